Background: an optimization exercise with open tools, aiming at small area, a short achievable clock period and few clock cycles per item. Do not read the settings as production practice. RTL that was checked went through simulation tests only; none was proved equivalent to the original. Order is by start time. A run may have started before the one above it ended, and the first run may already hold edits. Not every run is shown, and edits may drop behaviour that the tests do not exercise. For runs 1 and 2, only the layout was checked, not whether the RTL still works.

## flow/design.v

```verilog
module sun_stage (
    input  wire        clk,
    input  wire        rst,
    input  wire        in_valid,
    output wire        in_ready,
    input  wire        in_safe,
    input  wire [15:0] in_s,
    input  wire [15:0] in_g,
    input  wire [15:0] in_red,
    input  wire [15:0] in_grn,
    input  wire [15:0] in_blu,
    output wire        out_valid,
    input  wire        out_ready,
    output wire [15:0] out_red,
    output wire [15:0] out_grn,
    output wire [15:0] out_blu
);
    localparam [2:0] S_IDLE = 3'd0,
                     S_SQRT = 3'd1,
                     S_BEND = 3'd2,
                     S_GAIN = 3'd3,
                     S_OUT  = 3'd4;
    reg  [2:0]  state;
    reg  [3:0]  cnt;
    wire [15:0] s_lo   = (in_s < in_g) ? in_g : in_s;
    wire [15:0] s_safe = (s_lo > 16'd40960) ? 16'd40960 : s_lo;
    wire [15:0] su_in  = in_safe ? s_safe : in_s;
    reg  [15:0] su;
    reg  [15:0] v_r, v_g, v_b;
    reg  [31:0] rad_r, rad_g, rad_b;    
    reg  [17:0] rem_r, rem_g, rem_b;
    reg  [15:0] q_r, q_g, q_b;
    wire [17:0] rs_r = {rem_r[15:0], rad_r[31:30]};
    wire [17:0] rs_g = {rem_g[15:0], rad_g[31:30]};
    wire [17:0] rs_b = {rem_b[15:0], rad_b[31:30]};
    wire [17:0] tr_r = {q_r, 2'b01};
    wire [17:0] tr_g = {q_g, 2'b01};
    wire [17:0] tr_b = {q_b, 2'b01};
    wire        ge_r = rs_r >= tr_r;
    wire        ge_g = rs_g >= tr_g;
    wire        ge_b = rs_b >= tr_b;
    reg  [16:0] bh;         
    reg  [16:0] d;          
    reg  [16:0] w;          
    reg  [16:0] kg, kb;     
    reg  [16:0] g_r, g_g, g_b;
    wire        day    = su >= 16'd16384;
    wire [15:0] su_day = su - 16'd16384;
    wire [34:0] bh_p   = su_day * 18'd174766 + 35'd131072;
    wire [31:0] d_p    = su * 16'd58982;
    wire [32:0] kg_p   = w * 16'd19661;
    wire [32:0] kb_p   = w * 16'd45875;
    wire [33:0] gg_p   = d * kg;
    wire [33:0] gb_p   = d * kb;
    reg  [15:0] t_r, t_g, t_b;
    reg  [15:0] o_r, o_g, o_b;
    wire [15:0] dq_r = q_r - v_r;       
    wire [15:0] dq_g = q_g - v_g;
    wire [15:0] dq_b = q_b - v_b;
    wire [32:0] bp_r = bh * dq_r + 33'd32768;
    wire [32:0] bp_g = bh * dq_g + 33'd32768;
    wire [32:0] bp_b = bh * dq_b + 33'd32768;
    wire [16:0] tn_r = v_r + bp_r[32:16];
    wire [16:0] tn_g = v_g + bp_g[32:16];
    wire [16:0] tn_b = v_b + bp_b[32:16];
    wire [33:0] gp_r = t_r * g_r + 34'd32768;
    wire [33:0] gp_g = t_g * g_g + 34'd32768;
    wire [33:0] gp_b = t_b * g_b + 34'd32768;
    function [15:0] sat16(input [17:0] x);
        sat16 = (x > 18'd65535) ? 16'hFFFF : x[15:0];
    endfunction
    assign in_ready  = (state == S_IDLE);
    assign out_valid = (state == S_OUT);
    assign out_red   = o_r;
    assign out_grn   = o_g;
    assign out_blu   = o_b;
    always @(posedge clk) begin
        if (rst) begin
            state <= S_IDLE;
            cnt   <= 4'd0;
        end else begin
            case (state)
                S_IDLE: begin
                    if (in_valid) begin
                        su    <= su_in;
                        v_r   <= in_red;
                        v_g   <= in_grn;
                        v_b   <= in_blu;
                        rad_r <= {in_red, 16'd0} - in_red;
                        rad_g <= {in_grn, 16'd0} - in_grn;
                        rad_b <= {in_blu, 16'd0} - in_blu;
                        rem_r <= 18'd0;
                        rem_g <= 18'd0;
                        rem_b <= 18'd0;
                        q_r   <= 16'd0;
                        q_g   <= 16'd0;
                        q_b   <= 16'd0;
                        cnt   <= 4'd0;
                        state <= S_SQRT;
                    end
                end
                S_SQRT: begin
                    rad_r <= rad_r << 2;
                    rad_g <= rad_g << 2;
                    rad_b <= rad_b << 2;
                    rem_r <= ge_r ? rs_r - tr_r : rs_r;
                    rem_g <= ge_g ? rs_g - tr_g : rs_g;
                    rem_b <= ge_b ? rs_b - tr_b : rs_b;
                    q_r   <= {q_r[14:0], ge_r};
                    q_g   <= {q_g[14:0], ge_g};
                    q_b   <= {q_b[14:0], ge_b};
                    case (cnt)
                        4'd0: begin
                            if (day) begin
                                bh <= bh_p[34:18];
                                d  <= 17'd65536;
                                w  <= 17'd0;
                            end else begin
                                bh <= 17'd0;
                                d  <= 17'd6554 + d_p[30:14];
                                w  <= {(16'd16384 - su), 2'b00};
                            end
                        end
                        4'd1: begin
                            kg <= 17'd65536 - kg_p[32:16];
                            kb <= 17'd65536 - kb_p[32:16];
                        end
                        4'd2: begin
                            g_r <= d;
                            g_g <= gg_p[32:16];
                            g_b <= gb_p[32:16];
                        end
                        default: ;
                    endcase
                    cnt <= cnt + 4'd1;
                    if (cnt == 4'd15)
                        state <= S_BEND;
                end
                S_BEND: begin
                    t_r   <= sat16({1'b0, tn_r});
                    t_g   <= sat16({1'b0, tn_g});
                    t_b   <= sat16({1'b0, tn_b});
                    state <= S_GAIN;
                end
                S_GAIN: begin
                    o_r   <= sat16(gp_r[33:16]);
                    o_g   <= sat16(gp_g[33:16]);
                    o_b   <= sat16(gp_b[33:16]);
                    state <= S_OUT;
                end
                S_OUT: begin
                    if (out_ready)
                        state <= S_IDLE;
                end
                default: state <= S_IDLE;
            endcase
        end
    end
endmodule
```

## flow/config.mk

```make
export PLATFORM = sky130hd
export DESIGN_NAME = sun_stage
export DESIGN_NICKNAME = sun_stage
export VERILOG_FILES = /design/flow/design.v
export SDC_FILE = /design/flow/constraint.sdc
export NUM_CORES = 4
export LEC_CHECK = 0
export CAP_MARGIN = 20
export CORE_MARGIN = 2
export CORE_UTILIZATION = 40
export SLEW_MARGIN = 20
```

## flow/run.sh

```bash
#!/bin/bash
# synth_recipe.tcl (not shown) runs the flow's synth.tcl, then flattens the netlist and writes it again
# the make line also repeats each setting of config.mk as NAME=value (left out here)
make -C /OpenROAD-flow-scripts/flow DESIGN_CONFIG=/design/flow/config.mk WORK_HOME=/design/flow/orfs CLKGATE_MAP_FILE= SYNTH_SCRIPT=/design/flow/synth_recipe.tcl finish
```

## flow/constraint.sdc

```tcl
create_clock -name core_clock -period 12.0 [get_ports {clk}]
set_input_delay 2.4000 -clock core_clock [delete_from_list [all_inputs] [get_ports {clk}]]
set_output_delay 2.4000 -clock core_clock [all_outputs]
set_load 0.01 [all_outputs]
```

==> results.toml, run 1 <==
[run_status]
status = "complete, no violations"

[placed_design]
place.detailed.hpwl_mm = 222.8
weighted_congestion_at_the_end_of_routability_driven_global_placement = 0.8862
placement.io_buffers = 134

[clock_tree]
tritoncts_clock_tree = "built"
tritoncts.num_buffers = 68
clock_tree.buffer_depth = 3
number_of_gates_resized_after_cts = 0
clk_transition_reported_paths_ps = 70
numClockSinks = 493
ctsRootBufferMaster = "clkbuf_16"
worstSkewPairLatency_ps = 730
cts_setup_buffers = 0
cts_hold_repair.buffers = 0
cts_htree_levels = 3

[synthesis]
synth_nets = 15740
synth_top_area_cell = "fa_1"
post_synth_most_frequent_cells = "inv_1 (2689), fa_1 (1992), nand2_1 (1574)"
synthesis.area_um2 = 113100
synth.area.top_cells = "fa_1 (35%), ha_1 (17%), edfxtp_1 (13%), inv_1 (8.9%), nand2_1 (5.2%)"
synthDominantCellAreaShare_pct = 35.25
synth-seq-area-share_pct = 13.02
ys.warnings.count = 1
yosysMostFrequentCell = "inv_1"
netlist_instances = 12120
number_of_flops_mapped_to_enable_cells_by_yosys = 486
synth_seq_cells = 493
synthesis.area_per_instance_um2 = 9.338
synth_top_flop_cell = "edfxtp_1"
synth-async-reset-ratio_pct = 0
synth.lib_cells_used.distinct = 97

[setup_path]
startpoint = "v_g[0]"
crit_buf_inv = 4
slowest_stage = "xor2_1"
critical_path.max_fanout = 16
r2r_cells = 41
worst_setup_path_start_kind = "flop"
cpMostUsedCell = "fa_1"
r2r_start = "v_g[0]"
worstSetupPathType = "flop to flop"
timing.critical_path.arrival_ps = 11590
r2r_setup_slack_ps = 830
endpoint_kind = "flop"
worstReg2RegEnd = "t_g[2]"
kind_of_cell_with_the_highest_combined_delay_on_the_critical_path = "adder cells"
max_stage_delay_ps = 670
worst-endpoint-required_ps = 12420

[hold_path]
hold_path_startpoint = "rad_g[11]"
worstHoldEndpoint = "rad_g[13]"
hold_class = "flop to flop"
hold_path_depth = 2

[global_route]
busiest_metal_layer_after_global_routing = "met2"
grt_pass1_vias = 83340
globalRouteMet2Util_pct = 33.09
grt_util_all_layers_pct = 20.15
grt_max_degree = 78
grt_first_pass_wirelength_mm = 461.1
global_route.usage.met3_pct = 2.385
number_of_antenna_violations_at_the_first_check_in_global_routing = 22
grt.met1_usage_pct = 28.95
grt_overflow_total = 0

[sta]
worstMarginPinSlew_ps = 1057
slew_headroom_pct = 29.54
timing.final.crit_share_pct = 93.08
final-setup-viol-count = 0
clock-skew-final_ps = 58.79
final_hold_viol_count = 0
setup_total_negative_slack_ps = 0
setup_repair_after_global_routing_missed_its_margin = "no"
finalCriticalPeriod_ps = 11170
final_max_slew_viol_count = 0
fmaxAchievable_mhz = 89.53

[final_layout]
syn2layout_area_growth_pct = 6.834
post_route_cells_drive_above_1_share_pct = 2.730
layout.core_utilization_pct = 42.89
layout.filler_cells = 27670
design.final.nets = 15620

[routing]
viasPerCell = 5.022
drt_iter0_markers = 4287
route.detailed.drc = 0
detail_route.first_pass.iterations = 6
vias = 79350
ant_nets = 0
wl_per_cell_um = 17.75
drt_wl_total_mm = 280.5

[floorplan]
floorplan.die_area_um2 = 287100
floorplan.die.width_um = 535.8
fp-row-count = 195
start_util_pct = 40.15
num_io_pins = 135
fp.coreArea_um2 = 281800
chipHeight_um = 535.8

[flow_run]
timing.max_cap.violations = 0
-- routing by layer --
metal | wire length (µm) | up-vias
li1 | - | 37240
met1 | 131700 | 40010
met2 | 129500 | 1823
met3 | 14910 | 279
met4 | 4396 | 0
met5 | 0 | -
-- cell type report --
type | count | area (µm²) | area share [%]
tap | 3743 | 4683 | 3.874
clock inverter | 47 | 543.0 | 0.4492
inverter | 2689 | 10090 | 8.350
timing repair buffer | 266 | 2352 | 1.946
antenna | 5 | 12.51 | 0.01035
sequential | 493 | 14730 | 12.19
clock buffer | 77 | 1757 | 1.453
multi-input combinational | 8481 | 86700 | 71.73
-- cell families (layout without fill, tap and decap cells) --
family	count (synthesis)	in the layout	synth area share, %
compound gates	999	999	5.771
buf+inv	3142	3079	10.45
other cells	0	5	0
mux	62	62	0.5596
simple gates	3520	3520	15.03
fa+ha+maj	3540	3540	52.36
flops	493	493	13.02
xor+xnor	360	360	2.799
-- tightest hold or removal path, stage by stage, from the launching register on --
cell	delay (ps)
edfxtp_1	320
nand2_1	40
o21ai_0	60
-- per-stage QoR --
stage | worst slack [ps] | std cells | hold WS, ps | area [µm²]
CTS | 546.3 | 15790 | 509.1 | 120800
floorplan | 1793 | 12120 | 424.4 | 113100
global route | 43.45 | 15800 | 533.9 | 120900
finish | 830.4 | 15800 | 500.9 | 120900
global placement | 819.9 | 15670 | 496.3 | 118500
detailed placement | 618.2 | 15670 | 491.4 | 118500
-- registers in the layout, indices dropped and copies added, names as in the netlist, 17 cells and up --
register  count
kb           17
rad_g        32
kg           17
rad_b        32
g_r          17
d            17
rad_r        32
bh           17
g_g          17
g_b          17
-- worst max path at each step --
stage | to | slack (ps) | cells past startpoint
5_1_grt | t_b[2] | 40 | 39
4_1_cts | t_r[15] | 550 | 40
6_report | t_g[2] | 830 | 41
3_5_place_dp | t_r[15] | 620 | 40
2_1_floorplan | t_b[11] | 1790 | 43
3_3_place_gp | t_r[4] | 820 | 40
-- cell usage in the layout (no fill, tap or decap), types with 71 or more instances in the layout --
cell type        Yosys  final
nand2b_1           104    104
clkdlybuf4s50_1      0    134
a21oi_1            264    262
o21a_1              71     71
nor3_1             108    107
o21ai_0            220    220
ha_1              1548   1547
fa_1              1992   1992
and2_1             796    793
nand3_1            113    113
inv_1             2689   2689
a21o_1             118    118
edfxtp_1           486    486
nand2_1           1574   1574
xnor2_1            226    223
nor2b_1            129    129
buf_4                0    130
xor2_1             133    132
nor2_1             394    392
Power of run 1 is not shown: default switching activity piles up to over one toggle a cycle in this logic, so the estimate is an artifact.
==> run 2: changes to the inputs <==
==> flow/design.v (replaced) <==
module sun_stage (
    input  wire        clk,
    input  wire        rst,
    input  wire        in_valid,
    output wire        in_ready,
    input  wire        in_safe,
    input  wire [15:0] in_s,
    input  wire [15:0] in_g,
    input  wire [15:0] in_red,
    input  wire [15:0] in_grn,
    input  wire [15:0] in_blu,
    output wire        out_valid,
    input  wire        out_ready,
    output wire [15:0] out_red,
    output wire [15:0] out_grn,
    output wire [15:0] out_blu
);
    reg         sv;                  
    wire        en = ~sv;
    assign in_ready = en;
    wire [15:0] s_c  = (in_s > 16'd40960) ? 16'd40960 : in_s;
    wire [15:0] g_c  = (in_g > 16'd40960) ? 16'd40960 : in_g;
    wire [15:0] su_n = in_safe ? ((s_c > g_c) ? s_c : g_c) : in_s;
    reg         vl0;
    reg  [15:0] su0, v0_r, v0_g, v0_b;
    always @(posedge clk) begin
        if (rst) vl0 <= 1'b0;
        else if (en) vl0 <= in_valid;
        if (en) begin
            su0  <= su_n;
            v0_r <= in_red;
            v0_g <= in_grn;
            v0_b <= in_blu;
        end
    end
    wire [31:0] n1_r = {v0_r, 16'd0} - {16'd0, v0_r};
    wire        s0_r_neg = 1'b0;
    wire [3:0] s0_r_sh = {2'b00, n1_r[31:30]};
    wire [3:0] s0_r_op = {2'b00, 2'b01};
    wire [3:0] s0_r_r = s0_r_neg ? s0_r_sh + s0_r_op : s0_r_sh - s0_r_op;
    wire [0:0] s0_r_q = ~s0_r_r[3];
    wire        s1_r_neg = s0_r_r[3];
    wire [4:0] s1_r_sh = {s0_r_r[2:0], n1_r[29:28]};
    wire [4:0] s1_r_op = {{2'd0, s0_r_q}, s1_r_neg, 1'b1};
    wire [4:0] s1_r_r = s1_r_neg ? s1_r_sh + s1_r_op : s1_r_sh - s1_r_op;
    wire [1:0] s1_r_q = {s0_r_q, ~s1_r_r[4]};
    reg  [15:0] v1_r;
    reg  [1:0] Q1_r;
    reg  [4:0] R1_r;
    always @(posedge clk) if (en) begin
        v1_r <= v0_r;
        Q1_r <= s1_r_q;
        R1_r <= s1_r_r;
    end
    wire [31:0] n1_g = {v0_g, 16'd0} - {16'd0, v0_g};
    wire        s0_g_neg = 1'b0;
    wire [3:0] s0_g_sh = {2'b00, n1_g[31:30]};
    wire [3:0] s0_g_op = {2'b00, 2'b01};
    wire [3:0] s0_g_r = s0_g_neg ? s0_g_sh + s0_g_op : s0_g_sh - s0_g_op;
    wire [0:0] s0_g_q = ~s0_g_r[3];
    wire        s1_g_neg = s0_g_r[3];
    wire [4:0] s1_g_sh = {s0_g_r[2:0], n1_g[29:28]};
    wire [4:0] s1_g_op = {{2'd0, s0_g_q}, s1_g_neg, 1'b1};
    wire [4:0] s1_g_r = s1_g_neg ? s1_g_sh + s1_g_op : s1_g_sh - s1_g_op;
    wire [1:0] s1_g_q = {s0_g_q, ~s1_g_r[4]};
    reg  [15:0] v1_g;
    reg  [1:0] Q1_g;
    reg  [4:0] R1_g;
    always @(posedge clk) if (en) begin
        v1_g <= v0_g;
        Q1_g <= s1_g_q;
        R1_g <= s1_g_r;
    end
    wire [31:0] n1_b = {v0_b, 16'd0} - {16'd0, v0_b};
    wire        s0_b_neg = 1'b0;
    wire [3:0] s0_b_sh = {2'b00, n1_b[31:30]};
    wire [3:0] s0_b_op = {2'b00, 2'b01};
    wire [3:0] s0_b_r = s0_b_neg ? s0_b_sh + s0_b_op : s0_b_sh - s0_b_op;
    wire [0:0] s0_b_q = ~s0_b_r[3];
    wire        s1_b_neg = s0_b_r[3];
    wire [4:0] s1_b_sh = {s0_b_r[2:0], n1_b[29:28]};
    wire [4:0] s1_b_op = {{2'd0, s0_b_q}, s1_b_neg, 1'b1};
    wire [4:0] s1_b_r = s1_b_neg ? s1_b_sh + s1_b_op : s1_b_sh - s1_b_op;
    wire [1:0] s1_b_q = {s0_b_q, ~s1_b_r[4]};
    reg  [15:0] v1_b;
    reg  [1:0] Q1_b;
    reg  [4:0] R1_b;
    always @(posedge clk) if (en) begin
        v1_b <= v0_b;
        Q1_b <= s1_b_q;
        R1_b <= s1_b_r;
    end
    reg         vl1;
    always @(posedge clk) if (rst) vl1 <= 1'b0; else if (en) vl1 <= vl0;
    reg  [15:0] su1;
    always @(posedge clk) if (en) su1 <= su0;
    wire [31:0] n2_r = {v1_r, 16'd0} - {16'd0, v1_r};
    wire        s2_r_neg = R1_r[4];
    wire [5:0] s2_r_sh = {R1_r[3:0], n2_r[27:26]};
    wire [5:0] s2_r_op = {{2'd0, Q1_r}, s2_r_neg, 1'b1};
    wire [5:0] s2_r_r = s2_r_neg ? s2_r_sh + s2_r_op : s2_r_sh - s2_r_op;
    wire [2:0] s2_r_q = {Q1_r, ~s2_r_r[5]};
    wire        s3_r_neg = s2_r_r[5];
    wire [6:0] s3_r_sh = {s2_r_r[4:0], n2_r[25:24]};
    wire [6:0] s3_r_op = {{2'd0, s2_r_q}, s3_r_neg, 1'b1};
    wire [6:0] s3_r_r = s3_r_neg ? s3_r_sh + s3_r_op : s3_r_sh - s3_r_op;
    wire [3:0] s3_r_q = {s2_r_q, ~s3_r_r[6]};
    reg  [15:0] v2_r;
    reg  [3:0] Q2_r;
    reg  [6:0] R2_r;
    always @(posedge clk) if (en) begin
        v2_r <= v1_r;
        Q2_r <= s3_r_q;
        R2_r <= s3_r_r;
    end
    wire [31:0] n2_g = {v1_g, 16'd0} - {16'd0, v1_g};
    wire        s2_g_neg = R1_g[4];
    wire [5:0] s2_g_sh = {R1_g[3:0], n2_g[27:26]};
    wire [5:0] s2_g_op = {{2'd0, Q1_g}, s2_g_neg, 1'b1};
    wire [5:0] s2_g_r = s2_g_neg ? s2_g_sh + s2_g_op : s2_g_sh - s2_g_op;
    wire [2:0] s2_g_q = {Q1_g, ~s2_g_r[5]};
    wire        s3_g_neg = s2_g_r[5];
    wire [6:0] s3_g_sh = {s2_g_r[4:0], n2_g[25:24]};
    wire [6:0] s3_g_op = {{2'd0, s2_g_q}, s3_g_neg, 1'b1};
    wire [6:0] s3_g_r = s3_g_neg ? s3_g_sh + s3_g_op : s3_g_sh - s3_g_op;
    wire [3:0] s3_g_q = {s2_g_q, ~s3_g_r[6]};
    reg  [15:0] v2_g;
    reg  [3:0] Q2_g;
    reg  [6:0] R2_g;
    always @(posedge clk) if (en) begin
        v2_g <= v1_g;
        Q2_g <= s3_g_q;
        R2_g <= s3_g_r;
    end
    wire [31:0] n2_b = {v1_b, 16'd0} - {16'd0, v1_b};
    wire        s2_b_neg = R1_b[4];
    wire [5:0] s2_b_sh = {R1_b[3:0], n2_b[27:26]};
    wire [5:0] s2_b_op = {{2'd0, Q1_b}, s2_b_neg, 1'b1};
    wire [5:0] s2_b_r = s2_b_neg ? s2_b_sh + s2_b_op : s2_b_sh - s2_b_op;
    wire [2:0] s2_b_q = {Q1_b, ~s2_b_r[5]};
    wire        s3_b_neg = s2_b_r[5];
    wire [6:0] s3_b_sh = {s2_b_r[4:0], n2_b[25:24]};
    wire [6:0] s3_b_op = {{2'd0, s2_b_q}, s3_b_neg, 1'b1};
    wire [6:0] s3_b_r = s3_b_neg ? s3_b_sh + s3_b_op : s3_b_sh - s3_b_op;
    wire [3:0] s3_b_q = {s2_b_q, ~s3_b_r[6]};
    reg  [15:0] v2_b;
    reg  [3:0] Q2_b;
    reg  [6:0] R2_b;
    always @(posedge clk) if (en) begin
        v2_b <= v1_b;
        Q2_b <= s3_b_q;
        R2_b <= s3_b_r;
    end
    reg         vl2;
    always @(posedge clk) if (rst) vl2 <= 1'b0; else if (en) vl2 <= vl1;
    reg  [15:0] su2;
    always @(posedge clk) if (en) su2 <= su1;
    wire [31:0] n3_r = {v2_r, 16'd0} - {16'd0, v2_r};
    wire        s4_r_neg = R2_r[6];
    wire [7:0] s4_r_sh = {R2_r[5:0], n3_r[23:22]};
    wire [7:0] s4_r_op = {{2'd0, Q2_r}, s4_r_neg, 1'b1};
    wire [7:0] s4_r_r = s4_r_neg ? s4_r_sh + s4_r_op : s4_r_sh - s4_r_op;
    wire [4:0] s4_r_q = {Q2_r, ~s4_r_r[7]};
    reg  [15:0] v3_r;
    reg  [4:0] Q3_r;
    reg  [7:0] R3_r;
    always @(posedge clk) if (en) begin
        v3_r <= v2_r;
        Q3_r <= s4_r_q;
        R3_r <= s4_r_r;
    end
    wire [31:0] n3_g = {v2_g, 16'd0} - {16'd0, v2_g};
    wire        s4_g_neg = R2_g[6];
    wire [7:0] s4_g_sh = {R2_g[5:0], n3_g[23:22]};
    wire [7:0] s4_g_op = {{2'd0, Q2_g}, s4_g_neg, 1'b1};
    wire [7:0] s4_g_r = s4_g_neg ? s4_g_sh + s4_g_op : s4_g_sh - s4_g_op;
    wire [4:0] s4_g_q = {Q2_g, ~s4_g_r[7]};
    reg  [15:0] v3_g;
    reg  [4:0] Q3_g;
    reg  [7:0] R3_g;
    always @(posedge clk) if (en) begin
        v3_g <= v2_g;
        Q3_g <= s4_g_q;
        R3_g <= s4_g_r;
    end
    wire [31:0] n3_b = {v2_b, 16'd0} - {16'd0, v2_b};
    wire        s4_b_neg = R2_b[6];
    wire [7:0] s4_b_sh = {R2_b[5:0], n3_b[23:22]};
    wire [7:0] s4_b_op = {{2'd0, Q2_b}, s4_b_neg, 1'b1};
    wire [7:0] s4_b_r = s4_b_neg ? s4_b_sh + s4_b_op : s4_b_sh - s4_b_op;
    wire [4:0] s4_b_q = {Q2_b, ~s4_b_r[7]};
    reg  [15:0] v3_b;
    reg  [4:0] Q3_b;
    reg  [7:0] R3_b;
    always @(posedge clk) if (en) begin
        v3_b <= v2_b;
        Q3_b <= s4_b_q;
        R3_b <= s4_b_r;
    end
    reg         vl3;
    always @(posedge clk) if (rst) vl3 <= 1'b0; else if (en) vl3 <= vl2;
    reg  [15:0] su3;
    always @(posedge clk) if (en) su3 <= su2;
    wire [31:0] n4_r = {v3_r, 16'd0} - {16'd0, v3_r};
    wire        s5_r_neg = R3_r[7];
    wire [8:0] s5_r_sh = {R3_r[6:0], n4_r[21:20]};
    wire [8:0] s5_r_op = {{2'd0, Q3_r}, s5_r_neg, 1'b1};
    wire [8:0] s5_r_r = s5_r_neg ? s5_r_sh + s5_r_op : s5_r_sh - s5_r_op;
    wire [5:0] s5_r_q = {Q3_r, ~s5_r_r[8]};
    reg  [15:0] v4_r;
    reg  [5:0] Q4_r;
    reg  [8:0] R4_r;
    always @(posedge clk) if (en) begin
        v4_r <= v3_r;
        Q4_r <= s5_r_q;
        R4_r <= s5_r_r;
    end
    wire [31:0] n4_g = {v3_g, 16'd0} - {16'd0, v3_g};
    wire        s5_g_neg = R3_g[7];
    wire [8:0] s5_g_sh = {R3_g[6:0], n4_g[21:20]};
    wire [8:0] s5_g_op = {{2'd0, Q3_g}, s5_g_neg, 1'b1};
    wire [8:0] s5_g_r = s5_g_neg ? s5_g_sh + s5_g_op : s5_g_sh - s5_g_op;
    wire [5:0] s5_g_q = {Q3_g, ~s5_g_r[8]};
    reg  [15:0] v4_g;
    reg  [5:0] Q4_g;
    reg  [8:0] R4_g;
    always @(posedge clk) if (en) begin
        v4_g <= v3_g;
        Q4_g <= s5_g_q;
        R4_g <= s5_g_r;
    end
    wire [31:0] n4_b = {v3_b, 16'd0} - {16'd0, v3_b};
    wire        s5_b_neg = R3_b[7];
    wire [8:0] s5_b_sh = {R3_b[6:0], n4_b[21:20]};
    wire [8:0] s5_b_op = {{2'd0, Q3_b}, s5_b_neg, 1'b1};
    wire [8:0] s5_b_r = s5_b_neg ? s5_b_sh + s5_b_op : s5_b_sh - s5_b_op;
    wire [5:0] s5_b_q = {Q3_b, ~s5_b_r[8]};
    reg  [15:0] v4_b;
    reg  [5:0] Q4_b;
    reg  [8:0] R4_b;
    always @(posedge clk) if (en) begin
        v4_b <= v3_b;
        Q4_b <= s5_b_q;
        R4_b <= s5_b_r;
    end
    reg         vl4;
    always @(posedge clk) if (rst) vl4 <= 1'b0; else if (en) vl4 <= vl3;
    reg  [15:0] su4;
    always @(posedge clk) if (en) su4 <= su3;
    wire [31:0] n5_r = {v4_r, 16'd0} - {16'd0, v4_r};
    wire        s6_r_neg = R4_r[8];
    wire [9:0] s6_r_sh = {R4_r[7:0], n5_r[19:18]};
    wire [9:0] s6_r_op = {{2'd0, Q4_r}, s6_r_neg, 1'b1};
    wire [9:0] s6_r_r = s6_r_neg ? s6_r_sh + s6_r_op : s6_r_sh - s6_r_op;
    wire [6:0] s6_r_q = {Q4_r, ~s6_r_r[9]};
    reg  [15:0] v5_r;
    reg  [6:0] Q5_r;
    reg  [9:0] R5_r;
    always @(posedge clk) if (en) begin
        v5_r <= v4_r;
        Q5_r <= s6_r_q;
        R5_r <= s6_r_r;
    end
    wire [31:0] n5_g = {v4_g, 16'd0} - {16'd0, v4_g};
    wire        s6_g_neg = R4_g[8];
    wire [9:0] s6_g_sh = {R4_g[7:0], n5_g[19:18]};
    wire [9:0] s6_g_op = {{2'd0, Q4_g}, s6_g_neg, 1'b1};
    wire [9:0] s6_g_r = s6_g_neg ? s6_g_sh + s6_g_op : s6_g_sh - s6_g_op;
    wire [6:0] s6_g_q = {Q4_g, ~s6_g_r[9]};
    reg  [15:0] v5_g;
    reg  [6:0] Q5_g;
    reg  [9:0] R5_g;
    always @(posedge clk) if (en) begin
        v5_g <= v4_g;
        Q5_g <= s6_g_q;
        R5_g <= s6_g_r;
    end
    wire [31:0] n5_b = {v4_b, 16'd0} - {16'd0, v4_b};
    wire        s6_b_neg = R4_b[8];
    wire [9:0] s6_b_sh = {R4_b[7:0], n5_b[19:18]};
    wire [9:0] s6_b_op = {{2'd0, Q4_b}, s6_b_neg, 1'b1};
    wire [9:0] s6_b_r = s6_b_neg ? s6_b_sh + s6_b_op : s6_b_sh - s6_b_op;
    wire [6:0] s6_b_q = {Q4_b, ~s6_b_r[9]};
    reg  [15:0] v5_b;
    reg  [6:0] Q5_b;
    reg  [9:0] R5_b;
    always @(posedge clk) if (en) begin
        v5_b <= v4_b;
        Q5_b <= s6_b_q;
        R5_b <= s6_b_r;
    end
    reg         vl5;
    always @(posedge clk) if (rst) vl5 <= 1'b0; else if (en) vl5 <= vl4;
    reg  [15:0] su5;
    always @(posedge clk) if (en) su5 <= su4;
    wire [31:0] n6_r = {v5_r, 16'd0} - {16'd0, v5_r};
    wire        s7_r_neg = R5_r[9];
    wire [10:0] s7_r_sh = {R5_r[8:0], n6_r[17:16]};
    wire [10:0] s7_r_op = {{2'd0, Q5_r}, s7_r_neg, 1'b1};
    wire [10:0] s7_r_r = s7_r_neg ? s7_r_sh + s7_r_op : s7_r_sh - s7_r_op;
    wire [7:0] s7_r_q = {Q5_r, ~s7_r_r[10]};
    reg  [15:0] v6_r;
    reg  [7:0] Q6_r;
    reg  [10:0] R6_r;
    always @(posedge clk) if (en) begin
        v6_r <= v5_r;
        Q6_r <= s7_r_q;
        R6_r <= s7_r_r;
    end
    wire [31:0] n6_g = {v5_g, 16'd0} - {16'd0, v5_g};
    wire        s7_g_neg = R5_g[9];
    wire [10:0] s7_g_sh = {R5_g[8:0], n6_g[17:16]};
    wire [10:0] s7_g_op = {{2'd0, Q5_g}, s7_g_neg, 1'b1};
    wire [10:0] s7_g_r = s7_g_neg ? s7_g_sh + s7_g_op : s7_g_sh - s7_g_op;
    wire [7:0] s7_g_q = {Q5_g, ~s7_g_r[10]};
    reg  [15:0] v6_g;
    reg  [7:0] Q6_g;
    reg  [10:0] R6_g;
    always @(posedge clk) if (en) begin
        v6_g <= v5_g;
        Q6_g <= s7_g_q;
        R6_g <= s7_g_r;
    end
    wire [31:0] n6_b = {v5_b, 16'd0} - {16'd0, v5_b};
    wire        s7_b_neg = R5_b[9];
    wire [10:0] s7_b_sh = {R5_b[8:0], n6_b[17:16]};
    wire [10:0] s7_b_op = {{2'd0, Q5_b}, s7_b_neg, 1'b1};
    wire [10:0] s7_b_r = s7_b_neg ? s7_b_sh + s7_b_op : s7_b_sh - s7_b_op;
    wire [7:0] s7_b_q = {Q5_b, ~s7_b_r[10]};
    reg  [15:0] v6_b;
    reg  [7:0] Q6_b;
    reg  [10:0] R6_b;
    always @(posedge clk) if (en) begin
        v6_b <= v5_b;
        Q6_b <= s7_b_q;
        R6_b <= s7_b_r;
    end
    reg         vl6;
    always @(posedge clk) if (rst) vl6 <= 1'b0; else if (en) vl6 <= vl5;
    reg  [15:0] su6;
    always @(posedge clk) if (en) su6 <= su5;
    wire [31:0] n7_r = {v6_r, 16'd0} - {16'd0, v6_r};
    wire        s8_r_neg = R6_r[10];
    wire [11:0] s8_r_sh = {R6_r[9:0], n7_r[15:14]};
    wire [11:0] s8_r_op = {{2'd0, Q6_r}, s8_r_neg, 1'b1};
    wire [11:0] s8_r_r = s8_r_neg ? s8_r_sh + s8_r_op : s8_r_sh - s8_r_op;
    wire [8:0] s8_r_q = {Q6_r, ~s8_r_r[11]};
    reg  [15:0] v7_r;
    reg  [8:0] Q7_r;
    reg  [11:0] R7_r;
    always @(posedge clk) if (en) begin
        v7_r <= v6_r;
        Q7_r <= s8_r_q;
        R7_r <= s8_r_r;
    end
    wire [31:0] n7_g = {v6_g, 16'd0} - {16'd0, v6_g};
    wire        s8_g_neg = R6_g[10];
    wire [11:0] s8_g_sh = {R6_g[9:0], n7_g[15:14]};
    wire [11:0] s8_g_op = {{2'd0, Q6_g}, s8_g_neg, 1'b1};
    wire [11:0] s8_g_r = s8_g_neg ? s8_g_sh + s8_g_op : s8_g_sh - s8_g_op;
    wire [8:0] s8_g_q = {Q6_g, ~s8_g_r[11]};
    reg  [15:0] v7_g;
    reg  [8:0] Q7_g;
    reg  [11:0] R7_g;
    always @(posedge clk) if (en) begin
        v7_g <= v6_g;
        Q7_g <= s8_g_q;
        R7_g <= s8_g_r;
    end
    wire [31:0] n7_b = {v6_b, 16'd0} - {16'd0, v6_b};
    wire        s8_b_neg = R6_b[10];
    wire [11:0] s8_b_sh = {R6_b[9:0], n7_b[15:14]};
    wire [11:0] s8_b_op = {{2'd0, Q6_b}, s8_b_neg, 1'b1};
    wire [11:0] s8_b_r = s8_b_neg ? s8_b_sh + s8_b_op : s8_b_sh - s8_b_op;
    wire [8:0] s8_b_q = {Q6_b, ~s8_b_r[11]};
    reg  [15:0] v7_b;
    reg  [8:0] Q7_b;
    reg  [11:0] R7_b;
    always @(posedge clk) if (en) begin
        v7_b <= v6_b;
        Q7_b <= s8_b_q;
        R7_b <= s8_b_r;
    end
    reg         vl7;
    always @(posedge clk) if (rst) vl7 <= 1'b0; else if (en) vl7 <= vl6;
    reg  [15:0] su7;
    always @(posedge clk) if (en) su7 <= su6;
    wire [31:0] n8_r = {v7_r, 16'd0} - {16'd0, v7_r};
    wire        s9_r_neg = R7_r[11];
    wire [12:0] s9_r_sh = {R7_r[10:0], n8_r[13:12]};
    wire [12:0] s9_r_op = {{2'd0, Q7_r}, s9_r_neg, 1'b1};
    wire [12:0] s9_r_r = s9_r_neg ? s9_r_sh + s9_r_op : s9_r_sh - s9_r_op;
    wire [9:0] s9_r_q = {Q7_r, ~s9_r_r[12]};
    reg  [15:0] v8_r;
    reg  [9:0] Q8_r;
    reg  [12:0] R8_r;
    always @(posedge clk) if (en) begin
        v8_r <= v7_r;
        Q8_r <= s9_r_q;
        R8_r <= s9_r_r;
    end
    wire [31:0] n8_g = {v7_g, 16'd0} - {16'd0, v7_g};
    wire        s9_g_neg = R7_g[11];
    wire [12:0] s9_g_sh = {R7_g[10:0], n8_g[13:12]};
    wire [12:0] s9_g_op = {{2'd0, Q7_g}, s9_g_neg, 1'b1};
    wire [12:0] s9_g_r = s9_g_neg ? s9_g_sh + s9_g_op : s9_g_sh - s9_g_op;
    wire [9:0] s9_g_q = {Q7_g, ~s9_g_r[12]};
    reg  [15:0] v8_g;
    reg  [9:0] Q8_g;
    reg  [12:0] R8_g;
    always @(posedge clk) if (en) begin
        v8_g <= v7_g;
        Q8_g <= s9_g_q;
        R8_g <= s9_g_r;
    end
    wire [31:0] n8_b = {v7_b, 16'd0} - {16'd0, v7_b};
    wire        s9_b_neg = R7_b[11];
    wire [12:0] s9_b_sh = {R7_b[10:0], n8_b[13:12]};
    wire [12:0] s9_b_op = {{2'd0, Q7_b}, s9_b_neg, 1'b1};
    wire [12:0] s9_b_r = s9_b_neg ? s9_b_sh + s9_b_op : s9_b_sh - s9_b_op;
    wire [9:0] s9_b_q = {Q7_b, ~s9_b_r[12]};
    reg  [15:0] v8_b;
    reg  [9:0] Q8_b;
    reg  [12:0] R8_b;
    always @(posedge clk) if (en) begin
        v8_b <= v7_b;
        Q8_b <= s9_b_q;
        R8_b <= s9_b_r;
    end
    reg         vl8;
    always @(posedge clk) if (rst) vl8 <= 1'b0; else if (en) vl8 <= vl7;
    reg  [15:0] su8;
    always @(posedge clk) if (en) su8 <= su7;
    wire [31:0] n9_r = {v8_r, 16'd0} - {16'd0, v8_r};
    wire        s10_r_neg = R8_r[12];
    wire [13:0] s10_r_sh = {R8_r[11:0], n9_r[11:10]};
    wire [13:0] s10_r_op = {{2'd0, Q8_r}, s10_r_neg, 1'b1};
    wire [13:0] s10_r_r = s10_r_neg ? s10_r_sh + s10_r_op : s10_r_sh - s10_r_op;
    wire [10:0] s10_r_q = {Q8_r, ~s10_r_r[13]};
    reg  [15:0] v9_r;
    reg  [10:0] Q9_r;
    reg  [13:0] R9_r;
    always @(posedge clk) if (en) begin
        v9_r <= v8_r;
        Q9_r <= s10_r_q;
        R9_r <= s10_r_r;
    end
    wire [31:0] n9_g = {v8_g, 16'd0} - {16'd0, v8_g};
    wire        s10_g_neg = R8_g[12];
    wire [13:0] s10_g_sh = {R8_g[11:0], n9_g[11:10]};
    wire [13:0] s10_g_op = {{2'd0, Q8_g}, s10_g_neg, 1'b1};
    wire [13:0] s10_g_r = s10_g_neg ? s10_g_sh + s10_g_op : s10_g_sh - s10_g_op;
    wire [10:0] s10_g_q = {Q8_g, ~s10_g_r[13]};
    reg  [15:0] v9_g;
    reg  [10:0] Q9_g;
    reg  [13:0] R9_g;
    always @(posedge clk) if (en) begin
        v9_g <= v8_g;
        Q9_g <= s10_g_q;
        R9_g <= s10_g_r;
    end
    wire [31:0] n9_b = {v8_b, 16'd0} - {16'd0, v8_b};
    wire        s10_b_neg = R8_b[12];
    wire [13:0] s10_b_sh = {R8_b[11:0], n9_b[11:10]};
    wire [13:0] s10_b_op = {{2'd0, Q8_b}, s10_b_neg, 1'b1};
    wire [13:0] s10_b_r = s10_b_neg ? s10_b_sh + s10_b_op : s10_b_sh - s10_b_op;
    wire [10:0] s10_b_q = {Q8_b, ~s10_b_r[13]};
    reg  [15:0] v9_b;
    reg  [10:0] Q9_b;
    reg  [13:0] R9_b;
    always @(posedge clk) if (en) begin
        v9_b <= v8_b;
        Q9_b <= s10_b_q;
        R9_b <= s10_b_r;
    end
    reg         vl9;
    always @(posedge clk) if (rst) vl9 <= 1'b0; else if (en) vl9 <= vl8;
    reg  [15:0] su9;
    always @(posedge clk) if (en) su9 <= su8;
    wire [31:0] n10_r = {v9_r, 16'd0} - {16'd0, v9_r};
    wire        s11_r_neg = R9_r[13];
    wire [14:0] s11_r_sh = {R9_r[12:0], n10_r[9:8]};
    wire [14:0] s11_r_op = {{2'd0, Q9_r}, s11_r_neg, 1'b1};
    wire [14:0] s11_r_r = s11_r_neg ? s11_r_sh + s11_r_op : s11_r_sh - s11_r_op;
    wire [11:0] s11_r_q = {Q9_r, ~s11_r_r[14]};
    reg  [15:0] v10_r;
    reg  [11:0] Q10_r;
    reg  [14:0] R10_r;
    always @(posedge clk) if (en) begin
        v10_r <= v9_r;
        Q10_r <= s11_r_q;
        R10_r <= s11_r_r;
    end
    wire [31:0] n10_g = {v9_g, 16'd0} - {16'd0, v9_g};
    wire        s11_g_neg = R9_g[13];
    wire [14:0] s11_g_sh = {R9_g[12:0], n10_g[9:8]};
    wire [14:0] s11_g_op = {{2'd0, Q9_g}, s11_g_neg, 1'b1};
    wire [14:0] s11_g_r = s11_g_neg ? s11_g_sh + s11_g_op : s11_g_sh - s11_g_op;
    wire [11:0] s11_g_q = {Q9_g, ~s11_g_r[14]};
    reg  [15:0] v10_g;
    reg  [11:0] Q10_g;
    reg  [14:0] R10_g;
    always @(posedge clk) if (en) begin
        v10_g <= v9_g;
        Q10_g <= s11_g_q;
        R10_g <= s11_g_r;
    end
    wire [31:0] n10_b = {v9_b, 16'd0} - {16'd0, v9_b};
    wire        s11_b_neg = R9_b[13];
    wire [14:0] s11_b_sh = {R9_b[12:0], n10_b[9:8]};
    wire [14:0] s11_b_op = {{2'd0, Q9_b}, s11_b_neg, 1'b1};
    wire [14:0] s11_b_r = s11_b_neg ? s11_b_sh + s11_b_op : s11_b_sh - s11_b_op;
    wire [11:0] s11_b_q = {Q9_b, ~s11_b_r[14]};
    reg  [15:0] v10_b;
    reg  [11:0] Q10_b;
    reg  [14:0] R10_b;
    always @(posedge clk) if (en) begin
        v10_b <= v9_b;
        Q10_b <= s11_b_q;
        R10_b <= s11_b_r;
    end
    reg         vl10;
    always @(posedge clk) if (rst) vl10 <= 1'b0; else if (en) vl10 <= vl9;
    reg  [15:0] su10;
    always @(posedge clk) if (en) su10 <= su9;
    wire [31:0] n11_r = {v10_r, 16'd0} - {16'd0, v10_r};
    wire        s12_r_neg = R10_r[14];
    wire [15:0] s12_r_sh = {R10_r[13:0], n11_r[7:6]};
    wire [15:0] s12_r_op = {{2'd0, Q10_r}, s12_r_neg, 1'b1};
    wire [15:0] s12_r_r = s12_r_neg ? s12_r_sh + s12_r_op : s12_r_sh - s12_r_op;
    wire [12:0] s12_r_q = {Q10_r, ~s12_r_r[15]};
    reg  [15:0] v11_r;
    reg  [12:0] Q11_r;
    reg  [15:0] R11_r;
    always @(posedge clk) if (en) begin
        v11_r <= v10_r;
        Q11_r <= s12_r_q;
        R11_r <= s12_r_r;
    end
    wire [31:0] n11_g = {v10_g, 16'd0} - {16'd0, v10_g};
    wire        s12_g_neg = R10_g[14];
    wire [15:0] s12_g_sh = {R10_g[13:0], n11_g[7:6]};
    wire [15:0] s12_g_op = {{2'd0, Q10_g}, s12_g_neg, 1'b1};
    wire [15:0] s12_g_r = s12_g_neg ? s12_g_sh + s12_g_op : s12_g_sh - s12_g_op;
    wire [12:0] s12_g_q = {Q10_g, ~s12_g_r[15]};
    reg  [15:0] v11_g;
    reg  [12:0] Q11_g;
    reg  [15:0] R11_g;
    always @(posedge clk) if (en) begin
        v11_g <= v10_g;
        Q11_g <= s12_g_q;
        R11_g <= s12_g_r;
    end
    wire [31:0] n11_b = {v10_b, 16'd0} - {16'd0, v10_b};
    wire        s12_b_neg = R10_b[14];
    wire [15:0] s12_b_sh = {R10_b[13:0], n11_b[7:6]};
    wire [15:0] s12_b_op = {{2'd0, Q10_b}, s12_b_neg, 1'b1};
    wire [15:0] s12_b_r = s12_b_neg ? s12_b_sh + s12_b_op : s12_b_sh - s12_b_op;
    wire [12:0] s12_b_q = {Q10_b, ~s12_b_r[15]};
    reg  [15:0] v11_b;
    reg  [12:0] Q11_b;
    reg  [15:0] R11_b;
    always @(posedge clk) if (en) begin
        v11_b <= v10_b;
        Q11_b <= s12_b_q;
        R11_b <= s12_b_r;
    end
    reg         vl11;
    always @(posedge clk) if (rst) vl11 <= 1'b0; else if (en) vl11 <= vl10;
    reg  [15:0] su11;
    always @(posedge clk) if (en) su11 <= su10;
    wire [31:0] n12_r = {v11_r, 16'd0} - {16'd0, v11_r};
    wire        s13_r_neg = R11_r[15];
    wire [16:0] s13_r_sh = {R11_r[14:0], n12_r[5:4]};
    wire [16:0] s13_r_op = {{2'd0, Q11_r}, s13_r_neg, 1'b1};
    wire [16:0] s13_r_r = s13_r_neg ? s13_r_sh + s13_r_op : s13_r_sh - s13_r_op;
    wire [13:0] s13_r_q = {Q11_r, ~s13_r_r[16]};
    reg  [15:0] v12_r;
    reg  [13:0] Q12_r;
    reg  [16:0] R12_r;
    always @(posedge clk) if (en) begin
        v12_r <= v11_r;
        Q12_r <= s13_r_q;
        R12_r <= s13_r_r;
    end
    wire [31:0] n12_g = {v11_g, 16'd0} - {16'd0, v11_g};
    wire        s13_g_neg = R11_g[15];
    wire [16:0] s13_g_sh = {R11_g[14:0], n12_g[5:4]};
    wire [16:0] s13_g_op = {{2'd0, Q11_g}, s13_g_neg, 1'b1};
    wire [16:0] s13_g_r = s13_g_neg ? s13_g_sh + s13_g_op : s13_g_sh - s13_g_op;
    wire [13:0] s13_g_q = {Q11_g, ~s13_g_r[16]};
    reg  [15:0] v12_g;
    reg  [13:0] Q12_g;
    reg  [16:0] R12_g;
    always @(posedge clk) if (en) begin
        v12_g <= v11_g;
        Q12_g <= s13_g_q;
        R12_g <= s13_g_r;
    end
    wire [31:0] n12_b = {v11_b, 16'd0} - {16'd0, v11_b};
    wire        s13_b_neg = R11_b[15];
    wire [16:0] s13_b_sh = {R11_b[14:0], n12_b[5:4]};
    wire [16:0] s13_b_op = {{2'd0, Q11_b}, s13_b_neg, 1'b1};
    wire [16:0] s13_b_r = s13_b_neg ? s13_b_sh + s13_b_op : s13_b_sh - s13_b_op;
    wire [13:0] s13_b_q = {Q11_b, ~s13_b_r[16]};
    reg  [15:0] v12_b;
    reg  [13:0] Q12_b;
    reg  [16:0] R12_b;
    always @(posedge clk) if (en) begin
        v12_b <= v11_b;
        Q12_b <= s13_b_q;
        R12_b <= s13_b_r;
    end
    reg         vl12;
    always @(posedge clk) if (rst) vl12 <= 1'b0; else if (en) vl12 <= vl11;
    reg  [15:0] su12;
    always @(posedge clk) if (en) su12 <= su11;
    wire [31:0] n13_r = {v12_r, 16'd0} - {16'd0, v12_r};
    wire        s14_r_neg = R12_r[16];
    wire [17:0] s14_r_sh = {R12_r[15:0], n13_r[3:2]};
    wire [17:0] s14_r_op = {{2'd0, Q12_r}, s14_r_neg, 1'b1};
    wire [17:0] s14_r_r = s14_r_neg ? s14_r_sh + s14_r_op : s14_r_sh - s14_r_op;
    wire [14:0] s14_r_q = {Q12_r, ~s14_r_r[17]};
    reg  [15:0] v13_r;
    reg  [14:0] Q13_r;
    reg  [17:0] R13_r;
    always @(posedge clk) if (en) begin
        v13_r <= v12_r;
        Q13_r <= s14_r_q;
        R13_r <= s14_r_r;
    end
    wire [31:0] n13_g = {v12_g, 16'd0} - {16'd0, v12_g};
    wire        s14_g_neg = R12_g[16];
    wire [17:0] s14_g_sh = {R12_g[15:0], n13_g[3:2]};
    wire [17:0] s14_g_op = {{2'd0, Q12_g}, s14_g_neg, 1'b1};
    wire [17:0] s14_g_r = s14_g_neg ? s14_g_sh + s14_g_op : s14_g_sh - s14_g_op;
    wire [14:0] s14_g_q = {Q12_g, ~s14_g_r[17]};
    reg  [15:0] v13_g;
    reg  [14:0] Q13_g;
    reg  [17:0] R13_g;
    always @(posedge clk) if (en) begin
        v13_g <= v12_g;
        Q13_g <= s14_g_q;
        R13_g <= s14_g_r;
    end
    wire [31:0] n13_b = {v12_b, 16'd0} - {16'd0, v12_b};
    wire        s14_b_neg = R12_b[16];
    wire [17:0] s14_b_sh = {R12_b[15:0], n13_b[3:2]};
    wire [17:0] s14_b_op = {{2'd0, Q12_b}, s14_b_neg, 1'b1};
    wire [17:0] s14_b_r = s14_b_neg ? s14_b_sh + s14_b_op : s14_b_sh - s14_b_op;
    wire [14:0] s14_b_q = {Q12_b, ~s14_b_r[17]};
    reg  [15:0] v13_b;
    reg  [14:0] Q13_b;
    reg  [17:0] R13_b;
    always @(posedge clk) if (en) begin
        v13_b <= v12_b;
        Q13_b <= s14_b_q;
        R13_b <= s14_b_r;
    end
    reg         vl13;
    always @(posedge clk) if (rst) vl13 <= 1'b0; else if (en) vl13 <= vl12;
    wire        gday  = su12 >= 16'd16384;
    wire [15:0] su_dy = su12 - 16'd16384;
    wire [34:0] bh_p  = su_dy * 18'd174766 + 35'd131072;
    wire [31:0] d_p   = su12[13:0] * 16'd58982;
    wire [14:0] wq    = 15'd16384 - {1'b0, su12[13:0]};    
    wire [32:0] xg_p  = wq * 17'd78644;
    wire [32:0] xb_p  = wq * 18'd183500;
    reg         day13;
    reg  [15:0] bh13, d13, kg13, kb13;
    always @(posedge clk) if (en) begin
        day13 <= gday;
        bh13  <= bh_p[33:18];
        d13   <= 16'd6554 + d_p[29:14];
        kg13  <= 16'd0 - xg_p[31:16];
        kb13  <= 16'd0 - xb_p[31:16];
    end
    wire [31:0] n14_r = {v13_r, 16'd0} - {16'd0, v13_r};
    wire        s15_r_neg = R13_r[17];
    wire [18:0] s15_r_sh = {R13_r[16:0], n14_r[1:0]};
    wire [18:0] s15_r_op = {{2'd0, Q13_r}, s15_r_neg, 1'b1};
    wire [18:0] s15_r_r = s15_r_neg ? s15_r_sh + s15_r_op : s15_r_sh - s15_r_op;
    wire [15:0] s15_r_q = {Q13_r, ~s15_r_r[18]};
    reg  [15:0] v14_r;
    reg  [15:0] Q14_r;
    always @(posedge clk) if (en) begin
        v14_r <= v13_r;
        Q14_r <= s15_r_q;
    end
    wire [31:0] n14_g = {v13_g, 16'd0} - {16'd0, v13_g};
    wire        s15_g_neg = R13_g[17];
    wire [18:0] s15_g_sh = {R13_g[16:0], n14_g[1:0]};
    wire [18:0] s15_g_op = {{2'd0, Q13_g}, s15_g_neg, 1'b1};
    wire [18:0] s15_g_r = s15_g_neg ? s15_g_sh + s15_g_op : s15_g_sh - s15_g_op;
    wire [15:0] s15_g_q = {Q13_g, ~s15_g_r[18]};
    reg  [15:0] v14_g;
    reg  [15:0] Q14_g;
    always @(posedge clk) if (en) begin
        v14_g <= v13_g;
        Q14_g <= s15_g_q;
    end
    wire [31:0] n14_b = {v13_b, 16'd0} - {16'd0, v13_b};
    wire        s15_b_neg = R13_b[17];
    wire [18:0] s15_b_sh = {R13_b[16:0], n14_b[1:0]};
    wire [18:0] s15_b_op = {{2'd0, Q13_b}, s15_b_neg, 1'b1};
    wire [18:0] s15_b_r = s15_b_neg ? s15_b_sh + s15_b_op : s15_b_sh - s15_b_op;
    wire [15:0] s15_b_q = {Q13_b, ~s15_b_r[18]};
    reg  [15:0] v14_b;
    reg  [15:0] Q14_b;
    always @(posedge clk) if (en) begin
        v14_b <= v13_b;
        Q14_b <= s15_b_q;
    end
    reg         vl14;
    always @(posedge clk) if (rst) vl14 <= 1'b0; else if (en) vl14 <= vl13;
    wire [31:0] gg_p = d13 * kg13;
    wire [31:0] gb_p = d13 * kb13;
    reg         day14;
    reg  [15:0] ar14, ag14, ab14;
    always @(posedge clk) if (en) begin
        day14 <= day13;
        ar14  <= day13 ? bh13 : d13;
        ag14  <= day13 ? bh13 : gg_p[31:16];
        ab14  <= day13 ? bh13 : gb_p[31:16];
    end
    reg         vl15;
    always @(posedge clk) if (rst) vl15 <= 1'b0; else if (en) vl15 <= vl14;
    reg  [15:0] a15_r, a15_g, a15_b, m15_r, m15_g, m15_b, h15_r, h15_g, h15_b;
    always @(posedge clk) if (en) begin
        a15_r <= ar14;
        m15_r <= day14 ? Q14_r - v14_r : v14_r;
        h15_r <= day14 ? v14_r : 16'd0;
        a15_g <= ag14;
        m15_g <= day14 ? Q14_g - v14_g : v14_g;
        h15_g <= day14 ? v14_g : 16'd0;
        a15_b <= ab14;
        m15_b <= day14 ? Q14_b - v14_b : v14_b;
        h15_b <= day14 ? v14_b : 16'd0;
    end
    wire [32:0] p_r = a15_r * m15_r + {1'b0, h15_r, 16'h8000};
    wire [32:0] p_g = a15_g * m15_g + {1'b0, h15_g, 16'h8000};
    wire [32:0] p_b = a15_b * m15_b + {1'b0, h15_b, 16'h8000};
    reg         ov;
    reg  [15:0] o_r, o_g, o_b, k_r, k_g, k_b;
    wire        take = ov & out_ready;
    always @(posedge clk) begin
        if (rst) begin
            ov <= 1'b0;
            sv <= 1'b0;
        end else if (sv) begin
            if (take) begin
                sv <= 1'b0;
            end
        end else if (!ov || take) begin
            ov <= vl15;
        end else if (vl15) begin
            sv <= 1'b1;
        end
        if (sv) begin
            if (take) begin
                o_r <= k_r; o_g <= k_g; o_b <= k_b;
            end
        end else if (!ov || take) begin
            o_r <= p_r[31:16]; o_g <= p_g[31:16]; o_b <= p_b[31:16];
        end else begin
            k_r <= p_r[31:16]; k_g <= p_g[31:16]; k_b <= p_b[31:16];
        end
    end
    assign out_valid = ov;
    assign out_red   = o_r;
    assign out_grn   = o_g;
    assign out_blu   = o_b;
endmodule
--- a/flow/config.mk
+++ b/flow/config.mk
@@ -5,7 +5,9 @@
 export SDC_FILE = /design/flow/constraint.sdc
 export NUM_CORES = 4
 export LEC_CHECK = 0
+export ABC_CLOCK_PERIOD_IN_PS = 5000
 export CAP_MARGIN = 20
 export CORE_MARGIN = 2
-export CORE_UTILIZATION = 40
+export CORE_UTILIZATION = 55
+export SETUP_SLACK_MARGIN = 5
 export SLEW_MARGIN = 20
==> run 2 against run 1 <==
Still clean on timing, DRC and antenna. Flip-flop and latch count grew 1668. Non-clock buffer count grew 521. Area after synthesis grew 32%. Critical path type unchanged. Highest routed layer is now met5.
==> results.toml, run 2 <==
[sta]
setup_repair_after_global_routing_missed_its_margin = "yes"
clock-skew-final_ps = 123.9
final_hold_viol_count = 0
timing.final.crit_share_pct = 62.45
final-setup-viol-count = 0
slew_headroom_pct = 19.78
final_max_slew_viol_count = 0
finalCriticalPeriod_ps = 7494
setup_total_negative_slack_ps = 0
fmaxAchievable_mhz = 133.4
worstMarginPinSlew_ps = 1195

[floorplan]
fp.coreArea_um2 = 268600
chipHeight_um = 524.2
floorplan.die_area_um2 = 274800
num_io_pins = 135
floorplan.die.width_um = 524.2
fp-row-count = 190
start_util_pct = 55.41

[final_layout]
biggestRegsByFlops = "R13_b (18), R13_g (18), R13_r (18)"
syn2layout_area_growth_pct = 13.66
layout.filler_cells = 20910
post_route_cells_drive_above_1_share_pct = 10.59
design.final.nets = 15950
layout_commonest_cell = "edfxtp_1"
register_area_um2 = 64710
layout_common_cells = "edfxtp_1 (2143), inv_1 (1926), ha_1 (1386)"
area_used_by_multi_input_combinational_logic_um2 = 78110
design_area_um2 = 169200

[setup_path]
cpMostUsedCell = "fa_1"
worstSetupPathType = "flop to flop"
critical_path.max_fanout = 5
worst_setup_path_start_kind = "flop"
timing.critical_path.arrival_ps = 8060
max_stage_delay_ps = 570
endpoint_kind = "flop"
slowest_stage = "fa_1"
worst-endpoint-required_ps = 12560

[synthesis]
synth-seq-area-share_pct = 43.47
synthesis.area_um2 = 148800
netlist_instances = 12400
synthDominantCellAreaShare_pct = 43.23
synth_compound_area_share_pct = 5.756
yosysMostFrequentCell = "edfxtp_1"
number_of_flops_mapped_to_enable_cells_by_yosys = 2143
synth-async-reset-ratio_pct = 0
synth_comb_area_leader = "adder cells"
yosys.area_share.adder_pct = 29.42
synth-simple-area-share_pct = 9.125
synth_nets = 15220
ys.warnings.count = 1
synth_top_flop_cell = "edfxtp_1"
synth-xor-area-share_pct = 6.025
post_synth_most_frequent_cells = "edfxtp_1 (2143), inv_1 (1960), ha_1 (1459)"
muxShareOfSynthArea_pct = 0.5228
synth.area.top_cells = "edfxtp_1 (43%), fa_1 (17%), ha_1 (12%), inv_1 (4.9%), xnor2_1 (4.6%)"
synthesis.area_per_instance_um2 = 12.01
synth_seq_cells = 2161
synth.lib_cells_used.distinct = 93
synth_top_area_cell = "edfxtp_1"

[clock_tree]
cts_htree_levels = 4
clock_tree.buffer_depth = 4
cts_hold_repair.buffers = 0
tritoncts.num_buffers = 228
worstSkewPairLatency_ps = 920
numClockSinks = 2161
tritoncts_clock_tree = "built"
clk_transition_reported_paths_ps = 60
ctsRootBufferMaster = "clkbuf_16"

[placed_design]
placement.cell_area_um2 = 154200
place.detailed.hpwl_mm = 231.4
placement.io_buffers = 134
weighted_congestion_at_the_end_of_routability_driven_global_placement = 0.8848

[global_route]
grt_overflow_total = 0
globalRouteMet2Util_pct = 40.05
grt_pass1_vias = 95560
grt_first_pass_wirelength_mm = 516.4
busiest_metal_layer_after_global_routing = "met2"
number_of_antenna_violations_at_the_first_check_in_global_routing = 11
grt_util_all_layers_pct = 23.85
grt_max_degree = 203
grt.met1_usage_pct = 32.26
global_route.usage.met3_pct = 3.148

[flow_run]
timing.max_cap.violations = 0

[routing]
detail_route.first_pass.iterations = 5
route.detailed.drc = 0
viasPerCell = 5.356
drt_iter0_markers = 5269
drt_wl_total_mm = 322.5
wl_per_cell_um = 19.12
vias = 90320
ant_nets = 0

[hold_path]
hold_class = "flop to flop"

[run_status]
status = "complete, no violations"
==> run 2: cell count changes after synthesis, moves of 36 or more <==
cell,delta
and2_1,-248
inv_1,-729
ha_1,-89
xor2_1,+103
clkbuf_1,-167
nand3_1,-36
xnor2_1,+562
o21ai_0,+127
a21boi_0,+57
a21o_1,+58
nor4_1,+63
fa_1,-717
nand2_1,-406
edfxtp_1,+1657
==> run 2: final cells by class <==
class / instances / share of cell area (%)
clock inverter: 140 / 0.8446
tap: 3552 / 2.627
inverter: 1961 / 4.383
clock buffer: 272 / 3.500
antenna: 4 / 0.005916
timing repair buffer: 787 / 4.220
sequential: 2161 / 38.25
multi-input combinational: 7988 / 46.17
==> run 2: what timing repair did <==
action                                  in CTS  in global routing
gates resized for setup                    295                215
pin swaps                                  134                151
cloned                                       2                  5
setup buffers                              437                134
endpoints found under the setup margin     118                 76
==> run 2: worst paths after layout <==
check | startpoint | endpoint | slack [ps] | cells past startpoint
max | su12[1] | kg13[15] | 4510 | 28
max reg2reg | su12[1] | kg13[15] | 4510 | 28
min reg2reg | v12_g[5] | v13_g[5] | 350 | 0
min | v12_g[5] | v13_g[5] | 350 | 0
==> run 2: kinds of logic (layout without fill, tap and decap cells) <==
family                     after synthesis  count (layout)
and+or+nand+nor                       2819            2819
adders and majority gates             2735            2735
buffers and inverters                 2249            3160
DFF                                   2161            2161
AOI/OAI and AO/OA                     1337            1337
xor gates and xnor gates              1024            1024
muxes                                   73              73
other                                    0               4
==> run 2: layer usage <==
layer	routed length (µm)	vias to the layer above
met5	40	-
met4	10830	6
met3	16720	558
met2	153700	2011
met1	141200	44870
li1	-	42880
==> run 2: critical path, delay by kind of cell, from the launching register on <==
family | cells | cell delay, ps
xor gates and xnor gates | 2 | 390
DFF | 1 | 430
buffers and inverters | 6 | 710
adders and majority gates | 8 | 3020
AOI/OAI and AO/OA | 8 | 1440
and+or+nand+nor | 4 | 1140
==> run 2: stage by stage <==
step	hold WS, ps	setup slack [ps]	instances	util (%)
floorplan	400.3	4109	12400	-
global placement	400.2	3301	15870	57.41
detailed placement	404.5	3147	15870	57.41
CTS	341.0	4435	16720	62.08
global route	345.7	4214	16860	62.98
finish	353.9	4506	16870	62.98
Power of run 2 is left out for the same reason.
==> run 3: too many edits to list; what changed since run 2 <==
flow/design.v: 773 -> 3533 lines; modules unchanged: 0
  sun_stage: edited, 773 -> 3533 lines, shown in part
==> module sun_stage, changes in run 3, first 48 of 3017 lines <==
@@ -18,16 +18,15 @@
     reg         sv;                  
     wire        en = ~sv;
     assign in_ready = en;
-    wire [15:0] s_c  = (in_s > 16'd40960) ? 16'd40960 : in_s;
-    wire [15:0] g_c  = (in_g > 16'd40960) ? 16'd40960 : in_g;
-    wire [15:0] su_n = in_safe ? ((s_c > g_c) ? s_c : g_c) : in_s;
-    reg         vl0;
-    reg  [15:0] su0, v0_r, v0_g, v0_b;
+    reg         vl0, sf0;
+    reg  [15:0] s0, g0, v0_r, v0_g, v0_b;
     always @(posedge clk) begin
         if (rst) vl0 <= 1'b0;
         else if (en) vl0 <= in_valid;
         if (en) begin
-            su0  <= su_n;
+            sf0  <= in_safe;
+            s0   <= in_s;
+            g0   <= in_g;
             v0_r <= in_red;
             v0_g <= in_grn;
             v0_b <= in_blu;
@@ -44,13 +43,18 @@
     wire [4:0] s1_r_op = {{2'd0, s0_r_q}, s1_r_neg, 1'b1};
     wire [4:0] s1_r_r = s1_r_neg ? s1_r_sh + s1_r_op : s1_r_sh - s1_r_op;
     wire [1:0] s1_r_q = {s0_r_q, ~s1_r_r[4]};
+    wire        s2_r_neg = s1_r_r[4];
+    wire [5:0] s2_r_sh = {s1_r_r[3:0], n1_r[27:26]};
+    wire [5:0] s2_r_op = {{2'd0, s1_r_q}, s2_r_neg, 1'b1};
+    wire [5:0] s2_r_r = s2_r_neg ? s2_r_sh + s2_r_op : s2_r_sh - s2_r_op;
+    wire [2:0] s2_r_q = {s1_r_q, ~s2_r_r[5]};
     reg  [15:0] v1_r;
-    reg  [1:0] Q1_r;
-    reg  [4:0] R1_r;
+    reg  [2:0] Q1_r;
+    reg  [5:0] R1_r;
     always @(posedge clk) if (en) begin
         v1_r <= v0_r;
-        Q1_r <= s1_r_q;
-        R1_r <= s1_r_r;
+        Q1_r <= s2_r_q;
+        R1_r <= s2_r_r;
     end
     wire [31:0] n1_g = {v0_g, 16'd0} - {16'd0, v0_g};
     wire        s0_g_neg = 1'b0;
@@ -63,13 +67,18 @@
     wire [4:0] s1_g_op = {{2'd0, s0_g_q}, s1_g_neg, 1'b1};
     wire [4:0] s1_g_r = s1_g_neg ? s1_g_sh + s1_g_op : s1_g_sh - s1_g_op;
--- a/flow/config.mk
+++ b/flow/config.mk
@@ -5,7 +5,7 @@
 export SDC_FILE = /design/flow/constraint.sdc
 export NUM_CORES = 4
 export LEC_CHECK = 0
-export ABC_CLOCK_PERIOD_IN_PS = 5000
+export ABC_CLOCK_PERIOD_IN_PS = 4000
 export CAP_MARGIN = 20
 export CORE_MARGIN = 2
 export CORE_UTILIZATION = 55
==> run 3 against run 2 <==
Cell count down 4.9%. Critical endpoint is now bh12[15]. Hold slack better by 40 ps. Largest cell class is now registers. Sequential share of layout area up 8.2 points. Routed wire length down 5.4%. Global-route usage down 1.9 points. Register-to-register slack better by 2100 ps.
==> results.toml, run 3 <==
[sta]
fmaxAchievable_mhz = 185.4
setup_total_negative_slack_ps = 0
final_hold_viol_count = 0
timing.final.crit_share_pct = 44.94
setup_repair_after_global_routing_missed_its_margin = "no"
final-setup-viol-count = 0
setup_slack_ps = 6607
worstMarginPinSlew_ps = 1115
final_max_slew_viol_count = 0
finalCriticalPeriod_ps = 5393
clock-skew-final_ps = 48.41
slew_headroom_pct = 25.64

[floorplan]
chipHeight_um = 531.8
fp.coreArea_um2 = 276700
floorplan.die.width_um = 531.8
start_util_pct = 55.37
floorplan.die_area_um2 = 282900
fp-row-count = 193
num_io_pins = 135

[synthesis]
synth-xor-area-share_pct = 5.630
synth_seq_cells = 2602
synthesis.area_per_instance_um2 = 12.86
muxShareOfSynthArea_pct = 0.6801
post_synth_most_frequent_cells = "edfxtp_1 (2583), inv_1 (1672), fa_1 (1153)"
synth-seq-area-share_pct = 50.87
synth.area.top_cells = "edfxtp_1 (51%), fa_1 (15%), ha_1 (7.9%), xnor2_1 (4.3%), inv_1 (4.1%)"
synth_compound_area_share_pct = 5.663
synth-async-reset-ratio_pct = 0
netlist_instances = 11920
synthesis.area_um2 = 153200
yosys.area_share.adder_pct = 22.97
synth_nets = 14130
synthDominantCellAreaShare_pct = 50.62
synth_top_flop_cell = "edfxtp_1"
synth_comb_area_leader = "adder cells"
synth-simple-area-share_pct = 9.391
ys.warnings.count = 1
synth.lib_cells_used.distinct = 81
synth_top_area_cell = "edfxtp_1"
number_of_flops_mapped_to_enable_cells_by_yosys = 2583
yosysMostFrequentCell = "edfxtp_1"

[setup_path]
r2r_cells = 18
worst_setup_path_start_kind = "flop"
critical_path.max_fanout = 3
endpoint_kind = "flop"
worst-endpoint-required_ps = 12600
timing.critical_path.arrival_ps = 6000
worstSetupPathType = "flop to flop"

[final_layout]
register_area_um2 = 77950
syn2layout_area_growth_pct = 9.618
post_route_cells_drive_above_1_share_pct = 4.802
layout_commonest_cell = "edfxtp_1"
layout_common_cells = "edfxtp_1 (2583), inv_1 (1671), fa_1 (1153)"
design.final.nets = 14310
area_used_by_multi_input_combinational_logic_um2 = 67950
layout.filler_cells = 21650

[routing]
vias = 85650
wl_per_cell_um = 19.03
drt_wl_total_mm = 305.2
ant_nets = 0
viasPerCell = 5.342
drt_iter0_markers = 5209
detail_route.first_pass.iterations = 7
route.detailed.drc = 0

[global_route]
number_of_antenna_violations_at_the_first_check_in_global_routing = 6
grt_overflow_total = 0
grt_first_pass_wirelength_mm = 493.9
grt_util_all_layers_pct = 21.94
grt_pass1_vias = 90910
grt_max_degree = 216

[clock_tree]
number_of_gates_resized_after_cts = 0
cts_setup_buffers = 0
tritoncts.num_buffers = 288
clk_transition_reported_paths_ps = 60
worstSkewPairLatency_ps = 890
numClockSinks = 2602
tritoncts_clock_tree = "built"
cts_htree_levels = 5
ctsRootBufferMaster = "clkbuf_16"
cts_hold_repair.buffers = 0
clock_tree.buffer_depth = 4

[placed_design]
weighted_congestion_at_the_end_of_routability_driven_global_placement = 0.8626
placement.io_buffers = 134
dp_worst_setup_slack_ps = 6612
place.detailed.hpwl_mm = 220.7

[hold_path]
hold_path_depth = 0
hold_class = "flop to flop"

[run_status]
status = "complete, no violations"

[flow_run]
timing.max_cap.violations = 0
-- run 3: cell count changes after synthesis, sizes merged, moves of 27 or more --
cell and change:
edfxtp +440, xnor2 -42, fa -122, inv -288
and3 -29, and2 +366, ha -491, mux2 +27
a21oi +56, nand2 -407
-- run 3: layer usage --
layer,global-route usage [%],wire length [µm],vias up,share of wire (%)
met3,3.558,15710,474,5.1
li1,-,-,40720,-
met1,30.79,138800,42630,45
met2,35.75,143000,1819,47
met4,5.753,7703,0,2.5
met5,0,0,-,0
-- run 3: cell families (layout without fill, tap and decap cells) --
group / after synthesis / count (layout)
other: 0 / 1
adders and majority gates: 2121 / 2121
DFF: 2602 / 2602
and+or+nand+nor: 2789 / 2789
buffers and inverters: 1960 / 2368
AOI/OAI and AO/OA: 1367 / 1367
xor gates and xnor gates: 985 / 985
muxes: 96 / 96
-- run 3: worst max-delay path: stages, from the launching register on --
cell,delay (ps)
edfxtp_1,420
inv_1,130
fa_1,560
inv_1,50
fa_1,480
inv_1,60
fa_1,500
inv_1,50
ha_1,320
and4_1,240
a221oi_1,260
o31ai_1,120
a311oi_1,630
nor3_1,190
o31ai_1,480
o22ai_1,210
o21a_1,220
o21ai_0,140
nand2b_1,70
-- run 3: metrics by stage --
stage / instance area, µm² / std cells / hold WS, ps / utilization (%)
final: 168000 / 16030 / 394.2 / 60.70
after global routing: 168000 / 16030 / 408.7 / 60.70
after CTS: 167900 / 16030 / 390.0 / 60.69
after detailed placement: 158600 / 15520 / 404.5 / 57.32
after global placement: 158600 / 15520 / 400.3 / 57.32
after floorplan: 153300 / 11920 / 400.3 / -
-- run 3: cell type report --
type                            instances  area share (%)
Antenna cell                            1        0.001490
Inverter                             1672           3.746
Timing Repair Buffer                  186           1.095
Multi-Input combinational cell       7358           40.45
Sequential cell                      2602           46.40
Tap cell                             3705           2.760
Clock inverter                        153          0.9631
Clock buffer                          357           4.583
-- run 3: worst paths after layout --
check / from / to / slack [ps]
worst min register to register: v13_r[9] / v14_r[9] / 390
worst min-delay path: v13_r[9] / v14_r[9] / 390
worst max register to register: sd511[5] / bh12[15] / 6610
worst max-delay path: sd511[5] / bh12[15] / 6610
Testbench counts for the RTL of run 3, summed over its fixed seeds: cycles 24,144, items 24,000.
Power of run 3 is left out for the same reason.
--- run 4: outline of the changes from run 3 ---
flow/design.v: 3533 -> 3550 lines; modules unchanged: 0
  sun_stage: edited, 3533 -> 3550 lines, shown in part
==> module sun_stage, changes in run 4, first 58 of 2692 lines <==
@@ -16,14 +16,30 @@
     output wire [15:0] out_blu
 );
     reg         sv;                  
-    wire        en = ~sv;
-    assign in_ready = en;
+    reg         rdy;                 
+    assign in_ready = rdy;
+    wire        e0 = ~sv | ~vl0;    
+    wire        e1 = ~sv | ~vl1;    
+    wire        e2 = ~sv | ~vl2;    
+    wire        e3 = ~sv | ~vl3;    
+    wire        e4 = ~sv | ~vl4;    
+    wire        e5 = ~sv | ~vl5;    
+    wire        e6 = ~sv | ~vl6;    
+    wire        e7 = ~sv | ~vl7;    
+    wire        e8 = ~sv | ~vl8;    
+    wire        e9 = ~sv | ~vl9;    
+    wire        e10 = ~sv | ~vl10;    
+    wire        e11 = ~sv | ~vl11;    
+    wire        e12 = ~sv | ~vl12;    
+    wire        e13 = ~sv | ~vl13;    
+    wire        e14 = ~sv | ~vl14;    
+    wire        e15 = ~sv | ~vl15;    
     reg         vl0, sf0;
     reg  [15:0] s0, g0, v0_r, v0_g, v0_b;
     always @(posedge clk) begin
         if (rst) vl0 <= 1'b0;
-        else if (en) vl0 <= in_valid;
-        if (en) begin
+        else if (e0) vl0 <= in_valid & rdy;
+        if (e0) begin
             sf0  <= in_safe;
             s0   <= in_s;
             g0   <= in_g;
@@ -51,7 +67,7 @@
     reg  [15:0] v1_r;
     reg  [2:0] Q1_r;
     reg  [5:0] R1_r;
-    always @(posedge clk) if (en) begin
+    always @(posedge clk) if (e1) begin
         v1_r <= v0_r;
         Q1_r <= s2_r_q;
         R1_r <= s2_r_r;
@@ -75,7 +91,7 @@
     reg  [15:0] v1_g;
     reg  [2:0] Q1_g;
     reg  [5:0] R1_g;
-    always @(posedge clk) if (en) begin
+    always @(posedge clk) if (e1) begin
         v1_g <= v0_g;
         Q1_g <= s2_g_q;
         R1_g <= s2_g_r;
@@ -99,16 +115,16 @@
     reg  [15:0] v1_b;
     reg  [2:0] Q1_b;
     reg  [5:0] R1_b;
-    always @(posedge clk) if (en) begin
==> run 4 against run 3 <==
Still clean. Routed wire length fell by 1.0%. Fmax rose by 4.1%. Cell count fell by 2.4%. Hold slack improved by 8.1 ps. Die area fell by 3.0%. Clock skew fell by 1.9 ps. Synthesized cell count fell by 1.8%.
==> results.toml, run 4 <==
[run_status]
status = "complete, no violations"

[sta]
setup_repair_after_global_routing_missed_its_margin = "no"
slew_headroom_pct = 25.37
final_hold_viol_count = 0
setup_total_negative_slack_ps = 0
finalCriticalPeriod_ps = 5181
fmaxAchievable_mhz = 193.0
final-setup-viol-count = 0
clock-skew-final_ps = 46.46
final_max_slew_viol_count = 0
timing.hold.ws_ps = 402.2
worstMarginPinSlew_ps = 1119
timing.final.crit_share_pct = 43.17

[synthesis]
synthesis.area_per_instance_um2 = 12.69
ys.warnings.count = 1
netlist_instances = 11710
muxShareOfSynthArea_pct = 0.7025
yosysMostFrequentCell = "edfxtp_1"
synth.area.top_cells = "edfxtp_1 (49%), fa_1 (16%), ha_1 (8.1%), xnor2_1 (4.3%), inv_1 (4.3%)"
yosys.area_share.adder_pct = 23.75
synth_compound_area_share_pct = 5.988
synth_top_flop_cell = "edfxtp_1"
synth-seq-area-share_pct = 49.59
synthesis.area_um2 = 148500
synth_seq_cells = 2459
synth_comb_area_leader = "adder cells"
synth-xor-area-share_pct = 5.720
synth-async-reset-ratio_pct = 0
synthDominantCellAreaShare_pct = 49.33
number_of_flops_mapped_to_enable_cells_by_yosys = 2440
synth-simple-area-share_pct = 9.239
synth_top_area_cell = "edfxtp_1"
synth_nets = 13920
post_synth_most_frequent_cells = "edfxtp_1 (2440), inv_1 (1700), fa_1 (1158)"
synth.lib_cells_used.distinct = 81

[global_route]
grt_first_pass_wirelength_mm = 485.2
grt_max_degree = 180
grt_overflow_total = 0
grt_pass1_vias = 88860
grt_util_all_layers_pct = 22.56
number_of_antenna_violations_at_the_first_check_in_global_routing = 5

[routing]
drt_iter0_markers = 5099
detail_route.first_pass.iterations = 5
wl_per_cell_um = 19.29
ant_nets = 0
vias = 83810
route.detailed.drc = 0
viasPerCell = 5.353
drt_wl_total_mm = 302.0

[placed_design]
placement.io_buffers = 134
place.detailed.hpwl_mm = 225.8
placement.cell_area_um2 = 153800
weighted_congestion_at_the_end_of_routability_driven_global_placement = 0.8582

[clock_tree]
cts_setup_buffers = 0
worstSkewPairLatency_ps = 880
tritoncts_clock_tree = "built"
clock_tree.buffer_depth = 4
cts_hold_repair.buffers = 0
cts_htree_levels = 5
tritoncts.num_buffers = 276
numClockSinks = 2459
number_of_gates_resized_after_cts = 0
clk_transition_reported_paths_ps = 60
ctsRootBufferMaster = "clkbuf_16"

[final_layout]
syn2layout_area_growth_pct = 9.548
layout.filler_cells = 21030
layout_common_cells = "edfxtp_1 (2440), inv_1 (1699), fa_1 (1158)"
layout_commonest_cell = "edfxtp_1"
design.final.nets = 14100
post_route_cells_drive_above_1_share_pct = 4.760
design_area_um2 = 162700

[floorplan]
start_util_pct = 55.34
fp.coreArea_um2 = 268400
num_io_pins = 135
floorplan.die_area_um2 = 274200
floorplan.die.width_um = 523.7
chipHeight_um = 523.7
fp-row-count = 190

[setup_path]
critical_path.max_fanout = 5
worstSetupPathType = "flop to flop"
endpoint_kind = "flop"
worst_setup_path_start_kind = "flop"
timing.critical_path.arrival_ps = 5790
worst-endpoint-required_ps = 12600

[hold_path]
hold_class = "flop to flop"

[flow_run]
timing.max_cap.violations = 0
[run 4: cell count changes after synthesis, sizes merged, moves of 17 or more]
| cell | previous run | this run |
|---|---|---|
| nand2b | 80 | 105 |
| and3 | 18 | 36 |
| inv | 1672 | 1700 |
| nor3 | 148 | 103 |
| nand2 | 762 | 745 |
| mux2i | 31 | 48 |
| o21a | 82 | 59 |
| edfxtp | 2583 | 2440 |
| and2 | 914 | 875 |
| nor2b | 106 | 76 |
[run 4: worst paths after layout]
| path | startpoint | end | cells past startpoint | slack, ps |
|---|---|---|---|---|
| max | snt11[5] | xg12[11] | 15 | 6820 |
| min | su9[4] | su10[4] | 0 | 400 |
| max reg2reg | snt11[5] | xg12[11] | 15 | 6820 |
| min reg2reg | su9[4] | su10[4] | 0 | 400 |
[run 4: cell families (layout without fill, tap and decap cells)]
kind of cell             after synthesis  in the layout
AND/OR/NAND/NOR                     2675           2675
flip-flops                          2459           2459
adder cells (fa/ha/maj)             2125           2125
buffers and inverters               1982           2379
AO/OA/AOI/OAI                       1396           1396
XOR/XNOR                             970            970
multiplexers                          98             98
other                                  0              3
[run 4: area by class of cell]
type	instances	area [µm²]	share of cell area, %
inverter	1700	6381	3.922
antenna	3	7.507	0.004614
multi-input combinational	7264	67600	41.54
sequential	2459	73650	45.27
clock buffer	339	7436	4.570
clock inverter	154	1440	0.8851
tap	3552	4444	2.731
timing repair buffer	186	1755	1.079
[run 4: worst max-delay path, cell delays in order, from the launching register on]
cell and delay (ps):
edfxtp_1 500, fa_1 590, inv_1 80, ha_1 280, inv_1 60, fa_1 460
ha_1 300, a21o_1 160, a21o_1 170, a221oi_1 870, a31oi_1 320, o41a_1 430
a21oi_1 230, o21bai_1 120, a21o_1 190, xor2_1 140
[run 4: through the flow]
step / setup WS [ps] / cells / utilization [%]
after floorplan: 5561 / 11710 / -
after global placement: 6862 / 15160 / 57.30
after detailed placement: 6880 / 15160 / 57.30
after CTS: 6823 / 15650 / 60.61
after global routing: 6485 / 15660 / 60.62
final: 6819 / 15660 / 60.63
[run 4: routing by layer]
| metal | up-vias | global-route usage [%] | wire (µm) |
|---|---|---|---|
| met1 | 41670 | 31.20 | 135000 |
| met3 | 463 | 3.290 | 15060 |
| met4 | 0 | 6.890 | 9172 |
| li1 | 39910 | - | - |
| met2 | 1770 | 37.14 | 142800 |
| met5 | - | 0 | 0 |
Testbench counts for the RTL of run 4, summed over its fixed seeds: cycles 24,136, items 24,000.
Power of run 4 is left out for the same reason.
==> run 5: changes to the inputs <==
==> flow/flow/run.sh (new file) <==
#!/bin/bash
set -euo pipefail
sed -e 's/SETUP_SLACK_MARGIN=[0-9.]*/SETUP_SLACK_MARGIN=8/' standard.sh > standard_tight.sh
bash standard_tight.sh > standard.log 2>&1
==> flow/standard.sh (new file) <==
#!/bin/bash
# synth_recipe.tcl (not shown) runs the flow's synth.tcl, then flattens the netlist and writes it again
# the make line also repeats each setting of config.mk as NAME=value (left out here)
make -C /OpenROAD-flow-scripts/flow DESIGN_CONFIG=/design/flow/config.mk WORK_HOME=/design/flow/orfs CLKGATE_MAP_FILE= SYNTH_SCRIPT=/design/flow/synth_recipe.tcl "${@:-finish}"
removed: flow/run.sh
==> run 5 against run 4 <==
Hold slack about the same. Register-to-register slack improved by 930 ps. Critical path type unchanged. Flip-flop and latch count unchanged. Core utilization increased by 2.1 points. Cell area increased by 3.5%. Sequential share of layout area decreased by 1.5 points. Critical path depth unchanged. Via count increased by 2.5%. Fmax increased by 22%.
==> results.toml, run 5 <==
[global_route]
grt_util_all_layers_pct = 22.95
number_of_antenna_violations_at_the_first_check_in_global_routing = 4
grt_pass1_vias = 90160
grt_overflow_total = 0
grt_first_pass_wirelength_mm = 493.5
grt_max_degree = 166

[final_layout]
design_area_um2 = 168300
layout_commonest_cell = "edfxtp_1"
layout.filler_cells = 20520
syn2layout_area_growth_pct = 13.33
layout_common_cells = "edfxtp_1 (2440), inv_1 (1653), fa_1 (1093)"
design.final.nets = 14550
post_route_cells_drive_above_1_share_pct = 10.63

[routing]
ant_nets = 0
detail_route.first_pass.iterations = 6
drt_iter0_markers = 5033
viasPerCell = 5.331
route.detailed.drc = 0
wl_per_cell_um = 19.30
drt_wl_total_mm = 311.1
vias = 85930

[clock_tree]
numClockSinks = 2459
ctsRootBufferMaster = "clkbuf_16"
tritoncts.num_buffers = 277
tritoncts_clock_tree = "built"
worstSkewPairLatency_ps = 900
cts_htree_levels = 5
clk_transition_reported_paths_ps = 60
clock_tree.buffer_depth = 4

[synthesis]
netlist_instances = 11710
synth-async-reset-ratio_pct = 0
synth_seq_cells = 2459
ys.warnings.count = 1
synthesis.area_um2 = 148500
synthesis.area_per_instance_um2 = 12.69
yosysMostFrequentCell = "edfxtp_1"
synth-seq-area-share_pct = 49.59
post_synth_most_frequent_cells = "edfxtp_1 (2440), inv_1 (1700), fa_1 (1158)"
number_of_flops_mapped_to_enable_cells_by_yosys = 2440
synth.lib_cells_used.distinct = 81
synth_top_flop_cell = "edfxtp_1"
synthDominantCellAreaShare_pct = 49.33
synth.area.top_cells = "edfxtp_1 (49%), fa_1 (16%), ha_1 (8.1%), xnor2_1 (4.3%), inv_1 (4.3%)"
synth_nets = 13920
synth_top_area_cell = "edfxtp_1"

[sta]
final-setup-viol-count = 0
setup_slack_ps = 7752
final_hold_viol_count = 0
finalCriticalPeriod_ps = 4248
slew_headroom_pct = 28.09
timing.hold.ws_ps = 401.9
final_max_slew_viol_count = 0
timing.final.crit_share_pct = 35.40
worstMarginPinSlew_ps = 1079
setup_repair_after_global_routing_missed_its_margin = "yes"
setup_total_negative_slack_ps = 0
clock-skew-final_ps = 56.83
fmaxAchievable_mhz = 235.4

[floorplan]
num_io_pins = 135
floorplan.die_area_um2 = 274200
chipHeight_um = 523.7
fp-row-count = 190
start_util_pct = 55.34
fp.coreArea_um2 = 268400
floorplan.die.width_um = 523.7

[placed_design]
dp_worst_setup_slack_ps = 7073
place.detailed.hpwl_mm = 222.0
weighted_congestion_at_the_end_of_routability_driven_global_placement = 0.8809
placement.io_buffers = 134
placement.cell_area_um2 = 153900

[setup_path]
cell_chain_of_the_critical_path = "fa_1, inv_2, ha_4, inv_2, fa_1, ha_1, a21o_1, a21o_1, a221oi_4, a31oi_4, o41a_1, nand4_1, a41oi_2, a21o_1, xnor2_1"
worst_setup_path_start_kind = "flop"
critical_path.max_fanout = 3
timing.critical_path.arrival_ps = 4850
worstSetupPathType = "flop to flop"
cpMostUsedCell = "a21o_1"
endpoint_kind = "flop"
max_stage_delay_ps = 600
worst-endpoint-required_ps = 12600
slowest_stage = "fa_1"

[flow_run]
timing.max_cap.violations = 0

[run_status]
status = "complete, no violations"

[hold_path]
hold_class = "flop to flop"
## run 5: cell counts after synthesis
Identical to the previous run, type by type.
## run 5: layout make-up
type / instances / area [µm²] / share of cell area [%]
clock buffer: 333 / 7266 / 4.316
timing repair buffer: 641 / 6087 / 3.616
antenna: 4 / 10.01 / 0.005946
inverter: 1700 / 6381 / 3.791
multi-input combinational: 7264 / 68840 / 40.89
sequential: 2459 / 73660 / 43.76
clock inverter: 168 / 1652 / 0.9811
tap: 3552 / 4444 / 2.640
## run 5: worst paths after layout
path	from	endpoint	slack [ps]	depth (start not counted)
setup / recovery	snt11[5]	xg12[13]	7750	15
hold / removal	su2[15]	su3[15]	400	0
setup reg to reg	snt11[5]	xg12[13]	7750	15
hold reg to reg	su2[15]	su3[15]	400	0
## run 5: critical path: cells and delay by family (launching register included)
family                   cells  cell delay, ps
XOR/XNOR                     1             130
AO/OA/AOI/OAI                7            1600
AND/OR/NAND/NOR              1             130
buffers and inverters        2              90
flip-flops                   1             420
adder cells (fa/ha/maj)      4            1610
## run 5: cell families (layout without fill, tap and decap cells)
family / Yosys count / in the layout / share of synthesized area [%]
flops: 2459 / 2459 / 49.59
buf+inv: 1982 / 2842 / 5.012
other cells: 0 / 4 / 0
compound gates: 1396 / 1396 / 5.988
xor+xnor: 970 / 970 / 5.720
mux: 98 / 98 / 0.7025
simple gates: 2675 / 2675 / 9.239
fa+ha+maj: 2125 / 2125 / 23.75
## run 5: timing repair
action,CTS,global route
resized for setup,281,238
endpoints found under the setup margin,212,180
endpoints found under the hold margin,0,0
cloned,6,3
pin swaps,236,172
setup buffers,322,130
hold buffers,0,0
## run 5: per-layer routing
layer / up-vias / routed length (µm) / part of all wire, % / GRT usage [%]
met3: 548 / 16420 / 5.3 / 3.189
met1: 42600 / 137500 / 44 / 31.76
met2: 1908 / 145800 / 47 / 37.52
li1: 40880 / - / - / -
met5: - / 0 / 0 / 0
met4: 0 / 11440 / 3.7 / 7.830
## run 5: stage by stage
step                utilization [%]  std cells
global placement              57.33      15150
detailed placement            57.33      15150
CTS                           61.94      15980
global route                  62.72      16120
floorplan                         -      11710
finish                        62.72      16120
Power of run 5 is left out for the same reason.
==> run 6: changes to the inputs <==
==> flow/flow/run.sh (replaced) <==
#!/bin/bash
set -euo pipefail
sed -e 's/SETUP_SLACK_MARGIN=[0-9.]*/SETUP_SLACK_MARGIN=8.5/' standard.sh > standard_tight.sh
bash standard_tight.sh > standard.log 2>&1
--- a/flow/config.mk
+++ b/flow/config.mk
@@ -8,6 +8,6 @@
 export ABC_CLOCK_PERIOD_IN_PS = 4000
 export CAP_MARGIN = 20
 export CORE_MARGIN = 2
-export CORE_UTILIZATION = 55
+export CORE_UTILIZATION = 65
 export SETUP_SLACK_MARGIN = 5
 export SLEW_MARGIN = 20
==> run 6 against run 5 <==
Cell area grew 3.2%. Critical path depth grew 1. Routed wire length grew 5.0%. Hold slack lost 4.3 ps. Sequential share of layout area shrank 1.3 points. Register-to-register slack lost 20 ps. Global-route usage grew 5.2 points. Via count grew 4.6%. First-iteration DRC count grew 20%. Die area shrank 15%. Largest cell class unchanged.
==> results.toml, run 6 <==
[routing]
viasPerCell = 5.648
ant_nets = 0
route.detailed.drc = 0
vias = 89870
drt_wl_total_mm = 326.6
drt_iter0_markers = 6064
wl_per_cell_um = 20.52
detail_route.first_pass.iterations = 6

[placed_design]
dp_worst_setup_slack_ps = 7422
weighted_congestion_at_the_end_of_routability_driven_global_placement = 0.8928
place.detailed.hpwl_mm = 223.9
placement.io_buffers = 134

[sta]
final_hold_viol_count = 0
finalCriticalPeriod_ps = 4273
setup_slack_ps = 7727
clock-skew-final_ps = 77.95
worstMarginPinSlew_ps = 1013
timing.final.crit_share_pct = 35.61
slew_headroom_pct = 32.47
setup_total_negative_slack_ps = 0
fmaxAchievable_mhz = 234.0
final_max_slew_viol_count = 0
setup_repair_after_global_routing_missed_its_margin = "yes"
final-setup-viol-count = 0

[global_route]
grt_max_degree = 95
grt_first_pass_wirelength_mm = 508.4
number_of_antenna_violations_at_the_first_check_in_global_routing = 8
grt_pass1_vias = 94200
grt_overflow_total = 0
grt_util_all_layers_pct = 28.15

[synthesis]
synth-seq-area-share_pct = 49.59
synthesis.area_um2 = 148500
synth-async-reset-ratio_pct = 0
synth_top_area_cell = "edfxtp_1"
post_synth_most_frequent_cells = "edfxtp_1 (2440), inv_1 (1700), fa_1 (1158)"
synthesis.area_per_instance_um2 = 12.69
synth.lib_cells_used.distinct = 81
synth_top_flop_cell = "edfxtp_1"
ys.warnings.count = 1
netlist_instances = 11710
yosysMostFrequentCell = "edfxtp_1"
synthDominantCellAreaShare_pct = 49.33
synth_seq_cells = 2459
synth.area.top_cells = "edfxtp_1 (49%), fa_1 (16%), ha_1 (8.1%), xnor2_1 (4.3%), inv_1 (4.3%)"
number_of_flops_mapped_to_enable_cells_by_yosys = 2440
synth_nets = 13920

[final_layout]
design.final.nets = 14930
layout_common_cells = "edfxtp_1 (2440), inv_1 (1519), fa_1 (936)"
syn2layout_area_growth_pct = 16.93
post_route_cells_drive_above_1_share_pct = 18.73
layout_commonest_cell = "edfxtp_1"
area_used_by_multi_input_combinational_logic_um2 = 71740
layout.filler_cells = 13950
layout.core_utilization_pct = 76.42
register_area_um2 = 73660

[clock_tree]
tritoncts_clock_tree = "built"
clk_transition_reported_paths_ps = 60
clock_tree.buffer_depth = 4
worstSkewPairLatency_ps = 960
ctsRootBufferMaster = "clkbuf_16"
cts_htree_levels = 5
numClockSinks = 2459
tritoncts.num_buffers = 276

[setup_path]
worstSetupPathType = "flop to flop"
worstReg2RegEnd = "xg12[11]"
endpoint_kind = "flop"
critical_path.max_fanout = 4
r2r_start = "snt11[1]"
worst-endpoint-required_ps = 12640
r2r_setup_slack_ps = 7730
worst_setup_path_start_kind = "flop"
timing.critical_path.arrival_ps = 4920
r2r_cells = 16

[floorplan]
start_util_pct = 65.35
num_io_pins = 135
chipHeight_um = 482.0
floorplan.die.width_um = 482.0
floorplan.die_area_um2 = 232400
fp.coreArea_um2 = 227300
fp-row-count = 175

[hold_path]
hold_path_depth = 0
hold_path_startpoint = "su8[0]"
worstHoldEndpoint = "su9[0]"
hold_class = "flop to flop"

[flow_run]
timing.max_cap.violations = 0

[run_status]
status = "complete, no violations"
[run 6: worst max-delay path by stage]
stage                  start  endpoint  cells past startpoint
CTS                 snt11[1]  xg12[11]                     16
floorplan                 sv  Q10_b[0]                      4
finish              snt11[1]  xg12[11]                     16
global route        snt11[6]  xg12[11]                     15
global placement    snt11[1]  xg12[11]                     16
detailed placement  snt11[6]  xg12[11]                     14
[run 6: cell type report]
| cell class | count | share of cell area (%) |
|---|---|---|
| repair buffers | 1014 | 5.549 |
| well taps | 3009 | 2.168 |
| flip-flops and latches | 2459 | 42.41 |
| diodes | 2 | 0.002882 |
| multi-input cells | 7264 | 41.31 |
| clock buffers | 320 | 4.121 |
| inverters | 1700 | 3.674 |
| clock inverters | 145 | 0.7679 |
[run 6: timing repair]
action,in CTS,in global routing
cloned,12,0
pin swaps,408,438
endpoints found under the setup margin,407,438
setup buffers,602,215
hold buffers,0,0
resized for setup,933,613
[run 6: kinds of logic (layout without fill, tap and decap cells)]
kind of cell,Yosys count,after routing,synth area share [%]
muxes,98,98,0.7025
buffers and inverters,1982,3179,5.012
other,0,2,0
adders and majority gates,2125,2125,23.75
DFF,2459,2459,49.59
and+or+nand+nor,2675,2675,9.239
xor gates and xnor gates,970,970,5.720
AOI/OAI and AO/OA,1396,1396,5.988
[run 6: layer usage]
layer | vias up | wire length [µm] | track usage (%)
li1 | 41560 | - | -
met1 | 44690 | 133400 | 37.39
met2 | 2849 | 158600 | 46.78
met3 | 779 | 20180 | 4.660
met4 | 0 | 14390 | 11.07
met5 | - | 0 | 0
[run 6: worst max-delay path: stages, from the launching register on]
cell and delay, ps:
edfxtp_1 490, fa_1 550, inv_2 60, ha_4 260, inv_2 30, fa_1 520
ha_4 220, a21o_1 150, a21o_1 170, a221oi_4 300, buf_12 150, a31oi_4 90
o41a_1 440, a21oi_2 160, o21bai_1 100, a21o_1 180, xor2_1 150
[run 6: through the flow]
step                instances  hold slack, ps  area (µm²)
finish                  15910           397.6      173700
global route            15910           408.1      173700
global placement        14620           401.3      153800
CTS                     15700           399.9      169900
detailed placement      14620           404.5      153800
floorplan               11710           400.3      150100
Power of run 6 is left out for the same reason.
==> run 7: changes to the inputs <==
--- a/flow/design.v
+++ b/flow/design.v
@@ -588,19 +588,182 @@
     end
     reg         vl11;
     always @(posedge clk) if (rst) vl11 <= 1'b0; else if (e11) vl11 <= vl10 & ~sv;
+    wire [15:0] sdy = su10 - 16'd16384;
+    wire [13:0] spw = su10[13:0];
+    wire [13:0] snw = ~su10[13:0];
+    wire cp51_t1 = spw[5] ^ spw[4];
+    wire cp51_t2 = spw[5] & spw[4];
+    wire cp51_t3 = spw[6] ^ spw[5] ^ spw[2];
+    wire cp51_t4 = (spw[6] & spw[5]) | (spw[6] & spw[2]) | (spw[5] & spw[2]);
+    wire cp51_t5 = spw[7] ^ spw[6] ^ spw[3];
+    wire cp51_t6 = (spw[7] & spw[6]) | (spw[7] & spw[3]) | (spw[6] & spw[3]);
+    wire cp51_t7 = spw[8] ^ spw[7] ^ spw[4];
+    wire cp51_t8 = (spw[8] & spw[7]) | (spw[8] & spw[4]) | (spw[7] & spw[4]);
+    wire cp51_t9 = spw[9] ^ spw[8] ^ spw[5];
+    wire cp51_t10 = (spw[9] & spw[8]) | (spw[9] & spw[5]) | (spw[8] & spw[5]);
+    wire cp51_t11 = spw[10] ^ spw[9] ^ spw[6];
+    wire cp51_t12 = (spw[10] & spw[9]) | (spw[10] & spw[6]) | (spw[9] & spw[6]);
+    wire cp51_t13 = spw[11] ^ spw[10] ^ spw[7];
+    wire cp51_t14 = (spw[11] & spw[10]) | (spw[11] & spw[7]) | (spw[10] & spw[7]);
+    wire cp51_t15 = spw[12] ^ spw[11] ^ spw[8];
+    wire cp51_t16 = (spw[12] & spw[11]) | (spw[12] & spw[8]) | (spw[11] & spw[8]);
+    wire cp51_t17 = spw[13] ^ spw[12] ^ spw[9];
+    wire cp51_t18 = (spw[13] & spw[12]) | (spw[13] & spw[9]) | (spw[12] & spw[9]);
+    wire cp51_t19 = spw[13] ^ spw[10];
+    wire cp51_t20 = spw[13] & spw[10];
+    wire cp51_t21 = spw[4] ^ spw[3];
+    wire cp51_t22 = spw[4] & spw[3];
+    wire cp51_t23 = spw[1] ^ spw[0] ^ cp51_t1;
+    wire cp51_t24 = (spw[1] & spw[0]) | (spw[1] & cp51_t1) | (spw[0] & cp51_t1);
+    wire cp51_t25 = spw[1] ^ cp51_t3 ^ cp51_t2;
+    wire cp51_t26 = (spw[1] & cp51_t3) | (spw[1] & cp51_t2) | (cp51_t3 & cp51_t2);
+    wire cp51_t27 = spw[2] ^ cp51_t5 ^ cp51_t4;
+    wire cp51_t28 = (spw[2] & cp51_t5) | (spw[2] & cp51_t4) | (cp51_t5 & cp51_t4);
+    wire cp51_t29 = spw[3] ^ cp51_t7 ^ cp51_t6;
+    wire cp51_t30 = (spw[3] & cp51_t7) | (spw[3] & cp51_t6) | (cp51_t7 & cp51_t6);
+    wire cp51_t31 = spw[4] ^ cp51_t9 ^ cp51_t8;
+    wire cp51_t32 = (spw[4] & cp51_t9) | (spw[4] & cp51_t8) | (cp51_t9 & cp51_t8);
+    wire cp51_t33 = spw[5] ^ cp51_t11 ^ cp51_t10;
+    wire cp51_t34 = (spw[5] & cp51_t11) | (spw[5] & cp51_t10) | (cp51_t11 & cp51_t10);
+    wire cp51_t35 = spw[6] ^ cp51_t13 ^ cp51_t12;
+    wire cp51_t36 = (spw[6] & cp51_t13) | (spw[6] & cp51_t12) | (cp51_t13 & cp51_t12);
+    wire cp51_t37 = spw[7] ^ cp51_t15 ^ cp51_t14;
+    wire cp51_t38 = (spw[7] & cp51_t15) | (spw[7] & cp51_t14) | (cp51_t15 & cp51_t14);
+    wire cp51_t39 = spw[8] ^ cp51_t17 ^ cp51_t16;
+    wire cp51_t40 = (spw[8] & cp51_t17) | (spw[8] & cp51_t16) | (cp51_t17 & cp51_t16);
+    wire cp51_t41 = spw[9] ^ cp51_t19 ^ cp51_t18;
+    wire cp51_t42 = (spw[9] & cp51_t19) | (spw[9] & cp51_t18) | (cp51_t19 & cp51_t18);
+    wire cp51_t43 = spw[11] ^ spw[10] ^ cp51_t20;
+    wire cp51_t44 = (spw[11] & spw[10]) | (spw[11] & cp51_t20) | (spw[10] & cp51_t20);
+    wire cp51_t45 = spw[12] ^ spw[11];
+    wire cp51_t46 = spw[12] & spw[11];
+    wire cp51_t47 = spw[13] ^ spw[12];
+    wire cp51_t48 = spw[13] & spw[12];
+    wire [20:0] cp51_t49_a = {1'b0, 1'b0, spw[13], cp51_t47, cp51_t45, cp51_t43, cp51_t41, cp51_t39, cp51_t37, cp51_t35, cp51_t33, cp51_t31, cp51_t29, cp51_t27, cp51_t25, cp51_t23, spw[0], spw[3], spw[2], spw[1], spw[0]};
+    wire [20:0] cp51_t50_b = {1'b0, 1'b0, cp51_t48, cp51_t46, cp51_t44, cp51_t42, cp51_t40, cp51_t38, cp51_t36, cp51_t34, cp51_t32, cp51_t30, cp51_t28, cp51_t26, cp51_t24, cp51_t22, cp51_t21, spw[2], spw[1], spw[0], 1'b0};
+    wire [20:0] p51_w = cp51_t49_a + cp51_t50_b;
+    wire cn51_t1 = snw[5] ^ snw[4];
+    wire cn51_t2 = snw[5] & snw[4];
+    wire cn51_t3 = snw[6] ^ snw[5] ^ snw[2];
+    wire cn51_t4 = (snw[6] & snw[5]) | (snw[6] & snw[2]) | (snw[5] & snw[2]);
+    wire cn51_t5 = snw[7] ^ snw[6] ^ snw[3];
+    wire cn51_t6 = (snw[7] & snw[6]) | (snw[7] & snw[3]) | (snw[6] & snw[3]);
+    wire cn51_t7 = snw[8] ^ snw[7] ^ snw[4];
+    wire cn51_t8 = (snw[8] & snw[7]) | (snw[8] & snw[4]) | (snw[7] & snw[4]);
+    wire cn51_t9 = snw[9] ^ snw[8] ^ snw[5];
+    wire cn51_t10 = (snw[9] & snw[8]) | (snw[9] & snw[5]) | (snw[8] & snw[5]);
+    wire cn51_t11 = snw[10] ^ snw[9] ^ snw[6];
+    wire cn51_t12 = (snw[10] & snw[9]) | (snw[10] & snw[6]) | (snw[9] & snw[6]);
+    wire cn51_t13 = snw[11] ^ snw[10] ^ snw[7];
+    wire cn51_t14 = (snw[11] & snw[10]) | (snw[11] & snw[7]) | (snw[10] & snw[7]);
+    wire cn51_t15 = snw[12] ^ snw[11] ^ snw[8];
+    wire cn51_t16 = (snw[12] & snw[11]) | (snw[12] & snw[8]) | (snw[11] & snw[8]);
+    wire cn51_t17 = snw[13] ^ snw[12] ^ snw[9];
+    wire cn51_t18 = (snw[13] & snw[12]) | (snw[13] & snw[9]) | (snw[12] & snw[9]);
+    wire cn51_t19 = snw[13] ^ snw[10];
+    wire cn51_t20 = snw[13] & snw[10];
+    wire cn51_t21 = snw[4] ^ snw[3];
+    wire cn51_t22 = snw[4] & snw[3];
+    wire cn51_t23 = snw[1] ^ snw[0] ^ cn51_t1;
+    wire cn51_t24 = (snw[1] & snw[0]) | (snw[1] & cn51_t1) | (snw[0] & cn51_t1);
+    wire cn51_t25 = snw[1] ^ cn51_t3 ^ cn51_t2;
+    wire cn51_t26 = (snw[1] & cn51_t3) | (snw[1] & cn51_t2) | (cn51_t3 & cn51_t2);
+    wire cn51_t27 = snw[2] ^ cn51_t5 ^ cn51_t4;
+    wire cn51_t28 = (snw[2] & cn51_t5) | (snw[2] & cn51_t4) | (cn51_t5 & cn51_t4);
+    wire cn51_t29 = snw[3] ^ cn51_t7 ^ cn51_t6;
+    wire cn51_t30 = (snw[3] & cn51_t7) | (snw[3] & cn51_t6) | (cn51_t7 & cn51_t6);
+    wire cn51_t31 = snw[4] ^ cn51_t9 ^ cn51_t8;
+    wire cn51_t32 = (snw[4] & cn51_t9) | (snw[4] & cn51_t8) | (cn51_t9 & cn51_t8);
+    wire cn51_t33 = snw[5] ^ cn51_t11 ^ cn51_t10;
+    wire cn51_t34 = (snw[5] & cn51_t11) | (snw[5] & cn51_t10) | (cn51_t11 & cn51_t10);
+    wire cn51_t35 = snw[6] ^ cn51_t13 ^ cn51_t12;
+    wire cn51_t36 = (snw[6] & cn51_t13) | (snw[6] & cn51_t12) | (cn51_t13 & cn51_t12);
+    wire cn51_t37 = snw[7] ^ cn51_t15 ^ cn51_t14;
+    wire cn51_t38 = (snw[7] & cn51_t15) | (snw[7] & cn51_t14) | (cn51_t15 & cn51_t14);
+    wire cn51_t39 = snw[8] ^ cn51_t17 ^ cn51_t16;
+    wire cn51_t40 = (snw[8] & cn51_t17) | (snw[8] & cn51_t16) | (cn51_t17 & cn51_t16);
+    wire cn51_t41 = snw[9] ^ cn51_t19 ^ cn51_t18;
+    wire cn51_t42 = (snw[9] & cn51_t19) | (snw[9] & cn51_t18) | (cn51_t19 & cn51_t18);
+    wire cn51_t43 = snw[11] ^ snw[10] ^ cn51_t20;
+    wire cn51_t44 = (snw[11] & snw[10]) | (snw[11] & cn51_t20) | (snw[10] & cn51_t20);
+    wire cn51_t45 = snw[12] ^ snw[11];
+    wire cn51_t46 = snw[12] & snw[11];
+    wire cn51_t47 = snw[13] ^ snw[12];
+    wire cn51_t48 = snw[13] & snw[12];
+    wire [20:0] cn51_t49_a = {1'b0, 1'b0, snw[13], cn51_t47, cn51_t45, cn51_t43, cn51_t41, cn51_t39, cn51_t37, cn51_t35, cn51_t33, cn51_t31, cn51_t29, cn51_t27, cn51_t25, cn51_t23, snw[0], snw[3], snw[2], snw[1], snw[0]};
+    wire [20:0] cn51_t50_b = {1'b0, 1'b0, cn51_t48, cn51_t46, cn51_t44, cn51_t42, cn51_t40, cn51_t38, cn51_t36, cn51_t34, cn51_t32, cn51_t30, cn51_t28, cn51_t26, cn51_t24, cn51_t22, cn51_t21, snw[2], snw[1], snw[0], 1'b0};
+    wire [20:0] n51_w = cn51_t49_a + cn51_t50_b;
+    wire cd85_t1 = sdy[6] ^ sdy[4];
+    wire cd85_t2 = sdy[6] & sdy[4];
+    wire cd85_t3 = sdy[7] ^ sdy[5] ^ sdy[3];
+    wire cd85_t4 = (sdy[7] & sdy[5]) | (sdy[7] & sdy[3]) | (sdy[5] & sdy[3]);
+    wire cd85_t5 = sdy[8] ^ sdy[6] ^ sdy[4];
+    wire cd85_t6 = (sdy[8] & sdy[6]) | (sdy[8] & sdy[4]) | (sdy[6] & sdy[4]);
+    wire cd85_t7 = sdy[9] ^ sdy[7] ^ sdy[5];
+    wire cd85_t8 = (sdy[9] & sdy[7]) | (sdy[9] & sdy[5]) | (sdy[7] & sdy[5]);
+    wire cd85_t9 = sdy[10] ^ sdy[8] ^ sdy[6];
+    wire cd85_t10 = (sdy[10] & sdy[8]) | (sdy[10] & sdy[6]) | (sdy[8] & sdy[6]);
+    wire cd85_t11 = sdy[11] ^ sdy[9] ^ sdy[7];
+    wire cd85_t12 = (sdy[11] & sdy[9]) | (sdy[11] & sdy[7]) | (sdy[9] & sdy[7]);
+    wire cd85_t13 = sdy[12] ^ sdy[10] ^ sdy[8];
+    wire cd85_t14 = (sdy[12] & sdy[10]) | (sdy[12] & sdy[8]) | (sdy[10] & sdy[8]);
+    wire cd85_t15 = sdy[13] ^ sdy[11] ^ sdy[9];
+    wire cd85_t16 = (sdy[13] & sdy[11]) | (sdy[13] & sdy[9]) | (sdy[11] & sdy[9]);
+    wire cd85_t17 = sdy[14] ^ sdy[12] ^ sdy[10];
+    wire cd85_t18 = (sdy[14] & sdy[12]) | (sdy[14] & sdy[10]) | (sdy[12] & sdy[10]);
+    wire cd85_t19 = sdy[15] ^ sdy[13] ^ sdy[11];
+    wire cd85_t20 = (sdy[15] & sdy[13]) | (sdy[15] & sdy[11]) | (sdy[13] & sdy[11]);
+    wire cd85_t21 = sdy[14] ^ sdy[12];
+    wire cd85_t22 = sdy[14] & sdy[12];
+    wire cd85_t23 = sdy[15] ^ sdy[13];
+    wire cd85_t24 = sdy[15] & sdy[13];
+    wire cd85_t25 = sdy[4] ^ sdy[2];
+    wire cd85_t26 = sdy[4] & sdy[2];
+    wire cd85_t27 = sdy[5] ^ sdy[3] ^ sdy[1];
+    wire cd85_t28 = (sdy[5] & sdy[3]) | (sdy[5] & sdy[1]) | (sdy[3] & sdy[1]);
+    wire cd85_t29 = sdy[2] ^ sdy[0] ^ cd85_t1;
+    wire cd85_t30 = (sdy[2] & sdy[0]) | (sdy[2] & cd85_t1) | (sdy[0] & cd85_t1);
+    wire cd85_t31 = sdy[1] ^ cd85_t3 ^ cd85_t2;
+    wire cd85_t32 = (sdy[1] & cd85_t3) | (sdy[1] & cd85_t2) | (cd85_t3 & cd85_t2);
+    wire cd85_t33 = sdy[2] ^ cd85_t5 ^ cd85_t4;
+    wire cd85_t34 = (sdy[2] & cd85_t5) | (sdy[2] & cd85_t4) | (cd85_t5 & cd85_t4);
+    wire cd85_t35 = sdy[3] ^ cd85_t7 ^ cd85_t6;
+    wire cd85_t36 = (sdy[3] & cd85_t7) | (sdy[3] & cd85_t6) | (cd85_t7 & cd85_t6);
+    wire cd85_t37 = sdy[4] ^ cd85_t9 ^ cd85_t8;
+    wire cd85_t38 = (sdy[4] & cd85_t9) | (sdy[4] & cd85_t8) | (cd85_t9 & cd85_t8);
+    wire cd85_t39 = sdy[5] ^ cd85_t11 ^ cd85_t10;
+    wire cd85_t40 = (sdy[5] & cd85_t11) | (sdy[5] & cd85_t10) | (cd85_t11 & cd85_t10);
+    wire cd85_t41 = sdy[6] ^ cd85_t13 ^ cd85_t12;
+    wire cd85_t42 = (sdy[6] & cd85_t13) | (sdy[6] & cd85_t12) | (cd85_t13 & cd85_t12);
+    wire cd85_t43 = sdy[7] ^ cd85_t15 ^ cd85_t14;
+    wire cd85_t44 = (sdy[7] & cd85_t15) | (sdy[7] & cd85_t14) | (cd85_t15 & cd85_t14);
+    wire cd85_t45 = sdy[8] ^ cd85_t17 ^ cd85_t16;
+    wire cd85_t46 = (sdy[8] & cd85_t17) | (sdy[8] & cd85_t16) | (cd85_t17 & cd85_t16);
+    wire cd85_t47 = sdy[9] ^ cd85_t19 ^ cd85_t18;
+    wire cd85_t48 = (sdy[9] & cd85_t19) | (sdy[9] & cd85_t18) | (cd85_t19 & cd85_t18);
+    wire cd85_t49 = sdy[10] ^ cd85_t21 ^ cd85_t20;
+    wire cd85_t50 = (sdy[10] & cd85_t21) | (sdy[10] & cd85_t20) | (cd85_t21 & cd85_t20);
+    wire cd85_t51 = sdy[11] ^ cd85_t23 ^ cd85_t22;
+    wire cd85_t52 = (sdy[11] & cd85_t23) | (sdy[11] & cd85_t22) | (cd85_t23 & cd85_t22);
+    wire cd85_t53 = sdy[14] ^ sdy[12] ^ cd85_t24;
+    wire cd85_t54 = (sdy[14] & sdy[12]) | (sdy[14] & cd85_t24) | (sdy[12] & cd85_t24);
+    wire cd85_t55 = sdy[15] ^ sdy[13];
+    wire cd85_t56 = sdy[15] & sdy[13];
+    wire [22:0] cd85_t57_a = {1'b0, sdy[15], sdy[14], cd85_t55, cd85_t53, cd85_t51, cd85_t49, cd85_t47, cd85_t45, cd85_t43, cd85_t41, cd85_t39, cd85_t37, cd85_t35, cd85_t33, cd85_t31, cd85_t29, cd85_t27, sdy[0], sdy[3], sdy[2], sdy[1], sdy[0]};
+    wire [22:0] cd85_t58_b = {1'b0, 1'b0, cd85_t56, cd85_t54, cd85_t52, cd85_t50, cd85_t48, cd85_t46, cd85_t44, cd85_t42, cd85_t40, cd85_t38, cd85_t36, cd85_t34, cd85_t32, cd85_t30, cd85_t28, cd85_t26, cd85_t25, sdy[1], sdy[0], 1'b0, 1'b0};
+    wire [22:0] d85_w = cd85_t57_a + cd85_t58_b;
     reg         dy11;
     reg  [13:0] sp11;
     reg  [1:0]  sh11;
-    reg  [15:0] snt11, spt11;
-    reg  [18:0] sdf11;
-    wire [15:0] sdy = su10 - 16'd16384;
+    reg  [19:0] pf11, nf11;
+    reg  [22:0] df11;
     always @(posedge clk) if (e11) begin
         dy11  <= su10 >= 16'd16384;
-        sp11  <= su10[13:0];
-        spt11 <= {2'b00, su10[13:0]} + {1'b0, su10[13:0], 1'b0};
-        snt11 <= {2'b00, ~su10[13:0]} + {1'b0, ~su10[13:0], 1'b0};
+        sp11  <= spw;
         sh11  <= sdy[15:14];
-        sdf11 <= {3'b000, sdy} + {1'b0, sdy, 2'b00};
+        pf11  <= p51_w[19:0];
+        nf11  <= n51_w[19:0];
+        df11  <= d85_w[22:0];
     end
     wire [31:0] n12_r = {v11_r, 16'd0} - {16'd0, v11_r};
     wire        s13_r_neg = R11_r[15];
@@ -648,419 +811,247 @@
     always @(posedge clk) if (rst) vl12 <= 1'b0; else if (e12) vl12 <= vl11 & ~sv;
     wire [13:0] sn11 = ~sp11;
     wire [15:0] sd11 = {sh11, sp11};
-    wire cbh_t1 = sdf11[16] ^ sdf11[12];
-    wire cbh_t2 = sdf11[16] & sdf11[12];
-    wire cbh_t3 = sdf11[12] ^ sdf11[8];
-    wire cbh_t4 = sdf11[12] & sdf11[8];
-    wire cbh_t5 = sdf11[13] ^ sdf11[9] ^ sdf11[5];
-    wire cbh_t6 = (sdf11[13] & sdf11[9]) | (sdf11[13] & sdf11[5]) | (sdf11[9] & sdf11[5]);
-    wire cbh_t7 = sdf11[14] ^ sdf11[10] ^ sdf11[6];
-    wire cbh_t8 = (sdf11[14] & sdf11[10]) | (sdf11[14] & sdf11[6]) | (sdf11[10] & sdf11[6]);
-    wire cbh_t9 = sdf11[15] ^ sdf11[11] ^ sdf11[7];
-    wire cbh_t10 = (sdf11[15] & sdf11[11]) | (sdf11[15] & sdf11[7]) | (sdf11[11] & sdf11[7]);
-    wire cbh_t11 = sdf11[8] ^ sdf11[4] ^ sd11[0];
-    wire cbh_t12 = (sdf11[8] & sdf11[4]) | (sdf11[8] & sd11[0]) | (sdf11[4] & sd11[0]);
-    wire cbh_t13 = sd11[15] ^ 1'b1;
-    wire cbh_t14 = sd11[15] & 1'b1;
-    wire cbh_t15 = sdf11[17] ^ sdf11[13] ^ sdf11[9];
-    wire cbh_t16 = (sdf11[17] & sdf11[13]) | (sdf11[17] & sdf11[9]) | (sdf11[13] & sdf11[9]);
-    wire cbh_t17 = sdf11[5] ^ sd11[1] ^ cbh_t2;
-    wire cbh_t18 = (sdf11[5] & sd11[1]) | (sdf11[5] & cbh_t2) | (sd11[1] & cbh_t2);
-    wire cbh_t19 = sdf11[18] ^ sdf11[14] ^ sdf11[10];
-    wire cbh_t20 = (sdf11[18] & sdf11[14]) | (sdf11[18] & sdf11[10]) | (sdf11[14] & sdf11[10]);
-    wire cbh_t21 = sdf11[6] ^ sd11[2];
-    wire cbh_t22 = sdf11[6] & sd11[2];
-    wire cbh_t23 = sdf11[15] ^ sdf11[11] ^ sdf11[7];
-    wire cbh_t24 = (sdf11[15] & sdf11[11]) | (sdf11[15] & sdf11[7]) | (sdf11[11] & sdf11[7]);
-    wire cbh_t25 = sdf11[16] ^ sdf11[12];
-    wire cbh_t26 = sdf11[16] & sdf11[12];
-    wire cbh_t27 = sdf11[17] ^ sdf11[13];
-    wire cbh_t28 = sdf11[17] & sdf11[13];
-    wire cbh_t29 = sdf11[18] ^ sdf11[14];
-    wire cbh_t30 = sdf11[18] & sdf11[14];
-    wire cbh_t31 = sdf11[8] ^ sdf11[4];
-    wire cbh_t32 = sdf11[8] & sdf11[4];
-    wire cbh_t33 = sdf11[9] ^ sdf11[5] ^ sdf11[1];
-    wire cbh_t34 = (sdf11[9] & sdf11[5]) | (sdf11[9] & sdf11[1]) | (sdf11[5] & sdf11[1]);
-    wire cbh_t35 = sdf11[10] ^ sdf11[6] ^ sdf11[2];
-    wire cbh_t36 = (sdf11[10] & sdf11[6]) | (sdf11[10] & sdf11[2]) | (sdf11[6] & sdf11[2]);
-    wire cbh_t37 = sdf11[11] ^ sdf11[7] ^ sdf11[3];
-    wire cbh_t38 = (sdf11[11] & sdf11[7]) | (sdf11[11] & sdf11[3]) | (sdf11[7] & sdf11[3]);
-    wire cbh_t39 = sdf11[4] ^ sdf11[0] ^ sd11[11];
-    wire cbh_t40 = (sdf11[4] & sdf11[0]) | (sdf11[4] & sd11[11]) | (sdf11[0] & sd11[11]);
-    wire cbh_t41 = sdf11[1] ^ sd11[12] ^ cbh_t5;
-    wire cbh_t42 = (sdf11[1] & sd11[12]) | (sdf11[1] & cbh_t5) | (sd11[12] & cbh_t5);
-    wire cbh_t43 = sdf11[2] ^ sd11[13] ^ cbh_t7;
-    wire cbh_t44 = (sdf11[2] & sd11[13]) | (sdf11[2] & cbh_t7) | (sd11[13] & cbh_t7);
-    wire cbh_t45 = sdf11[3] ^ sd11[14] ^ cbh_t9;
-    wire cbh_t46 = (sdf11[3] & sd11[14]) | (sdf11[3] & cbh_t9) | (sd11[14] & cbh_t9);
-    wire cbh_t47 = cbh_t1 ^ cbh_t11 ^ cbh_t13;
-    wire cbh_t48 = (cbh_t1 & cbh_t11) | (cbh_t1 & cbh_t13) | (cbh_t11 & cbh_t13);
-    wire cbh_t49 = cbh_t15 ^ cbh_t17 ^ cbh_t12;
-    wire cbh_t50 = (cbh_t15 & cbh_t17) | (cbh_t15 & cbh_t12) | (cbh_t17 & cbh_t12);
-    wire cbh_t51 = cbh_t19 ^ cbh_t21 ^ cbh_t16;
-    wire cbh_t52 = (cbh_t19 & cbh_t21) | (cbh_t19 & cbh_t16) | (cbh_t21 & cbh_t16);
-    wire cbh_t53 = sd11[3] ^ cbh_t23 ^ cbh_t20;
-    wire cbh_t54 = (sd11[3] & cbh_t23) | (sd11[3] & cbh_t20) | (cbh_t23 & cbh_t20);
-    wire cbh_t55 = sdf11[8] ^ sd11[4] ^ cbh_t25;
-    wire cbh_t56 = (sdf11[8] & sd11[4]) | (sdf11[8] & cbh_t25) | (sd11[4] & cbh_t25);
-    wire cbh_t57 = sdf11[9] ^ sd11[5] ^ cbh_t27;
-    wire cbh_t58 = (sdf11[9] & sd11[5]) | (sdf11[9] & cbh_t27) | (sd11[5] & cbh_t27);
-    wire cbh_t59 = sdf11[10] ^ sd11[6] ^ cbh_t29;
-    wire cbh_t60 = (sdf11[10] & sd11[6]) | (sdf11[10] & cbh_t29) | (sd11[6] & cbh_t29);
-    wire cbh_t61 = sdf11[15] ^ sdf11[11] ^ sd11[7];
-    wire cbh_t62 = (sdf11[15] & sdf11[11]) | (sdf11[15] & sd11[7]) | (sdf11[11] & sd11[7]);
-    wire cbh_t63 = sdf11[16] ^ sdf11[12];
-    wire cbh_t64 = sdf11[16] & sdf11[12];
-    wire cbh_t65 = sdf11[17] ^ sdf11[13];
-    wire cbh_t66 = sdf11[17] & sdf11[13];
-    wire cbh_t67 = sdf11[18] ^ sdf11[14];
-    wire cbh_t68 = sdf11[18] & sdf11[14];
-    wire cbh_t69 = sdf11[4] ^ sdf11[0];
-    wire cbh_t70 = sdf11[4] & sdf11[0];
-    wire cbh_t71 = sdf11[5] ^ sdf11[1] ^ sd11[4];
-    wire cbh_t72 = (sdf11[5] & sdf11[1]) | (sdf11[5] & sd11[4]) | (sdf11[1] & sd11[4]);
-    wire cbh_t73 = sdf11[6] ^ sdf11[2] ^ sd11[5];
-    wire cbh_t74 = (sdf11[6] & sdf11[2]) | (sdf11[6] & sd11[5]) | (sdf11[2] & sd11[5]);
-    wire cbh_t75 = sdf11[7] ^ sdf11[3] ^ sd11[6];
-    wire cbh_t76 = (sdf11[7] & sdf11[3]) | (sdf11[7] & sd11[6]) | (sdf11[3] & sd11[6]);
-    wire cbh_t77 = sdf11[0] ^ sd11[7] ^ cbh_t31;
-    wire cbh_t78 = (sdf11[0] & sd11[7]) | (sdf11[0] & cbh_t31) | (sd11[7] & cbh_t31);
-    wire cbh_t79 = sd11[8] ^ cbh_t33 ^ cbh_t32;
-    wire cbh_t80 = (sd11[8] & cbh_t33) | (sd11[8] & cbh_t32) | (cbh_t33 & cbh_t32);
-    wire cbh_t81 = sd11[9] ^ cbh_t35 ^ cbh_t34;
-    wire cbh_t82 = (sd11[9] & cbh_t35) | (sd11[9] & cbh_t34) | (cbh_t35 & cbh_t34);
-    wire cbh_t83 = sd11[10] ^ cbh_t37 ^ cbh_t36;
-    wire cbh_t84 = (sd11[10] & cbh_t37) | (sd11[10] & cbh_t36) | (cbh_t37 & cbh_t36);
-    wire cbh_t85 = cbh_t3 ^ cbh_t39 ^ cbh_t38;
-    wire cbh_t86 = (cbh_t3 & cbh_t39) | (cbh_t3 & cbh_t38) | (cbh_t39 & cbh_t38);
-    wire cbh_t87 = cbh_t4 ^ cbh_t41 ^ cbh_t40;
-    wire cbh_t88 = (cbh_t4 & cbh_t41) | (cbh_t4 & cbh_t40) | (cbh_t41 & cbh_t40);
-    wire cbh_t89 = cbh_t6 ^ cbh_t43 ^ cbh_t42;
-    wire cbh_t90 = (cbh_t6 & cbh_t43) | (cbh_t6 & cbh_t42) | (cbh_t43 & cbh_t42);
-    wire cbh_t91 = cbh_t8 ^ cbh_t45 ^ cbh_t44;
-    wire cbh_t92 = (cbh_t8 & cbh_t45) | (cbh_t8 & cbh_t44) | (cbh_t45 & cbh_t44);
-    wire cbh_t93 = cbh_t10 ^ cbh_t47 ^ cbh_t46;
-    wire cbh_t94 = (cbh_t10 & cbh_t47) | (cbh_t10 & cbh_t46) | (cbh_t47 & cbh_t46);
-    wire cbh_t95 = cbh_t14 ^ cbh_t49 ^ cbh_t48;
-    wire cbh_t96 = (cbh_t14 & cbh_t49) | (cbh_t14 & cbh_t48) | (cbh_t49 & cbh_t48);
-    wire cbh_t97 = cbh_t18 ^ cbh_t51 ^ cbh_t50;
-    wire cbh_t98 = (cbh_t18 & cbh_t51) | (cbh_t18 & cbh_t50) | (cbh_t51 & cbh_t50);
-    wire cbh_t99 = cbh_t22 ^ cbh_t53 ^ cbh_t52;
-    wire cbh_t100 = (cbh_t22 & cbh_t53) | (cbh_t22 & cbh_t52) | (cbh_t53 & cbh_t52);
-    wire cbh_t101 = cbh_t24 ^ cbh_t55 ^ cbh_t54;
-    wire cbh_t102 = (cbh_t24 & cbh_t55) | (cbh_t24 & cbh_t54) | (cbh_t55 & cbh_t54);
-    wire cbh_t103 = cbh_t26 ^ cbh_t57 ^ cbh_t56;
-    wire cbh_t104 = (cbh_t26 & cbh_t57) | (cbh_t26 & cbh_t56) | (cbh_t57 & cbh_t56);
-    wire cbh_t105 = cbh_t28 ^ cbh_t59 ^ cbh_t58;
-    wire cbh_t106 = (cbh_t28 & cbh_t59) | (cbh_t28 & cbh_t58) | (cbh_t59 & cbh_t58);
-    wire cbh_t107 = cbh_t30 ^ cbh_t61 ^ cbh_t60;
-    wire cbh_t108 = (cbh_t30 & cbh_t61) | (cbh_t30 & cbh_t60) | (cbh_t61 & cbh_t60);
-    wire cbh_t109 = sd11[8] ^ cbh_t63 ^ cbh_t62;
-    wire cbh_t110 = (sd11[8] & cbh_t63) | (sd11[8] & cbh_t62) | (cbh_t63 & cbh_t62);
-    wire cbh_t111 = sd11[9] ^ cbh_t65 ^ cbh_t64;
-    wire cbh_t112 = (sd11[9] & cbh_t65) | (sd11[9] & cbh_t64) | (cbh_t65 & cbh_t64);
-    wire cbh_t113 = sd11[10] ^ cbh_t67 ^ cbh_t66;
-    wire cbh_t114 = (sd11[10] & cbh_t67) | (sd11[10] & cbh_t66) | (cbh_t67 & cbh_t66);
-    wire cbh_t115 = sdf11[15] ^ sd11[11] ^ cbh_t68;
-    wire cbh_t116 = (sdf11[15] & sd11[11]) | (sdf11[15] & cbh_t68) | (sd11[11] & cbh_t68);
-    wire cbh_t117 = sdf11[16] ^ sd11[12];
-    wire cbh_t118 = sdf11[16] & sd11[12];
-    wire cbh_t119 = sdf11[17] ^ sd11[13];
-    wire cbh_t120 = sdf11[17] & sd11[13];
-    wire cbh_t121 = sdf11[18] ^ sd11[14];
-    wire cbh_t122 = sdf11[18] & sd11[14];
-    wire [33:0] cbh_t123_a = {1'b0, sd11[15], cbh_t121, cbh_t119, cbh_t117, cbh_t115, cbh_t113, cbh_t111, cbh_t109, cbh_t107, cbh_t105, cbh_t103, cbh_t101, cbh_t99, cbh_t97, cbh_t95, cbh_t93, cbh_t91, cbh_t89, cbh_t87, cbh_t85, cbh_t83, cbh_t81, cbh_t79, cbh_t77, cbh_t75, cbh_t73, cbh_t71, sd11[3], sdf11[3], sdf11[2], sdf11[1], sdf11[0], 1'b0};
-    wire [33:0] cbh_t124_b = {1'b0, cbh_t122, cbh_t120, cbh_t118, cbh_t116, cbh_t114, cbh_t112, cbh_t110, cbh_t108, cbh_t106, cbh_t104, cbh_t102, cbh_t100, cbh_t98, cbh_t96, cbh_t94, cbh_t92, cbh_t90, cbh_t88, cbh_t86, cbh_t84, cbh_t82, cbh_t80, cbh_t78, cbh_t76, cbh_t74, cbh_t72, cbh_t70, cbh_t69, sd11[2], sd11[1], sd11[0], 1'b0, 1'b0};
-    wire [18:0] bh_l = {1'b0, cbh_t123_a[17:0]} + {1'b0, cbh_t124_b[17:0]};
-    wire [15:0] bh_s = cbh_t123_a[33:18], bh_c = cbh_t124_b[33:18];
-    wire cd_t1 = spt11[14] ^ spt11[10] ^ spt11[6];
-    wire cd_t2 = (spt11[14] & spt11[10]) | (spt11[14] & spt11[6]) | (spt11[10] & spt11[6]);
-    wire cd_t3 = spt11[15] ^ spt11[11] ^ spt11[7];
-    wire cd_t4 = (spt11[15] & spt11[11]) | (spt11[15] & spt11[7]) | (spt11[11] & spt11[7]);
-    wire cd_t5 = spt11[12] ^ spt11[8] ^ spt11[4];
-    wire cd_t6 = (spt11[12] & spt11[8]) | (spt11[12] & spt11[4]) | (spt11[8] & spt11[4]);
-    wire cd_t7 = spt11[13] ^ spt11[9] ^ spt11[5];
-    wire cd_t8 = (spt11[13] & spt11[9]) | (spt11[13] & spt11[5]) | (spt11[9] & spt11[5]);
-    wire cd_t9 = spt11[14] ^ spt11[10];
-    wire cd_t10 = spt11[14] & spt11[10];
-    wire cd_t11 = spt11[15] ^ spt11[11];
-    wire cd_t12 = spt11[15] & spt11[11];
-    wire cd_t13 = spt11[12] ^ spt11[8];
-    wire cd_t14 = spt11[12] & spt11[8];
-    wire cd_t15 = spt11[13] ^ spt11[9];
-    wire cd_t16 = spt11[13] & spt11[9];
-    wire cd_t17 = spt11[12] ^ spt11[8];
-    wire cd_t18 = spt11[12] & spt11[8];
-    wire cd_t19 = spt11[13] ^ spt11[9] ^ spt11[5];
-    wire cd_t20 = (spt11[13] & spt11[9]) | (spt11[13] & spt11[5]) | (spt11[9] & spt11[5]);
-    wire cd_t21 = spt11[2] ^ sp11[0] ^ 1'b1;
-    wire cd_t22 = (spt11[2] & sp11[0]) | (spt11[2] & 1'b1) | (sp11[0] & 1'b1);
-    wire cd_t23 = spt11[3] ^ sp11[1] ^ cd_t3;
-    wire cd_t24 = (spt11[3] & sp11[1]) | (spt11[3] & cd_t3) | (sp11[1] & cd_t3);
-    wire cd_t25 = sp11[2] ^ 1'b1 ^ cd_t5;
-    wire cd_t26 = (sp11[2] & 1'b1) | (sp11[2] & cd_t5) | (1'b1 & cd_t5);
-    wire cd_t27 = sp11[3] ^ 1'b1 ^ cd_t7;
-    wire cd_t28 = (sp11[3] & 1'b1) | (sp11[3] & cd_t7) | (1'b1 & cd_t7);
-    wire cd_t29 = spt11[6] ^ sp11[4] ^ cd_t9;
-    wire cd_t30 = (spt11[6] & sp11[4]) | (spt11[6] & cd_t9) | (sp11[4] & cd_t9);
-    wire cd_t31 = spt11[7] ^ sp11[5] ^ cd_t11;
-    wire cd_t32 = (spt11[7] & sp11[5]) | (spt11[7] & cd_t11) | (sp11[5] & cd_t11);
-    wire cd_t33 = sp11[6] ^ 1'b1 ^ cd_t13;
-    wire cd_t34 = (sp11[6] & 1'b1) | (sp11[6] & cd_t13) | (1'b1 & cd_t13);
-    wire cd_t35 = sp11[7] ^ 1'b1 ^ cd_t15;
-    wire cd_t36 = (sp11[7] & 1'b1) | (sp11[7] & cd_t15) | (1'b1 & cd_t15);
-    wire cd_t37 = spt11[14] ^ spt11[10] ^ sp11[8];
-    wire cd_t38 = (spt11[14] & spt11[10]) | (spt11[14] & sp11[8]) | (spt11[10] & sp11[8]);
-    wire cd_t39 = spt11[15] ^ spt11[11];
-    wire cd_t40 = spt11[15] & spt11[11];
-    wire cd_t41 = spt11[12] ^ sp11[10];
-    wire cd_t42 = spt11[12] & sp11[10];
-    wire cd_t43 = spt11[13] ^ sp11[11];
-    wire cd_t44 = spt11[13] & sp11[11];
-    wire cd_t45 = spt11[8] ^ spt11[4];
-    wire cd_t46 = spt11[8] & spt11[4];
-    wire cd_t47 = spt11[9] ^ spt11[5] ^ spt11[1];
-    wire cd_t48 = (spt11[9] & spt11[5]) | (spt11[9] & spt11[1]) | (spt11[5] & spt11[1]);
-    wire cd_t49 = spt11[10] ^ spt11[6] ^ spt11[2];
-    wire cd_t50 = (spt11[10] & spt11[6]) | (spt11[10] & spt11[2]) | (spt11[6] & spt11[2]);
-    wire cd_t51 = spt11[11] ^ spt11[7] ^ spt11[3];
-    wire cd_t52 = (spt11[11] & spt11[7]) | (spt11[11] & spt11[3]) | (spt11[7] & spt11[3]);
-    wire cd_t53 = spt11[4] ^ spt11[0] ^ cd_t17;
-    wire cd_t54 = (spt11[4] & spt11[0]) | (spt11[4] & cd_t17) | (spt11[0] & cd_t17);
-    wire cd_t55 = spt11[1] ^ cd_t19 ^ cd_t18;
-    wire cd_t56 = (spt11[1] & cd_t19) | (spt11[1] & cd_t18) | (cd_t19 & cd_t18);
-    wire cd_t57 = cd_t1 ^ cd_t21 ^ cd_t20;
-    wire cd_t58 = (cd_t1 & cd_t21) | (cd_t1 & cd_t20) | (cd_t21 & cd_t20);
-    wire cd_t59 = cd_t2 ^ cd_t23 ^ cd_t22;
-    wire cd_t60 = (cd_t2 & cd_t23) | (cd_t2 & cd_t22) | (cd_t23 & cd_t22);
-    wire cd_t61 = cd_t4 ^ cd_t25 ^ cd_t24;
-    wire cd_t62 = (cd_t4 & cd_t25) | (cd_t4 & cd_t24) | (cd_t25 & cd_t24);
-    wire cd_t63 = cd_t6 ^ cd_t27 ^ cd_t26;
-    wire cd_t64 = (cd_t6 & cd_t27) | (cd_t6 & cd_t26) | (cd_t27 & cd_t26);
-    wire cd_t65 = cd_t8 ^ cd_t29 ^ cd_t28;
-    wire cd_t66 = (cd_t8 & cd_t29) | (cd_t8 & cd_t28) | (cd_t29 & cd_t28);
-    wire cd_t67 = cd_t10 ^ cd_t31 ^ cd_t30;
-    wire cd_t68 = (cd_t10 & cd_t31) | (cd_t10 & cd_t30) | (cd_t31 & cd_t30);
-    wire cd_t69 = cd_t12 ^ cd_t33 ^ cd_t32;
-    wire cd_t70 = (cd_t12 & cd_t33) | (cd_t12 & cd_t32) | (cd_t33 & cd_t32);
-    wire cd_t71 = cd_t14 ^ cd_t35 ^ cd_t34;
-    wire cd_t72 = (cd_t14 & cd_t35) | (cd_t14 & cd_t34) | (cd_t35 & cd_t34);
-    wire cd_t73 = cd_t16 ^ cd_t37 ^ cd_t36;
-    wire cd_t74 = (cd_t16 & cd_t37) | (cd_t16 & cd_t36) | (cd_t37 & cd_t36);
-    wire cd_t75 = sp11[9] ^ cd_t39 ^ cd_t38;
-    wire cd_t76 = (sp11[9] & cd_t39) | (sp11[9] & cd_t38) | (cd_t39 & cd_t38);
-    wire cd_t77 = 1'b1 ^ cd_t41 ^ cd_t40;
-    wire cd_t78 = (1'b1 & cd_t41) | (1'b1 & cd_t40) | (cd_t41 & cd_t40);
-    wire cd_t79 = 1'b1 ^ cd_t43 ^ cd_t42;
-    wire cd_t80 = (1'b1 & cd_t43) | (1'b1 & cd_t42) | (cd_t43 & cd_t42);
-    wire cd_t81 = spt11[14] ^ sp11[12] ^ cd_t44;
-    wire cd_t82 = (spt11[14] & sp11[12]) | (spt11[14] & cd_t44) | (sp11[12] & cd_t44);
-    wire cd_t83 = spt11[15] ^ sp11[13];
-    wire cd_t84 = spt11[15] & sp11[13];
-    wire [29:0] cd_t85_a = {cd_t84, cd_t83, cd_t81, cd_t79, cd_t77, cd_t75, cd_t73, cd_t71, cd_t69, cd_t67, cd_t65, cd_t63, cd_t61, cd_t59, cd_t57, cd_t55, cd_t53, cd_t51, cd_t49, cd_t47, spt11[0], spt11[7], spt11[6], spt11[5], spt11[4], spt11[3], spt11[2], spt11[1], spt11[0], 1'b0};
-    wire [29:0] cd_t86_b = {1'b0, cd_t82, cd_t80, cd_t78, cd_t76, cd_t74, cd_t72, cd_t70, cd_t68, cd_t66, cd_t64, cd_t62, cd_t60, cd_t58, cd_t56, cd_t54, cd_t52, cd_t50, cd_t48, cd_t46, cd_t45, spt11[3], spt11[2], spt11[1], spt11[0], 1'b0, 1'b0, 1'b0, 1'b0, 1'b0};
-    wire [29:0] d_p = cd_t85_a + cd_t86_b;
-    wire cxg_t1 = snt11[8] ^ snt11[4];
-    wire cxg_t2 = snt11[8] & snt11[4];
-    wire cxg_t3 = snt11[9] ^ snt11[5] ^ snt11[1];
-    wire cxg_t4 = (snt11[9] & snt11[5]) | (snt11[9] & snt11[1]) | (snt11[5] & snt11[1]);
-    wire cxg_t5 = snt11[10] ^ snt11[6];
-    wire cxg_t6 = snt11[10] & snt11[6];
-    wire cxg_t7 = snt11[11] ^ snt11[7];
-    wire cxg_t8 = snt11[11] & snt11[7];
-    wire cxg_t9 = snt11[12] ^ snt11[8] ^ snt11[4];
-    wire cxg_t10 = (snt11[12] & snt11[8]) | (snt11[12] & snt11[4]) | (snt11[8] & snt11[4]);
-    wire cxg_t11 = snt11[13] ^ snt11[9];
-    wire cxg_t12 = snt11[13] & snt11[9];
-    wire cxg_t13 = snt11[14] ^ snt11[10];
-    wire cxg_t14 = snt11[14] & snt11[10];
-    wire cxg_t15 = snt11[15] ^ snt11[11];
-    wire cxg_t16 = snt11[15] & snt11[11];
-    wire cxg_t17 = snt11[4] ^ snt11[0];
-    wire cxg_t18 = snt11[4] & snt11[0];
-    wire cxg_t19 = snt11[5] ^ snt11[1] ^ sn11[7];
-    wire cxg_t20 = (snt11[5] & snt11[1]) | (snt11[5] & sn11[7]) | (snt11[1] & sn11[7]);
-    wire cxg_t21 = snt11[6] ^ snt11[2];
-    wire cxg_t22 = snt11[6] & snt11[2];
-    wire cxg_t23 = snt11[7] ^ snt11[3];
-    wire cxg_t24 = snt11[7] & snt11[3];
-    wire cxg_t25 = snt11[0] ^ sn11[10] ^ 1'b1;
-    wire cxg_t26 = (snt11[0] & sn11[10]) | (snt11[0] & 1'b1) | (sn11[10] & 1'b1);
-    wire cxg_t27 = sn11[11] ^ 1'b1 ^ cxg_t3;
-    wire cxg_t28 = (sn11[11] & 1'b1) | (sn11[11] & cxg_t3) | (1'b1 & cxg_t3);
-    wire cxg_t29 = snt11[2] ^ sn11[12] ^ cxg_t5;
-    wire cxg_t30 = (snt11[2] & sn11[12]) | (snt11[2] & cxg_t5) | (sn11[12] & cxg_t5);
-    wire cxg_t31 = snt11[3] ^ sn11[13] ^ cxg_t7;
-    wire cxg_t32 = (snt11[3] & sn11[13]) | (snt11[3] & cxg_t7) | (sn11[13] & cxg_t7);
-    wire cxg_t33 = sn11[0] ^ 1'b1 ^ cxg_t9;
-    wire cxg_t34 = (sn11[0] & 1'b1) | (sn11[0] & cxg_t9) | (1'b1 & cxg_t9);
-    wire cxg_t35 = snt11[5] ^ sn11[1] ^ cxg_t11;
-    wire cxg_t36 = (snt11[5] & sn11[1]) | (snt11[5] & cxg_t11) | (sn11[1] & cxg_t11);
-    wire cxg_t37 = snt11[6] ^ sn11[2] ^ cxg_t13;
-    wire cxg_t38 = (snt11[6] & sn11[2]) | (snt11[6] & cxg_t13) | (sn11[2] & cxg_t13);
-    wire cxg_t39 = snt11[7] ^ sn11[3] ^ cxg_t15;
-    wire cxg_t40 = (snt11[7] & sn11[3]) | (snt11[7] & cxg_t15) | (sn11[3] & cxg_t15);
-    wire cxg_t41 = snt11[12] ^ snt11[8] ^ sn11[4];
-    wire cxg_t42 = (snt11[12] & snt11[8]) | (snt11[12] & sn11[4]) | (snt11[8] & sn11[4]);
-    wire cxg_t43 = snt11[13] ^ snt11[9];
-    wire cxg_t44 = snt11[13] & snt11[9];
-    wire cxg_t45 = snt11[14] ^ snt11[10];
-    wire cxg_t46 = snt11[14] & snt11[10];
-    wire cxg_t47 = snt11[15] ^ snt11[11];
-    wire cxg_t48 = snt11[15] & snt11[11];
-    wire cxg_t49 = snt11[0] ^ sn11[2];
-    wire cxg_t50 = snt11[0] & sn11[2];
-    wire cxg_t51 = snt11[1] ^ sn11[3] ^ 1'b1;
-    wire cxg_t52 = (snt11[1] & sn11[3]) | (snt11[1] & 1'b1) | (sn11[3] & 1'b1);
-    wire cxg_t53 = snt11[2] ^ sn11[4];
-    wire cxg_t54 = snt11[2] & sn11[4];
-    wire cxg_t55 = snt11[3] ^ sn11[5];
-    wire cxg_t56 = snt11[3] & sn11[5];
-    wire cxg_t57 = sn11[6] ^ 1'b1 ^ cxg_t17;
-    wire cxg_t58 = (sn11[6] & 1'b1) | (sn11[6] & cxg_t17) | (1'b1 & cxg_t17);
-    wire cxg_t59 = 1'b1 ^ cxg_t19 ^ cxg_t18;
-    wire cxg_t60 = (1'b1 & cxg_t19) | (1'b1 & cxg_t18) | (cxg_t19 & cxg_t18);
-    wire cxg_t61 = sn11[8] ^ cxg_t21 ^ cxg_t20;
-    wire cxg_t62 = (sn11[8] & cxg_t21) | (sn11[8] & cxg_t20) | (cxg_t21 & cxg_t20);
-    wire cxg_t63 = sn11[9] ^ cxg_t23 ^ cxg_t22;
-    wire cxg_t64 = (sn11[9] & cxg_t23) | (sn11[9] & cxg_t22) | (cxg_t23 & cxg_t22);
-    wire cxg_t65 = cxg_t1 ^ cxg_t25 ^ cxg_t24;
-    wire cxg_t66 = (cxg_t1 & cxg_t25) | (cxg_t1 & cxg_t24) | (cxg_t25 & cxg_t24);
-    wire cxg_t67 = cxg_t2 ^ cxg_t27 ^ cxg_t26;
-    wire cxg_t68 = (cxg_t2 & cxg_t27) | (cxg_t2 & cxg_t26) | (cxg_t27 & cxg_t26);
-    wire cxg_t69 = cxg_t4 ^ cxg_t29 ^ cxg_t28;
-    wire cxg_t70 = (cxg_t4 & cxg_t29) | (cxg_t4 & cxg_t28) | (cxg_t29 & cxg_t28);
-    wire cxg_t71 = cxg_t6 ^ cxg_t31 ^ cxg_t30;
-    wire cxg_t72 = (cxg_t6 & cxg_t31) | (cxg_t6 & cxg_t30) | (cxg_t31 & cxg_t30);
-    wire cxg_t73 = cxg_t8 ^ cxg_t33 ^ cxg_t32;
-    wire cxg_t74 = (cxg_t8 & cxg_t33) | (cxg_t8 & cxg_t32) | (cxg_t33 & cxg_t32);
-    wire cxg_t75 = cxg_t10 ^ cxg_t35 ^ cxg_t34;
-    wire cxg_t76 = (cxg_t10 & cxg_t35) | (cxg_t10 & cxg_t34) | (cxg_t35 & cxg_t34);
-    wire cxg_t77 = cxg_t12 ^ cxg_t37 ^ cxg_t36;
-    wire cxg_t78 = (cxg_t12 & cxg_t37) | (cxg_t12 & cxg_t36) | (cxg_t37 & cxg_t36);
-    wire cxg_t79 = cxg_t14 ^ cxg_t39 ^ cxg_t38;
-    wire cxg_t80 = (cxg_t14 & cxg_t39) | (cxg_t14 & cxg_t38) | (cxg_t39 & cxg_t38);
-    wire cxg_t81 = cxg_t16 ^ cxg_t41 ^ cxg_t40;
-    wire cxg_t82 = (cxg_t16 & cxg_t41) | (cxg_t16 & cxg_t40) | (cxg_t41 & cxg_t40);
-    wire cxg_t83 = sn11[5] ^ cxg_t43 ^ cxg_t42;
-    wire cxg_t84 = (sn11[5] & cxg_t43) | (sn11[5] & cxg_t42) | (cxg_t43 & cxg_t42);
-    wire cxg_t85 = sn11[6] ^ cxg_t45 ^ cxg_t44;
-    wire cxg_t86 = (sn11[6] & cxg_t45) | (sn11[6] & cxg_t44) | (cxg_t45 & cxg_t44);
-    wire cxg_t87 = sn11[7] ^ cxg_t47 ^ cxg_t46;
-    wire cxg_t88 = (sn11[7] & cxg_t47) | (sn11[7] & cxg_t46) | (cxg_t47 & cxg_t46);
-    wire cxg_t89 = snt11[12] ^ sn11[8] ^ cxg_t48;
-    wire cxg_t90 = (snt11[12] & sn11[8]) | (snt11[12] & cxg_t48) | (sn11[8] & cxg_t48);
-    wire cxg_t91 = snt11[13] ^ sn11[9];
-    wire cxg_t92 = snt11[13] & sn11[9];
-    wire cxg_t93 = snt11[14] ^ sn11[10];
-    wire cxg_t94 = snt11[14] & sn11[10];
-    wire cxg_t95 = snt11[15] ^ sn11[11];
-    wire cxg_t96 = snt11[15] & sn11[11];
-    wire [31:0] cxg_t97_a = {1'b0, 1'b0, sn11[13], sn11[12], cxg_t95, cxg_t93, cxg_t91, cxg_t89, cxg_t87, cxg_t85, cxg_t83, cxg_t81, cxg_t79, cxg_t77, cxg_t75, cxg_t73, cxg_t71, cxg_t69, cxg_t67, cxg_t65, cxg_t63, cxg_t61, cxg_t59, cxg_t57, cxg_t55, cxg_t53, cxg_t51, 1'b1, sn11[1], sn11[0], 1'b0, 1'b0};
-    wire [31:0] cxg_t98_b = {1'b0, 1'b0, 1'b0, cxg_t96, cxg_t94, cxg_t92, cxg_t90, cxg_t88, cxg_t86, cxg_t84, cxg_t82, cxg_t80, cxg_t78, cxg_t76, cxg_t74, cxg_t72, cxg_t70, cxg_t68, cxg_t66, cxg_t64, cxg_t62, cxg_t60, cxg_t58, cxg_t56, cxg_t54, cxg_t52, cxg_t50, cxg_t49, 1'b0, 1'b1, 1'b0, 1'b0};
-    wire [31:0] xg_p = cxg_t97_a + cxg_t98_b;
-    wire cxb_t1 = snt11[12] ^ snt11[8];
-    wire cxb_t2 = snt11[12] & snt11[8];
-    wire cxb_t3 = snt11[13] ^ snt11[9] ^ snt11[5];
-    wire cxb_t4 = (snt11[13] & snt11[9]) | (snt11[13] & snt11[5]) | (snt11[9] & snt11[5]);
-    wire cxb_t5 = snt11[14] ^ snt11[10];
-    wire cxb_t6 = snt11[14] & snt11[10];
-    wire cxb_t7 = snt11[15] ^ snt11[11] ^ snt11[7];
-    wire cxb_t8 = (snt11[15] & snt11[11]) | (snt11[15] & snt11[7]) | (snt11[11] & snt11[7]);
-    wire cxb_t9 = snt11[3] ^ sn11[0];
-    wire cxb_t10 = snt11[3] & sn11[0];
-    wire cxb_t11 = snt11[12] ^ snt11[8] ^ snt11[4];
-    wire cxb_t12 = (snt11[12] & snt11[8]) | (snt11[12] & snt11[4]) | (snt11[8] & snt11[4]);
-    wire cxb_t13 = snt11[13] ^ snt11[9];
-    wire cxb_t14 = snt11[13] & snt11[9];
-    wire cxb_t15 = snt11[14] ^ snt11[10];
-    wire cxb_t16 = snt11[14] & snt11[10];
-    wire cxb_t17 = snt11[15] ^ snt11[11];
-    wire cxb_t18 = snt11[15] & snt11[11];
-    wire cxb_t19 = snt11[8] ^ snt11[4];
-    wire cxb_t20 = snt11[8] & snt11[4];
-    wire cxb_t21 = snt11[9] ^ snt11[5] ^ snt11[1];
-    wire cxb_t22 = (snt11[9] & snt11[5]) | (snt11[9] & snt11[1]) | (snt11[5] & snt11[1]);
-    wire cxb_t23 = snt11[10] ^ snt11[6];
-    wire cxb_t24 = snt11[10] & snt11[6];
-    wire cxb_t25 = snt11[11] ^ snt11[7];
-    wire cxb_t26 = snt11[11] & snt11[7];
-    wire cxb_t27 = snt11[4] ^ snt11[0] ^ 1'b1;
-    wire cxb_t28 = (snt11[4] & snt11[0]) | (snt11[4] & 1'b1) | (snt11[0] & 1'b1);
-    wire cxb_t29 = snt11[1] ^ 1'b1 ^ cxb_t3;
-    wire cxb_t30 = (snt11[1] & 1'b1) | (snt11[1] & cxb_t3) | (1'b1 & cxb_t3);
-    wire cxb_t31 = snt11[6] ^ snt11[2] ^ cxb_t5;
-    wire cxb_t32 = (snt11[6] & snt11[2]) | (snt11[6] & cxb_t5) | (snt11[2] & cxb_t5);
-    wire cxb_t33 = 1'b1 ^ cxb_t7 ^ cxb_t9;
-    wire cxb_t34 = (1'b1 & cxb_t7) | (1'b1 & cxb_t9) | (cxb_t7 & cxb_t9);
-    wire cxb_t35 = sn11[1] ^ cxb_t11 ^ cxb_t8;
-    wire cxb_t36 = (sn11[1] & cxb_t11) | (sn11[1] & cxb_t8) | (cxb_t11 & cxb_t8);
-    wire cxb_t37 = snt11[5] ^ sn11[2] ^ cxb_t13;
-    wire cxb_t38 = (snt11[5] & sn11[2]) | (snt11[5] & cxb_t13) | (sn11[2] & cxb_t13);
-    wire cxb_t39 = snt11[6] ^ sn11[3] ^ cxb_t15;
-    wire cxb_t40 = (snt11[6] & sn11[3]) | (snt11[6] & cxb_t15) | (sn11[3] & cxb_t15);
-    wire cxb_t41 = snt11[7] ^ sn11[4] ^ cxb_t17;
-    wire cxb_t42 = (snt11[7] & sn11[4]) | (snt11[7] & cxb_t17) | (sn11[4] & cxb_t17);
-    wire cxb_t43 = snt11[12] ^ snt11[8] ^ sn11[5];
-    wire cxb_t44 = (snt11[12] & snt11[8]) | (snt11[12] & sn11[5]) | (snt11[8] & sn11[5]);
-    wire cxb_t45 = snt11[13] ^ snt11[9];
-    wire cxb_t46 = snt11[13] & snt11[9];
-    wire cxb_t47 = snt11[14] ^ snt11[10];
-    wire cxb_t48 = snt11[14] & snt11[10];
-    wire cxb_t49 = snt11[15] ^ snt11[11];
-    wire cxb_t50 = snt11[15] & snt11[11];
-    wire cxb_t51 = snt11[4] ^ snt11[0];
-    wire cxb_t52 = snt11[4] & snt11[0];
-    wire cxb_t53 = snt11[5] ^ snt11[1] ^ 1'b1;
-    wire cxb_t54 = (snt11[5] & snt11[1]) | (snt11[5] & 1'b1) | (snt11[1] & 1'b1);
-    wire cxb_t55 = snt11[6] ^ snt11[2];
-    wire cxb_t56 = snt11[6] & snt11[2];
-    wire cxb_t57 = snt11[7] ^ snt11[3];
-    wire cxb_t58 = snt11[7] & snt11[3];
-    wire cxb_t59 = snt11[0] ^ 1'b1 ^ cxb_t19;
-    wire cxb_t60 = (snt11[0] & 1'b1) | (snt11[0] & cxb_t19) | (1'b1 & cxb_t19);
-    wire cxb_t61 = 1'b1 ^ cxb_t21 ^ cxb_t20;
-    wire cxb_t62 = (1'b1 & cxb_t21) | (1'b1 & cxb_t20) | (cxb_t21 & cxb_t20);
-    wire cxb_t63 = snt11[2] ^ cxb_t23 ^ cxb_t22;
-    wire cxb_t64 = (snt11[2] & cxb_t23) | (snt11[2] & cxb_t22) | (cxb_t23 & cxb_t22);
-    wire cxb_t65 = snt11[3] ^ cxb_t25 ^ cxb_t24;
-    wire cxb_t66 = (snt11[3] & cxb_t25) | (snt11[3] & cxb_t24) | (cxb_t25 & cxb_t24);
-    wire cxb_t67 = cxb_t1 ^ cxb_t27 ^ cxb_t26;
-    wire cxb_t68 = (cxb_t1 & cxb_t27) | (cxb_t1 & cxb_t26) | (cxb_t27 & cxb_t26);
-    wire cxb_t69 = cxb_t2 ^ cxb_t29 ^ cxb_t28;
-    wire cxb_t70 = (cxb_t2 & cxb_t29) | (cxb_t2 & cxb_t28) | (cxb_t29 & cxb_t28);
-    wire cxb_t71 = cxb_t4 ^ cxb_t31 ^ cxb_t30;
-    wire cxb_t72 = (cxb_t4 & cxb_t31) | (cxb_t4 & cxb_t30) | (cxb_t31 & cxb_t30);
-    wire cxb_t73 = cxb_t6 ^ cxb_t33 ^ cxb_t32;
-    wire cxb_t74 = (cxb_t6 & cxb_t33) | (cxb_t6 & cxb_t32) | (cxb_t33 & cxb_t32);
-    wire cxb_t75 = cxb_t10 ^ cxb_t35 ^ cxb_t34;
-    wire cxb_t76 = (cxb_t10 & cxb_t35) | (cxb_t10 & cxb_t34) | (cxb_t35 & cxb_t34);
-    wire cxb_t77 = cxb_t12 ^ cxb_t37 ^ cxb_t36;
-    wire cxb_t78 = (cxb_t12 & cxb_t37) | (cxb_t12 & cxb_t36) | (cxb_t37 & cxb_t36);
-    wire cxb_t79 = cxb_t14 ^ cxb_t39 ^ cxb_t38;
-    wire cxb_t80 = (cxb_t14 & cxb_t39) | (cxb_t14 & cxb_t38) | (cxb_t39 & cxb_t38);
-    wire cxb_t81 = cxb_t16 ^ cxb_t41 ^ cxb_t40;
-    wire cxb_t82 = (cxb_t16 & cxb_t41) | (cxb_t16 & cxb_t40) | (cxb_t41 & cxb_t40);
-    wire cxb_t83 = cxb_t18 ^ cxb_t43 ^ cxb_t42;
-    wire cxb_t84 = (cxb_t18 & cxb_t43) | (cxb_t18 & cxb_t42) | (cxb_t43 & cxb_t42);
-    wire cxb_t85 = sn11[6] ^ cxb_t45 ^ cxb_t44;
-    wire cxb_t86 = (sn11[6] & cxb_t45) | (sn11[6] & cxb_t44) | (cxb_t45 & cxb_t44);
-    wire cxb_t87 = sn11[7] ^ cxb_t47 ^ cxb_t46;
-    wire cxb_t88 = (sn11[7] & cxb_t47) | (sn11[7] & cxb_t46) | (cxb_t47 & cxb_t46);
-    wire cxb_t89 = sn11[8] ^ cxb_t49 ^ cxb_t48;
-    wire cxb_t90 = (sn11[8] & cxb_t49) | (sn11[8] & cxb_t48) | (cxb_t49 & cxb_t48);
-    wire cxb_t91 = snt11[12] ^ sn11[9] ^ cxb_t50;
-    wire cxb_t92 = (snt11[12] & sn11[9]) | (snt11[12] & cxb_t50) | (sn11[9] & cxb_t50);
-    wire cxb_t93 = snt11[13] ^ sn11[10];
-    wire cxb_t94 = snt11[13] & sn11[10];
-    wire cxb_t95 = snt11[14] ^ sn11[11];
-    wire cxb_t96 = snt11[14] & sn11[11];
-    wire cxb_t97 = snt11[15] ^ sn11[12];
-    wire cxb_t98 = snt11[15] & sn11[12];
-    wire [31:0] cxb_t99_a = {1'b0, sn11[13], cxb_t97, cxb_t95, cxb_t93, cxb_t91, cxb_t89, cxb_t87, cxb_t85, cxb_t83, cxb_t81, cxb_t79, cxb_t77, cxb_t75, cxb_t73, cxb_t71, cxb_t69, cxb_t67, cxb_t65, cxb_t63, cxb_t61, cxb_t59, cxb_t57, cxb_t55, cxb_t53, 1'b1, snt11[3], snt11[2], snt11[1], snt11[0], 1'b0, 1'b0};
-    wire [31:0] cxb_t100_b = {1'b0, cxb_t98, cxb_t96, cxb_t94, cxb_t92, cxb_t90, cxb_t88, cxb_t86, cxb_t84, cxb_t82, cxb_t80, cxb_t78, cxb_t76, cxb_t74, cxb_t72, cxb_t70, cxb_t68, cxb_t66, cxb_t64, cxb_t62, cxb_t60, cxb_t58, cxb_t56, cxb_t54, cxb_t52, cxb_t51, 1'b0, 1'b0, 1'b1, 1'b1, 1'b0, 1'b0};
-    wire [31:0] xb_p = cxb_t99_a + cxb_t100_b;
+    wire cbh_t1 = df11[16] ^ df11[8];
+    wire cbh_t2 = df11[16] & df11[8];
+    wire cbh_t3 = sd11[0] ^ sd11[15];
+    wire cbh_t4 = sd11[0] & sd11[15];
+    wire cbh_t5 = df11[17] ^ df11[9] ^ sd11[1];
+    wire cbh_t6 = (df11[17] & df11[9]) | (df11[17] & sd11[1]) | (df11[9] & sd11[1]);
+    wire cbh_t7 = df11[18] ^ df11[10];
+    wire cbh_t8 = df11[18] & df11[10];
+    wire cbh_t9 = df11[19] ^ df11[11];
+    wire cbh_t10 = df11[19] & df11[11];
+    wire cbh_t11 = df11[20] ^ df11[12];
+    wire cbh_t12 = df11[20] & df11[12];
+    wire cbh_t13 = df11[21] ^ df11[13];
+    wire cbh_t14 = df11[21] & df11[13];
+    wire cbh_t15 = df11[22] ^ df11[14];
+    wire cbh_t16 = df11[22] & df11[14];
+    wire cbh_t17 = df11[8] ^ df11[0];
+    wire cbh_t18 = df11[8] & df11[0];
+    wire cbh_t19 = df11[9] ^ df11[1] ^ sd11[8];
+    wire cbh_t20 = (df11[9] & df11[1]) | (df11[9] & sd11[8]) | (df11[1] & sd11[8]);
+    wire cbh_t21 = df11[10] ^ df11[2] ^ sd11[9];
+    wire cbh_t22 = (df11[10] & df11[2]) | (df11[10] & sd11[9]) | (df11[2] & sd11[9]);
+    wire cbh_t23 = df11[11] ^ df11[3] ^ sd11[10];
+    wire cbh_t24 = (df11[11] & df11[3]) | (df11[11] & sd11[10]) | (df11[3] & sd11[10]);
+    wire cbh_t25 = df11[12] ^ df11[4] ^ sd11[11];
+    wire cbh_t26 = (df11[12] & df11[4]) | (df11[12] & sd11[11]) | (df11[4] & sd11[11]);
+    wire cbh_t27 = df11[13] ^ df11[5] ^ sd11[12];
+    wire cbh_t28 = (df11[13] & df11[5]) | (df11[13] & sd11[12]) | (df11[5] & sd11[12]);
+    wire cbh_t29 = df11[14] ^ df11[6] ^ sd11[13];
+    wire cbh_t30 = (df11[14] & df11[6]) | (df11[14] & sd11[13]) | (df11[6] & sd11[13]);
+    wire cbh_t31 = df11[15] ^ df11[7] ^ sd11[14];
+    wire cbh_t32 = (df11[15] & df11[7]) | (df11[15] & sd11[14]) | (df11[7] & sd11[14]);
+    wire cbh_t33 = 1'b1 ^ cbh_t1 ^ cbh_t3;
+    wire cbh_t34 = (1'b1 & cbh_t1) | (1'b1 & cbh_t3) | (cbh_t1 & cbh_t3);
+    wire cbh_t35 = cbh_t2 ^ cbh_t5 ^ cbh_t4;
+    wire cbh_t36 = (cbh_t2 & cbh_t5) | (cbh_t2 & cbh_t4) | (cbh_t5 & cbh_t4);
+    wire cbh_t37 = sd11[2] ^ cbh_t7 ^ cbh_t6;
+    wire cbh_t38 = (sd11[2] & cbh_t7) | (sd11[2] & cbh_t6) | (cbh_t7 & cbh_t6);
+    wire cbh_t39 = sd11[3] ^ cbh_t9 ^ cbh_t8;
+    wire cbh_t40 = (sd11[3] & cbh_t9) | (sd11[3] & cbh_t8) | (cbh_t9 & cbh_t8);
+    wire cbh_t41 = sd11[4] ^ cbh_t11 ^ cbh_t10;
+    wire cbh_t42 = (sd11[4] & cbh_t11) | (sd11[4] & cbh_t10) | (cbh_t11 & cbh_t10);
+    wire cbh_t43 = sd11[5] ^ cbh_t13 ^ cbh_t12;
+    wire cbh_t44 = (sd11[5] & cbh_t13) | (sd11[5] & cbh_t12) | (cbh_t13 & cbh_t12);
+    wire cbh_t45 = sd11[6] ^ cbh_t15 ^ cbh_t14;
+    wire cbh_t46 = (sd11[6] & cbh_t15) | (sd11[6] & cbh_t14) | (cbh_t15 & cbh_t14);
+    wire cbh_t47 = df11[15] ^ sd11[7] ^ cbh_t16;
+    wire cbh_t48 = (df11[15] & sd11[7]) | (df11[15] & cbh_t16) | (sd11[7] & cbh_t16);
+    wire cbh_t49 = df11[16] ^ sd11[8];
+    wire cbh_t50 = df11[16] & sd11[8];
+    wire cbh_t51 = df11[17] ^ sd11[9];
+    wire cbh_t52 = df11[17] & sd11[9];
+    wire cbh_t53 = df11[18] ^ sd11[10];
+    wire cbh_t54 = df11[18] & sd11[10];
+    wire cbh_t55 = df11[19] ^ sd11[11];
+    wire cbh_t56 = df11[19] & sd11[11];
+    wire cbh_t57 = df11[20] ^ sd11[12];
+    wire cbh_t58 = df11[20] & sd11[12];
+    wire cbh_t59 = df11[21] ^ sd11[13];
+    wire cbh_t60 = df11[21] & sd11[13];
+    wire cbh_t61 = df11[22] ^ sd11[14];
+    wire cbh_t62 = df11[22] & sd11[14];
+    wire [33:0] cbh_t63_a = {1'b0, sd11[15], cbh_t61, cbh_t59, cbh_t57, cbh_t55, cbh_t53, cbh_t51, cbh_t49, cbh_t47, cbh_t45, cbh_t43, cbh_t41, cbh_t39, cbh_t37, cbh_t35, cbh_t33, cbh_t31, cbh_t29, cbh_t27, cbh_t25, cbh_t23, cbh_t21, cbh_t19, sd11[7], df11[7], df11[6], df11[5], df11[4], df11[3], df11[2], df11[1], df11[0], 1'b0};
+    wire [33:0] cbh_t64_b = {1'b0, cbh_t62, cbh_t60, cbh_t58, cbh_t56, cbh_t54, cbh_t52, cbh_t50, cbh_t48, cbh_t46, cbh_t44, cbh_t42, cbh_t40, cbh_t38, cbh_t36, cbh_t34, cbh_t32, cbh_t30, cbh_t28, cbh_t26, cbh_t24, cbh_t22, cbh_t20, cbh_t18, cbh_t17, sd11[6], sd11[5], sd11[4], sd11[3], sd11[2], sd11[1], sd11[0], 1'b0, 1'b0};
+    wire [18:0] bh_l = {1'b0, cbh_t63_a[17:0]} + {1'b0, cbh_t64_b[17:0]};
+    wire [15:0] bh_s = cbh_t63_a[33:18], bh_c = cbh_t64_b[33:18];
+    wire cd_t1 = pf11[14] ^ pf11[6];
+    wire cd_t2 = pf11[14] & pf11[6];
+    wire cd_t3 = pf11[15] ^ pf11[7];
+    wire cd_t4 = pf11[15] & pf11[7];
+    wire cd_t5 = pf11[16] ^ pf11[8] ^ sp11[2];
+    wire cd_t6 = (pf11[16] & pf11[8]) | (pf11[16] & sp11[2]) | (pf11[8] & sp11[2]);
+    wire cd_t7 = pf11[17] ^ pf11[9] ^ sp11[3];
+    wire cd_t8 = (pf11[17] & pf11[9]) | (pf11[17] & sp11[3]) | (pf11[9] & sp11[3]);
+    wire cd_t9 = pf11[18] ^ pf11[10];
+    wire cd_t10 = pf11[18] & pf11[10];
+    wire cd_t11 = pf11[19] ^ pf11[11];
+    wire cd_t12 = pf11[19] & pf11[11];
+    wire cd_t13 = pf11[12] ^ sp11[6];
+    wire cd_t14 = pf11[12] & sp11[6];
+    wire cd_t15 = pf11[13] ^ sp11[7];
+    wire cd_t16 = pf11[13] & sp11[7];
+    wire cd_t17 = sp11[0] ^ 1'b1;
+    wire cd_t18 = sp11[0] & 1'b1;
+    wire cd_t19 = sp11[1] ^ cd_t3 ^ cd_t2;
+    wire cd_t20 = (sp11[1] & cd_t3) | (sp11[1] & cd_t2) | (cd_t3 & cd_t2);
+    wire cd_t21 = 1'b1 ^ cd_t5 ^ cd_t4;
+    wire cd_t22 = (1'b1 & cd_t5) | (1'b1 & cd_t4) | (cd_t5 & cd_t4);
+    wire cd_t23 = 1'b1 ^ cd_t7 ^ cd_t6;
+    wire cd_t24 = (1'b1 & cd_t7) | (1'b1 & cd_t6) | (cd_t7 & cd_t6);
+    wire cd_t25 = sp11[4] ^ cd_t9 ^ cd_t8;
+    wire cd_t26 = (sp11[4] & cd_t9) | (sp11[4] & cd_t8) | (cd_t9 & cd_t8);
+    wire cd_t27 = sp11[5] ^ cd_t11 ^ cd_t10;
+    wire cd_t28 = (sp11[5] & cd_t11) | (sp11[5] & cd_t10) | (cd_t11 & cd_t10);
+    wire cd_t29 = 1'b1 ^ cd_t13 ^ cd_t12;
+    wire cd_t30 = (1'b1 & cd_t13) | (1'b1 & cd_t12) | (cd_t13 & cd_t12);
+    wire cd_t31 = 1'b1 ^ cd_t15 ^ cd_t14;
+    wire cd_t32 = (1'b1 & cd_t15) | (1'b1 & cd_t14) | (cd_t15 & cd_t14);
+    wire cd_t33 = pf11[14] ^ sp11[8] ^ cd_t16;
+    wire cd_t34 = (pf11[14] & sp11[8]) | (pf11[14] & cd_t16) | (sp11[8] & cd_t16);
+    wire cd_t35 = pf11[15] ^ sp11[9];
+    wire cd_t36 = pf11[15] & sp11[9];
+    wire cd_t37 = pf11[16] ^ sp11[10] ^ 1'b1;
+    wire cd_t38 = (pf11[16] & sp11[10]) | (pf11[16] & 1'b1) | (sp11[10] & 1'b1);
+    wire cd_t39 = pf11[17] ^ sp11[11] ^ 1'b1;
+    wire cd_t40 = (pf11[17] & sp11[11]) | (pf11[17] & 1'b1) | (sp11[11] & 1'b1);
+    wire cd_t41 = pf11[18] ^ sp11[12];
+    wire cd_t42 = pf11[18] & sp11[12];
+    wire cd_t43 = pf11[19] ^ sp11[13];
+    wire cd_t44 = pf11[19] & sp11[13];
+    wire [29:0] cd_t45_a = {cd_t44, cd_t43, cd_t41, cd_t39, cd_t37, cd_t35, cd_t33, cd_t31, cd_t29, cd_t27, cd_t25, cd_t23, cd_t21, cd_t19, cd_t1, pf11[13], pf11[12], pf11[11], pf11[10], pf11[9], pf11[8], pf11[7], pf11[6], pf11[5], pf11[4], pf11[3], pf11[2], pf11[1], pf11[0], 1'b0};
+    wire [29:0] cd_t46_b = {1'b0, cd_t42, cd_t40, cd_t38, cd_t36, cd_t34, cd_t32, cd_t30, cd_t28, cd_t26, cd_t24, cd_t22, cd_t20, cd_t18, cd_t17, pf11[5], pf11[4], pf11[3], pf11[2], pf11[1], pf11[0], 1'b0, 1'b0, 1'b0, 1'b0, 1'b0, 1'b0, 1'b0, 1'b0, 1'b0};
+    wire [29:0] d_p = cd_t45_a + cd_t46_b;
+    wire cxg_t1 = nf11[8] ^ nf11[0];
+    wire cxg_t2 = nf11[8] & nf11[0];
+    wire cxg_t3 = nf11[9] ^ nf11[1] ^ sn11[9];
+    wire cxg_t4 = (nf11[9] & nf11[1]) | (nf11[9] & sn11[9]) | (nf11[1] & sn11[9]);
+    wire cxg_t5 = nf11[10] ^ nf11[2];
+    wire cxg_t6 = nf11[10] & nf11[2];
+    wire cxg_t7 = nf11[11] ^ nf11[3];
+    wire cxg_t8 = nf11[11] & nf11[3];
+    wire cxg_t9 = nf11[12] ^ nf11[4] ^ sn11[12];
+    wire cxg_t10 = (nf11[12] & nf11[4]) | (nf11[12] & sn11[12]) | (nf11[4] & sn11[12]);
+    wire cxg_t11 = nf11[13] ^ nf11[5] ^ sn11[13];
+    wire cxg_t12 = (nf11[13] & nf11[5]) | (nf11[13] & sn11[13]) | (nf11[5] & sn11[13]);
+    wire cxg_t13 = nf11[16] ^ nf11[8];
+    wire cxg_t14 = nf11[16] & nf11[8];
+    wire cxg_t15 = nf11[17] ^ nf11[9];
+    wire cxg_t16 = nf11[17] & nf11[9];
+    wire cxg_t17 = nf11[18] ^ nf11[10];
+    wire cxg_t18 = nf11[18] & nf11[10];
+    wire cxg_t19 = nf11[19] ^ nf11[11];
+    wire cxg_t20 = nf11[19] & nf11[11];
+    wire cxg_t21 = nf11[2] ^ sn11[2];
+    wire cxg_t22 = nf11[2] & sn11[2];
+    wire cxg_t23 = nf11[3] ^ sn11[3];
+    wire cxg_t24 = nf11[3] & sn11[3];
+    wire cxg_t25 = nf11[4] ^ sn11[4] ^ 1'b1;
+    wire cxg_t26 = (nf11[4] & sn11[4]) | (nf11[4] & 1'b1) | (sn11[4] & 1'b1);
+    wire cxg_t27 = nf11[5] ^ sn11[5] ^ 1'b1;
+    wire cxg_t28 = (nf11[5] & sn11[5]) | (nf11[5] & 1'b1) | (sn11[5] & 1'b1);
+    wire cxg_t29 = nf11[6] ^ sn11[6];
+    wire cxg_t30 = nf11[6] & sn11[6];
+    wire cxg_t31 = nf11[7] ^ sn11[7];
+    wire cxg_t32 = nf11[7] & sn11[7];
+    wire cxg_t33 = sn11[8] ^ 1'b1 ^ cxg_t1;
+    wire cxg_t34 = (sn11[8] & 1'b1) | (sn11[8] & cxg_t1) | (1'b1 & cxg_t1);
+    wire cxg_t35 = 1'b1 ^ cxg_t3 ^ cxg_t2;
+    wire cxg_t36 = (1'b1 & cxg_t3) | (1'b1 & cxg_t2) | (cxg_t3 & cxg_t2);
+    wire cxg_t37 = sn11[10] ^ cxg_t5 ^ cxg_t4;
+    wire cxg_t38 = (sn11[10] & cxg_t5) | (sn11[10] & cxg_t4) | (cxg_t5 & cxg_t4);
+    wire cxg_t39 = sn11[11] ^ cxg_t7 ^ cxg_t6;
+    wire cxg_t40 = (sn11[11] & cxg_t7) | (sn11[11] & cxg_t6) | (cxg_t7 & cxg_t6);
+    wire cxg_t41 = 1'b1 ^ cxg_t9 ^ cxg_t8;
+    wire cxg_t42 = (1'b1 & cxg_t9) | (1'b1 & cxg_t8) | (cxg_t9 & cxg_t8);
+    wire cxg_t43 = 1'b1 ^ cxg_t11 ^ cxg_t10;
+    wire cxg_t44 = (1'b1 & cxg_t11) | (1'b1 & cxg_t10) | (cxg_t11 & cxg_t10);
+    wire cxg_t45 = nf11[14] ^ nf11[6] ^ cxg_t12;
+    wire cxg_t46 = (nf11[14] & nf11[6]) | (nf11[14] & cxg_t12) | (nf11[6] & cxg_t12);
+    wire cxg_t47 = nf11[15] ^ nf11[7];
+    wire cxg_t48 = nf11[15] & nf11[7];
+    wire cxg_t49 = sn11[0] ^ 1'b1 ^ cxg_t13;
+    wire cxg_t50 = (sn11[0] & 1'b1) | (sn11[0] & cxg_t13) | (1'b1 & cxg_t13);
+    wire cxg_t51 = sn11[1] ^ cxg_t15 ^ cxg_t14;
+    wire cxg_t52 = (sn11[1] & cxg_t15) | (sn11[1] & cxg_t14) | (cxg_t15 & cxg_t14);
+    wire cxg_t53 = sn11[2] ^ cxg_t17 ^ cxg_t16;
+    wire cxg_t54 = (sn11[2] & cxg_t17) | (sn11[2] & cxg_t16) | (cxg_t17 & cxg_t16);
+    wire cxg_t55 = sn11[3] ^ cxg_t19 ^ cxg_t18;
+    wire cxg_t56 = (sn11[3] & cxg_t19) | (sn11[3] & cxg_t18) | (cxg_t19 & cxg_t18);
+    wire cxg_t57 = nf11[12] ^ sn11[4] ^ cxg_t20;
+    wire cxg_t58 = (nf11[12] & sn11[4]) | (nf11[12] & cxg_t20) | (sn11[4] & cxg_t20);
+    wire cxg_t59 = nf11[13] ^ sn11[5];
+    wire cxg_t60 = nf11[13] & sn11[5];
+    wire cxg_t61 = nf11[14] ^ sn11[6];
+    wire cxg_t62 = nf11[14] & sn11[6];
+    wire cxg_t63 = nf11[15] ^ sn11[7];
+    wire cxg_t64 = nf11[15] & sn11[7];
+    wire cxg_t65 = nf11[16] ^ sn11[8];
+    wire cxg_t66 = nf11[16] & sn11[8];
+    wire cxg_t67 = nf11[17] ^ sn11[9];
+    wire cxg_t68 = nf11[17] & sn11[9];
+    wire cxg_t69 = nf11[18] ^ sn11[10];
+    wire cxg_t70 = nf11[18] & sn11[10];
+    wire cxg_t71 = nf11[19] ^ sn11[11];
+    wire cxg_t72 = nf11[19] & sn11[11];
+    wire [31:0] cxg_t73_a = {1'b0, 1'b0, sn11[13], sn11[12], cxg_t71, cxg_t69, cxg_t67, cxg_t65, cxg_t63, cxg_t61, cxg_t59, cxg_t57, cxg_t55, cxg_t53, cxg_t51, cxg_t49, cxg_t47, cxg_t45, cxg_t43, cxg_t41, cxg_t39, cxg_t37, cxg_t35, cxg_t33, cxg_t31, cxg_t29, cxg_t27, cxg_t25, cxg_t23, 1'b1, nf11[1], nf11[0]};
+    wire [31:0] cxg_t74_b = {1'b0, 1'b0, 1'b0, cxg_t72, cxg_t70, cxg_t68, cxg_t66, cxg_t64, cxg_t62, cxg_t60, cxg_t58, cxg_t56, cxg_t54, cxg_t52, cxg_t50, cxg_t48, cxg_t46, cxg_t44, cxg_t42, cxg_t40, cxg_t38, cxg_t36, cxg_t34, cxg_t32, cxg_t30, cxg_t28, cxg_t26, cxg_t24, cxg_t22, cxg_t21, sn11[1], sn11[0]};
+    wire [31:0] xg_p = cxg_t73_a + cxg_t74_b;
+    wire cxb_t1 = nf11[15] ^ nf11[7];
+    wire cxb_t2 = nf11[15] & nf11[7];
+    wire cxb_t3 = nf11[16] ^ nf11[8];
+    wire cxb_t4 = nf11[16] & nf11[8];
+    wire cxb_t5 = nf11[17] ^ nf11[9];
+    wire cxb_t6 = nf11[17] & nf11[9];
+    wire cxb_t7 = nf11[18] ^ nf11[10];
+    wire cxb_t8 = nf11[18] & nf11[10];
+    wire cxb_t9 = nf11[19] ^ nf11[11];
+    wire cxb_t10 = nf11[19] & nf11[11];
+    wire cxb_t11 = nf11[8] ^ nf11[0];
+    wire cxb_t12 = nf11[8] & nf11[0];
+    wire cxb_t13 = nf11[9] ^ nf11[1] ^ 1'b1;
+    wire cxb_t14 = (nf11[9] & nf11[1]) | (nf11[9] & 1'b1) | (nf11[1] & 1'b1);
+    wire cxb_t15 = nf11[10] ^ nf11[2];
+    wire cxb_t16 = nf11[10] & nf11[2];
+    wire cxb_t17 = nf11[11] ^ nf11[3];
+    wire cxb_t18 = nf11[11] & nf11[3];
+    wire cxb_t19 = nf11[12] ^ nf11[4] ^ 1'b1;
+    wire cxb_t20 = (nf11[12] & nf11[4]) | (nf11[12] & 1'b1) | (nf11[4] & 1'b1);
+    wire cxb_t21 = nf11[13] ^ nf11[5] ^ 1'b1;
+    wire cxb_t22 = (nf11[13] & nf11[5]) | (nf11[13] & 1'b1) | (nf11[5] & 1'b1);
+    wire cxb_t23 = nf11[14] ^ nf11[6];
+    wire cxb_t24 = nf11[14] & nf11[6];
+    wire cxb_t25 = sn11[0] ^ 1'b1 ^ cxb_t1;
+    wire cxb_t26 = (sn11[0] & 1'b1) | (sn11[0] & cxb_t1) | (1'b1 & cxb_t1);
+    wire cxb_t27 = sn11[1] ^ cxb_t3 ^ cxb_t2;
+    wire cxb_t28 = (sn11[1] & cxb_t3) | (sn11[1] & cxb_t2) | (cxb_t3 & cxb_t2);
+    wire cxb_t29 = sn11[2] ^ cxb_t5 ^ cxb_t4;
+    wire cxb_t30 = (sn11[2] & cxb_t5) | (sn11[2] & cxb_t4) | (cxb_t5 & cxb_t4);
+    wire cxb_t31 = sn11[3] ^ cxb_t7 ^ cxb_t6;
+    wire cxb_t32 = (sn11[3] & cxb_t7) | (sn11[3] & cxb_t6) | (cxb_t7 & cxb_t6);
+    wire cxb_t33 = sn11[4] ^ cxb_t9 ^ cxb_t8;
+    wire cxb_t34 = (sn11[4] & cxb_t9) | (sn11[4] & cxb_t8) | (cxb_t9 & cxb_t8);
+    wire cxb_t35 = nf11[12] ^ sn11[5] ^ cxb_t10;
+    wire cxb_t36 = (nf11[12] & sn11[5]) | (nf11[12] & cxb_t10) | (sn11[5] & cxb_t10);
+    wire cxb_t37 = nf11[13] ^ sn11[6];
+    wire cxb_t38 = nf11[13] & sn11[6];
+    wire cxb_t39 = nf11[14] ^ sn11[7];
+    wire cxb_t40 = nf11[14] & sn11[7];
+    wire cxb_t41 = nf11[15] ^ sn11[8];
+    wire cxb_t42 = nf11[15] & sn11[8];
+    wire cxb_t43 = nf11[16] ^ sn11[9];
+    wire cxb_t44 = nf11[16] & sn11[9];
+    wire cxb_t45 = nf11[17] ^ sn11[10];
+    wire cxb_t46 = nf11[17] & sn11[10];
+    wire cxb_t47 = nf11[18] ^ sn11[11];
+    wire cxb_t48 = nf11[18] & sn11[11];
+    wire cxb_t49 = nf11[19] ^ sn11[12];
+    wire cxb_t50 = nf11[19] & sn11[12];
+    wire [31:0] cxb_t51_a = {1'b0, sn11[13], cxb_t49, cxb_t47, cxb_t45, cxb_t43, cxb_t41, cxb_t39, cxb_t37, cxb_t35, cxb_t33, cxb_t31, cxb_t29, cxb_t27, cxb_t25, cxb_t23, cxb_t21, cxb_t19, cxb_t17, cxb_t15, cxb_t13, 1'b1, nf11[7], nf11[6], nf11[5], nf11[4], nf11[3], nf11[2], nf11[1], nf11[0], 1'b0, 1'b0};
+    wire [31:0] cxb_t52_b = {1'b0, cxb_t50, cxb_t48, cxb_t46, cxb_t44, cxb_t42, cxb_t40, cxb_t38, cxb_t36, cxb_t34, cxb_t32, cxb_t30, cxb_t28, cxb_t26, cxb_t24, cxb_t22, cxb_t20, cxb_t18, cxb_t16, cxb_t14, cxb_t12, cxb_t11, 1'b0, 1'b0, 1'b1, 1'b1, 1'b0, 1'b0, 1'b1, 1'b1, 1'b0, 1'b0};
+    wire [31:0] xb_p = cxb_t51_a + cxb_t52_b;
     reg         day12;
     reg  [15:0] bs12, bc12, d12, xg12, xb12;
     reg         bk12;
==> flow/flow/run.sh (replaced) <==
#!/bin/bash
set -euo pipefail
sed -e 's/SETUP_SLACK_MARGIN=[0-9.]*/SETUP_SLACK_MARGIN=8/' standard.sh > standard_tight.sh
bash standard_tight.sh > standard.log 2>&1
--- a/flow/config.mk
+++ b/flow/config.mk
@@ -8,6 +8,6 @@
 export ABC_CLOCK_PERIOD_IN_PS = 4000
 export CAP_MARGIN = 20
 export CORE_MARGIN = 2
-export CORE_UTILIZATION = 65
+export CORE_UTILIZATION = 55
 export SETUP_SLACK_MARGIN = 5
 export SLEW_MARGIN = 20
==> run 7 against run 6 <==
Still clean on timing, DRC and antenna. Register-to-register slack better by 130 ps. Non-clock buffer count is 408 lower. Die area rose by 18%. Core utilization shrank 14 points. Via count is 3.8% lower. Cell area fell by 3.3%. Hold slack worse by 1.5 ps. Highest routed layer is now met5.
==> results.toml, run 7 <==
[run_status]
status = "complete, no violations"

[final_layout]
layout_commonest_cell = "edfxtp_1"
layout_common_cells = "edfxtp_1 (2452), inv_1 (1555), fa_1 (1041)"
post_route_cells_drive_above_1_share_pct = 10.53
syn2layout_area_growth_pct = 13.11
design.final.nets = 14520
layout.filler_cells = 20710
layout.core_utilization_pct = 62.64

[clock_tree]
tritoncts_clock_tree = "built"
clock_tree.buffer_depth = 4
cts_hold_repair.buffers = 0
cts_htree_levels = 5
worstSkewPairLatency_ps = 880
ctsRootBufferMaster = "clkbuf_16"
clk_transition_reported_paths_ps = 50
tritoncts.num_buffers = 277
numClockSinks = 2471

[setup_path]
endpoint_kind = "flop"
max_stage_delay_ps = 560
worst-endpoint-required_ps = 12600
timing.critical_path.arrival_ps = 4740
kind_of_cell_with_the_highest_combined_delay_on_the_critical_path = "adder cells"
critical_path.max_fanout = 4
worstSetupPathType = "flop to flop"
cell_chain_of_the_critical_path = "buf_12, buf_12, and2_4, fa_1, inv_2, fa_2, fa_2, fa_2, fa_2, inv_2, fa_2"
crit_buf_inv = 4
worst_setup_path_start_kind = "flop"
slowest_stage = "fa_2"
cpMostUsedCell = "fa_2"

[synthesis]
synth_seq_cells = 2471
post_synth_most_frequent_cells = "edfxtp_1 (2452), inv_1 (1604), fa_1 (1129)"
synth.area.top_cells = "edfxtp_1 (50%), fa_1 (15%), ha_1 (8.4%), xnor2_1 (4.5%), inv_1 (4.1%)"
ys.warnings.count = 1
synth-seq-area-share_pct = 49.84
netlist_instances = 11690
synthDominantCellAreaShare_pct = 49.58
synth_nets = 13910
synthesis.area_per_instance_um2 = 12.70
number_of_flops_mapped_to_enable_cells_by_yosys = 2452
synth-async-reset-ratio_pct = 0
synth_top_flop_cell = "edfxtp_1"
yosysMostFrequentCell = "edfxtp_1"
synth_top_area_cell = "edfxtp_1"
synth.lib_cells_used.distinct = 88
synthesis.area_um2 = 148500

[sta]
fmaxAchievable_mhz = 241.4
final_max_slew_viol_count = 0
worstMarginPinSlew_ps = 1063
setup_repair_after_global_routing_missed_its_margin = "yes"
setup_total_negative_slack_ps = 0
final-setup-viol-count = 0
clock-skew-final_ps = 35.56
final_hold_viol_count = 0
finalCriticalPeriod_ps = 4142
timing.hold.ws_ps = 396.1
timing.final.crit_share_pct = 34.51
slew_headroom_pct = 29.11

[global_route]
grt_pass1_vias = 91210
grt_max_degree = 135
grt_util_all_layers_pct = 23.66
grt_first_pass_wirelength_mm = 504.5
number_of_antenna_violations_at_the_first_check_in_global_routing = 8
grt_overflow_total = 0

[floorplan]
chipHeight_um = 523.6
floorplan.die.width_um = 523.6
start_util_pct = 55.38
num_io_pins = 135
fp.coreArea_um2 = 268200
fp-row-count = 190
floorplan.die_area_um2 = 274200

[routing]
vias = 86470
wl_per_cell_um = 19.83
ant_nets = 0
drt_iter0_markers = 5386
drt_wl_total_mm = 318.8
detail_route.first_pass.iterations = 6
route.detailed.drc = 0
viasPerCell = 5.379

[placed_design]
weighted_congestion_at_the_end_of_routability_driven_global_placement = 0.8798
placement.io_buffers = 134
place.detailed.hpwl_mm = 229.6

[flow_run]
timing.max_cap.violations = 0

[hold_path]
hold_class = "flop to flop"
==> run 7: what timing repair did <==
item                       CTS  global route
pin swaps                  179           176
gates resized for setup    257           278
setup endpoints to repair  190           312
cloned                       8             0
setup buffers              310           108
==> run 7: worst paths after layout <==
check | startpoint | end | slack, ps | cells past startpoint
min reg2reg | v8_r[12] | v9_r[12] | 400 | 0
min | v8_r[12] | v9_r[12] | 400 | 0
max | d12[5] | sg13[17] | 7860 | 11
max reg2reg | d12[5] | sg13[17] | 7860 | 11
==> run 7: kinds of logic (layout without fill, tap and decap cells) <==
kind of cell / Yosys count / in the layout / synth area share (%)
AND/OR/NAND/NOR: 2748 / 2748 / 9.247
flip-flops: 2471 / 2471 / 49.84
adder cells (fa/ha/maj): 2129 / 2129 / 23.65
buffers and inverters: 1880 / 2705 / 4.758
AO/OA/AOI/OAI: 1371 / 1371 / 5.933
XOR/XNOR: 1002 / 1002 / 5.910
multiplexers: 92 / 92 / 0.6681
other: 0 / 5 / 0
==> run 7: metrics by stage <==
step	worst slack [ps]	instances	instance area, µm²
floorplan	6964	11690	148800
global placement	7627	15150	153800
CTS	7817	15960	166000
finish	7858	16080	168000
global route	7784	16070	168000
detailed placement	7571	15150	153800
==> run 7: final cells by class <==
type / instances / area, µm² / area share [%]
inverter: 1605 / 6028 / 3.589
timing repair buffer: 606 / 5907 / 3.517
antenna: 5 / 12.51 / 0.007449
clock buffer: 334 / 7282 / 4.335
multi-input combinational: 7342 / 68710 / 40.91
sequential: 2471 / 74020 / 44.07
clock inverter: 160 / 1567 / 0.9326
tap: 3552 / 4444 / 2.646
==> run 7: per-layer routing <==
| metal | share of wire, % | track usage (%) | vias up |
|---|---|---|---|
| li1 | - | - | 40940 |
| met1 | 44 | 32.07 | 43030 |
| met2 | 48 | 39.52 | 1931 |
| met3 | 4.8 | 3.112 | 570 |
| met4 | 3.6 | 8.096 | 2 |
| met5 | 0.0028 | 0 | - |
Testbench counts for the RTL of run 7, summed over its fixed seeds: cycles 24,136, items 24,000.
Power of run 7 is left out for the same reason.
==> run 8: changes to the inputs <==
--- a/flow/config.mk
+++ b/flow/config.mk
@@ -11,3 +11,4 @@
 export CORE_UTILIZATION = 55
 export SETUP_SLACK_MARGIN = 5
 export SLEW_MARGIN = 20
+export TNS_END_PERCENT = 5
==> run 8 against run 7 <==
Critical path depth is 10 lower. Cell count is 0.98% lower. Routed wire length decreased by 0.47%. Clock skew up 11 ps. First-iteration DRC count is 5.5% lower. Die area is the same. Critical endpoint is now out_red[10]. Largest cell class unchanged.
==> results.toml, run 8 <==
[sta]
setup_slack_ps = 7728
final-setup-viol-count = 0
worstMarginPinSlew_ps = 1107
timing.final.crit_share_pct = 35.60
setup_total_negative_slack_ps = 0
finalCriticalPeriod_ps = 4272
setup_repair_after_global_routing_missed_its_margin = "yes"
slew_headroom_pct = 26.19
timing.hold.ws_ps = 407.7
clock-skew-final_ps = 46.16
final_max_slew_viol_count = 0
fmaxAchievable_mhz = 234.1
final_hold_viol_count = 0

[global_route]
grt_util_all_layers_pct = 23.48
grt_overflow_total = 0
grt_max_degree = 97
number_of_antenna_violations_at_the_first_check_in_global_routing = 4
grt_pass1_vias = 90790
grt_first_pass_wirelength_mm = 502.0

[floorplan]
fp.coreArea_um2 = 268200
fp-row-count = 190
start_util_pct = 55.38
floorplan.die_area_um2 = 274200
num_io_pins = 135
chipHeight_um = 523.6
floorplan.die.width_um = 523.6

[synthesis]
netlist_instances = 11690
synth.area.top_cells = "edfxtp_1 (50%), fa_1 (15%), ha_1 (8.4%), xnor2_1 (4.5%), inv_1 (4.1%)"
synth_top_area_cell = "edfxtp_1"
number_of_flops_mapped_to_enable_cells_by_yosys = 2452
synthDominantCellAreaShare_pct = 49.58
synth_seq_cells = 2471
synthesis.area_per_instance_um2 = 12.70
synth.lib_cells_used.distinct = 88
synth-seq-area-share_pct = 49.84
synth-async-reset-ratio_pct = 0
synthesis.area_um2 = 148500
post_synth_most_frequent_cells = "edfxtp_1 (2452), inv_1 (1604), fa_1 (1129)"
ys.warnings.count = 1
synth_nets = 13910
yosysMostFrequentCell = "edfxtp_1"
synth_top_flop_cell = "edfxtp_1"

[clock_tree]
cts_htree_levels = 5
tritoncts_clock_tree = "built"
clk_transition_reported_paths_ps = 60
numClockSinks = 2471
ctsRootBufferMaster = "clkbuf_16"
worstSkewPairLatency_ps = 860
clock_tree.buffer_depth = 4
cts_hold_repair.buffers = 0
tritoncts.num_buffers = 275

[setup_path]
endpoint_kind = "primary output"
r2r_cells = 9
number_of_cells_on_the_critical_path = 1
worst-endpoint-required_ps = 9600
crit_buf_inv = 1
cell_chain_of_the_critical_path = "clkdlybuf4s50_1"
kind_of_cell_with_the_highest_combined_delay_on_the_critical_path = "buffers and inverters"
r2r_setup_slack_ps = 7770
worst_setup_path_start_kind = "flop"
worstSetupPathType = "flop to primary output"
max_stage_delay_ps = 580
slowest_stage = "clkdlybuf4s50_1"
critical_path.max_fanout = 1
timing.critical_path.arrival_ps = 1870

[placed_design]
dp_worst_setup_slack_ps = 7255
weighted_congestion_at_the_end_of_routability_driven_global_placement = 0.8783
place.detailed.hpwl_mm = 234.0
placement.io_buffers = 134

[final_layout]
area_used_by_multi_input_combinational_logic_um2 = 68020
register_area_um2 = 74020
layout_commonest_cell = "edfxtp_1"
layout_common_cells = "edfxtp_1 (2452), inv_1 (1597), fa_1 (1123)"
layout.core_utilization_pct = 61.64
post_route_cells_drive_above_1_share_pct = 7.499
layout.filler_cells = 21060
design.final.nets = 14370
syn2layout_area_growth_pct = 11.30

[routing]
viasPerCell = 5.405
drt_iter0_markers = 5090
drt_wl_total_mm = 317.2
route.detailed.drc = 0
vias = 86030
ant_nets = 0
wl_per_cell_um = 19.93
detail_route.first_pass.iterations = 6

[hold_path]
hold_class = "flop to flop"
hold_path_depth = 0

[run_status]
status = "complete, no violations"

[flow_run]
timing.max_cap.violations = 0
## run 8: cell counts after synthesis
No cell type changed its count.
## run 8: final cells by class
class	instances	share of cell area (%)
Antenna cell	3	0.004542
Clock buffer	347	4.460
Clock inverter	134	0.7040
Inverter	1605	3.645
Multi-Input combinational cell	7342	41.15
Sequential cell	2471	44.78
Tap cell	3552	2.689
Timing Repair Buffer	463	2.568
## run 8: per-layer routing
metal | GRT usage, % | vias up | share of wire [%]
li1 | - | 40640 | -
met1 | 32.16 | 42960 | 44
met2 | 38.98 | 1938 | 48
met3 | 3.420 | 491 | 5.0
met4 | 7.223 | 0 | 3.2
met5 | 0 | - | 0
## run 8: worst paths after layout
check / from / end
worst min register to register: su5[7] / su6[7]
worst min-delay path: su5[7] / su6[7]
worst max register to register: m14_b[15] / x15_b[16]
worst max-delay path: o_r[10] / out_red[10]
## run 8: per-stage QoR
step | std cells | area, µm²
detailed placement | 15160 | 153800
global placement | 15160 | 153800
floorplan | 11690 | 148500
finish | 15920 | 165300
global route | 15920 | 165300
CTS | 15810 | 163900
## run 8: kinds of logic after synthesis
| logic type | Yosys count | synth area share [%] |
|---|---|---|
| adder cells (fa/ha/maj) | 2129 | 23.65 |
| flip-flops | 2471 | 49.84 |
| XOR/XNOR | 1002 | 5.910 |
| buffers and inverters | 1880 | 4.758 |
| AND/OR/NAND/NOR | 2748 | 9.247 |
| multiplexers | 92 | 0.6681 |
| AO/OA/AOI/OAI | 1371 | 5.933 |
## run 8: repair_timing
| action | in CTS | in global routing |
|---|---|---|
| resized for setup | 33 | 94 |
| setup buffers | 173 | 95 |
| gates cloned | 3 | 4 |
| pin swaps | 16 | 40 |
| setup endpoints to repair | 203 | 350 |
Power of run 8 is left out for the same reason.
==> run 9: changes to the inputs <==
==> flow/flow/run.sh (replaced) <==
#!/bin/bash
# Own flow: the standard layout (standard.sh), unchanged except that
#  - the port buffers that global placement inserts on every input and output
#    are buf_2 cells instead of the default delay buffers.
set -euo pipefail
sed -e "s/SETUP_SLACK_MARGIN=[0-9.]*/SETUP_SLACK_MARGIN=8 'BUFFER_PORTS_ARGS=-buffer_cell sky130_fd_sc_hd__buf_2'/" standard.sh > standard_tight.sh
bash standard_tight.sh > standard.log 2>&1
==> run 9 against run 8 <==
Fmax up 3.0%. Critical path depth up 10. Synthesized cell count unchanged. Cell count down 0.19%.
==> results.toml, run 9 <==
[placed_design]
place.detailed.hpwl_mm = 229.9
placement.cell_area_um2 = 153100
weighted_congestion_at_the_end_of_routability_driven_global_placement = 0.8619
placement.io_buffers = 134

[synthesis]
synth_top_flop_cell = "edfxtp_1"
synthesis.area_um2 = 148500
netlist_instances = 11690
number_of_flops_mapped_to_enable_cells_by_yosys = 2452
synth.lib_cells_used.distinct = 88
synth_top_area_cell = "edfxtp_1"
synthDominantCellAreaShare_pct = 49.58
synth_nets = 13910
synth-async-reset-ratio_pct = 0
post_synth_most_frequent_cells = "edfxtp_1 (2452), inv_1 (1604), fa_1 (1129)"
ys.warnings.count = 1
synthesis.area_per_instance_um2 = 12.70
synth-seq-area-share_pct = 49.84
synth_seq_cells = 2471
yosysMostFrequentCell = "edfxtp_1"
synth.area.top_cells = "edfxtp_1 (50%), fa_1 (15%), ha_1 (8.4%), xnor2_1 (4.5%), inv_1 (4.1%)"

[sta]
setup_total_negative_slack_ps = 0
setup_repair_after_global_routing_missed_its_margin = "yes"
clock-skew-final_ps = 45.68
worstMarginPinSlew_ps = 1256
timing.final.crit_share_pct = 34.55
final_hold_viol_count = 0
final_max_slew_viol_count = 0
timing.hold.ws_ps = 400.8
finalCriticalPeriod_ps = 4146
final-setup-viol-count = 0
fmaxAchievable_mhz = 241.2
slew_headroom_pct = 16.28

[clock_tree]
cts_htree_levels = 5
tritoncts.num_buffers = 280
numClockSinks = 2471
tritoncts_clock_tree = "built"
clock_tree.buffer_depth = 4
worstSkewPairLatency_ps = 880
clk_transition_reported_paths_ps = 60
ctsRootBufferMaster = "clkbuf_16"
cts_hold_repair.buffers = 0

[floorplan]
floorplan.die_area_um2 = 274200
fp.coreArea_um2 = 268200
num_io_pins = 135
start_util_pct = 55.38
chipHeight_um = 523.6
fp-row-count = 190
floorplan.die.width_um = 523.6

[final_layout]
design.final.nets = 14340
layout.core_utilization_pct = 61.40
design_area_um2 = 164600
syn2layout_area_growth_pct = 10.87
layout.filler_cells = 21060
layout_common_cells = "edfxtp_1 (2452), inv_1 (1601), fa_1 (1121)"
layout_commonest_cell = "edfxtp_1"
post_route_cells_drive_above_1_share_pct = 8.450

[routing]
drt_iter0_markers = 5395
route.detailed.drc = 0
vias = 85420
viasPerCell = 5.377
ant_nets = 0
wl_per_cell_um = 19.63
drt_wl_total_mm = 311.8
detail_route.first_pass.iterations = 5

[setup_path]
worst-endpoint-required_ps = 12610
cpMostUsedCell = "fa_1"
endpoint_kind = "flop"
slowest_stage = "fa_1"
worst_setup_path_start_kind = "flop"
max_stage_delay_ps = 540
critical_path.max_fanout = 6
timing.critical_path.arrival_ps = 4750
cell_chain_of_the_critical_path = "buf_4, buf_4, and2_1, fa_1, inv_1, fa_1, fa_1, fa_1, fa_1, inv_1, fa_1"
worstSetupPathType = "flop to flop"

[global_route]
grt_util_all_layers_pct = 23.14
grt_overflow_total = 0
grt_first_pass_wirelength_mm = 495.8
number_of_antenna_violations_at_the_first_check_in_global_routing = 8
grt_pass1_vias = 89780
grt_max_degree = 176

[hold_path]
hold_class = "flop to flop"

[run_status]
status = "complete, no violations"

[flow_run]
timing.max_cap.violations = 0
==> run 9: cell counts after synthesis <==
No cell type changed its count.
==> run 9: logic make-up after synthesis <==
| logic type | after synthesis | share of synthesized area, % |
|---|---|---|
| muxes | 92 | 0.6681 |
| buffers and inverters | 1880 | 4.758 |
| xor gates and xnor gates | 1002 | 5.910 |
| adders and majority gates | 2129 | 23.65 |
| and+or+nand+nor | 2748 | 9.247 |
| AOI/OAI and AO/OA | 1371 | 5.933 |
| DFF | 2471 | 49.84 |
==> run 9: worst max-delay path, delay by kind of cell (launching register included) <==
family        cells  cell delay [ps]
fa+ha+maj         6             2930
buf+inv           4              440
flops             1              360
simple gates      1              150
==> run 9: final timing paths <==
path / startpoint / endpoint / slack (ps) / depth (start not counted)
worst min register to register: v12_g[13] / v13_g[13] / 400 / 0
worst max-delay path: m14_b[12] / x15_b[14] / 7850 / 11
worst max register to register: m14_b[12] / x15_b[14] / 7850 / 11
worst min-delay path: v12_g[13] / v13_g[13] / 400 / 0
==> run 9: per-stage QoR <==
step	cells	setup slack (ps)
2_1_floorplan	11690	5950
3_3_place_gp	15150	7429
6_report	15890	7854
5_1_grt	15890	7763
4_1_cts	15790	7691
3_5_place_dp	15150	7392
==> run 9: final cells by class <==
type	instances	area (µm²)	share of cell area, %
flip-flops and latches	2471	74010	44.96
multi-input cells	7342	67900	41.24
clock buffers	331	7378	4.482
inverters	1605	6028	3.662
well taps	3552	4444	2.699
repair buffers	421	3197	1.942
clock inverters	162	1668	1.013
diodes	2	5.005	0.003040
==> run 9: layer usage <==
metal  up-vias  share of wire (%)  global-route usage (%)  wire length (µm)
li1      40570                  -                       -                 -
met1     42510                 44                   31.83            137700
met2      1854                 48                   38.40            148600
met3       484                5.0                   3.114             15630
met4         2                3.2                   7.231              9862
met5         -             0.0035                       0                11
==> run 9: repair_timing <==
| item | in CTS | in global routing |
|---|---|---|
| pin swaps | 22 | 80 |
| setup buffers | 141 | 89 |
| cloned | 2 | 6 |
| resized for setup | 29 | 85 |
| setup endpoints to repair | 144 | 274 |
Power of run 9 is left out for the same reason.
==> run 10: changes to the inputs <==
--- a/flow/config.mk
+++ b/flow/config.mk
@@ -11,4 +11,3 @@
 export CORE_UTILIZATION = 55
 export SETUP_SLACK_MARGIN = 5
 export SLEW_MARGIN = 20
-export TNS_END_PERCENT = 5
==> run 10 against run 9 <==
Largest cell class unchanged. Routed wire length rose by 2.3%. Critical path type unchanged. Flip-flop and latch count is the same. Worst setup slack improved by 25 ps. Critical path depth did not move. Non-clock buffer count increased by 178. Still clean on timing, DRC and antenna. Critical endpoint is now x15_g[15].
==> results.toml, run 10 <==
[sta]
worstMarginPinSlew_ps = 1197
final-setup-viol-count = 0
timing.final.crit_share_pct = 34.34
clock-skew-final_ps = 36.12
setup_repair_after_global_routing_missed_its_margin = "yes"
setup_total_negative_slack_ps = 0
final_max_slew_viol_count = 0
slew_headroom_pct = 20.19
final_hold_viol_count = 0
fmaxAchievable_mhz = 242.6
finalCriticalPeriod_ps = 4121

[routing]
ant_nets = 0
drt_iter0_markers = 5491
route.detailed.drc = 0
detail_route.first_pass.iterations = 6
vias = 86920
drt_wl_total_mm = 318.8
wl_per_cell_um = 19.84
viasPerCell = 5.409

[setup_path]
max_stage_delay_ps = 580
cell_chain_of_the_critical_path = "buf_6, buf_6, and2_4, fa_2, inv_2, fa_2, fa_2, fa_2, fa_1, inv_1, fa_2"
worstSetupPathType = "flop to flop"
slowest_stage = "fa_2"
worst-endpoint-required_ps = 12590
critical_path.max_fanout = 7
timing.critical_path.arrival_ps = 4710
cpMostUsedCell = "fa_2"
endpoint_kind = "flop"
kind_of_cell_with_the_highest_combined_delay_on_the_critical_path = "adder cells"
worst_setup_path_start_kind = "flop"
crit_buf_inv = 4

[synthesis]
synth-async-reset-ratio_pct = 0
number_of_flops_mapped_to_enable_cells_by_yosys = 2452
synth-simple-area-share_pct = 9.247
synth.area.top_cells = "edfxtp_1 (50%), fa_1 (15%), ha_1 (8.4%), xnor2_1 (4.5%), inv_1 (4.1%)"
netlist_instances = 11690
synth_top_area_cell = "edfxtp_1"
synth_top_flop_cell = "edfxtp_1"
ys.warnings.count = 1
muxShareOfSynthArea_pct = 0.6681
synth.lib_cells_used.distinct = 88
synthesis.area_per_instance_um2 = 12.70
synth_comb_area_leader = "adder cells"
synthesis.area_um2 = 148500
synthDominantCellAreaShare_pct = 49.58
post_synth_most_frequent_cells = "edfxtp_1 (2452), inv_1 (1604), fa_1 (1129)"
synth_seq_cells = 2471
yosys.area_share.adder_pct = 23.65
synth-seq-area-share_pct = 49.84
yosysMostFrequentCell = "edfxtp_1"
synth-xor-area-share_pct = 5.910
synth_nets = 13910
synth_compound_area_share_pct = 5.933

[global_route]
grt_pass1_vias = 91390
grt_overflow_total = 0
grt_max_degree = 155
grt_util_all_layers_pct = 23.65
grt_first_pass_wirelength_mm = 504.5
number_of_antenna_violations_at_the_first_check_in_global_routing = 4

[placed_design]
place.detailed.hpwl_mm = 228.3
weighted_congestion_at_the_end_of_routability_driven_global_placement = 0.8555
placement.io_buffers = 134

[clock_tree]
numClockSinks = 2471
tritoncts_clock_tree = "built"
clock_tree.buffer_depth = 4
clk_transition_reported_paths_ps = 60
tritoncts.num_buffers = 279
cts_htree_levels = 5
ctsRootBufferMaster = "clkbuf_16"
worstSkewPairLatency_ps = 860

[final_layout]
post_route_cells_drive_above_1_share_pct = 10.97
design.final.nets = 14510
layout_commonest_cell = "edfxtp_1"
syn2layout_area_growth_pct = 12.46
layout_common_cells = "edfxtp_1 (2452), inv_1 (1559), fa_1 (1055)"

[floorplan]
chipHeight_um = 523.6
fp.coreArea_um2 = 268200
num_io_pins = 135
floorplan.die_area_um2 = 274200
floorplan.die.width_um = 523.6
start_util_pct = 55.38
fp-row-count = 190

[hold_path]
hold_class = "flop to flop"

[run_status]
status = "complete, no violations"

[flow_run]
timing.max_cap.violations = 0
==> run 10: logic make-up (layout without fill, tap and decap cells) <==
group	after synthesis	after routing
multiplexers	92	92
other	0	3
XOR/XNOR	1002	1002
AO/OA/AOI/OAI	1371	1371
flip-flops	2471	2471
adder cells (fa/ha/maj)	2129	2129
AND/OR/NAND/NOR	2748	2748
buffers and inverters	1880	2701
==> run 10: metal layers <==
| metal | part of all wire, % | GRT usage, % | vias up |
|---|---|---|---|
| met4 | 3.6 | 7.912 | 2 |
| met1 | 44 | 32.25 | 43340 |
| li1 | - | - | 40950 |
| met5 | 0.0053 | 0 | - |
| met2 | 47 | 38.83 | 2088 |
| met3 | 5.6 | 3.835 | 545 |
==> run 10: area by class of cell <==
| cell class | count | area (µm²) |
|---|---|---|
| clock inverter | 152 | 1358 |
| tap | 3552 | 4444 |
| sequential | 2471 | 74010 |
| multi-input combinational | 7342 | 68500 |
| inverter | 1605 | 6028 |
| timing repair buffer | 599 | 5278 |
| fill | 20720 | 101200 |
| clock buffer | 345 | 7367 |
| antenna | 3 | 7.507 |
==> run 10: repair_timing <==
item | CTS | global route
gates cloned | 8 | 0
pin swaps | 171 | 141
setup buffers | 290 | 115
setup endpoints to repair | 149 | 181
resized for setup | 148 | 219
hold buffers | 0 | 0
==> run 10: path summary, 6_finish.rpt <==
check / from / slack, ps / cells after the start / end
worst max-delay path: m14_g[12] / 7880 / 11 / x15_g[15]
worst min-delay path: v8_b[14] / 410 / 0 / v9_b[14]
worst max register to register: m14_g[12] / 7880 / 11 / x15_g[15]
worst min register to register: v8_b[14] / 410 / 0 / v9_b[14]
==> run 10: through the flow <==
step	hold slack [ps]	cell area, µm²	util, %	worst slack (ps)	cells
floorplan	400.3	148800	-	6964	11690
global placement	400.6	153200	57.12	7493	15150
detailed placement	404.5	153200	57.12	7507	15150
CTS	402.9	165000	61.55	7822	15950
global route	411.5	167000	62.27	7779	16070
finish	408.4	167000	62.28	7879	16070
Power of run 10 is left out for the same reason.
==> run 11: changes to the inputs <==
--- a/flow/config.mk
+++ b/flow/config.mk
@@ -8,6 +8,10 @@
 export ABC_CLOCK_PERIOD_IN_PS = 4000
 export CAP_MARGIN = 20
 export CORE_MARGIN = 2
-export CORE_UTILIZATION = 55
+export CORE_UTILIZATION = 62
+export CTS_BUF_LIST = sky130_fd_sc_hd__clkbuf_8
+export CTS_CLUSTER_DIAMETER = 45
+export CTS_CLUSTER_SIZE = 16
 export SETUP_SLACK_MARGIN = 5
 export SLEW_MARGIN = 20
+export TNS_END_PERCENT = 5
==> run 11 against run 10 <==
First-iteration DRC count fell by 5.6%. Worst setup slack worse by 66 ps. Still clean on timing, DRC and antenna. Cell count is 2.5% lower. Register-to-register slack got worse by 70 ps. Sequential share of layout area rose by 1.0 points. Routed wire length is 3.7% lower. Fmax decreased by 1.6%.
==> results.toml, run 11 <==
[run_status]
status = "complete, no violations"

[final_layout]
layout_commonest_cell = "edfxtp_1"
syn2layout_area_growth_pct = 9.858
layout_common_cells = "edfxtp_1 (2452), inv_1 (1603), fa_1 (1119)"
post_route_cells_drive_above_1_share_pct = 10.38
design.final.nets = 14450
layout.core_utilization_pct = 68.52

[synthesis]
synth_top_area_cell = "edfxtp_1"
netlist_instances = 11690
post_synth_most_frequent_cells = "edfxtp_1 (2452), inv_1 (1604), fa_1 (1129)"
synth-async-reset-ratio_pct = 0
synth_nets = 13910
synth_top_flop_cell = "edfxtp_1"
synthDominantCellAreaShare_pct = 49.58
ys.warnings.count = 1
synth-seq-area-share_pct = 49.84
number_of_flops_mapped_to_enable_cells_by_yosys = 2452
synth.area.top_cells = "edfxtp_1 (50%), fa_1 (15%), ha_1 (8.4%), xnor2_1 (4.5%), inv_1 (4.1%)"
yosysMostFrequentCell = "edfxtp_1"
synthesis.area_per_instance_um2 = 12.70
synth_seq_cells = 2471
synthesis.area_um2 = 148500
synth.lib_cells_used.distinct = 88

[setup_path]
r2r_setup_slack_ps = 7810
worstSetupPathType = "flop to flop"
crit_end = "x15_r[15]"
timing.critical_path.arrival_ps = 4950
r2r_cells = 9
worstReg2RegEnd = "x15_r[15]"
worst_setup_path_start_kind = "flop"
endpoint_kind = "flop"
startpoint = "ar14[4]"
critical_path.max_fanout = 6
r2r_start = "ar14[4]"
worst-endpoint-required_ps = 12760

[sta]
final-setup-viol-count = 0
setup_repair_after_global_routing_missed_its_margin = "yes"
finalCriticalPeriod_ps = 4187
worstMarginPinSlew_ps = 1040
timing.hold.ws_ps = 371.6
final_hold_viol_count = 0
clock-skew-final_ps = 86.90
fmaxAchievable_mhz = 238.8
timing.final.crit_share_pct = 34.89
slew_headroom_pct = 30.69
setup_slack_ps = 7813
setup_total_negative_slack_ps = 0
final_max_slew_viol_count = 0

[global_route]
grt_util_all_layers_pct = 25.48
grt_pass1_vias = 90260
grt_overflow_total = 0
number_of_antenna_violations_at_the_first_check_in_global_routing = 8
grt_first_pass_wirelength_mm = 487.3
grt_max_degree = 97

[floorplan]
floorplan.die_area_um2 = 243400
floorplan.die.width_um = 493.4
fp-row-count = 179
start_util_pct = 62.38
num_io_pins = 135
fp.coreArea_um2 = 238100
chipHeight_um = 493.4

[routing]
vias = 86370
viasPerCell = 5.511
route.detailed.drc = 0
wl_per_cell_um = 19.59
drt_iter0_markers = 5182
drt_wl_total_mm = 307.1
detail_route.first_pass.iterations = 5
ant_nets = 0

[clock_tree]
cts_htree_levels = 5
worstSkewPairLatency_ps = 1090
tritoncts.num_buffers = 340
clk_transition_reported_paths_ps = 80
numClockSinks = 2471
clock_tree.buffer_depth = 4
tritoncts_clock_tree = "built"
cts_hold_repair.buffers = 0
ctsRootBufferMaster = "clkbuf_8"

[placed_design]
weighted_congestion_at_the_end_of_routability_driven_global_placement = 0.9005
place.detailed.hpwl_mm = 227.2
placement.io_buffers = 134
dp_worst_setup_slack_ps = 7464

[hold_path]
hold_class = "flop to flop"

[flow_run]
timing.max_cap.violations = 0
==> run 11: cell types whose count changed in the layout (fill, tap and decap cells not counted), moves of 47 or more <==
cell,delta
fa_2,-64
clkbuf_8,+344
inv_6,+58
clkbuf_1,-59
clkinv_1,-47
clkbuf_16,-278
buf_4,-61
fa_1,+64
==> run 11: worst min path at each step <==
stage | from | endpoint | slack (ps) | cells past startpoint
2_1_floorplan | dy11 | day12 | 400 | 0
3_3_place_gp | su9[2] | su10[2] | 400 | 0
3_5_place_dp | su5[5] | su6[5] | 400 | 0
4_1_cts | v9_g[15] | v10_g[15] | 360 | 0
5_1_grt | v9_g[15] | v10_g[15] | 360 | 0
6_report | v9_g[15] | v10_g[15] | 370 | 0
==> run 11: per-stage QoR <==
step	std cells	area, µm²
global placement	14770	152600
detailed placement	14770	152600
global route	15670	163100
finish	15670	163100
CTS	15440	160600
floorplan	11690	148500
==> run 11: layout make-up <==
class / instances / area [µm²]
Clock buffer: 345 / 4748
Fill cell: 17100 / 74930
Clock inverter: 264 / 2710
Antenna cell: 6 / 15.01
Tap cell: 3167 / 3963
Sequential cell: 2471 / 74020
Inverter: 1605 / 6025
Multi-Input combinational cell: 7342 / 68010
Timing Repair Buffer: 471 / 3654
==> run 11: cells by family after synthesis <==
family	count (synthesis)	share of synthesized area (%)
simple gates	2748	9.247
compound gates	1371	5.933
flops	2471	49.84
buf+inv	1880	4.758
mux	92	0.6681
xor+xnor	1002	5.910
fa+ha+maj	2129	23.65
==> run 11: critical path: stages, from the launching register on <==
cell      delay, ps
edfxtp_1        570
and2_4          220
fa_1            490
inv_1            60
fa_2            490
fa_1            590
fa_2            440
fa_1            550
inv_1            60
fa_1            440
==> run 11: timing repair <==
action	4_1_cts	5_1_grt
pin swaps	0	96
gates resized for setup	6	136
setup buffers	59	222
setup endpoints to repair	284	362
cloned	0	7
==> run 11: per-layer routing <==
layer	global-route usage, %	part of all wire, %	up-vias	routed length (µm)
met5	0	0.0039	-	12
met4	8.462	3.5	2	10680
met3	3.620	5.2	594	15930
met2	42.62	49	2083	149000
met1	34.58	43	42880	131400
li1	-	-	40810	-
Power of run 11 is left out for the same reason.
==> run 12: changes to the inputs <==
--- a/flow/config.mk
+++ b/flow/config.mk
@@ -8,10 +8,10 @@
 export ABC_CLOCK_PERIOD_IN_PS = 4000
 export CAP_MARGIN = 20
 export CORE_MARGIN = 2
-export CORE_UTILIZATION = 62
+export CORE_UTILIZATION = 55
 export CTS_BUF_LIST = sky130_fd_sc_hd__clkbuf_8
-export CTS_CLUSTER_DIAMETER = 45
-export CTS_CLUSTER_SIZE = 16
+export CTS_CLUSTER_DIAMETER = 50
+export CTS_CLUSTER_SIZE = 18
 export SETUP_SLACK_MARGIN = 5
 export SLEW_MARGIN = 20
 export TNS_END_PERCENT = 5
==> run 12 against run 11 <==
Count of clock-buffer cells in the layout decreased by 56. First-iteration DRC count down 1.3%. Worst setup slack better by 63 ps. Critical endpoint is now x15_b[16]. Critical path depth is the same. Core utilization is 8.0 points lower. Hold slack improved by 9.9 ps. Cell count grew 1.7%. Sequential share of layout area is 0.26 points higher. Area after synthesis unchanged.
==> results.toml, run 12 <==
[run_status]
status = "complete, no violations"

[clock_tree]
tritoncts_clock_tree = "built"
clock_tree.buffer_depth = 4
ctsRootBufferMaster = "clkbuf_8"
numClockSinks = 2471
cts_hold_repair.buffers = 0
tritoncts.num_buffers = 283
cts_htree_levels = 5
worstSkewPairLatency_ps = 1050
clk_transition_reported_paths_ps = 100

[setup_path]
endpoint_kind = "flop"
r2r_cells = 9
worstSetupPathType = "flop to flop"
worst-endpoint-required_ps = 12720
worst_setup_path_start_kind = "flop"
r2r_setup_slack_ps = 7880
r2r_start = "ab14[4]"
critical_path.max_fanout = 6
timing.critical_path.arrival_ps = 4850
worstReg2RegEnd = "x15_b[16]"

[sta]
worstMarginPinSlew_ps = 1162
finalCriticalPeriod_ps = 4125
clock-skew-final_ps = 79.68
fmaxAchievable_mhz = 242.4
setup_repair_after_global_routing_missed_its_margin = "yes"
final_hold_viol_count = 0
slew_headroom_pct = 22.52
setup_total_negative_slack_ps = 0
setup_slack_ps = 7875
timing.final.crit_share_pct = 34.37
final_max_slew_viol_count = 0
final-setup-viol-count = 0

[placed_design]
placement.io_buffers = 134
place.detailed.hpwl_mm = 229.9
dp_worst_setup_slack_ps = 7392
weighted_congestion_at_the_end_of_routability_driven_global_placement = 0.8619

[hold_path]
hold_class = "flop to flop"
worstHoldEndpoint = "su7[15]"
hold_path_startpoint = "su6[15]"
hold_path_depth = 0

[routing]
route.detailed.drc = 0
viasPerCell = 5.372
wl_per_cell_um = 19.60
vias = 85580
drt_iter0_markers = 5117
detail_route.first_pass.iterations = 7
ant_nets = 0
drt_wl_total_mm = 312.2

[synthesis]
synth_nets = 13910
netlist_instances = 11690
synth-simple-area-share_pct = 9.247
synth.lib_cells_used.distinct = 88
synth_seq_cells = 2471
post_synth_most_frequent_cells = "edfxtp_1 (2452), inv_1 (1604), fa_1 (1129)"
synth_comb_area_leader = "adder cells"
synth-async-reset-ratio_pct = 0
muxShareOfSynthArea_pct = 0.6681
yosysMostFrequentCell = "edfxtp_1"
synth-xor-area-share_pct = 5.910
synth.area.top_cells = "edfxtp_1 (50%), fa_1 (15%), ha_1 (8.4%), xnor2_1 (4.5%), inv_1 (4.1%)"
yosys.area_share.adder_pct = 23.65
synth_top_area_cell = "edfxtp_1"
number_of_flops_mapped_to_enable_cells_by_yosys = 2452
synthDominantCellAreaShare_pct = 49.58
ys.warnings.count = 1
synth-seq-area-share_pct = 49.84
synthesis.area_um2 = 148500
synth_compound_area_share_pct = 5.933
synthesis.area_per_instance_um2 = 12.70
synth_top_flop_cell = "edfxtp_1"

[global_route]
grt_max_degree = 176
grt_util_all_layers_pct = 23.08
grt_overflow_total = 0
grt_first_pass_wirelength_mm = 494.5
grt_pass1_vias = 89570
number_of_antenna_violations_at_the_first_check_in_global_routing = 6

[floorplan]
chipHeight_um = 523.6
fp.coreArea_um2 = 268200
floorplan.die.width_um = 523.6
fp-row-count = 190
start_util_pct = 55.38
floorplan.die_area_um2 = 274200
num_io_pins = 135

[flow_run]
timing.max_cap.violations = 0

[final_layout]
syn2layout_area_growth_pct = 9.233
layout_commonest_cell = "edfxtp_1"
layout_common_cells = "edfxtp_1 (2452), inv_1 (1615), fa_1 (1116)"
design.final.nets = 14360
post_route_cells_drive_above_1_share_pct = 9.358
==> run 12: cells by family after synthesis <==
logic type,Yosys count
multiplexers,92
buffers and inverters,1880
AO/OA/AOI/OAI,1371
adder cells (fa/ha/maj),2129
AND/OR/NAND/NOR,2748
XOR/XNOR,1002
flip-flops,2471
==> run 12: area by class of cell <==
| type | instances | area, µm² |
|---|---|---|
| inverters | 1605 | 6028 |
| flip-flops and latches | 2471 | 74020 |
| multi-input cells | 7342 | 67960 |
| diodes | 4 | 10.01 |
| repair buffers | 438 | 3417 |
| fillers | 21380 | 105900 |
| well taps | 3552 | 4444 |
| clock buffers | 289 | 3978 |
| clock inverters | 229 | 2355 |
==> run 12: worst max-delay path by stage <==
stage / start / end / slack (ps) / cells past startpoint
final: ab14[4] / x15_b[16] / 7880 / 9
after global routing: m14_g[12] / x15_g[17] / 7780 / 12
after CTS: m14_r[13] / x15_r[14] / 7680 / 9
after detailed placement: d12[2] / sb13[16] / 7390 / 10
after global placement: d12[2] / sb13[16] / 7430 / 10
after floorplan: sv / Q11_b[0] / 5950 / 3
==> run 12: metrics by stage <==
| step | util, % | instance area (µm²) | std cells | hold WS (ps) |
|---|---|---|---|---|
| 5_1_grt | 60.49 | 162200 | 15930 | 409.2 |
| 6_report | 60.49 | 162200 | 15930 | 381.5 |
| 3_5_place_dp | 57.11 | 153100 | 15150 | 404.5 |
| 2_1_floorplan | - | 148500 | 11690 | 400.3 |
| 4_1_cts | 60.02 | 161000 | 15830 | 378.5 |
| 3_3_place_gp | 57.10 | 153100 | 15150 | 400.6 |
==> run 12: worst max-delay path: stages (launching register included) <==
cell      delay [ps]
edfxtp_1         570
and2_4           240
fa_1             500
inv_1             50
fa_1             550
fa_1             440
fa_1             420
fa_1             570
inv_1             60
fa_1             450
==> run 12: per-layer routing <==
| metal | vias to the layer above | wire (µm) | part of all wire, % | track usage (%) |
|---|---|---|---|---|
| li1 | 40570 | - | - | - |
| met3 | 505 | 15110 | 4.8 | 2.968 |
| met2 | 1925 | 149000 | 48 | 38.32 |
| met4 | 2 | 10050 | 3.2 | 7.336 |
| met5 | - | 16 | 0.0051 | 0 |
| met1 | 42580 | 138000 | 44 | 31.79 |
==> run 12: timing repair <==
| action | in CTS | in global routing |
|---|---|---|
| setup buffers | 154 | 91 |
| pin swaps | 25 | 107 |
| endpoints found under the hold margin | 0 | 0 |
| resized for setup | 44 | 103 |
| gates cloned | 4 | 6 |
| endpoints found under the setup margin | 196 | 305 |
Power of run 12 is left out for the same reason.
==> run 13: changes to the inputs <==
==> flow/flow/run.sh (replaced) <==
#!/bin/bash
# Own flow: the standard layout (standard.sh), unchanged except that
#  - the port buffers that global placement inserts on every input and output
#    are buf_2 cells instead of the default delay buffers;
#  - clock tree synthesis (same settings as config.mk gives it) inserts no
#    dummy loads.
set -euo pipefail
CTS="CTS_ARGS=-sink_clustering_enable -repair_clock_nets -sink_clustering_size 18 -sink_clustering_max_diameter 50 -buf_list sky130_fd_sc_hd__clkbuf_8 -dont_use_dummy_load"
sed -e "s/SETUP_SLACK_MARGIN=[0-9.]*/SETUP_SLACK_MARGIN=8 'BUFFER_PORTS_ARGS=-buffer_cell sky130_fd_sc_hd__buf_2' '$CTS'/" standard.sh > standard_tight.sh
bash standard_tight.sh > standard.log 2>&1
==> run 13 against run 12 <==
Clock skew increased by 31 ps. Critical path type unchanged. Cell area shrank 1.6%. Flip-flop and latch count unchanged. Area after synthesis is the same. Non-clock buffer count decreased by 16. Hold slack got worse by 15 ps. Fmax decreased by 1.3%. Routed wire length fell by 0.47%. Cell count decreased by 1.6%.
==> results.toml, run 13 <==
[run_status]
status = "complete, no violations"

[synthesis]
ys.warnings.count = 1
synth_top_flop_cell = "edfxtp_1"
synth_comb_area_leader = "adder cells"
post_synth_most_frequent_cells = "edfxtp_1 (2452), inv_1 (1604), fa_1 (1129)"
yosys.area_share.adder_pct = 23.65
synth_seq_cells = 2471
synth_top_area_cell = "edfxtp_1"
synthesis.area_per_instance_um2 = 12.70
synth-seq-area-share_pct = 49.84
synth-xor-area-share_pct = 5.910
synth_compound_area_share_pct = 5.933
yosysMostFrequentCell = "edfxtp_1"
synthesis.area_um2 = 148500
netlist_instances = 11690
muxShareOfSynthArea_pct = 0.6681
synth-async-reset-ratio_pct = 0
synthDominantCellAreaShare_pct = 49.58
synth.lib_cells_used.distinct = 88
synth-simple-area-share_pct = 9.247
synth_nets = 13910
synth.area.top_cells = "edfxtp_1 (50%), fa_1 (15%), ha_1 (8.4%), xnor2_1 (4.5%), inv_1 (4.1%)"
number_of_flops_mapped_to_enable_cells_by_yosys = 2452

[clock_tree]
clk_transition_reported_paths_ps = 90
tritoncts.num_buffers = 283
cts_hold_repair.buffers = 0
worstSkewPairLatency_ps = 1040
numClockSinks = 2471
clock_tree.buffer_depth = 4
cts_htree_levels = 5
tritoncts_clock_tree = "built"
ctsRootBufferMaster = "clkbuf_8"

[sta]
final_max_slew_viol_count = 0
finalCriticalPeriod_ps = 4178
worstMarginPinSlew_ps = 1199
fmaxAchievable_mhz = 239.4
clock-skew-final_ps = 110.7
final_hold_viol_count = 0
timing.final.crit_share_pct = 34.82
setup_repair_after_global_routing_missed_its_margin = "yes"
slew_headroom_pct = 20.04
final-setup-viol-count = 0
setup_total_negative_slack_ps = 0

[final_layout]
syn2layout_area_growth_pct = 7.475
layout_common_cells = "edfxtp_1 (2452), inv_1 (1598), fa_1 (1116)"
post_route_cells_drive_above_1_share_pct = 7.746
layout_commonest_cell = "edfxtp_1"
layout.core_utilization_pct = 59.52
design.final.nets = 14340

[routing]
met3_wirelength_mm = 15.17
viasPerCell = 5.418
highest_layer = "met5"
route.detailed.drc = 0
wl_per_cell_um = 19.82
detail_route.first_pass.iterations = 6
ant_nets = 0
detailroute.wirelength.met2_mm = 148.4
drt_iter0_markers = 5126
drt_wl_total_mm = 310.7
vias = 84970
met1_wirelength_mm = 137.1

[setup_path]
crit_buf_inv = 4
timing.critical_path.arrival_ps = 4890
critical_path.max_fanout = 5
cpMostUsedCell = "fa_2"
slowest_stage = "fa_2"
worst-endpoint-required_ps = 12710
endpoint_kind = "flop"
max_stage_delay_ps = 550
cell_chain_of_the_critical_path = "buf_12, buf_6, and2_4, fa_1, fa_1, inv_2, fa_2, fa_2, fa_2, inv_2, fa_2"
worst_setup_path_start_kind = "flop"
kind_of_cell_with_the_highest_combined_delay_on_the_critical_path = "adder cells"
worstSetupPathType = "flop to flop"

[floorplan]
floorplan.die_area_um2 = 274200
num_io_pins = 135
fp.coreArea_um2 = 268200
chipHeight_um = 523.6
fp-row-count = 190
floorplan.die.width_um = 523.6
start_util_pct = 55.38

[flow_run]
timing.max_cap.violations = 0

[global_route]
grt_pass1_vias = 89250
number_of_antenna_violations_at_the_first_check_in_global_routing = 8
grt_first_pass_wirelength_mm = 493.2
grt_overflow_total = 0
grt_util_all_layers_pct = 23.06
grt_max_degree = 176

[placed_design]
placement.io_buffers = 134
place.detailed.hpwl_mm = 229.9
weighted_congestion_at_the_end_of_routability_driven_global_placement = 0.8619

[hold_path]
hold_class = "flop to flop"
-- run 13: cell counts after synthesis --
Identical to the previous run, type by type.
-- run 13: cells by family after synthesis --
logic type	Yosys count
xor gates and xnor gates	1002
AOI/OAI and AO/OA	1371
buffers and inverters	1880
DFF	2471
adders and majority gates	2129
and+or+nand+nor	2748
muxes	92
-- run 13: area by class of cell --
cell class                      count  area [µm²]
Fill cell                       21570      108600
Sequential cell                  2471       74020
Multi-Input combinational cell   7342       67920
Inverter                         1605        6028
Tap cell                         3552        4444
Clock buffer                      283        3895
Timing Repair Buffer              422        3283
Antenna cell                        6       15.01
-- run 13: per-stage QoR --
stage | worst slack, ps | hold slack, ps | instance area (µm²) | std cells
6_report | 7822 | 366.7 | 159600 | 15680
4_1_cts | 7691 | 371.6 | 158700 | 15610
5_1_grt | 7741 | 374.5 | 159600 | 15680
3_3_place_gp | 7429 | 400.6 | 153100 | 15150
2_1_floorplan | 5950 | 400.3 | 148500 | 11690
3_5_place_dp | 7392 | 404.5 | 153100 | 15150
-- run 13: worst paths after layout --
kind / slack, ps / startpoint / end / cells past startpoint
worst max-delay path: 7820 / d12[2] / sb13[16] / 11
worst min-delay path: 370 / su6[15] / su7[15] / 0
worst max register to register: 7820 / d12[2] / sb13[16] / 11
worst min register to register: 370 / su6[15] / su7[15] / 0
-- run 13: routing by layer --
layer | GRT usage [%] | vias up
met5 | 0 | -
met2 | 38.30 | 1864
met3 | 3.034 | 489
li1 | - | 40270
met4 | 7.258 | 4
met1 | 31.73 | 42340
-- run 13: timing repair --
| item | CTS | global route |
|---|---|---|
| gates cloned | 5 | 4 |
| endpoints found under the setup margin | 190 | 293 |
| setup buffers | 167 | 63 |
| pin swaps | 28 | 82 |
| gates resized for setup | 46 | 81 |
Power of run 13 is left out for the same reason.

-- separate check: timing with driven ports --
In the flow no input, the clock included, has a driving cell. The finished layouts below were timed again as built, in two steps. Step 1 assumes that a clkbuf_16 drives the clock port and a buf_2 every other input. Step 2, shift: input delay + t, output delay - t, t = (earliest + latest rising clock arrival at the registers) / 2. This alone moves slack from input paths to output paths. Three values: ideal, step 1, step 2; two values: the first two.
run | t (ns) | setup WS [ns] | hold WS [ns]
run 1 | 0.785 | 0.830 / 0.830 / 0.830 | 0.501 / 0.501 / 0.501
run 2 | 0.946 | 4.506 / 4.506 / 4.506 | 0.354 / 0.354 / 0.354
run 3 | 0.960 | 6.607 / 6.607 / 6.607 | 0.394 / 0.394 / 0.394
run 4 | 0.949 | 6.819 / 6.819 / 6.819 | 0.402 / 0.402 / 0.402
run 5 | 0.975 | 7.752 / 7.752 / 7.144 | 0.402 / 0.402 / 0.402
run 6 | 1.014 | 7.727 / 7.727 / 7.637 | 0.398 / 0.398 / 0.398
run 7 | 0.968 | 7.858 / 7.858 / 7.727 | 0.396 / 0.396 / 0.396
run 8 | 0.939 | 7.728 / 7.632 / 7.289 | 0.408 / 0.408 / 0.408
run 9 | 0.954 | 7.854 / 7.780 / 7.772 | 0.401 / 0.401 / 0.401
run 10 | 0.939 | 7.879 / 7.879 / 7.755 | 0.408 / 0.408 / 0.408
run 11 | 1.131 | 7.813 / 7.753 / 7.585 | 0.372 / 0.372 / 0.372
run 12 | 1.101 | 7.875 / 7.800 / 7.755 | 0.381 / 0.381 / 0.381
run 13 | 1.067 | 7.822 / 7.822 / 7.757 | 0.367 / 0.367 / 0.367
After both steps every run listed still meets setup and hold. For run 5, which loses most, drivers alone change the setup slack by 0.000 ns; drivers and shift together by -0.608 ns.
